What follows belongs to an exercise in optimizing a design on an open flow for small area, a short achievable clock period and few clock cycles; a production flow would make more cautious choices. RTL that was checked went through simulation tests only; none was proved equivalent to the original. Runs are listed by start time; runs that overlapped did not see each other's results, and the first one shown may already differ from the original design. Not every run is shown, and edits may drop behaviour that the tests do not exercise. Only the layout flow was run in runs 2 to 7; the RTL was not checked for function there. Power and IR drop assume default switching activity.

[design.v]
module chk_unit (
    input  wire        clk,
    input  wire        rst,
    input  wire        cfg_enable,
    input  wire        cfg_restart,
    input  wire [6:0]  cfg_width,       
    input  wire [63:0] cfg_poly,
    input  wire [63:0] cfg_init,
    input  wire [63:0] cfg_xorout,
    input  wire        cfg_refin,
    input  wire        cfg_refout,
    input  wire [1:0]  cfg_mode,        
    input  wire        cfg_scope,       
    input  wire [1:0]  cfg_fold_mode,   
    input  wire [63:0] cfg_fold_tag,
    input  wire [63:0] cfg_expect,
    input  wire        clr_mismatch_hist,
    input  wire        in_valid,
    output wire        in_ready,
    input  wire [7:0]  in_data,
    input  wire        in_first,
    input  wire        in_last,
    input  wire [63:0] in_tag,
    output reg         item_done,
    output reg  [63:0] result,
    output reg         st_enabled,
    output reg         st_mismatch,
    output reg         st_mismatch_hist,
    output reg  [31:0] items,
    output reg  [31:0] mismatches,
    output reg  [63:0] last_bad
);
    localparam S_IDLE = 3'd0;    
    localparam S_STAG = 3'd1;    
    localparam S_WAIT = 3'd2;    
    localparam S_TAG  = 3'd3;    
    localparam S_DATA = 3'd4;    
    localparam S_FIN  = 3'd5;    
    reg  [2:0]  state;
    reg  [2:0]  tag_cnt;
    reg         mid;             
    reg  [6:0]  s_width;
    reg  [63:0] s_poly;
    reg  [63:0] s_xorout;
    reg         s_refin;
    reg         s_refout;
    reg  [1:0]  s_mode;
    reg  [1:0]  s_fold;
    reg         s_scope;
    reg  [63:0] s_tag;
    reg  [63:0] s_expect;
    reg  [63:0] crc;             
    reg  [31:0] hold;            
    reg  [2:0]  held;
    wire start  = cfg_enable & (cfg_restart | ~st_enabled);
    assign in_ready = (state == S_IDLE) | (state == S_DATA) | ((state == S_WAIT) & mid);
    wire accept = in_valid & in_ready;
    reg  [7:0]  step_byte;
    reg  [63:0] step_out;
    reg  [63:0] mask;
    reg  [7:0]  fb;
    reg         top;
    integer     i;
    always @* begin
        if (s_width == 7'd64)
            mask = {64{1'b1}};
        else
            mask = ({63'd0, 1'b1} << s_width) - 64'd1;
    end
    always @* begin
        if (s_refin)
            for (i = 0; i < 8; i = i + 1) fb[i] = step_byte[7 - i];
        else
            fb = step_byte;
        step_out = crc;
        for (i = 7; i >= 0; i = i - 1) begin
            top      = step_out[s_width - 7'd1];
            step_out = (step_out << 1) & mask;
            if (top ^ fb[i])
                step_out = step_out ^ s_poly;
        end
    end
    wire [2:0]  nbytes  = s_width[5:3];                
    wire [5:0]  old_pos = 6'd32 - {nbytes, 3'b000};   
    wire [31:0] hold_nx = {in_data, hold[31:8]};
    wire [7:0]  hold_old = hold[old_pos +: 8];
    wire        hold_full = (held == nbytes);
    always @* begin
        case (state)
            S_STAG, S_TAG: step_byte = s_tag[{tag_cnt, 3'b000} +: 8];
            default:       step_byte = (s_mode == 2'd2) ? hold_old : in_data;
        endcase
    end
    reg  [63:0] rev;
    reg  [63:0] final_val;
    always @* begin
        for (i = 0; i < 64; i = i + 1) rev[i] = crc[63 - i];
        if (s_refout)
            final_val = (rev >> (7'd64 - s_width)) ^ s_xorout;
        else
            final_val = crc ^ s_xorout;
        final_val = final_val & mask;
    end
    wire [63:0] trailer  = {32'd0, hold >> old_pos};
    wire [63:0] expected = (s_mode == 2'd2) ? trailer : s_expect;
    wire        compared = (s_mode != 2'd0);
    wire        bad      = compared & (final_val != expected);
    wire [31:0] items_inc = (items == 32'hFFFF_FFFF) ? items : items + 32'd1;
    always @(posedge clk) begin
        if (rst) begin
            state            <= S_IDLE;
            tag_cnt          <= 3'd0;
            mid              <= 1'b0;
            s_width          <= 7'd32;
            s_poly           <= 64'd0;
            s_xorout         <= 64'd0;
            s_refin          <= 1'b0;
            s_refout         <= 1'b0;
            s_mode           <= 2'd0;
            s_fold           <= 2'd0;
            s_scope          <= 1'b0;
            s_tag            <= 64'd0;
            s_expect         <= 64'd0;
            crc              <= 64'd0;
            hold             <= 32'd0;
            held             <= 3'd0;
            item_done        <= 1'b0;
            result           <= 64'd0;
            st_enabled       <= 1'b0;
            st_mismatch      <= 1'b0;
            st_mismatch_hist <= 1'b0;
            items            <= 32'd0;
            mismatches       <= 32'd0;
            last_bad         <= 64'd0;
        end else begin
            st_enabled <= cfg_enable;
            item_done  <= 1'b0;
            if (accept)
                mid <= ~in_last;
            if (clr_mismatch_hist)
                st_mismatch_hist <= 1'b0;
            case (state)
                S_STAG: begin
                    crc     <= step_out;
                    tag_cnt <= tag_cnt + 3'd1;
                    if (tag_cnt == 3'd7)
                        state <= S_WAIT;
                end
                S_WAIT: begin
                    if (in_valid & in_first & ~mid) begin
                        s_width  <= cfg_width;
                        s_poly   <= cfg_poly;
                        s_xorout <= cfg_xorout;
                        s_refin  <= cfg_refin;
                        s_refout <= cfg_refout;
                        s_mode   <= cfg_mode;
                        s_fold   <= cfg_fold_mode;
                        s_expect <= cfg_expect;
                        held     <= 3'd0;
                        if (!s_scope) begin
                            crc <= cfg_init;
                            s_tag <= (cfg_fold_mode == 2'd2) ? in_tag : cfg_fold_tag;
                        end
                        tag_cnt <= 3'd0;
                        if (!s_scope && cfg_fold_mode != 2'd0)
                            state <= S_TAG;
                        else
                            state <= S_DATA;
                    end
                end
                S_TAG: begin
                    crc     <= step_out;
                    tag_cnt <= tag_cnt + 3'd1;
                    if (tag_cnt == 3'd7)
                        state <= S_DATA;
                end
                S_DATA: begin
                    if (accept) begin
                        if (s_mode == 2'd2) begin
                            hold <= hold_nx;
                            if (hold_full)
                                crc <= step_out;
                            else
                                held <= held + 3'd1;
                        end else begin
                            crc <= step_out;
                        end
                        if (in_last)
                            state <= S_FIN;
                    end
                end
                S_FIN: begin
                    item_done <= 1'b1;
                    result    <= final_val;
                    items     <= items_inc;
                    if (compared)
                        st_mismatch <= bad;
                    if (bad) begin
                        if (mismatches != 32'hFFFF_FFFF)
                            mismatches <= mismatches + 32'd1;
                        if (s_fold == 2'd2)
                            last_bad <= s_tag;
                        else
                            last_bad <= {32'd0, items_inc};
                        st_mismatch_hist <= 1'b1;
                    end
                    state <= S_WAIT;
                end
                default: ;
            endcase
            if (!cfg_enable) begin
                state <= S_IDLE;
            end else if (start) begin
                s_width  <= cfg_width;
                s_poly   <= cfg_poly;
                s_xorout <= cfg_xorout;
                s_refin  <= cfg_refin;
                s_refout <= cfg_refout;
                s_mode   <= cfg_mode;
                s_fold   <= cfg_fold_mode;
                s_scope  <= cfg_scope;
                s_expect <= cfg_expect;
                s_tag    <= cfg_fold_tag;
                crc      <= cfg_init;
                tag_cnt  <= 3'd0;
                items    <= 32'd0;
                if (cfg_scope && cfg_fold_mode == 2'd1)
                    state <= S_STAG;
                else
                    state <= S_WAIT;
            end
        end
    end
endmodule
[run.sh]
#!/bin/bash
# synth_recipe.tcl (not shown) runs the flow's synth.tcl, then flattens the netlist and writes it again
# the make line also repeats each setting of config.mk as NAME=value (left out here)
make -C /OpenROAD-flow-scripts/flow DESIGN_CONFIG=/design/flow/config.mk WORK_HOME=/design/flow/orfs CLKGATE_MAP_FILE= SYNTH_SCRIPT=/design/flow/synth_recipe.tcl finish
[config.mk]
export PLATFORM = sky130hd
export DESIGN_NAME = chk_unit
export DESIGN_NICKNAME = chk_unit
export VERILOG_FILES = /design/flow/design.v
export SDC_FILE = /design/flow/constraint.sdc
export NUM_CORES = 4
export LEC_CHECK = 0
export CAP_MARGIN = 20
export CORE_MARGIN = 2
export CORE_UTILIZATION = 25
export PLACE_DENSITY = 0.35
export SLEW_MARGIN = 20
[constraint.sdc]
create_clock -name core_clock -period 25.0 [get_ports {clk}]
set_input_delay 5.0000 -clock core_clock [delete_from_list [all_inputs] [get_ports {clk}]]
set_output_delay 5.0000 -clock core_clock [all_outputs]
set_load 0.01 [all_outputs]
==> run_summary.xml, run 1 <==
<?xml version="1.0" encoding="UTF-8"?>
<metrics>
  <group name="synth">
    <metric name="warnings_synthesis" unit="">1</metric>
    <metric name="synth.top_cell.area_share" unit="%">20.1</metric>
    <metric name="postSynthNetCount" unit="">9017</metric>
    <metric name="post_synth_inst_count" unit="">8589</metric>
    <metric name="synth_mux_area_share" unit="%">5.98</metric>
    <metric name="postSynth.asyncResetShare" unit="%">0</metric>
    <metric name="yosys_cell_types" unit="">122</metric>
    <metric name="synthesis.area" unit="µm²">57000</metric>
    <metric name="synth_compound_gate_area_share" unit="%">29.1</metric>
    <metric name="seq_area_frac_synth" unit="%">20.1</metric>
    <metric name="synth_comb_area_leader" unit="">compound AO/OA/AOI/OAI gates</metric>
    <metric name="synth_seq_cells" unit="">572</metric>
    <metric name="post_synth.cell_area_avg" unit="µm²">6.64</metric>
    <metric name="synth_flop_cell" unit="">dfxtp_1</metric>
    <metric name="count_of_flip_flops_with_a_built_in_enable_after_synthesis" unit="">0</metric>
    <metric name="post_synth_and_or_nand_nor_area_fraction" unit="%">28.7</metric>
    <metric name="synth.top_cells.by_area" unit="">dfxtp_1 (20%), nand2_1 (11%), nor2_1 (6.8%)</metric>
    <metric name="post_synth_fa_ha_maj_area_fraction" unit="%">0.307</metric>
    <metric name="synth_largest_area_cell" unit="">dfxtp_1</metric>
    <metric name="synth_xor_area_share" unit="%">9.53</metric>
  </group>
  <group name="die">
    <metric name="die-width" unit="µm">482</metric>
    <metric name="io_pins" unit="">611</metric>
    <metric name="num_rows" unit="">175</metric>
    <metric name="design.die.area" unit="µm²">232000</metric>
    <metric name="die_y" unit="µm">482</metric>
    <metric name="initial_util" unit="%">25.1</metric>
    <metric name="fp.coreArea" unit="µm²">227000</metric>
  </group>
  <group name="worst_setup_path">
    <metric name="timing.critical_path.mode_cell" unit="">buf_4</metric>
    <metric name="critical_path.max_stage_delay" unit="ps">880</metric>
    <metric name="critPathSlowestCell" unit="">o221ai_4</metric>
    <metric name="worstSetupStartpointType" unit="">input port</metric>
    <metric name="critical_path_required" unit="ps">25640</metric>
    <metric name="path_max_fanout" unit="">31</metric>
    <metric name="critical_path.endpoint_type" unit="">register</metric>
    <metric name="criticalPathCategory" unit="">in2reg</metric>
    <metric name="worstPathArrival" unit="ps">24290</metric>
  </group>
  <group name="timing">
    <metric name="finalHoldViolations" unit="">0</metric>
    <metric name="tcrit_tclk_final" unit="%">94.6</metric>
    <metric name="rsz0062_at_grt" unit="">false</metric>
    <metric name="final.setup.tns" unit="ps">0</metric>
    <metric name="period_minus_slack" unit="ps">23650</metric>
    <metric name="highest_achievable_clock_rate" unit="GHz">0.0423</metric>
    <metric name="worst-slew-pin-transition" unit="ps">1240</metric>
    <metric name="final_critical_path_setup_slack" unit="ps">1350</metric>
    <metric name="skew" unit="ps">89.5</metric>
    <metric name="slew_violations" unit="">0</metric>
    <metric name="max_slew_margin" unit="%">17.7</metric>
    <metric name="timing.final.setup_violations" unit="">0</metric>
  </group>
  <group name="clock_network">
    <metric name="tritoncts_num_sinks" unit="">572</metric>
    <metric name="cts_tree" unit="">built</metric>
    <metric name="worst_skew_pair.late_latency" unit="ps">800</metric>
    <metric name="cts_max_level" unit="">3</metric>
    <metric name="clk_transition_reported_paths" unit="ps">70</metric>
    <metric name="total_of_cells_resized_after_clock_tree_synthesis" unit="">0</metric>
    <metric name="cts_root_buffer" unit="">clkbuf_16</metric>
    <metric name="cts_setup_buffers" unit="">0</metric>
    <metric name="hold_buffers" unit="">0</metric>
    <metric name="number_of_cts_inserted_buffers" unit="">77</metric>
    <metric name="clk_path_buf_depth" unit="">3</metric>
  </group>
  <group name="route">
    <metric name="totalWireLength" unit="µm">511000</metric>
    <metric name="first_pass_iters" unit="">8</metric>
    <metric name="detail-route-antenna-nets" unit="">0</metric>
    <metric name="detailroute.via_count" unit="">77338</metric>
    <metric name="viasPerCell" unit="">6.17</metric>
    <metric name="remaining_drc_errors" unit="">0</metric>
    <metric name="initialDrtViolationCount" unit="">11605</metric>
    <metric name="wl_per_cell" unit="µm">40.8</metric>
  </group>
  <group name="placement">
    <metric name="detailed_place_hpwl" unit="µm">401000</metric>
    <metric name="detailedPlace.worstSlack" unit="ps">1270</metric>
    <metric name="place_congestion" unit="">1.05</metric>
    <metric name="io_buffers" unit="">610</metric>
    <metric name="placed_cell_area" unit="µm²">71700</metric>
  </group>
  <group name="cells_and_area">
    <metric name="fin_area" unit="µm²">74400</metric>
    <metric name="layout-drive-gt1-share" unit="%">14.2</metric>
    <metric name="syn_to_final_growth" unit="%">30.4</metric>
    <metric name="finish.utilization" unit="%">32.7</metric>
    <metric name="final_nets" unit="">9827</metric>
  </group>
  <group name="grt">
    <metric name="first_global_vias" unit="">69642</metric>
    <metric name="antenna_found_initial" unit="">117</metric>
    <metric name="first_pass_grt_wire_length" unit="µm">662000</metric>
    <metric name="total_overflow_reported_by_the_global_router" unit="">0</metric>
    <metric name="grt_start_max_net_pins" unit="">153</metric>
    <metric name="grt.total_usage" unit="%">42.2</metric>
  </group>
  <group name="pwr">
    <metric name="p_leak" unit="nW">26.6</metric>
    <metric name="design_power_total" unit="mW">5.82</metric>
    <metric name="peakVddDrop" unit="V">0.0000527</metric>
    <metric name="powerDensity" unit="nW/µm²">78.3</metric>
  </group>
  <group name="run_status">
    <metric name="outcome" unit="">finished clean</metric>
  </group>
  <group name="hold_path">
    <metric name="hold_class" unit="">reg2reg</metric>
  </group>
  <group name="flow_run">
    <metric name="max_cap_violations" unit="">0</metric>
  </group>
</metrics>
==> final timing paths <==
path	start	to	slack, ps	depth (start not counted)
worst max-delay path	in_data[0]	crc[27]	1350	62
worst max register to register	s_width[0]	crc[27]	2650	67
worst min register to register	s_poly[16]	s_poly[16]	450	2
worst min-delay path	s_poly[16]	s_poly[16]	450	2
==> logic make-up after synthesis <==
logic type,after synthesis
DFF,572
and+or+nand+nor,3772
xor gates and xnor gates,618
AOI/OAI and AO/OA,2453
adders and majority gates,14
buffers and inverters,900
muxes,260
==> flip-flops by register name, indices dropped and copies added, names as in the netlist, 7 cells and up <==
name / count
crc: 64
last_bad: 64
result: 64
s_expect: 64
s_poly: 64
s_tag: 64
s_xorout: 64
hold: 32
items: 32
mismatches: 32
s_width: 7
==> report_power, final <==
| part | internal [mW] | leakage, nW | switching, mW |
|---|---|---|---|
| logic | 1.16 | 20.7 | 2.51 |
| registers | 0.949 | 4.68 | 0.0474 |
| clock network | 0.642 | 1.21 | 0.513 |
==> cell usage after synthesis, types with 41 or more instances <==
| master | number |
|---|---|
| a211oi_1 | 162 |
| a21oi_1 | 760 |
| a221oi_1 | 89 |
| a22oi_1 | 54 |
| a311oi_1 | 76 |
| a31oi_1 | 104 |
| and2_1 | 77 |
| and3_1 | 100 |
| buf_1 | 76 |
| buf_2 | 91 |
| clkbuf_1 | 603 |
| dfxtp_1 | 572 |
| inv_1 | 100 |
| mux2_2 | 41 |
| mux2i_1 | 153 |
| mux4_2 | 59 |
| nand2_1 | 1740 |
| nand2b_1 | 43 |
| nand3_1 | 261 |
| nand4_1 | 66 |
| nor2_1 | 1030 |
| nor3_1 | 176 |
| nor4_1 | 43 |
| o211ai_1 | 60 |
| o21a_1 | 85 |
| o21ai_0 | 315 |
| o221ai_1 | 127 |
| o22ai_1 | 120 |
| or3_1 | 53 |
| xnor2_1 | 369 |
| xor2_1 | 246 |
==> cell type report <==
type | instances | area, µm²
antenna | 73 | 183
sequential | 572 | 11500
timing repair buffer | 1526 | 13500
clock inverter | 22 | 293
fill | 24687 | 153000
clock buffer | 110 | 2210
multi-input combinational | 7117 | 42600
inverter | 105 | 397
tap | 3009 | 3760
==> stage by stage <==
step,cells,hold slack (ps)
floorplan,8589,427
global placement,12328,440
detailed placement,12328,445
CTS,12460,452
global route,12469,477
finish,12534,453
==> cells in the final DEF, fill, tap and decap left out, types with 89 or more instances in the layout <==
cell type | synthesis | final
nand2_1 | 1740 | 1736
nor2_1 | 1030 | 1008
buf_4 | 17 | 876
a21oi_1 | 760 | 757
clkdlybuf4s50_1 | 0 | 609
dfxtp_1 | 572 | 569
xnor2_1 | 369 | 353
o21ai_0 | 315 | 307
nand3_1 | 261 | 260
xor2_1 | 246 | 242
nor3_1 | 176 | 168
a211oi_1 | 162 | 161
mux2i_1 | 153 | 150
o221ai_1 | 127 | 127
o22ai_1 | 120 | 119
a31oi_1 | 104 | 102
and3_1 | 100 | 100
inv_1 | 100 | 99
a221oi_1 | 89 | 89
==> metal layers <==
| metal | part of all wire [%] | up-vias | track usage [%] |
|---|---|---|---|
| met5 | 0.065 | - | 0 |
| met4 | 5.8 | 52 | 22.8 |
| met3 | 12 | 924 | 14.2 |
| met2 | 39 | 5300 | 56.6 |
| met1 | 43 | 38600 | 58.2 |
| li1 | - | 32462 | - |
==> worst max-delay path: cells and delay by family <==
family | cells | cell delay (ps)
AND/OR/NAND/NOR | 9 | 2270
multiplexers | 4 | 1270
buffers and inverters | 14 | 3650
AO/OA/AOI/OAI | 32 | 10540
XOR/XNOR | 3 | 1370
Testbench counts, summed over its fixed seeds: cycles 69,922.
==> run 2, diff against run 1 <==
==> design.v (replaced) <==
module chk_unit (
    input  wire        clk,
    input  wire        rst,
    input  wire        cfg_enable,
    input  wire        cfg_restart,
    input  wire [6:0]  cfg_width,
    input  wire [63:0] cfg_poly,
    input  wire [63:0] cfg_init,
    input  wire [63:0] cfg_xorout,
    input  wire        cfg_refin,
    input  wire        cfg_refout,
    input  wire [1:0]  cfg_mode,
    input  wire        cfg_scope,
    input  wire [1:0]  cfg_fold_mode,
    input  wire [63:0] cfg_fold_tag,
    input  wire [63:0] cfg_expect,
    input  wire        clr_mismatch_hist,
    input  wire        in_valid,
    output wire        in_ready,
    input  wire [7:0]  in_data,
    input  wire        in_first,
    input  wire        in_last,
    input  wire [63:0] in_tag,
    output reg         item_done,
    output reg  [63:0] result,
    output reg         st_enabled,
    output reg         st_mismatch,
    output reg         st_mismatch_hist,
    output reg  [31:0] items,
    output reg  [31:0] mismatches,
    output reg  [63:0] last_bad
);
    reg         rdy;         
    reg         feed;        
    reg         pre;         
    reg         tact;        
    reg  [2:0]  tcnt;        
    reg         fin;         
    reg  [7:0]  byte_q;
    reg         v_q;         
    reg         l_q;         
    reg  [6:0]  s_width;
    reg  [63:0] s_poly;
    reg  [63:0] s_xorout;
    reg         s_refin;
    reg         s_refout;
    reg  [1:0]  s_mode;
    reg  [1:0]  s_fold;
    reg         s_scope;
    reg  [63:0] s_tag;
    reg  [63:0] cmpv;        
    reg  [2:0]  held;
    reg  [63:0] crc;
    assign in_ready = rdy;
    wire start = cfg_enable & (cfg_restart | ~st_enabled);
    wire kill  = ~cfg_enable | cfg_restart | ~st_enabled;
    wire acc   = in_valid & rdy;
    wire cap   = pre | (rdy & ~feed);    
    wire [2:0]  nb    = s_width[5:3];
    wire        full  = (held == nb);
    wire        m2    = (s_mode == 2'd2);
    wire [7:0]  tbyte = s_tag[{tcnt, 3'b000} +: 8];
    wire [7:0]  dbyte = tact ? tbyte : (m2 ? cmpv[7:0] : byte_q);
    wire        dstep = v_q & ~tact;
    wire        step  = tact | (dstep & (~m2 | full));
    wire [71:0] xc = {crc, 8'd0} >> s_width;       
    wire [71:0] xp = {s_poly, 8'd0} >> s_width;    
    reg  [7:0]  b;
    reg  [7:0]  f;
    reg  [63:0] nx;
    reg  [63:0] mask;
    reg         t;
    integer     i, j;
    always @* begin
        for (i = 0; i < 8; i = i + 1)
            b[i] = s_refin ? dbyte[i] : dbyte[7 - i];
        for (i = 0; i < 8; i = i + 1) begin
            t = xc[7 - i] ^ b[i];
            for (j = 0; j < i; j = j + 1)
                t = t ^ (f[j] & xp[8 - i + j]);
            f[i] = t;
        end
        for (i = 0; i < 64; i = i + 1)
            mask[i] = (s_width > i);
        nx = crc << 8;
        for (i = 0; i < 8; i = i + 1)
            nx = nx ^ ({64{f[i]}} & (s_poly << (7 - i)));
        nx = nx & mask;
    end
    reg  [63:0] rev;
    always @* for (i = 0; i < 64; i = i + 1) rev[i] = crc[63 - i];
    wire [63:0] res       = (s_refout ? (rev >> (7'd64 - s_width)) : crc) ^ s_xorout;
    wire        compared  = (s_mode != 2'd0);
    wire        bad       = compared & (res != cmpv);
    wire [31:0] items_inc = items + {31'd0, ~&items};
    always @(posedge clk) begin
        if (cap) begin
            s_width  <= cfg_width;
            s_poly   <= cfg_poly;
            s_xorout <= cfg_xorout;
            s_refin  <= cfg_refin;
            s_refout <= cfg_refout;
            s_mode   <= cfg_mode;
            s_fold   <= cfg_fold_mode;
            s_tag    <= (cfg_fold_mode == 2'd2) ? in_tag : cfg_fold_tag;
        end
        if (start)
            s_scope <= cfg_scope;
        if (cap & (pre | ~s_scope))
            crc <= cfg_init;
        else if (step)
            crc <= nx;
        if (cap) begin
            cmpv <= (cfg_mode == 2'd2) ? 64'd0 : cfg_expect;
            held <= 3'd0;
        end else if (dstep & m2) begin
            for (i = 0; i < 4; i = i + 1)
                if (i == nb - 3'd1)
                    cmpv[8*i +: 8] <= byte_q;
                else if (i < nb - 3'd1)
                    cmpv[8*i +: 8] <= cmpv[8*i + 8 +: 8];
            if (!full)
                held <= held + 3'd1;
        end
        if (rdy) begin
            byte_q <= in_data;
            l_q    <= in_last;
        end
        if (tact)
            tcnt <= tcnt + 3'd1;
        else
            tcnt <= 3'd0;
        if (rst) begin
            rdy   <= 1'b1;
            feed  <= 1'b0;
            pre   <= 1'b0;
            tact  <= 1'b0;
            v_q   <= 1'b0;
            fin   <= 1'b0;
            s_scope <= 1'b0;
        end else begin
            fin <= dstep & l_q & ~kill;
            if (kill)
                v_q <= 1'b0;
            else if (rdy)
                v_q <= acc & (in_first | feed);
            else
                v_q <= v_q & tact;
            if (kill) begin
                feed <= 1'b0;
                tact <= 1'b0;
                pre  <= start;
                rdy  <= ~start;
            end else begin
                pre <= 1'b0;
                if (pre) begin
                    tact <= s_scope & (cfg_fold_mode == 2'd1);
                    rdy  <= ~(s_scope & (cfg_fold_mode == 2'd1));
                end else if (tact) begin
                    if (tcnt == 3'd7) begin
                        tact <= 1'b0;
                        rdy  <= ~(v_q & l_q);
                    end
                end else begin
                    if (acc) begin
                        if (in_first) begin
                            feed <= ~in_last;
                            if (cfg_fold_mode != 2'd0 && !s_scope) begin
                                tact <= 1'b1;
                                rdy  <= 1'b0;
                            end else
                                rdy  <= ~in_last;
                        end else if (feed & in_last) begin
                            feed <= 1'b0;
                            rdy  <= 1'b0;
                        end
                    end
                    if (dstep & l_q)
                        rdy <= 1'b1;
                end
            end
        end
        if (rst) begin
            item_done        <= 1'b0;
            result           <= 64'd0;
            st_enabled       <= 1'b0;
            st_mismatch      <= 1'b0;
            st_mismatch_hist <= 1'b0;
            items            <= 32'd0;
            mismatches       <= 32'd0;
            last_bad         <= 64'd0;
        end else begin
            st_enabled <= cfg_enable;
            item_done  <= fin;
            if (fin) begin
                result <= res;
                if (compared)
                    st_mismatch <= bad;
            end
            if (start)
                items <= 32'd0;
            else if (fin)
                items <= items_inc;
            if (fin & bad) begin
                mismatches <= mismatches + {31'd0, ~&mismatches};
                last_bad   <= (s_fold == 2'd2) ? s_tag : {32'd0, items_inc};
            end
            st_mismatch_hist <= (fin & bad) | (st_mismatch_hist & ~clr_mismatch_hist);
        end
    end
endmodule
==> run_summary.xml, run 2 <==
<?xml version="1.0" encoding="UTF-8"?>
<metrics>
  <group name="run_status">
    <metric name="outcome" unit="">finished clean</metric>
  </group>
  <group name="die">
    <metric name="die_y" unit="µm">419</metric>
    <metric name="die-width" unit="µm">419</metric>
    <metric name="io_pins" unit="">611</metric>
    <metric name="initial_util" unit="%">25.1</metric>
    <metric name="num_rows" unit="">152</metric>
    <metric name="design.die.area" unit="µm²">175000</metric>
    <metric name="fp.coreArea" unit="µm²">171000</metric>
  </group>
  <group name="pwr">
    <metric name="p_leak" unit="nW">19.0</metric>
    <metric name="powerDensity" unit="nW/µm²">133</metric>
    <metric name="peakVddDrop" unit="V">0.000224</metric>
  </group>
  <group name="placement">
    <metric name="place_congestion" unit="">0.929</metric>
    <metric name="detailedPlace.worstSlack" unit="ps">16260</metric>
    <metric name="detailed_place_hpwl" unit="µm">161000</metric>
    <metric name="io_buffers" unit="">610</metric>
    <metric name="placed_cell_area" unit="µm²">50800</metric>
  </group>
  <group name="timing">
    <metric name="period_minus_slack" unit="ps">8770</metric>
    <metric name="worst-slew-pin-transition" unit="ps">1240</metric>
    <metric name="slew_violations" unit="">0</metric>
    <metric name="tcrit_tclk_final" unit="%">35.1</metric>
    <metric name="final.hold.worst_slack" unit="ps">470</metric>
    <metric name="rsz0062_at_grt" unit="">false</metric>
    <metric name="final.setup.tns" unit="ps">0</metric>
    <metric name="max_slew_margin" unit="%">17.4</metric>
    <metric name="finalHoldViolations" unit="">0</metric>
    <metric name="timing.final.setup_violations" unit="">0</metric>
    <metric name="highest_achievable_clock_rate" unit="GHz">0.114</metric>
    <metric name="final_critical_path_setup_slack" unit="ps">16230</metric>
    <metric name="skew" unit="ps">40.1</metric>
  </group>
  <group name="worst_setup_path">
    <metric name="rr_startpoint" unit="">s_width[1]</metric>
    <metric name="worst_flop_to_flop_path_endpoint" unit="">mismatches[23]</metric>
    <metric name="r2r.worst_path.cells" unit="">21</metric>
    <metric name="path_max_fanout" unit="">35</metric>
    <metric name="critPathSlowestCell" unit="">nor4_1</metric>
    <metric name="criticalPathCategory" unit="">reg2reg</metric>
    <metric name="setup_slack_reg_to_reg" unit="ps">16230</metric>
    <metric name="critical_path.max_stage_delay" unit="ps">860</metric>
    <metric name="critical_path_required" unit="ps">25550</metric>
    <metric name="worst_path_cell_trace" unit="">buf_4 -&gt; inv_1 -&gt; ha_2 -&gt; or3b_2 -&gt; o21ai_0 -&gt; and3_1 -&gt; nand2_1 -&gt; nor2_1 -&gt; a22oi_1 -&gt; xnor2_1 -&gt; xnor2_1 -&gt; nand4_1 -&gt; nor4_1 -&gt; nand4_1 -&gt; nor4_1 -&gt; a31oi_4 -&gt; buf_4 -&gt; nand4_1 -&gt; nor3_1 -&gt; xnor2_1 -&gt; nor2_1</metric>
    <metric name="worstPathArrival" unit="ps">9330</metric>
    <metric name="critical_path.endpoint_type" unit="">register</metric>
    <metric name="worstSetupStartpointType" unit="">register</metric>
  </group>
  <group name="hold_path">
    <metric name="whs_endpoint" unit="">last_bad[56]</metric>
    <metric name="hold_class" unit="">reg2reg</metric>
    <metric name="timing.hold.worst_path_depth" unit="">2</metric>
    <metric name="startpoint_of_the_tightest_hold_check_path" unit="">last_bad[56]</metric>
  </group>
  <group name="synth">
    <metric name="synth.top_cell.area_share" unit="%">23.9</metric>
    <metric name="postSynth.asyncResetShare" unit="%">0</metric>
    <metric name="post_synth.cell_area_avg" unit="µm²">9.64</metric>
    <metric name="synth.most_common_cell" unit="">nand2_1</metric>
    <metric name="synth_flop_cell" unit="">edfxtp_1</metric>
    <metric name="synth_largest_area_cell" unit="">edfxtp_1</metric>
    <metric name="count_of_flip_flops_with_a_built_in_enable_after_synthesis" unit="">342</metric>
    <metric name="seq_area_frac_synth" unit="%">33.6</metric>
    <metric name="post_synth_inst_count" unit="">4457</metric>
    <metric name="warnings_synthesis" unit="">1</metric>
    <metric name="yosys_cell_types" unit="">97</metric>
    <metric name="synth_common_cells" unit="">nand2_1 (673), xnor2_1 (406), edfxtp_1 (342)</metric>
    <metric name="synthesis.area" unit="µm²">43000</metric>
    <metric name="postSynthNetCount" unit="">4886</metric>
    <metric name="synth.top_cells.by_area" unit="">edfxtp_1 (24%), dfxtp_1 (9.7%), mux4_2 (9.3%)</metric>
    <metric name="synth_seq_cells" unit="">551</metric>
  </group>
  <group name="cells_and_area">
    <metric name="layout.cells.most_common" unit="">nand2_1</metric>
    <metric name="layout_common_cells" unit="">nand2_1 (671), clkdlybuf4s50_1 (609), xnor2_1 (400)</metric>
    <metric name="fin_area" unit="µm²">53500</metric>
    <metric name="multi_input_comb_area" unit="µm²">26600</metric>
    <metric name="final_nets" unit="">5242</metric>
    <metric name="fillCellCount" unit="">17772</metric>
    <metric name="layout-drive-gt1-share" unit="%">12.8</metric>
    <metric name="syn_to_final_growth" unit="%">24.5</metric>
    <metric name="regArea" unit="µm²">14500</metric>
  </group>
  <group name="grt">
    <metric name="first_global_vias" unit="">37453</metric>
    <metric name="total_overflow_reported_by_the_global_router" unit="">0</metric>
    <metric name="first_pass_grt_wire_length" unit="µm">308000</metric>
    <metric name="antenna_found_initial" unit="">38</metric>
    <metric name="grt_start_max_net_pins" unit="">108</metric>
    <metric name="grt.total_usage" unit="%">24.7</metric>
  </group>
  <group name="route">
    <metric name="wl_per_cell" unit="µm">31.3</metric>
    <metric name="totalWireLength" unit="µm">223000</metric>
    <metric name="first_pass_iters" unit="">6</metric>
    <metric name="detailroute.via_count" unit="">37771</metric>
    <metric name="viasPerCell" unit="">5.30</metric>
    <metric name="detail-route-antenna-nets" unit="">0</metric>
    <metric name="remaining_drc_errors" unit="">0</metric>
    <metric name="initialDrtViolationCount" unit="">3850</metric>
  </group>
  <group name="clock_network">
    <metric name="cts_setup_buffers" unit="">0</metric>
    <metric name="total_of_cells_resized_after_clock_tree_synthesis" unit="">0</metric>
    <metric name="hold_buffers" unit="">0</metric>
    <metric name="cts_root_buffer" unit="">clkbuf_16</metric>
    <metric name="cts_max_level" unit="">3</metric>
    <metric name="clk_transition_reported_paths" unit="ps">50</metric>
    <metric name="tritoncts_num_sinks" unit="">551</metric>
    <metric name="clk_path_buf_depth" unit="">3</metric>
    <metric name="cts_tree" unit="">built</metric>
    <metric name="worst_skew_pair.late_latency" unit="ps">710</metric>
    <metric name="number_of_cts_inserted_buffers" unit="">78</metric>
  </group>
  <group name="flow_run">
    <metric name="max_cap_violations" unit="">0</metric>
  </group>
</metrics>
==> run 2: changes by cell type in the layout (fill, tap and decap cells not counted), sizes merged, moves of 97 or more <==
cell / change
nor3: -143
nor2: -736
edfxtp: +342
o22ai: -97
buf: -808
a211oi: -133
o221ai: -103
a21oi: -579
mux2i: +101
o21ai: -172
mux4: +118
dfxtp: -363
nand2: -1061
==> run 2: layer usage <==
| layer | up-vias | global-route usage [%] | wire length, µm |
|---|---|---|---|
| met3 | 349 | 5.40 | 16900 |
| li1 | 16768 | - | - |
| met4 | 22 | 8.69 | 7850 |
| met1 | 18855 | 31.7 | 92400 |
| met2 | 1777 | 40.7 | 105000 |
| met5 | - | 0 | 135 |
==> run 2: through the flow <==
stage                     util, %  power (mW)  cells
final                        31.3        7.11   7123
after global placement       29.7        5.91   6966
after detailed placement     29.7        5.93   6966
after global routing         31.3        7.47   7120
after floorplan                 -        4.79   4457
after CTS                    31.2        7.14   7112
==> run 2: critical path: cells and delay by family (launching register included) <==
family | cells | cell delay, ps
xor gates and xnor gates | 3 | 660
adders and majority gates | 1 | 460
buffers and inverters | 3 | 1270
and+or+nand+nor | 11 | 5180
AOI/OAI and AO/OA | 3 | 630
DFF | 1 | 350
==> run 2: layout make-up <==
cell class	count	share of cell area, %
multi-input cells	3438	49.7
flip-flops and latches	551	27.0
repair buffers	718	12.9
well taps	2233	5.22
clock buffers	109	4.00
clock inverters	37	0.907
inverters	26	0.182
diodes	11	0.0514
==> run 2: logic make-up after synthesis <==
group / share of synthesized area, %
compound gates: 11.5
xor+xnor: 15.7
fa+ha+maj: 0.437
buf+inv: 4.88
flops: 33.6
mux: 18.4
simple gates: 15.4
==> run 2: how the worst max path moves through the flow <==
stage,from,endpoint,slack [ps]
global placement,s_width[3],mismatches[23],16040
detailed placement,s_width[3],mismatches[23],16260
CTS,s_width[3],mismatches[23],16200
global route,s_width[1],mismatches[25],15630
finish,s_width[1],mismatches[23],16230
floorplan,rdy,cmpv[16],16080
==> run 2: power breakdown <==
part           switching (mW)  total [mW]  internal (mW)
clock network           0.483        1.17          0.686
logic                    2.35        4.56           2.21
registers               0.276        1.38           1.10
==> run 3, diff against run 2 <==
--- a/design.v
+++ b/design.v
@@ -41,4 +41,5 @@
     reg         l_q;         
     reg  [6:0]  s_width;
+    reg  [5:0]  s_rsh;       
     reg  [63:0] s_poly;
     reg  [63:0] s_xorout;
@@ -56,5 +57,42 @@
     wire kill  = ~cfg_enable | cfg_restart | ~st_enabled;
     wire acc   = in_valid & rdy;
-    wire cap   = pre | (rdy & ~feed);    
+    reg  cap;                
+    reg  rdy_n, feed_n, pre_n, tact_n;
+    always @* begin
+        rdy_n  = rdy;
+        feed_n = feed;
+        pre_n  = 1'b0;
+        tact_n = tact;
+        if (kill) begin
+            feed_n = 1'b0;
+            tact_n = 1'b0;
+            pre_n  = start;
+            rdy_n  = ~start;
+        end else if (pre) begin
+            tact_n = s_scope & (cfg_fold_mode == 2'd1);
+            rdy_n  = ~(s_scope & (cfg_fold_mode == 2'd1));
+        end else if (tact) begin
+            if (tcnt == 3'd7) begin
+                tact_n = 1'b0;
+                rdy_n  = ~(v_q & l_q);
+            end
+        end else begin
+            if (acc) begin
+                if (in_first) begin
+                    feed_n = ~in_last;
+                    if (cfg_fold_mode != 2'd0 && !s_scope) begin
+                        tact_n = 1'b1;
+                        rdy_n  = 1'b0;
+                    end else
+                        rdy_n  = ~in_last;
+                end else if (feed & in_last) begin
+                    feed_n = 1'b0;
+                    rdy_n  = 1'b0;
+                end
+            end
+            if (v_q & l_q)
+                rdy_n = 1'b1;
+        end
+    end
     wire [2:0]  nb    = s_width[5:3];
     wire        full  = (held == nb);
@@ -64,6 +102,25 @@
     wire        dstep = v_q & ~tact;
     wire        step  = tact | (dstep & (~m2 | full));
-    wire [71:0] xc = {crc, 8'd0} >> s_width;       
-    wire [71:0] xp = {s_poly, 8'd0} >> s_width;    
+    function [7:0] win;
+        input [63:0] v;
+        input [6:0]  w;
+        reg   [38:0] a5;
+        reg   [22:0] a4;
+        reg   [14:0] a3;
+        reg   [10:0] a2;
+        reg   [8:0]  a1;
+        reg   [7:0]  a0;
+        begin
+            a5 = w[5] ? v[62:24] : {v[30:0], 8'd0};
+            a4 = w[4] ? a5[38:16] : a5[22:0];
+            a3 = w[3] ? a4[22:8]  : a4[14:0];
+            a2 = w[2] ? a3[14:4]  : a3[10:0];
+            a1 = w[1] ? a2[10:2]  : a2[8:0];
+            a0 = w[0] ? a1[8:1]   : a1[7:0];
+            win = w[6] ? v[63:56] : a0;
+        end
+    endfunction
+    wire [7:0]  xc = win(crc, s_width);       
+    wire [7:0]  xp = win(s_poly, s_width);    
     reg  [7:0]  b;
     reg  [7:0]  f;
@@ -90,5 +147,6 @@
     reg  [63:0] rev;
     always @* for (i = 0; i < 64; i = i + 1) rev[i] = crc[63 - i];
-    wire [63:0] res       = (s_refout ? (rev >> (7'd64 - s_width)) : crc) ^ s_xorout;
+    wire [63:0] tcrc      = s_refout ? (rev >> s_rsh) : crc;
+    wire [63:0] res       = tcrc ^ s_xorout;
     wire        compared  = (s_mode != 2'd0);
     wire        bad       = compared & (res != cmpv);
@@ -97,4 +155,5 @@
         if (cap) begin
             s_width  <= cfg_width;
+            s_rsh    <= 6'd0 - cfg_width[5:0];
             s_poly   <= cfg_poly;
             s_xorout <= cfg_xorout;
@@ -132,13 +191,19 @@
             tcnt <= 3'd0;
         if (rst) begin
-            rdy   <= 1'b1;
-            feed  <= 1'b0;
-            pre   <= 1'b0;
-            tact  <= 1'b0;
-            v_q   <= 1'b0;
-            fin   <= 1'b0;
+            rdy     <= 1'b1;
+            cap     <= 1'b1;
+            feed    <= 1'b0;
+            pre     <= 1'b0;
+            tact    <= 1'b0;
+            v_q     <= 1'b0;
+            fin     <= 1'b0;
             s_scope <= 1'b0;
         end else begin
-            fin <= dstep & l_q & ~kill;
+            rdy  <= rdy_n;
+            cap  <= pre_n | (rdy_n & ~feed_n);
+            feed <= feed_n;
+            pre  <= pre_n;
+            tact <= tact_n;
+            fin  <= dstep & l_q & ~kill;
             if (kill)
                 v_q <= 1'b0;
@@ -147,37 +212,4 @@
             else
                 v_q <= v_q & tact;
-            if (kill) begin
-                feed <= 1'b0;
-                tact <= 1'b0;
-                pre  <= start;
-                rdy  <= ~start;
-            end else begin
-                pre <= 1'b0;
-                if (pre) begin
-                    tact <= s_scope & (cfg_fold_mode == 2'd1);
-                    rdy  <= ~(s_scope & (cfg_fold_mode == 2'd1));
-                end else if (tact) begin
-                    if (tcnt == 3'd7) begin
-                        tact <= 1'b0;
-                        rdy  <= ~(v_q & l_q);
-                    end
-                end else begin
-                    if (acc) begin
-                        if (in_first) begin
-                            feed <= ~in_last;
-                            if (cfg_fold_mode != 2'd0 && !s_scope) begin
-                                tact <= 1'b1;
-                                rdy  <= 1'b0;
-                            end else
-                                rdy  <= ~in_last;
-                        end else if (feed & in_last) begin
-                            feed <= 1'b0;
-                            rdy  <= 1'b0;
-                        end
-                    end
-                    if (dstep & l_q)
-                        rdy <= 1'b1;
-                end
-            end
         end
         if (rst) begin
==> run_summary.xml, run 3 <==
<?xml version="1.0" encoding="UTF-8"?>
<metrics>
  <group name="clock_network">
    <metric name="cts_tree" unit="">built</metric>
    <metric name="clk_transition_reported_paths" unit="ps">60</metric>
    <metric name="total_of_cells_resized_after_clock_tree_synthesis" unit="">0</metric>
    <metric name="cts_root_buffer" unit="">clkbuf_16</metric>
    <metric name="cts_setup_buffers" unit="">0</metric>
    <metric name="hold_buffers" unit="">0</metric>
    <metric name="tritoncts_num_sinks" unit="">557</metric>
    <metric name="worst_skew_pair.late_latency" unit="ps">730</metric>
    <metric name="number_of_cts_inserted_buffers" unit="">78</metric>
    <metric name="cts_max_level" unit="">3</metric>
    <metric name="clk_path_buf_depth" unit="">3</metric>
  </group>
  <group name="synth">
    <metric name="synth_flop_cell" unit="">edfxtp_1</metric>
    <metric name="synthesis.area" unit="µm²">39700</metric>
    <metric name="synth.top_cells.by_area" unit="">edfxtp_1 (26%), xnor2_1 (11%), dfxtp_1 (11%)</metric>
    <metric name="synth_largest_area_cell" unit="">edfxtp_1</metric>
    <metric name="synth_seq_cells" unit="">557</metric>
    <metric name="seq_area_frac_synth" unit="%">36.8</metric>
    <metric name="postSynth.asyncResetShare" unit="%">0</metric>
    <metric name="post_synth.cell_area_avg" unit="µm²">9.48</metric>
    <metric name="synth.top_cell.area_share" unit="%">26.2</metric>
    <metric name="yosys_cell_types" unit="">101</metric>
    <metric name="synth_common_cells" unit="">nand2_1 (577), xnor2_1 (515), edfxtp_1 (347)</metric>
    <metric name="post_synth_inst_count" unit="">4193</metric>
    <metric name="postSynthNetCount" unit="">4620</metric>
    <metric name="warnings_synthesis" unit="">1</metric>
    <metric name="count_of_flip_flops_with_a_built_in_enable_after_synthesis" unit="">347</metric>
    <metric name="synth.most_common_cell" unit="">nand2_1</metric>
  </group>
  <group name="placement">
    <metric name="place_congestion" unit="">0.985</metric>
    <metric name="detailed_place_hpwl" unit="µm">154000</metric>
    <metric name="io_buffers" unit="">610</metric>
    <metric name="placed_cell_area" unit="µm²">48200</metric>
    <metric name="placed_cells_incl_taps" unit="">6657</metric>
  </group>
  <group name="die">
    <metric name="fp.coreArea" unit="µm²">158000</metric>
    <metric name="initial_util" unit="%">25.1</metric>
    <metric name="die_y" unit="µm">403</metric>
    <metric name="num_rows" unit="">146</metric>
    <metric name="die-width" unit="µm">403</metric>
    <metric name="design.die.area" unit="µm²">162000</metric>
    <metric name="io_pins" unit="">611</metric>
  </group>
  <group name="worst_setup_path">
    <metric name="worstSetupStartpointType" unit="">register</metric>
    <metric name="criticalPathCategory" unit="">reg2reg</metric>
    <metric name="worst_path_cell_trace" unit="">buf_4 -&gt; buf_4 -&gt; mux4_2 -&gt; nand2_1 -&gt; a32oi_1 -&gt; o211ai_1 -&gt; a311oi_2 -&gt; or2_1 -&gt; mux2_2 -&gt; o31a_1 -&gt; o311ai_0 -&gt; o311ai_1 -&gt; xnor2_2 -&gt; buf_4 -&gt; nand3b_1 -&gt; a21oi_1 -&gt; or4_4 -&gt; buf_4 -&gt; nand4_1 -&gt; a32o_1</metric>
    <metric name="critical_path.endpoint_type" unit="">register</metric>
    <metric name="setup_slack_reg_to_reg" unit="ps">15840</metric>
    <metric name="critical_path_required" unit="ps">25430</metric>
    <metric name="critical_path.max_stage_delay" unit="ps">840</metric>
    <metric name="worstPathArrival" unit="ps">9590</metric>
    <metric name="critPathSlowestCell" unit="">xnor2_2</metric>
    <metric name="path_max_fanout" unit="">81</metric>
    <metric name="timing.critical_path.mode_cell" unit="">buf_4</metric>
  </group>
  <group name="grt">
    <metric name="antenna_found_initial" unit="">18</metric>
    <metric name="total_overflow_reported_by_the_global_router" unit="">0</metric>
    <metric name="grt.total_usage" unit="%">25.3</metric>
    <metric name="first_global_vias" unit="">35192</metric>
    <metric name="grt_start_max_net_pins" unit="">157</metric>
    <metric name="first_pass_grt_wire_length" unit="µm">292000</metric>
  </group>
  <group name="run_status">
    <metric name="outcome" unit="">finished clean</metric>
  </group>
  <group name="cells_and_area">
    <metric name="syn_to_final_growth" unit="%">27.6</metric>
    <metric name="fillCellCount" unit="">16420</metric>
    <metric name="layout-drive-gt1-share" unit="%">11.6</metric>
    <metric name="finalNonFillerCells" unit="">6804</metric>
    <metric name="regArea" unit="µm²">14600</metric>
    <metric name="layout.cells.most_common" unit="">clkdlybuf4s50_1</metric>
    <metric name="fin_area" unit="µm²">50700</metric>
    <metric name="final_nets" unit="">5092</metric>
    <metric name="layout_common_cells" unit="">clkdlybuf4s50_1 (609), nand2_1 (576), xnor2_1 (512)</metric>
    <metric name="multi_input_comb_area" unit="µm²">23600</metric>
  </group>
  <group name="route">
    <metric name="initialDrtViolationCount" unit="">3216</metric>
    <metric name="detailroute.via_count" unit="">35769</metric>
    <metric name="detail-route-antenna-nets" unit="">0</metric>
    <metric name="remaining_drc_errors" unit="">0</metric>
    <metric name="wl_per_cell" unit="µm">31.2</metric>
    <metric name="totalWireLength" unit="µm">212000</metric>
    <metric name="first_pass_iters" unit="">5</metric>
    <metric name="viasPerCell" unit="">5.26</metric>
  </group>
  <group name="timing">
    <metric name="skew" unit="ps">62.7</metric>
    <metric name="worst-slew-pin-transition" unit="ps">1140</metric>
    <metric name="max_slew_margin" unit="%">23.7</metric>
    <metric name="tcrit_tclk_final" unit="%">36.7</metric>
    <metric name="timing.final.setup_violations" unit="">0</metric>
    <metric name="slew_violations" unit="">0</metric>
    <metric name="period_minus_slack" unit="ps">9160</metric>
    <metric name="highest_achievable_clock_rate" unit="GHz">0.109</metric>
    <metric name="finalHoldViolations" unit="">0</metric>
    <metric name="final.setup.tns" unit="ps">0</metric>
    <metric name="rsz0062_at_grt" unit="">false</metric>
  </group>
  <group name="pwr">
    <metric name="p_leak" unit="nW">17.9</metric>
    <metric name="powerDensity" unit="nW/µm²">136</metric>
    <metric name="design_power_total" unit="mW">6.89</metric>
    <metric name="peakVddDrop" unit="V">0.000261</metric>
  </group>
  <group name="hold_path">
    <metric name="hold_class" unit="">reg2reg</metric>
  </group>
  <group name="flow_run">
    <metric name="max_cap_violations" unit="">0</metric>
  </group>
</metrics>
==> run 3: changes by cell type in the layout (fill, tap and decap cells not counted), moves of 46 or more <==
cell,change
a21oi_1,-46
buf_4,+46
mux4_2,-76
nand2_1,-95
xnor2_1,+112
xnor3_1,-58
xor2_1,-49
==> run 3: path summary, 6_finish.rpt <==
check                                   from      endpoint  cells after the start
worst max-delay path              s_width[4]       crc[15]                     20
worst min register to register  last_bad[42]  last_bad[42]                      2
worst min-delay path            last_bad[42]  last_bad[42]                      2
worst max register to register    s_width[4]       crc[15]                     20
==> run 3: kinds of logic (layout without fill, tap and decap cells) <==
kind of cell    after synthesis  after routing  synth area share, %
simple gates               1405           1405                 16.2
xor+xnor                    661            661                 14.7
compound gates              654            654                 11.5
flops                       557            557                 36.8
mux                         500            500                 16.2
buf+inv                     403            939                 4.19
fa+ha+maj                    13             13                0.409
other cells                   0              3                    0
==> run 3: critical path, delay by kind of cell (launching register included) <==
family                    cells  cell delay [ps]
DFF                           1              320
buffers and inverters         4             2720
xor gates and xnor gates      1              840
and+or+nand+nor               5             1270
muxes                         2              750
AOI/OAI and AO/OA             8             2830
==> run 3: per-layer routing <==
| metal | routed length (µm) | track usage (%) |
|---|---|---|
| met5 | 89 | 0 |
| met2 | 99100 | 41.7 |
| met4 | 7140 | 7.98 |
| met3 | 16000 | 5.81 |
| met1 | 89700 | 32.8 |
==> run 3: metrics by stage <==
stage	utilization [%]	setup WS [ps]	hold WS (ps)
floorplan	-	16490	490
global placement	30.4	16150	454
detailed placement	30.4	15940	460
CTS	32.1	15920	472
global route	32.1	15350	487
finish	32.1	15840	470
==> run 3: area by class of cell <==
| class | instances | area share [%] |
|---|---|---|
| antenna | 3 | 0.0148 |
| clock buffer | 103 | 4.23 |
| clock inverter | 41 | 0.777 |
| inverter | 30 | 0.222 |
| multi-input combinational | 3233 | 46.4 |
| sequential | 557 | 28.8 |
| tap | 2072 | 5.11 |
| timing repair buffer | 765 | 14.4 |
==> run 3: where the power goes <==
group	switching [mW]	internal, mW	total [mW]
combinational	2.69	1.88	4.56
sequential	0.137	1.07	1.21
clock	0.488	0.632	1.12
==> run 4, diff against run 3 <==
==> flow/run.sh (new file) <==
#!/bin/bash
# The standard layout (standard.sh), with two changes to how it is made:
# port buffers are the small sky130 buffer instead of the delay buffer the
# resizer picks, and timing repair aims for a period below the clock period.
# The clock, its period and the I/O constraints are the standard flow's, unchanged.
set -euo pipefail
export BUFFER_PORTS_ARGS="-buffer_cell sky130_fd_sc_hd__buf_1"
export SETUP_SLACK_MARGIN=18
bash standard.sh > standard.log 2>&1
==> standard.sh (new file) <==
#!/bin/bash
# synth_recipe.tcl (not shown) runs the flow's synth.tcl, then flattens the netlist and writes it again
# the make line also repeats each setting of config.mk as NAME=value (left out here)
make -C /OpenROAD-flow-scripts/flow DESIGN_CONFIG=/design/flow/config.mk WORK_HOME=/design/flow/orfs CLKGATE_MAP_FILE= SYNTH_SCRIPT=/design/flow/synth_recipe.tcl "${@:-finish}"
removed: run.sh
==> run_summary.xml, run 4 <==
<?xml version="1.0" encoding="UTF-8"?>
<metrics>
  <group name="run_status">
    <metric name="outcome" unit="">finished clean</metric>
  </group>
  <group name="synth">
    <metric name="synth.top_cells.by_area" unit="">edfxtp_1 (26%), xnor2_1 (11%), dfxtp_1 (11%)</metric>
    <metric name="yosys_cell_types" unit="">101</metric>
    <metric name="synth.top_cell.area_share" unit="%">26.2</metric>
    <metric name="synth.most_common_cell" unit="">nand2_1</metric>
    <metric name="post_synth.cell_area_avg" unit="µm²">9.48</metric>
    <metric name="postSynth.asyncResetShare" unit="%">0</metric>
    <metric name="synth_largest_area_cell" unit="">edfxtp_1</metric>
    <metric name="count_of_flip_flops_with_a_built_in_enable_after_synthesis" unit="">347</metric>
    <metric name="warnings_synthesis" unit="">1</metric>
    <metric name="synth_common_cells" unit="">nand2_1 (577), xnor2_1 (515), edfxtp_1 (347)</metric>
    <metric name="synthesis.area" unit="µm²">39700</metric>
    <metric name="post_synth_inst_count" unit="">4193</metric>
    <metric name="seq_area_frac_synth" unit="%">36.8</metric>
    <metric name="synth_flop_cell" unit="">edfxtp_1</metric>
    <metric name="synth_seq_cells" unit="">557</metric>
    <metric name="postSynthNetCount" unit="">4620</metric>
  </group>
  <group name="grt">
    <metric name="first_global_vias" unit="">35071</metric>
    <metric name="total_overflow_reported_by_the_global_router" unit="">0</metric>
    <metric name="antenna_found_initial" unit="">14</metric>
    <metric name="first_pass_grt_wire_length" unit="µm">286000</metric>
    <metric name="grt_start_max_net_pins" unit="">148</metric>
    <metric name="grt.total_usage" unit="%">24.8</metric>
  </group>
  <group name="clock_network">
    <metric name="number_of_cts_inserted_buffers" unit="">77</metric>
    <metric name="cts_root_buffer" unit="">clkbuf_16</metric>
    <metric name="hold_buffers" unit="">0</metric>
    <metric name="tritoncts_num_sinks" unit="">557</metric>
    <metric name="cts_max_level" unit="">3</metric>
    <metric name="clk_path_buf_depth" unit="">3</metric>
    <metric name="clk_transition_reported_paths" unit="ps">60</metric>
    <metric name="cts_tree" unit="">built</metric>
    <metric name="worst_skew_pair.late_latency" unit="ps">730</metric>
  </group>
  <group name="pwr">
    <metric name="power.switching_fraction" unit="%">47.8</metric>
    <metric name="powerDensity" unit="nW/µm²">150</metric>
    <metric name="netSwitchingPower" unit="mW">3.42</metric>
    <metric name="peakVddDrop" unit="V">0.000207</metric>
    <metric name="internal-power" unit="mW">3.73</metric>
    <metric name="power.share.sequential" unit="%">16.7</metric>
    <metric name="comb_power_share" unit="%">67.2</metric>
    <metric name="power.clock.fraction" unit="%">16.1</metric>
    <metric name="p_leak" unit="nW">16.7</metric>
  </group>
  <group name="hold_path">
    <metric name="hold_class" unit="">reg2reg</metric>
  </group>
  <group name="die">
    <metric name="die-width" unit="µm">403</metric>
    <metric name="initial_util" unit="%">25.1</metric>
    <metric name="fp.coreArea" unit="µm²">158000</metric>
    <metric name="io_pins" unit="">611</metric>
    <metric name="num_rows" unit="">146</metric>
    <metric name="design.die.area" unit="µm²">162000</metric>
    <metric name="die_y" unit="µm">403</metric>
  </group>
  <group name="placement">
    <metric name="placed_cell_area" unit="µm²">44300</metric>
    <metric name="io_buffers" unit="">610</metric>
    <metric name="placed_cells_incl_taps" unit="">6649</metric>
    <metric name="place_congestion" unit="">0.963</metric>
    <metric name="detailed_place_hpwl" unit="µm">149000</metric>
  </group>
  <group name="cells_and_area">
    <metric name="finalNonFillerCells" unit="">6830</metric>
    <metric name="fin_area" unit="µm²">47700</metric>
    <metric name="layout.cells.most_common" unit="">buf_1</metric>
    <metric name="layout_common_cells" unit="">buf_1 (609), nand2_1 (575), xnor2_1 (510)</metric>
    <metric name="fillCellCount" unit="">16814</metric>
    <metric name="syn_to_final_growth" unit="%">19.9</metric>
    <metric name="final_nets" unit="">5116</metric>
    <metric name="layout-drive-gt1-share" unit="%">12.8</metric>
  </group>
  <group name="timing">
    <metric name="highest_achievable_clock_rate" unit="GHz">0.146</metric>
    <metric name="final.setup.tns" unit="ps">0</metric>
    <metric name="slew_violations" unit="">0</metric>
    <metric name="timing.final.setup_violations" unit="">0</metric>
    <metric name="final.hold.worst_slack" unit="ps">429</metric>
    <metric name="worst-slew-pin-transition" unit="ps">1170</metric>
    <metric name="period_minus_slack" unit="ps">6830</metric>
    <metric name="max_slew_margin" unit="%">21.8</metric>
    <metric name="tcrit_tclk_final" unit="%">27.3</metric>
    <metric name="rsz0062_at_grt" unit="">false</metric>
    <metric name="finalHoldViolations" unit="">0</metric>
    <metric name="skew" unit="ps">52.1</metric>
  </group>
  <group name="worst_setup_path">
    <metric name="r2r.worst_path.cells" unit="">20</metric>
    <metric name="timing.critical_path.mode_cell" unit="">or4_4</metric>
    <metric name="worst_path_cell_trace" unit="">buf_12 -&gt; buf_16 -&gt; inv_1 -&gt; a22oi_1 -&gt; o2111ai_1 -&gt; a21oi_1 -&gt; o41a_2 -&gt; nand2_1 -&gt; nor3_2 -&gt; or4_4 -&gt; and2_4 -&gt; nor3_1 -&gt; o311ai_1 -&gt; and2_2 -&gt; o211a_4 -&gt; a21boi_4 -&gt; or4_4 -&gt; clkbuf_16 -&gt; a31o_1 -&gt; a32o_1</metric>
    <metric name="crit_start" unit="">s_width[4]</metric>
    <metric name="worst_flop_to_flop_path_endpoint" unit="">crc[63]</metric>
    <metric name="timing.critical_path.to" unit="">crc[63]</metric>
    <metric name="path_max_fanout" unit="">40</metric>
    <metric name="rr_startpoint" unit="">s_width[4]</metric>
    <metric name="critical_path.max_stage_delay" unit="ps">680</metric>
    <metric name="setup_slack_reg_to_reg" unit="ps">18170</metric>
    <metric name="criticalPathCategory" unit="">reg2reg</metric>
    <metric name="worstSetupStartpointType" unit="">register</metric>
    <metric name="worstPathArrival" unit="ps">7280</metric>
    <metric name="critical_path_required" unit="ps">25440</metric>
    <metric name="critical_path.endpoint_type" unit="">register</metric>
    <metric name="critPathSlowestCell" unit="">or4_4</metric>
  </group>
  <group name="route">
    <metric name="totalWireLength" unit="µm">209000</metric>
    <metric name="remaining_drc_errors" unit="">0</metric>
    <metric name="initialDrtViolationCount" unit="">3290</metric>
    <metric name="detailroute.via_count" unit="">35838</metric>
    <metric name="first_pass_iters" unit="">6</metric>
    <metric name="viasPerCell" unit="">5.25</metric>
    <metric name="detail-route-antenna-nets" unit="">0</metric>
    <metric name="wl_per_cell" unit="µm">30.6</metric>
  </group>
  <group name="flow_run">
    <metric name="max_cap_violations" unit="">0</metric>
  </group>
</metrics>
==> run 4: cell families (layout without fill, tap and decap cells) <==
family / count (synthesis) / count (layout) / share of synthesized area, %
multiplexers: 500 / 500 / 16.2
XOR/XNOR: 661 / 661 / 14.7
AND/OR/NAND/NOR: 1405 / 1407 / 16.2
buffers and inverters: 403 / 960 / 4.19
flip-flops: 557 / 557 / 36.8
AO/OA/AOI/OAI: 654 / 654 / 11.5
other: 0 / 6 / 0
adder cells (fa/ha/maj): 13 / 13 / 0.409
==> run 4: area by class of cell <==
cell class | instances | area (µm²) | share of cell area [%]
Inverter | 30 | 115 | 0.242
Sequential cell | 557 | 14600 | 30.7
Antenna cell | 6 | 15.0 | 0.0315
Timing Repair Buffer | 788 | 3950 | 8.29
Clock buffer | 109 | 2210 | 4.63
Clock inverter | 33 | 425 | 0.893
Tap cell | 2072 | 2590 | 5.44
Multi-Input combinational cell | 3235 | 23700 | 49.8
==> run 4: what timing repair did <==
action / CTS / global route
pin swaps: 4 / 6
endpoints found under the setup margin: 64 / 72
setup buffers: 6 / 21
resized for setup: 53 / 38
gates cloned: 4 / 2
==> run 4: through the flow <==
step / power (mW) / setup slack [ps] / utilization [%]
final: 7.15 / 18170 / 30.1
after global routing: 7.53 / 18010 / 30.1
after CTS: 6.95 / 18000 / 29.9
after detailed placement: 5.63 / 15980 / 28.0
after floorplan: 4.48 / 18620 / -
after global placement: 5.63 / 16080 / 28.0
==> run 4: worst min path at each step <==
| stage | startpoint | to | slack, ps | cells after the start |
|---|---|---|---|---|
| after floorplan | last_bad[35] | last_bad[35] | 490 | 2 |
| after global placement | rdy | l_q | 440 | 0 |
| after detailed placement | rdy | l_q | 450 | 0 |
| after CTS | rdy | l_q | 450 | 0 |
| after global routing | rdy | l_q | 460 | 0 |
| final | rdy | l_q | 430 | 0 |
==> run 4: layer usage <==
metal / global-route usage (%) / routed length (µm) / vias to the layer above
met2: 40.5 / 95900 / 1553
met4: 9.65 / 9720 / 14
li1: - / - / 16067
met3: 5.56 / 16400 / 349
met5: 0 / 97 / -
met1: 31.8 / 86800 / 17855
==> run 4: critical path: cells and delay by family (launching register included) <==
family                 cells  cell delay, ps
and+or+nand+nor            7            2330
AOI/OAI and AO/OA          9            2600
DFF                        1             410
buffers and inverters      4            1170
==> run 4: power by group through the flow <==
stage | logic, mW | clock network, mW | registers (mW)
floorplan | 3.32 | 0 | 1.16
global placement | 4.41 | 0 | 1.22
detailed placement | 4.41 | 0 | 1.22
CTS | 4.56 | 1.19 | 1.20
global route | 5.11 | 1.22 | 1.19
finish | 4.80 | 1.15 | 1.19
==> run 5, diff against run 4 <==
--- a/flow/run.sh
+++ b/flow/run.sh
@@ -6,4 +6,4 @@
 set -euo pipefail
 export BUFFER_PORTS_ARGS="-buffer_cell sky130_fd_sc_hd__buf_1"
-export SETUP_SLACK_MARGIN=18
+export SETUP_SLACK_MARGIN=19.5
 bash standard.sh > standard.log 2>&1
==> run_summary.xml, run 5 <==
<?xml version="1.0" encoding="UTF-8"?>
<metrics>
  <group name="run_status">
    <metric name="outcome" unit="">finished clean</metric>
  </group>
  <group name="grt">
    <metric name="first_global_vias" unit="">37039</metric>
    <metric name="grt_start_max_net_pins" unit="">173</metric>
    <metric name="first_pass_grt_wire_length" unit="µm">307000</metric>
    <metric name="total_overflow_reported_by_the_global_router" unit="">0</metric>
    <metric name="antenna_found_initial" unit="">24</metric>
    <metric name="grt.total_usage" unit="%">26.8</metric>
  </group>
  <group name="pwr">
    <metric name="peakVddDrop" unit="V">0.000226</metric>
    <metric name="design_power_total" unit="mW">8.97</metric>
    <metric name="internal-power" unit="mW">4.73</metric>
    <metric name="netSwitchingPower" unit="mW">4.24</metric>
    <metric name="comb_power_share" unit="%">74.2</metric>
    <metric name="powerDensity" unit="nW/µm²">164</metric>
    <metric name="power.switching_fraction" unit="%">47.2</metric>
    <metric name="p_leak" unit="nW">20.3</metric>
    <metric name="power.clock.fraction" unit="%">12.6</metric>
    <metric name="power.share.sequential" unit="%">13.3</metric>
  </group>
  <group name="worst_setup_path">
    <metric name="worst_path_cell_trace" unit="">mux2i_1 -&gt; a22o_1 -&gt; nor3_1 -&gt; a311o_1 -&gt; o41ai_4 -&gt; buf_4 -&gt; nor4_2 -&gt; a221o_1 -&gt; o31a_1 -&gt; nor2_4 -&gt; mux2_4 -&gt; a2111o_1 -&gt; and2_4 -&gt; o211a_4 -&gt; a21boi_4 -&gt; buf_4 -&gt; buf_6 -&gt; buf_8 -&gt; or4_4 -&gt; a31o_1 -&gt; a32o_1</metric>
    <metric name="crit_start" unit="">s_poly[37]</metric>
    <metric name="timing.critical_path.mode_cell" unit="">buf_4</metric>
    <metric name="path_max_fanout" unit="">11</metric>
    <metric name="worstPathArrival" unit="ps">6750</metric>
    <metric name="worstSetupStartpointType" unit="">register</metric>
    <metric name="critical_path.max_stage_delay" unit="ps">730</metric>
    <metric name="critical_path.endpoint_type" unit="">register</metric>
    <metric name="critical_path_required" unit="ps">25460</metric>
    <metric name="rr_startpoint" unit="">s_poly[37]</metric>
    <metric name="critPathSlowestCell" unit="">edfxtp_1</metric>
    <metric name="criticalPathCategory" unit="">reg2reg</metric>
  </group>
  <group name="clock_network">
    <metric name="worst_skew_pair.late_latency" unit="ps">720</metric>
    <metric name="cts_tree" unit="">built</metric>
    <metric name="cts_root_buffer" unit="">clkbuf_16</metric>
    <metric name="tritoncts_num_sinks" unit="">557</metric>
    <metric name="cts_max_level" unit="">3</metric>
    <metric name="clk_transition_reported_paths" unit="ps">70</metric>
    <metric name="clk_path_buf_depth" unit="">3</metric>
    <metric name="hold_buffers" unit="">0</metric>
    <metric name="number_of_cts_inserted_buffers" unit="">77</metric>
  </group>
  <group name="route">
    <metric name="detailroute.via_count" unit="">38046</metric>
    <metric name="remaining_drc_errors" unit="">0</metric>
    <metric name="viasPerCell" unit="">5.36</metric>
    <metric name="first_pass_iters" unit="">6</metric>
    <metric name="totalWireLength" unit="µm">227000</metric>
    <metric name="initialDrtViolationCount" unit="">3806</metric>
    <metric name="wl_per_cell" unit="µm">31.9</metric>
    <metric name="detail-route-antenna-nets" unit="">0</metric>
  </group>
  <group name="flow_run">
    <metric name="max_cap_violations" unit="">0</metric>
  </group>
  <group name="die">
    <metric name="design.die.area" unit="µm²">162000</metric>
    <metric name="die_y" unit="µm">403</metric>
    <metric name="initial_util" unit="%">25.1</metric>
    <metric name="io_pins" unit="">611</metric>
    <metric name="die-width" unit="µm">403</metric>
    <metric name="fp.coreArea" unit="µm²">158000</metric>
    <metric name="num_rows" unit="">146</metric>
  </group>
  <group name="synth">
    <metric name="post_synth.cell_area_avg" unit="µm²">9.48</metric>
    <metric name="postSynth.asyncResetShare" unit="%">0</metric>
    <metric name="synth_flop_cell" unit="">edfxtp_1</metric>
    <metric name="postSynthNetCount" unit="">4620</metric>
    <metric name="synth_seq_cells" unit="">557</metric>
    <metric name="warnings_synthesis" unit="">1</metric>
    <metric name="synth.top_cell.area_share" unit="%">26.2</metric>
    <metric name="synth_common_cells" unit="">nand2_1 (577), xnor2_1 (515), edfxtp_1 (347)</metric>
    <metric name="post_synth_inst_count" unit="">4193</metric>
    <metric name="synthesis.area" unit="µm²">39700</metric>
    <metric name="synth.most_common_cell" unit="">nand2_1</metric>
    <metric name="synth_largest_area_cell" unit="">edfxtp_1</metric>
    <metric name="count_of_flip_flops_with_a_built_in_enable_after_synthesis" unit="">347</metric>
    <metric name="yosys_cell_types" unit="">101</metric>
    <metric name="seq_area_frac_synth" unit="%">36.8</metric>
    <metric name="synth.top_cells.by_area" unit="">edfxtp_1 (26%), xnor2_1 (11%), dfxtp_1 (11%)</metric>
  </group>
  <group name="timing">
    <metric name="slew_violations" unit="">0</metric>
    <metric name="skew" unit="ps">57.7</metric>
    <metric name="max_slew_margin" unit="%">23.8</metric>
    <metric name="finalHoldViolations" unit="">0</metric>
    <metric name="highest_achievable_clock_rate" unit="GHz">0.159</metric>
    <metric name="period_minus_slack" unit="ps">6290</metric>
    <metric name="final_critical_path_setup_slack" unit="ps">18710</metric>
    <metric name="timing.final.setup_violations" unit="">0</metric>
    <metric name="worst-slew-pin-transition" unit="ps">1130</metric>
    <metric name="final.setup.tns" unit="ps">0</metric>
    <metric name="rsz0062_at_grt" unit="">true</metric>
    <metric name="tcrit_tclk_final" unit="%">25.2</metric>
  </group>
  <group name="placement">
    <metric name="place_congestion" unit="">0.977</metric>
    <metric name="placed_cells_incl_taps" unit="">6628</metric>
    <metric name="detailed_place_hpwl" unit="µm">149000</metric>
    <metric name="detailedPlace.worstSlack" unit="ps">16560</metric>
    <metric name="io_buffers" unit="">610</metric>
    <metric name="placed_cell_area" unit="µm²">44700</metric>
  </group>
  <group name="cells_and_area">
    <metric name="final_nets" unit="">5385</metric>
    <metric name="regArea" unit="µm²">15000</metric>
    <metric name="layout-drive-gt1-share" unit="%">29.5</metric>
    <metric name="layout_common_cells" unit="">nand2_1 (570), xnor2_1 (496), buf_1 (406)</metric>
    <metric name="fillCellCount" unit="">16247</metric>
    <metric name="layout.cells.most_common" unit="">nand2_1</metric>
    <metric name="syn_to_final_growth" unit="%">37.8</metric>
    <metric name="finalNonFillerCells" unit="">7100</metric>
    <metric name="fin_area" unit="µm²">54800</metric>
    <metric name="multi_input_comb_area" unit="µm²">25700</metric>
  </group>
  <group name="hold_path">
    <metric name="hold_class" unit="">reg2reg</metric>
    <metric name="startpoint_of_the_tightest_hold_check_path" unit="">last_bad[49]</metric>
  </group>
</metrics>
## run 5: repair_timing
action | CTS | global route
setup buffers | 198 | 66
hold endpoints to repair | 0 | 0
setup endpoints to repair | 554 | 399
pin swaps | 59 | 49
gates resized for setup | 1008 | 120
cloned | 47 | 11
## run 5: power groups by stage
stage	logic (mW)	registers [mW]	clock network [mW]
floorplan	3.40	1.16	0
global placement	4.33	1.26	0
detailed placement	4.35	1.25	0
CTS	6.21	1.19	1.17
global route	6.91	1.19	1.19
finish	6.65	1.19	1.13
## run 5: path summary, 6_finish.rpt
check,endpoint,slack [ps],depth (start not counted)
setup reg to reg,crc[15],18710,21
setup / recovery,crc[15],18710,21
hold / removal,last_bad[49],470,2
hold reg to reg,last_bad[49],470,2
## run 5: kinds of logic (layout without fill, tap and decap cells)
logic type / count (synthesis) / count (layout) / share of synthesized area, %
other: 0 / 6 / 0
flip-flops: 557 / 557 / 36.8
multiplexers: 500 / 500 / 16.2
buffers and inverters: 403 / 1222 / 4.19
AO/OA/AOI/OAI: 654 / 655 / 11.5
AND/OR/NAND/NOR: 1405 / 1414 / 16.2
adder cells (fa/ha/maj): 13 / 13 / 0.409
XOR/XNOR: 661 / 661 / 14.7
## run 5: layer usage
layer  global-route usage [%]  part of all wire, %
met1                     34.3                   41
met2                     42.4                   45
met3                     6.32                  8.6
met4                     12.8                  5.9
met5                        0                0.035
## run 5: worst max-delay path: cells and delay by family (launching register included)
kind	cells	cell delay [ps]
compound gates	10	2930
simple gates	5	1060
flops	1	730
mux	2	720
buf+inv	4	590
## run 5: through the flow
stage          hold WS [ps]  util [%]
2_1_floorplan           479         -
3_3_place_gp            454      28.3
3_5_place_dp            459      28.3
4_1_cts                 475      33.7
5_1_grt                 484      34.6
6_report                474      34.6
## run 5: area by class of cell
cell class | count | area share (%)
multi-input cells | 3243 | 46.8
flip-flops and latches | 557 | 27.4
repair buffers | 1049 | 16.1
well taps | 2072 | 4.73
clock buffers | 105 | 3.95
clock inverters | 38 | 0.713
inverters | 30 | 0.254
diodes | 6 | 0.0274
==> run 6, diff against run 5 <==
--- a/design.v
+++ b/design.v
@@ -32,6 +32,8 @@
 );
     reg         rdy;         
+    reg         cap;         
     reg         feed;        
     reg         pre;         
+    reg         prep;        
     reg         tact;        
     reg  [2:0]  tcnt;        
@@ -53,14 +55,16 @@
     reg  [2:0]  held;
     reg  [63:0] crc;
+    reg  [7:0]  tw;          
+    reg  [15:0] pw;          
     assign in_ready = rdy;
     wire start = cfg_enable & (cfg_restart | ~st_enabled);
     wire kill  = ~cfg_enable | cfg_restart | ~st_enabled;
     wire acc   = in_valid & rdy;
-    reg  cap;                
-    reg  rdy_n, feed_n, pre_n, tact_n;
+    reg  rdy_n, feed_n, pre_n, prep_n, tact_n;
     always @* begin
         rdy_n  = rdy;
         feed_n = feed;
         pre_n  = 1'b0;
+        prep_n = 1'b0;
         tact_n = tact;
         if (kill) begin
@@ -70,6 +74,14 @@
             rdy_n  = ~start;
         end else if (pre) begin
-            tact_n = s_scope & (cfg_fold_mode == 2'd1);
-            rdy_n  = ~(s_scope & (cfg_fold_mode == 2'd1));
+            prep_n = 1'b1;
+            rdy_n  = 1'b0;
+        end else if (prep) begin
+            if (v_q) begin
+                tact_n = (s_fold != 2'd0);
+                rdy_n  = (s_fold == 2'd0) & ~l_q;
+            end else begin
+                tact_n = s_scope & (s_fold == 2'd1);
+                rdy_n  = ~(s_scope & (s_fold == 2'd1));
+            end
         end else if (tact) begin
             if (tcnt == 3'd7) begin
@@ -81,6 +93,6 @@
                 if (in_first) begin
                     feed_n = ~in_last;
-                    if (cfg_fold_mode != 2'd0 && !s_scope) begin
-                        tact_n = 1'b1;
+                    if (!s_scope) begin
+                        prep_n = 1'b1;
                         rdy_n  = 1'b0;
                     end else
@@ -95,12 +107,5 @@
         end
     end
-    wire [2:0]  nb    = s_width[5:3];
-    wire        full  = (held == nb);
-    wire        m2    = (s_mode == 2'd2);
-    wire [7:0]  tbyte = s_tag[{tcnt, 3'b000} +: 8];
-    wire [7:0]  dbyte = tact ? tbyte : (m2 ? cmpv[7:0] : byte_q);
-    wire        dstep = v_q & ~tact;
-    wire        step  = tact | (dstep & (~m2 | full));
-    function [7:0] win;
+    function [7:0] win8;
         input [63:0] v;
         input [6:0]  w;
@@ -118,12 +123,38 @@
             a1 = w[1] ? a2[10:2]  : a2[8:0];
             a0 = w[0] ? a1[8:1]   : a1[7:0];
-            win = w[6] ? v[63:56] : a0;
+            win8 = w[6] ? v[63:56] : a0;
         end
     endfunction
-    wire [7:0]  xc = win(crc, s_width);       
-    wire [7:0]  xp = win(s_poly, s_width);    
+    function [15:0] win16;
+        input [63:0] v;
+        input [6:0]  w;
+        reg   [46:0] a5;
+        reg   [30:0] a4;
+        reg   [22:0] a3;
+        reg   [18:0] a2;
+        reg   [16:0] a1;
+        reg   [15:0] a0;
+        begin
+            a5 = w[5] ? v[62:16] : {v[30:0], 16'd0};
+            a4 = w[4] ? a5[46:16] : a5[30:0];
+            a3 = w[3] ? a4[30:8]  : a4[22:0];
+            a2 = w[2] ? a3[22:4]  : a3[18:0];
+            a1 = w[1] ? a2[18:2]  : a2[16:0];
+            a0 = w[0] ? a1[16:1]  : a1[15:0];
+            win16 = w[6] ? v[63:48] : a0;
+        end
+    endfunction
+    wire [2:0]  nb    = s_width[5:3];
+    wire        full  = (held == nb);
+    wire        m2    = (s_mode == 2'd2);
+    wire [7:0]  tbyte = s_tag[{tcnt, 3'b000} +: 8];
+    wire [7:0]  dbyte = tact ? tbyte : (m2 ? cmpv[7:0] : byte_q);
+    wire        dstep = v_q & ~tact & ~prep;
+    wire        step  = tact | (dstep & (~m2 | full));
+    wire [7:0]  uw = win8({crc[55:0], 8'd0}, s_width);    
     reg  [7:0]  b;
     reg  [7:0]  f;
     reg  [63:0] nx;
+    reg  [7:0]  tw_nx;
     reg  [63:0] mask;
     reg         t;
@@ -133,7 +164,7 @@
             b[i] = s_refin ? dbyte[i] : dbyte[7 - i];
         for (i = 0; i < 8; i = i + 1) begin
-            t = xc[7 - i] ^ b[i];
+            t = tw[7 - i] ^ b[i];
             for (j = 0; j < i; j = j + 1)
-                t = t ^ (f[j] & xp[8 - i + j]);
+                t = t ^ (f[j] & pw[16 - i + j]);
             f[i] = t;
         end
@@ -144,9 +175,14 @@
             nx = nx ^ ({64{f[i]}} & (s_poly << (7 - i)));
         nx = nx & mask;
+        for (i = 0; i < 8; i = i + 1) begin
+            t = uw[7 - i];
+            for (j = 0; j < 8; j = j + 1)
+                t = t ^ (f[j] & pw[8 - i + j]);
+            tw_nx[7 - i] = t;
+        end
     end
     reg  [63:0] rev;
     always @* for (i = 0; i < 64; i = i + 1) rev[i] = crc[63 - i];
-    wire [63:0] tcrc      = s_refout ? (rev >> s_rsh) : crc;
-    wire [63:0] res       = tcrc ^ s_xorout;
+    wire [63:0] res       = (s_refout ? (rev >> s_rsh) : crc) ^ s_xorout;
     wire        compared  = (s_mode != 2'd0);
     wire        bad       = compared & (res != cmpv);
@@ -164,10 +200,13 @@
             s_tag    <= (cfg_fold_mode == 2'd2) ? in_tag : cfg_fold_tag;
         end
-        if (start)
-            s_scope <= cfg_scope;
         if (cap & (pre | ~s_scope))
             crc <= cfg_init;
         else if (step)
             crc <= nx;
+        if (step)
+            tw <= tw_nx;
+        else
+            tw <= win8(crc, s_width);
+        pw <= win16(s_poly, s_width);
         if (cap) begin
             cmpv <= (cfg_mode == 2'd2) ? 64'd0 : cfg_expect;
@@ -195,4 +234,5 @@
             feed    <= 1'b0;
             pre     <= 1'b0;
+            prep    <= 1'b0;
             tact    <= 1'b0;
             v_q     <= 1'b0;
@@ -204,4 +244,5 @@
             feed <= feed_n;
             pre  <= pre_n;
+            prep <= prep_n;
             tact <= tact_n;
             fin  <= dstep & l_q & ~kill;
@@ -211,5 +252,7 @@
                 v_q <= acc & (in_first | feed);
             else
-                v_q <= v_q & tact;
+                v_q <= v_q & (tact | prep);
+            if (start)
+                s_scope <= cfg_scope;
         end
         if (rst) begin
==> run_summary.xml, run 6 <==
<?xml version="1.0" encoding="UTF-8"?>
<metrics>
  <group name="run_status">
    <metric name="outcome" unit="">finished clean</metric>
  </group>
  <group name="placement">
    <metric name="io_buffers" unit="">610</metric>
    <metric name="detailedPlace.worstSlack" unit="ps">16300</metric>
    <metric name="place_congestion" unit="">0.911</metric>
    <metric name="detailed_place_hpwl" unit="µm">157000</metric>
  </group>
  <group name="synth">
    <metric name="synth_flop_cell" unit="">edfxtp_1</metric>
    <metric name="yosys_cell_types" unit="">80</metric>
    <metric name="seq_area_frac_synth" unit="%">34.8</metric>
    <metric name="synthesis.area" unit="µm²">43500</metric>
    <metric name="postSynthNetCount" unit="">4985</metric>
    <metric name="synth.top_cells.by_area" unit="">edfxtp_1 (24%), dfxtp_1 (11%), xnor2_1 (9.3%)</metric>
    <metric name="synth_common_cells" unit="">nand2_1 (807), xnor2_1 (460), nor2_1 (401)</metric>
    <metric name="post_synth_inst_count" unit="">4557</metric>
    <metric name="warnings_synthesis" unit="">1</metric>
    <metric name="postSynth.asyncResetShare" unit="%">0</metric>
    <metric name="post_synth.cell_area_avg" unit="µm²">9.54</metric>
    <metric name="synth_seq_cells" unit="">581</metric>
    <metric name="count_of_flip_flops_with_a_built_in_enable_after_synthesis" unit="">347</metric>
    <metric name="synth.top_cell.area_share" unit="%">24.0</metric>
    <metric name="synth.most_common_cell" unit="">nand2_1</metric>
    <metric name="synth_largest_area_cell" unit="">edfxtp_1</metric>
  </group>
  <group name="worst_setup_path">
    <metric name="worstPathArrival" unit="ps">1300</metric>
    <metric name="critical_path.max_stage_delay" unit="ps">320</metric>
    <metric name="cp_top_family" unit="">flip-flops</metric>
    <metric name="criticalPathCategory" unit="">reg2out</metric>
    <metric name="worst-path-buf-inv" unit="">2</metric>
    <metric name="worstSetupStartpointType" unit="">register</metric>
    <metric name="path_max_fanout" unit="">2</metric>
    <metric name="critical_path.endpoint_type" unit="">output pin</metric>
    <metric name="critPathSlowestCell" unit="">dfxtp_2</metric>
    <metric name="critical_path_required" unit="ps">20000</metric>
    <metric name="worst_path_cell_trace" unit="">buf_12 -&gt; buf_8</metric>
  </group>
  <group name="die">
    <metric name="design.die.area" unit="µm²">177000</metric>
    <metric name="initial_util" unit="%">25.1</metric>
    <metric name="num_rows" unit="">153</metric>
    <metric name="die-width" unit="µm">421</metric>
    <metric name="die_y" unit="µm">421</metric>
    <metric name="fp.coreArea" unit="µm²">173000</metric>
    <metric name="io_pins" unit="">611</metric>
  </group>
  <group name="pwr">
    <metric name="design_power_total" unit="mW">12.7</metric>
    <metric name="netSwitchingPower" unit="mW">5.36</metric>
    <metric name="power.switching_fraction" unit="%">42.1</metric>
    <metric name="p_leak" unit="nW">22.9</metric>
    <metric name="power.share.sequential" unit="%">11.1</metric>
    <metric name="powerDensity" unit="nW/µm²">214</metric>
    <metric name="power.clock.fraction" unit="%">9.7</metric>
    <metric name="internal-power" unit="mW">7.37</metric>
    <metric name="peakVddDrop" unit="V">0.000180</metric>
    <metric name="comb_power_share" unit="%">79.3</metric>
  </group>
  <group name="route">
    <metric name="wl_per_cell" unit="µm">30.8</metric>
    <metric name="totalWireLength" unit="µm">237000</metric>
    <metric name="detailroute.via_count" unit="">39664</metric>
    <metric name="first_pass_iters" unit="">8</metric>
    <metric name="remaining_drc_errors" unit="">0</metric>
    <metric name="detail-route-antenna-nets" unit="">0</metric>
    <metric name="viasPerCell" unit="">5.15</metric>
    <metric name="initialDrtViolationCount" unit="">4206</metric>
  </group>
  <group name="timing">
    <metric name="timing.final.setup_violations" unit="">0</metric>
    <metric name="highest_achievable_clock_rate" unit="GHz">0.159</metric>
    <metric name="finalHoldViolations" unit="">0</metric>
    <metric name="skew" unit="ps">35.5</metric>
    <metric name="worst-slew-pin-transition" unit="ps">1170</metric>
    <metric name="final_critical_path_setup_slack" unit="ps">18700</metric>
    <metric name="max_slew_margin" unit="%">21.8</metric>
    <metric name="tcrit_tclk_final" unit="%">25.2</metric>
    <metric name="final.setup.tns" unit="ps">0</metric>
    <metric name="period_minus_slack" unit="ps">6300</metric>
    <metric name="rsz0062_at_grt" unit="">true</metric>
    <metric name="slew_violations" unit="">0</metric>
  </group>
  <group name="clock_network">
    <metric name="clk_transition_reported_paths" unit="ps">50</metric>
    <metric name="number_of_cts_inserted_buffers" unit="">80</metric>
    <metric name="tritoncts_num_sinks" unit="">581</metric>
    <metric name="worst_skew_pair.late_latency" unit="ps">750</metric>
    <metric name="cts_root_buffer" unit="">clkbuf_16</metric>
    <metric name="cts_max_level" unit="">3</metric>
    <metric name="clk_path_buf_depth" unit="">3</metric>
    <metric name="cts_tree" unit="">built</metric>
    <metric name="hold_buffers" unit="">0</metric>
  </group>
  <group name="grt">
    <metric name="grt.total_usage" unit="%">25.7</metric>
    <metric name="antenna_found_initial" unit="">27</metric>
    <metric name="grt_start_max_net_pins" unit="">80</metric>
    <metric name="first_global_vias" unit="">38259</metric>
    <metric name="total_overflow_reported_by_the_global_router" unit="">0</metric>
    <metric name="first_pass_grt_wire_length" unit="µm">322000</metric>
  </group>
  <group name="cells_and_area">
    <metric name="layout_common_cells" unit="">nand2_1 (798), xnor2_1 (441), buf_1 (405)</metric>
    <metric name="layout.cells.most_common" unit="">nand2_1</metric>
    <metric name="multi_input_comb_area" unit="µm²">28800</metric>
    <metric name="regArea" unit="µm²">15500</metric>
    <metric name="fillCellCount" unit="">17679</metric>
    <metric name="final_nets" unit="">5737</metric>
    <metric name="layout-drive-gt1-share" unit="%">29.3</metric>
    <metric name="syn_to_final_growth" unit="%">37.0</metric>
  </group>
  <group name="flow_run">
    <metric name="max_cap_violations" unit="">0</metric>
  </group>
  <group name="hold_path">
    <metric name="hold_class" unit="">reg2reg</metric>
  </group>
</metrics>
[run 6: final timing paths]
path | start | endpoint | slack [ps] | depth (start not counted)
min reg2reg | result[53] | result[53] | 480 | 2
max | rdy | in_ready | 18700 | 2
min | result[53] | result[53] | 480 | 2
max reg2reg | tcnt[0] | crc[25] | 19250 | 22
[run 6: area by class of cell]
class / instances / area share (%)
antenna: 6 / 0.0252
clock buffer: 105 / 3.66
clock inverter: 45 / 0.975
inverter: 50 / 0.353
multi-input combinational: 3534 / 48.3
sequential: 581 / 26.0
tap: 2325 / 4.89
timing repair buffer: 1062 / 15.8
[run 6: timing repair]
| action | 4_1_cts | 5_1_grt |
|---|---|---|
| setup endpoints to repair | 588 | 426 |
| gates cloned | 47 | 6 |
| pin swaps | 146 | 74 |
| gates resized for setup | 1139 | 145 |
| setup buffers | 255 | 55 |
[run 6: metal layers]
layer	track usage [%]	vias to the layer above	routed length, µm
li1	-	17559	-
met2	42.1	1878	111000
met4	10.2	4	10700
met1	33.8	19827	99700
met5	0	-	19
met3	4.17	396	15600
[run 6: worst reg2reg max path, cell delays in order (launching register included)]
cell and delay [ps]:
dfxtp_4 380, buf_12 120, mux2_4 310, mux4_2 520
mux4_2 570, buf_6 160, xor2_4 160, buf_12 150
xnor3_2 290, nand4_1 150, o311ai_4 150, xor2_4 200
buf_12 150, nand2_8 60, xor3_2 500, mux2i_4 200
a2bb2oi_4 210, buf_12 180, buf_6 140, buf_16 160
mux2i_4 250, xnor3_1 310, a22o_1 200
[run 6: logic make-up after synthesis]
logic type | count (synthesis) | synth area share (%)
DFF | 581 | 34.8
buffers and inverters | 446 | 3.99
xor gates and xnor gates | 713 | 17.1
adders and majority gates | 14 | 0.403
muxes | 577 | 18.4
AOI/OAI and AO/OA | 678 | 10.2
and+or+nand+nor | 1548 | 15.1
[run 6: power groups by stage]
stage	Clock, mW	Combinational, mW	Sequential [mW]
final	1.23	10.1	1.41
after global routing	1.30	10.5	1.41
after CTS	1.27	9.36	1.40
after detailed placement	0	6.74	1.53
after global placement	0	6.72	1.53
after floorplan	0	5.39	1.27
[run 6: metrics by stage]
stage	area (µm²)	utilization, %	cells	hold slack (ps)
2_1_floorplan	44400	-	4557	469
3_3_place_gp	48500	28.0	7189	462
3_5_place_dp	48500	28.0	7189	465
4_1_cts	58100	33.6	7641	478
5_1_grt	59500	34.4	7706	498
6_report	59500	34.4	7708	478
==> run 7, diff against run 6 <==
--- a/design.v
+++ b/design.v
@@ -31,9 +31,7 @@
     output reg  [63:0] last_bad
 );
-    reg         rdy;         
     reg         cap;         
     reg         feed;        
     reg         pre;         
-    reg         prep;        
     reg         tact;        
     reg  [2:0]  tcnt;        
@@ -57,14 +55,16 @@
     reg  [7:0]  tw;          
     reg  [15:0] pw;          
-    assign in_ready = rdy;
+    reg         rdy_o;
+    reg         nrdy;
+    wire        rdy = ~nrdy;
+    assign in_ready = rdy_o;
     wire start = cfg_enable & (cfg_restart | ~st_enabled);
     wire kill  = ~cfg_enable | cfg_restart | ~st_enabled;
     wire acc   = in_valid & rdy;
-    reg  rdy_n, feed_n, pre_n, prep_n, tact_n;
+    reg  rdy_n, feed_n, pre_n, tact_n;
     always @* begin
         rdy_n  = rdy;
         feed_n = feed;
         pre_n  = 1'b0;
-        prep_n = 1'b0;
         tact_n = tact;
         if (kill) begin
@@ -74,14 +74,6 @@
             rdy_n  = ~start;
         end else if (pre) begin
-            prep_n = 1'b1;
-            rdy_n  = 1'b0;
-        end else if (prep) begin
-            if (v_q) begin
-                tact_n = (s_fold != 2'd0);
-                rdy_n  = (s_fold == 2'd0) & ~l_q;
-            end else begin
-                tact_n = s_scope & (s_fold == 2'd1);
-                rdy_n  = ~(s_scope & (s_fold == 2'd1));
-            end
+            tact_n = s_scope & (cfg_fold_mode == 2'd1);
+            rdy_n  = ~(s_scope & (cfg_fold_mode == 2'd1));
         end else if (tact) begin
             if (tcnt == 3'd7) begin
@@ -93,6 +85,6 @@
                 if (in_first) begin
                     feed_n = ~in_last;
-                    if (!s_scope) begin
-                        prep_n = 1'b1;
+                    if (cfg_fold_mode != 2'd0 && !s_scope) begin
+                        tact_n = 1'b1;
                         rdy_n  = 1'b0;
                     end else
@@ -150,5 +142,5 @@
     wire [7:0]  tbyte = s_tag[{tcnt, 3'b000} +: 8];
     wire [7:0]  dbyte = tact ? tbyte : (m2 ? cmpv[7:0] : byte_q);
-    wire        dstep = v_q & ~tact & ~prep;
+    wire        dstep = v_q & ~tact;
     wire        step  = tact | (dstep & (~m2 | full));
     wire [7:0]  uw = win8({crc[55:0], 8'd0}, s_width);    
@@ -204,9 +196,10 @@
         else if (step)
             crc <= nx;
-        if (step)
+        if (cap & (pre | ~s_scope))
+            tw <= win8(cfg_init, cfg_width);
+        else if (step)
             tw <= tw_nx;
-        else
-            tw <= win8(crc, s_width);
-        pw <= win16(s_poly, s_width);
+        if (cap)
+            pw <= win16(cfg_poly, cfg_width);
         if (cap) begin
             cmpv <= (cfg_mode == 2'd2) ? 64'd0 : cfg_expect;
@@ -230,9 +223,9 @@
             tcnt <= 3'd0;
         if (rst) begin
-            rdy     <= 1'b1;
+            nrdy    <= 1'b0;
+            rdy_o   <= 1'b1;
             cap     <= 1'b1;
             feed    <= 1'b0;
             pre     <= 1'b0;
-            prep    <= 1'b0;
             tact    <= 1'b0;
             v_q     <= 1'b0;
@@ -240,9 +233,9 @@
             s_scope <= 1'b0;
         end else begin
-            rdy  <= rdy_n;
+            nrdy  <= ~rdy_n;
+            rdy_o <= rdy_n;
             cap  <= pre_n | (rdy_n & ~feed_n);
             feed <= feed_n;
             pre  <= pre_n;
-            prep <= prep_n;
             tact <= tact_n;
             fin  <= dstep & l_q & ~kill;
@@ -252,5 +245,5 @@
                 v_q <= acc & (in_first | feed);
             else
-                v_q <= v_q & (tact | prep);
+                v_q <= v_q & tact;
             if (start)
                 s_scope <= cfg_scope;
--- a/flow/run.sh
+++ b/flow/run.sh
@@ -6,4 +6,4 @@
 set -euo pipefail
 export BUFFER_PORTS_ARGS="-buffer_cell sky130_fd_sc_hd__buf_1"
-export SETUP_SLACK_MARGIN=19.5
+export SETUP_SLACK_MARGIN=18.7
 bash standard.sh > standard.log 2>&1
--- a/config.mk
+++ b/config.mk
@@ -8,5 +8,7 @@
 export CAP_MARGIN = 20
 export CORE_MARGIN = 2
-export CORE_UTILIZATION = 25
-export PLACE_DENSITY = 0.35
+export CORE_UTILIZATION = 50
+export CTS_CLUSTER_DIAMETER = 60
+export CTS_CLUSTER_SIZE = 20
+export PLACE_DENSITY = 0.6
 export SLEW_MARGIN = 20
==> run_summary.xml, run 7 <==
<?xml version="1.0" encoding="UTF-8"?>
<metrics>
  <group name="flow_run">
    <metric name="max_cap_violations" unit="">0</metric>
  </group>
  <group name="worst_setup_path">
    <metric name="critPathSlowestCell" unit="">mux4_2</metric>
    <metric name="timing.critical_path.mode_cell" unit="">o21ai_1</metric>
    <metric name="path_max_fanout" unit="">3</metric>
    <metric name="worst-path-buf-inv" unit="">1</metric>
    <metric name="worstSetupStartpointType" unit="">input port</metric>
    <metric name="worstPathArrival" unit="ps">6990</metric>
    <metric name="cp_top_family" unit="">multiplexers</metric>
    <metric name="critical_path_required" unit="ps">25420</metric>
    <metric name="worst_path_cell_trace" unit="">buf_1 -&gt; mux2_2 -&gt; a221o_1 -&gt; o21ai_2 -&gt; o21ai_1 -&gt; mux4_2 -&gt; o211ai_1 -&gt; o21ai_1</metric>
    <metric name="criticalPathCategory" unit="">in2reg</metric>
    <metric name="critical_path.endpoint_type" unit="">register</metric>
    <metric name="critical_path.max_stage_delay" unit="ps">500</metric>
  </group>
  <group name="pwr">
    <metric name="p_leak" unit="nW">17.1</metric>
    <metric name="netSwitchingPower" unit="mW">4.33</metric>
    <metric name="comb_power_share" unit="%">73.5</metric>
    <metric name="peakVddDrop" unit="V">0.000187</metric>
    <metric name="powerDensity" unit="nW/µm²">187</metric>
    <metric name="power.switching_fraction" unit="%">48.3</metric>
    <metric name="power.share.sequential" unit="%">16.3</metric>
    <metric name="power.clock.fraction" unit="%">10.2</metric>
    <metric name="internal-power" unit="mW">4.64</metric>
  </group>
  <group name="die">
    <metric name="initial_util" unit="%">50.4</metric>
    <metric name="design.die.area" unit="µm²">86600</metric>
    <metric name="io_pins" unit="">611</metric>
    <metric name="fp.coreArea" unit="µm²">83600</metric>
    <metric name="num_rows" unit="">106</metric>
    <metric name="die_y" unit="µm">294</metric>
    <metric name="die-width" unit="µm">294</metric>
  </group>
  <group name="timing">
    <metric name="highest_achievable_clock_rate" unit="GHz">0.152</metric>
    <metric name="max_slew_margin" unit="%">29.1</metric>
    <metric name="final.setup.tns" unit="ps">0</metric>
    <metric name="worst-slew-pin-transition" unit="ps">1060</metric>
    <metric name="final.hold.worst_slack" unit="ps">472</metric>
    <metric name="rsz0062_at_grt" unit="">true</metric>
    <metric name="timing.final.setup_violations" unit="">0</metric>
    <metric name="skew" unit="ps">33.9</metric>
    <metric name="tcrit_tclk_final" unit="%">26.3</metric>
    <metric name="period_minus_slack" unit="ps">6570</metric>
    <metric name="finalHoldViolations" unit="">0</metric>
    <metric name="slew_violations" unit="">0</metric>
  </group>
  <group name="route">
    <metric name="wl_per_cell" unit="µm">29.0</metric>
    <metric name="initialDrtViolationCount" unit="">4792</metric>
    <metric name="totalWireLength" unit="µm">174000</metric>
    <metric name="detailroute.via_count" unit="">37277</metric>
    <metric name="detail-route-antenna-nets" unit="">0</metric>
    <metric name="first_pass_iters" unit="">5</metric>
    <metric name="remaining_drc_errors" unit="">0</metric>
    <metric name="viasPerCell" unit="">6.20</metric>
  </group>
  <group name="synth">
    <metric name="warnings_synthesis" unit="">1</metric>
    <metric name="synth_comb_area_leader" unit="">multiplexers</metric>
    <metric name="post_synth_inst_count" unit="">4492</metric>
    <metric name="synth_compound_gate_area_share" unit="%">9.91</metric>
    <metric name="seq_area_frac_synth" unit="%">36.4</metric>
    <metric name="synth_seq_cells" unit="">581</metric>
    <metric name="synth.top_cell.area_share" unit="%">26.4</metric>
    <metric name="post_synth_fa_ha_maj_area_fraction" unit="%">0.446</metric>
    <metric name="synth_common_cells" unit="">nand2_1 (725), xnor2_1 (607), edfxtp_1 (370)</metric>
    <metric name="synthesis.area" unit="µm²">42100</metric>
    <metric name="post_synth.cell_area_avg" unit="µm²">9.38</metric>
    <metric name="synth_xor_area_share" unit="%">16.6</metric>
    <metric name="synth_flop_cell" unit="">edfxtp_1</metric>
    <metric name="synth_largest_area_cell" unit="">edfxtp_1</metric>
    <metric name="postSynthNetCount" unit="">4921</metric>
    <metric name="count_of_flip_flops_with_a_built_in_enable_after_synthesis" unit="">370</metric>
    <metric name="yosys_cell_types" unit="">77</metric>
    <metric name="postSynth.asyncResetShare" unit="%">0</metric>
    <metric name="synth.most_common_cell" unit="">nand2_1</metric>
    <metric name="post_synth_and_or_nand_nor_area_fraction" unit="%">15.2</metric>
    <metric name="synth_mux_area_share" unit="%">17.4</metric>
    <metric name="synth.top_cells.by_area" unit="">edfxtp_1 (26%), xnor2_1 (13%), dfxtp_1 (10%)</metric>
  </group>
  <group name="clock_network">
    <metric name="cts_tree" unit="">built</metric>
    <metric name="tritoncts_num_sinks" unit="">581</metric>
    <metric name="cts_root_buffer" unit="">clkbuf_16</metric>
    <metric name="clk_path_buf_depth" unit="">3</metric>
    <metric name="number_of_cts_inserted_buffers" unit="">56</metric>
    <metric name="clk_transition_reported_paths" unit="ps">80</metric>
    <metric name="cts_max_level" unit="">2</metric>
    <metric name="worst_skew_pair.late_latency" unit="ps">680</metric>
  </group>
  <group name="cells_and_area">
    <metric name="layout_common_cells" unit="">nand2_1 (723), xnor2_1 (601), buf_1 (553)</metric>
    <metric name="multi_input_comb_area" unit="µm²">25500</metric>
    <metric name="layout.cells.most_common" unit="">nand2_1</metric>
    <metric name="fillCellCount" unit="">7554</metric>
    <metric name="finish.utilization" unit="%">57.4</metric>
    <metric name="syn_to_final_growth" unit="%">14.0</metric>
    <metric name="final_nets" unit="">5304</metric>
    <metric name="regArea" unit="µm²">15400</metric>
    <metric name="fin_area" unit="µm²">48000</metric>
    <metric name="layout-drive-gt1-share" unit="%">13.6</metric>
    <metric name="finalNonFillerCells" unit="">6011</metric>
  </group>
  <group name="placement">
    <metric name="placed_cells_incl_taps" unit="">5844</metric>
    <metric name="place_congestion" unit="">1.03</metric>
    <metric name="detailed_place_hpwl" unit="µm">127000</metric>
    <metric name="io_buffers" unit="">610</metric>
    <metric name="placed_cell_area" unit="µm²">44800</metric>
  </group>
  <group name="hold_path">
    <metric name="hold_class" unit="">reg2reg</metric>
  </group>
  <group name="grt">
    <metric name="antenna_found_initial" unit="">17</metric>
    <metric name="grt_start_max_net_pins" unit="">95</metric>
    <metric name="first_pass_grt_wire_length" unit="µm">244000</metric>
    <metric name="first_global_vias" unit="">34220</metric>
    <metric name="grt.total_usage" unit="%">38.7</metric>
    <metric name="total_overflow_reported_by_the_global_router" unit="">0</metric>
  </group>
  <group name="run_status">
    <metric name="outcome" unit="">finished clean</metric>
  </group>
</metrics>
==> run 7: changes by cell type in the layout (fill, tap and decap cells not counted), moves of 95 or more <==
cell     delta
nor2_1     -97
dfxtp_2   -119
dfxtp_1   +136
buf_4     -217
nand3_1   +129
o21ai_0    +95
buf_1     +148
buf_6     -228
xnor2_1   +160
==> run 7: path summary, 6_finish.rpt <==
path	from	to	slack, ps	cells after the start
worst max-delay path	cfg_init[46]	tw[1]	18430	8
worst min-delay path	last_bad[35]	last_bad[35]	470	2
worst max register to register	tcnt[0]	crc[53]	18820	17
worst min register to register	last_bad[35]	last_bad[35]	470	2
==> run 7: layout make-up <==
cell class              count  share of cell area, %
repair buffers            712                   7.40
clock buffers              61                   3.04
repair inverters            2                 0.0313
diodes                     11                 0.0574
clock inverters            42                   1.07
well taps                1080                   2.82
flip-flops and latches    581                   32.1
inverters                  35                  0.300
multi-input cells        3487                   53.2
==> run 7: power by group through the flow <==
stage               clock [mW]  sequential (mW)  combinational (mW)
floorplan                    0             1.25                5.07
global placement             0             1.46                6.15
detailed placement           0             1.46                6.18
CTS                      0.920             1.44                6.35
global route             0.957             1.45                7.00
finish                   0.914             1.46                6.59
==> run 7: worst min-delay path, cell delays in order (launching register included) <==
cell and delay [ps]:
dfxtp_1 320, nand2b_1 60, a21oi_1 50
==> run 7: cell families (layout without fill, tap and decap cells) <==
group,Yosys count,in the layout
adders and majority gates,15,15
AOI/OAI and AO/OA,671,671
and+or+nand+nor,1466,1468
muxes,541,541
other,0,11
xor gates and xnor gates,791,792
DFF,581,581
buffers and inverters,427,852
==> run 7: per-stage QoR <==
stage | power (mW) | setup WS, ps
after global placement | 7.61 | 16490
after CTS | 8.71 | 18490
after floorplan | 6.32 | 17940
after detailed placement | 7.64 | 16480
final | 8.97 | 18430
after global routing | 9.41 | 18320
==> run 7: layer usage <==
metal	GRT usage (%)	wire length (µm)	up-vias
met3	7.06	17800	414
met1	52.3	68200	18092
met2	59.3	77700	2213
met5	0	86	-
li1	-	-	16546
met4	19.8	10400	12
==> run 7: timing repair <==
action                                  4_1_cts  5_1_grt
hold buffers                                  0        0
resized for setup                           154       59
pin swaps                                    11       17
gates cloned                                 10        5
setup buffers                                16       22
endpoints found under the setup margin      193      157
==> run 8, diff against run 7 <==
--- a/design.v
+++ b/design.v
@@ -31,5 +31,4 @@
     output reg  [63:0] last_bad
 );
-    reg         cap;         
     reg         feed;        
     reg         pre;         
@@ -53,6 +52,4 @@
     reg  [2:0]  held;
     reg  [63:0] crc;
-    reg  [7:0]  tw;          
-    reg  [15:0] pw;          
     reg         rdy_o;
     reg         nrdy;
@@ -62,4 +59,5 @@
     wire kill  = ~cfg_enable | cfg_restart | ~st_enabled;
     wire acc   = in_valid & rdy;
+    reg  cap;                
     reg  rdy_n, feed_n, pre_n, tact_n;
     always @* begin
@@ -99,5 +97,12 @@
         end
     end
-    function [7:0] win8;
+    wire [2:0]  nb    = s_width[5:3];
+    wire        full  = (held == nb);
+    wire        m2    = (s_mode == 2'd2);
+    wire [7:0]  tbyte = s_tag[{tcnt, 3'b000} +: 8];
+    wire [7:0]  dbyte = tact ? tbyte : (m2 ? cmpv[7:0] : byte_q);
+    wire        dstep = v_q & ~tact;
+    wire        step  = tact | (dstep & (~m2 | full));
+    function [7:0] win;
         input [63:0] v;
         input [6:0]  w;
@@ -115,38 +120,12 @@
             a1 = w[1] ? a2[10:2]  : a2[8:0];
             a0 = w[0] ? a1[8:1]   : a1[7:0];
-            win8 = w[6] ? v[63:56] : a0;
+            win = w[6] ? v[63:56] : a0;
         end
     endfunction
-    function [15:0] win16;
-        input [63:0] v;
-        input [6:0]  w;
-        reg   [46:0] a5;
-        reg   [30:0] a4;
-        reg   [22:0] a3;
-        reg   [18:0] a2;
-        reg   [16:0] a1;
-        reg   [15:0] a0;
-        begin
-            a5 = w[5] ? v[62:16] : {v[30:0], 16'd0};
-            a4 = w[4] ? a5[46:16] : a5[30:0];
-            a3 = w[3] ? a4[30:8]  : a4[22:0];
-            a2 = w[2] ? a3[22:4]  : a3[18:0];
-            a1 = w[1] ? a2[18:2]  : a2[16:0];
-            a0 = w[0] ? a1[16:1]  : a1[15:0];
-            win16 = w[6] ? v[63:48] : a0;
-        end
-    endfunction
-    wire [2:0]  nb    = s_width[5:3];
-    wire        full  = (held == nb);
-    wire        m2    = (s_mode == 2'd2);
-    wire [7:0]  tbyte = s_tag[{tcnt, 3'b000} +: 8];
-    wire [7:0]  dbyte = tact ? tbyte : (m2 ? cmpv[7:0] : byte_q);
-    wire        dstep = v_q & ~tact;
-    wire        step  = tact | (dstep & (~m2 | full));
-    wire [7:0]  uw = win8({crc[55:0], 8'd0}, s_width);    
+    wire [7:0]  xc = win(crc, s_width);       
+    wire [7:0]  xp = win(s_poly, s_width);    
     reg  [7:0]  b;
     reg  [7:0]  f;
     reg  [63:0] nx;
-    reg  [7:0]  tw_nx;
     reg  [63:0] mask;
     reg         t;
@@ -156,7 +135,7 @@
             b[i] = s_refin ? dbyte[i] : dbyte[7 - i];
         for (i = 0; i < 8; i = i + 1) begin
-            t = tw[7 - i] ^ b[i];
+            t = xc[7 - i] ^ b[i];
             for (j = 0; j < i; j = j + 1)
-                t = t ^ (f[j] & pw[16 - i + j]);
+                t = t ^ (f[j] & xp[8 - i + j]);
             f[i] = t;
         end
@@ -167,14 +146,9 @@
             nx = nx ^ ({64{f[i]}} & (s_poly << (7 - i)));
         nx = nx & mask;
-        for (i = 0; i < 8; i = i + 1) begin
-            t = uw[7 - i];
-            for (j = 0; j < 8; j = j + 1)
-                t = t ^ (f[j] & pw[8 - i + j]);
-            tw_nx[7 - i] = t;
-        end
     end
     reg  [63:0] rev;
     always @* for (i = 0; i < 64; i = i + 1) rev[i] = crc[63 - i];
-    wire [63:0] res       = (s_refout ? (rev >> s_rsh) : crc) ^ s_xorout;
+    wire [63:0] tcrc      = s_refout ? (rev >> s_rsh) : crc;
+    wire [63:0] res       = tcrc ^ s_xorout;
     wire        compared  = (s_mode != 2'd0);
     wire        bad       = compared & (res != cmpv);
@@ -192,14 +166,10 @@
             s_tag    <= (cfg_fold_mode == 2'd2) ? in_tag : cfg_fold_tag;
         end
+        if (start)
+            s_scope <= cfg_scope;
         if (cap & (pre | ~s_scope))
             crc <= cfg_init;
         else if (step)
             crc <= nx;
-        if (cap & (pre | ~s_scope))
-            tw <= win8(cfg_init, cfg_width);
-        else if (step)
-            tw <= tw_nx;
-        if (cap)
-            pw <= win16(cfg_poly, cfg_width);
         if (cap) begin
             cmpv <= (cfg_mode == 2'd2) ? 64'd0 : cfg_expect;
@@ -246,6 +216,4 @@
             else
                 v_q <= v_q & tact;
-            if (start)
-                s_scope <= cfg_scope;
         end
         if (rst) begin
--- a/config.mk
+++ b/config.mk
@@ -10,5 +10,5 @@
 export CORE_UTILIZATION = 50
 export CTS_CLUSTER_DIAMETER = 60
-export CTS_CLUSTER_SIZE = 20
+export CTS_CLUSTER_SIZE = 16
 export PLACE_DENSITY = 0.6
 export SLEW_MARGIN = 20
==> run_summary.xml, run 8 <==
<?xml version="1.0" encoding="UTF-8"?>
<metrics>
  <group name="run_status">
    <metric name="outcome" unit="">finished clean</metric>
  </group>
  <group name="synth">
    <metric name="postSynthNetCount" unit="">4933</metric>
    <metric name="synth_xor_area_share" unit="%">14.1</metric>
    <metric name="synth_flop_cell" unit="">edfxtp_1</metric>
    <metric name="post_synth_and_or_nand_nor_area_fraction" unit="%">18.5</metric>
    <metric name="synthesis.area" unit="µm²">40300</metric>
    <metric name="synth_mux_area_share" unit="%">13.5</metric>
    <metric name="seq_area_frac_synth" unit="%">36.3</metric>
    <metric name="synth.top_cell.area_share" unit="%">25.8</metric>
    <metric name="synth_common_cells" unit="">nand2_1 (697), xnor2_1 (509), nor2_1 (417)</metric>
    <metric name="synth.most_common_cell" unit="">nand2_1</metric>
    <metric name="synth_compound_gate_area_share" unit="%">12.8</metric>
    <metric name="warnings_synthesis" unit="">1</metric>
    <metric name="synth_largest_area_cell" unit="">edfxtp_1</metric>
    <metric name="postSynth.asyncResetShare" unit="%">0</metric>
    <metric name="count_of_flip_flops_with_a_built_in_enable_after_synthesis" unit="">347</metric>
    <metric name="synth.top_cells.by_area" unit="">edfxtp_1 (26%), xnor2_1 (11%), dfxtp_1 (10%)</metric>
    <metric name="synth_seq_cells" unit="">558</metric>
    <metric name="post_synth_inst_count" unit="">4506</metric>
    <metric name="synth_comb_area_leader" unit="">simple AND/OR/NAND/NOR gates</metric>
    <metric name="post_synth.cell_area_avg" unit="µm²">8.95</metric>
    <metric name="yosys_cell_types" unit="">92</metric>
    <metric name="post_synth_fa_ha_maj_area_fraction" unit="%">0.403</metric>
  </group>
  <group name="clock_network">
    <metric name="tritoncts_num_sinks" unit="">558</metric>
    <metric name="clk_transition_reported_paths" unit="ps">70</metric>
    <metric name="worst_skew_pair.late_latency" unit="ps">680</metric>
    <metric name="clk_path_buf_depth" unit="">3</metric>
    <metric name="cts_tree" unit="">built</metric>
    <metric name="hold_buffers" unit="">0</metric>
    <metric name="cts_max_level" unit="">2</metric>
    <metric name="number_of_cts_inserted_buffers" unit="">56</metric>
    <metric name="cts_root_buffer" unit="">clkbuf_16</metric>
  </group>
  <group name="worst_setup_path">
    <metric name="cp_top_family" unit="">simple AND/OR/NAND/NOR gates</metric>
    <metric name="timing.critical_path.mode_cell" unit="">mux2i_1</metric>
    <metric name="critical_path.endpoint_type" unit="">register</metric>
    <metric name="worst_flop_to_flop_path_endpoint" unit="">crc[38]</metric>
    <metric name="path_max_fanout" unit="">47</metric>
    <metric name="timing.critical_path.depth" unit="">19</metric>
    <metric name="criticalPathCategory" unit="">reg2reg</metric>
    <metric name="rr_startpoint" unit="">crc[43]</metric>
    <metric name="critPathSlowestCell" unit="">edfxtp_1</metric>
    <metric name="crit_start" unit="">crc[43]</metric>
    <metric name="setup_slack_reg_to_reg" unit="ps">18690</metric>
    <metric name="timing.critical_path.to" unit="">crc[38]</metric>
    <metric name="r2r.worst_path.cells" unit="">19</metric>
    <metric name="worst-path-buf-inv" unit="">2</metric>
    <metric name="critical_path.max_stage_delay" unit="ps">1060</metric>
    <metric name="critical_path_required" unit="ps">25450</metric>
    <metric name="worst_path_cell_trace" unit="">mux2i_1 -&gt; o22ai_1 -&gt; o21ai_1 -&gt; and4b_1 -&gt; a311oi_4 -&gt; nor4b_1 -&gt; and4_1 -&gt; o311ai_1 -&gt; o211ai_1 -&gt; nor4_2 -&gt; or2_4 -&gt; buf_12 -&gt; xnor3_2 -&gt; mux2i_1 -&gt; or3_4 -&gt; and2_4 -&gt; buf_16 -&gt; and3_1 -&gt; o41ai_2</metric>
    <metric name="worstSetupStartpointType" unit="">register</metric>
    <metric name="worstPathArrival" unit="ps">6760</metric>
  </group>
  <group name="timing">
    <metric name="final.setup.tns" unit="ps">0</metric>
    <metric name="max_slew_margin" unit="%">23.7</metric>
    <metric name="highest_achievable_clock_rate" unit="GHz">0.158</metric>
    <metric name="slew_violations" unit="">0</metric>
    <metric name="finalHoldViolations" unit="">0</metric>
    <metric name="tcrit_tclk_final" unit="%">25.3</metric>
    <metric name="worst-slew-pin-transition" unit="ps">1130</metric>
    <metric name="rsz0062_at_grt" unit="">false</metric>
    <metric name="period_minus_slack" unit="ps">6310</metric>
    <metric name="skew" unit="ps">51.9</metric>
    <metric name="timing.final.setup_violations" unit="">0</metric>
  </group>
  <group name="placement">
    <metric name="place_congestion" unit="">1.07</metric>
    <metric name="detailed_place_hpwl" unit="µm">128000</metric>
    <metric name="placed_cell_area" unit="µm²">43200</metric>
    <metric name="placed_cells_incl_taps" unit="">5879</metric>
    <metric name="io_buffers" unit="">610</metric>
  </group>
  <group name="grt">
    <metric name="met1_track_demand_over_resource_in_global_routing" unit="%">55.8</metric>
    <metric name="first_global_vias" unit="">34917</metric>
    <metric name="met2_usage_grt" unit="%">61.7</metric>
    <metric name="gr-usage-met3" unit="%">13.4</metric>
    <metric name="grt.total_usage" unit="%">42.4</metric>
    <metric name="first_pass_grt_wire_length" unit="µm">254000</metric>
    <metric name="grt.busiest_layer" unit="">met2</metric>
    <metric name="grt_start_max_net_pins" unit="">180</metric>
    <metric name="total_overflow_reported_by_the_global_router" unit="">0</metric>
    <metric name="antenna_found_initial" unit="">22</metric>
  </group>
  <group name="die">
    <metric name="num_rows" unit="">104</metric>
    <metric name="die-width" unit="µm">288</metric>
    <metric name="io_pins" unit="">611</metric>
    <metric name="die_y" unit="µm">288</metric>
    <metric name="initial_util" unit="%">50.3</metric>
    <metric name="fp.coreArea" unit="µm²">80200</metric>
    <metric name="design.die.area" unit="µm²">83000</metric>
  </group>
  <group name="cells_and_area">
    <metric name="layout_common_cells" unit="">nand2_1 (695), buf_1 (577), xnor2_1 (486)</metric>
    <metric name="syn_to_final_growth" unit="%">16.1</metric>
    <metric name="layout.cells.most_common" unit="">nand2_1</metric>
    <metric name="final_nets" unit="">5401</metric>
    <metric name="layout-drive-gt1-share" unit="%">13.5</metric>
    <metric name="finalNonFillerCells" unit="">6095</metric>
    <metric name="fin_area" unit="µm²">46800</metric>
    <metric name="finish.utilization" unit="%">58.4</metric>
  </group>
  <group name="pwr">
    <metric name="design_power_total" unit="mW">6.69</metric>
    <metric name="p_leak" unit="nW">17.3</metric>
    <metric name="peakVddDrop" unit="V">0.000213</metric>
    <metric name="powerDensity" unit="nW/µm²">143</metric>
  </group>
  <group name="route">
    <metric name="viasPerCell" unit="">6.40</metric>
    <metric name="first_pass_iters" unit="">8</metric>
    <metric name="detail-route-antenna-nets" unit="">0</metric>
    <metric name="wl_per_cell" unit="µm">30.4</metric>
    <metric name="remaining_drc_errors" unit="">0</metric>
    <metric name="initialDrtViolationCount" unit="">5734</metric>
    <metric name="detailroute.via_count" unit="">39035</metric>
    <metric name="totalWireLength" unit="µm">185000</metric>
  </group>
  <group name="hold_path">
    <metric name="hold_class" unit="">reg2reg</metric>
  </group>
  <group name="flow_run">
    <metric name="max_cap_violations" unit="">0</metric>
  </group>
</metrics>
## run 8: cell types whose count changed after synthesis, sizes merged, moves of 41 or more
cell and delta:
a21oi +154, and3 +106, mux2 -41, mux4 -48, nand3 -77, nand4 +58
nor2 +115, o21ai -83, xnor2 -99, xor2 -55
## run 8: metal layers
layer	vias up	routed length, µm	share of wire, %
met1	18646	70100	38
li1	16933	-	-
met4	18	12800	6.9
met2	2785	77700	42
met3	653	24500	13
met5	-	137	0.074
## run 8: cell type report
cell class	count	area (µm²)
inverters	38	163
flip-flops and latches	558	14700
multi-input cells	3517	24400
repair buffers	801	4240
fillers	7326	33300
clock buffers	76	1520
diodes	14	35.0
well taps	1060	1330
clock inverters	29	425
repair inverters	2	10.0
## run 8: timing repair
item,in CTS,in global routing
pin swaps,7,12
resized for setup,120,82
setup buffers,29,52
setup endpoints to repair,195,133
cloned,9,7
## run 8: kinds of logic after synthesis
kind of cell | count (synthesis)
simple gates | 1649
mux | 418
fa+ha+maj | 13
compound gates | 796
buf+inv | 433
xor+xnor | 639
flops | 558
## run 8: tightest hold or removal path, delay by kind of cell, from the launching register on
kind | cells | cell delay, ps
AND/OR/NAND/NOR | 1 | 50
flip-flops | 1 | 310
AO/OA/AOI/OAI | 1 | 50
## run 8: stage by stage
step	setup WS, ps	hold WS (ps)
2_1_floorplan	18620	481
3_3_place_gp	16630	445
3_5_place_dp	16450	450
4_1_cts	18650	460
5_1_grt	18580	501
6_report	18690	463
## run 8: worst min path at each step
| stage | from | endpoint | slack, ps | cells after the start |
|---|---|---|---|---|
| after floorplan | st_mismatch | st_mismatch | 480 | 2 |
| after global placement | st_mismatch | st_mismatch | 440 | 2 |
| after detailed placement | st_mismatch | st_mismatch | 450 | 2 |
| after CTS | st_mismatch | st_mismatch | 460 | 2 |
| after global routing | st_mismatch_hist | st_mismatch_hist | 500 | 2 |
| final | st_mismatch | st_mismatch | 460 | 2 |
## run 8: power by group
part           internal, mW  switching (mW)
Clock                 0.477           0.424
Combinational          1.89            2.68
Sequential             1.06           0.159
Testbench counts for the RTL of run 8, summed over its fixed seeds: cycles 68,466.
==> run 9, diff against run 8 <==
--- a/design.v
+++ b/design.v
@@ -145,9 +145,8 @@
         for (i = 0; i < 8; i = i + 1)
             nx = nx ^ ({64{f[i]}} & (s_poly << (7 - i)));
-        nx = nx & mask;
     end
     reg  [63:0] rev;
     always @* for (i = 0; i < 64; i = i + 1) rev[i] = crc[63 - i];
-    wire [63:0] tcrc      = s_refout ? (rev >> s_rsh) : crc;
+    wire [63:0] tcrc      = s_refout ? (rev >> s_rsh) : (crc & mask);
     wire [63:0] res       = tcrc ^ s_xorout;
     wire        compared  = (s_mode != 2'd0);
==> run_summary.xml, run 9 <==
<?xml version="1.0" encoding="UTF-8"?>
<metrics>
  <group name="placement">
    <metric name="detailed_place_hpwl" unit="µm">116000</metric>
    <metric name="place_congestion" unit="">1.01</metric>
    <metric name="placed_cell_area" unit="µm²">43100</metric>
    <metric name="io_buffers" unit="">610</metric>
  </group>
  <group name="route">
    <metric name="detailroute.via_count" unit="">36672</metric>
    <metric name="initialDrtViolationCount" unit="">4605</metric>
    <metric name="remaining_drc_errors" unit="">0</metric>
    <metric name="viasPerCell" unit="">6.30</metric>
    <metric name="totalWireLength" unit="µm">167000</metric>
    <metric name="wl_per_cell" unit="µm">28.6</metric>
    <metric name="detail-route-antenna-nets" unit="">0</metric>
    <metric name="first_pass_iters" unit="">6</metric>
  </group>
  <group name="die">
    <metric name="fp.coreArea" unit="µm²">80000</metric>
    <metric name="die_y" unit="µm">288</metric>
    <metric name="io_pins" unit="">611</metric>
    <metric name="initial_util" unit="%">50.3</metric>
    <metric name="num_rows" unit="">104</metric>
    <metric name="design.die.area" unit="µm²">82700</metric>
    <metric name="die-width" unit="µm">288</metric>
  </group>
  <group name="synth">
    <metric name="postSynth.asyncResetShare" unit="%">0</metric>
    <metric name="postSynthNetCount" unit="">4720</metric>
    <metric name="synthesis.area" unit="µm²">40200</metric>
    <metric name="synth_common_cells" unit="">nand2_1 (671), edfxtp_1 (347), xnor2_1 (293)</metric>
    <metric name="post_synth_and_or_nand_nor_area_fraction" unit="%">16.8</metric>
    <metric name="count_of_flip_flops_with_a_built_in_enable_after_synthesis" unit="">347</metric>
    <metric name="synth_compound_gate_area_share" unit="%">11.9</metric>
    <metric name="warnings_synthesis" unit="">1</metric>
    <metric name="synth_largest_area_cell" unit="">edfxtp_1</metric>
    <metric name="synth_flop_cell" unit="">edfxtp_1</metric>
    <metric name="post_synth_fa_ha_maj_area_fraction" unit="%">0.435</metric>
    <metric name="post_synth.cell_area_avg" unit="µm²">9.37</metric>
    <metric name="seq_area_frac_synth" unit="%">36.4</metric>
    <metric name="synth.most_common_cell" unit="">nand2_1</metric>
    <metric name="synth.top_cells.by_area" unit="">edfxtp_1 (26%), dfxtp_1 (11%), mux2i_1 (6.5%)</metric>
    <metric name="synth_xor_area_share" unit="%">15.0</metric>
    <metric name="synth.top_cell.area_share" unit="%">25.9</metric>
    <metric name="synth_mux_area_share" unit="%">15.3</metric>
    <metric name="post_synth_inst_count" unit="">4292</metric>
    <metric name="yosys_cell_types" unit="">91</metric>
    <metric name="synth_comb_area_leader" unit="">simple AND/OR/NAND/NOR gates</metric>
    <metric name="synth_seq_cells" unit="">558</metric>
  </group>
  <group name="cells_and_area">
    <metric name="layout-drive-gt1-share" unit="%">11.4</metric>
    <metric name="layout.cells.most_common" unit="">nand2_1</metric>
    <metric name="finish.utilization" unit="%">57.4</metric>
    <metric name="multi_input_comb_area" unit="µm²">24300</metric>
    <metric name="regArea" unit="µm²">14700</metric>
    <metric name="layout_common_cells" unit="">nand2_1 (668), buf_1 (588), edfxtp_1 (347)</metric>
    <metric name="fillCellCount" unit="">7274</metric>
    <metric name="final_nets" unit="">5134</metric>
    <metric name="fin_area" unit="µm²">46000</metric>
    <metric name="syn_to_final_growth" unit="%">14.2</metric>
  </group>
  <group name="grt">
    <metric name="total_overflow_reported_by_the_global_router" unit="">0</metric>
    <metric name="antenna_found_initial" unit="">16</metric>
    <metric name="grt_start_max_net_pins" unit="">95</metric>
    <metric name="first_global_vias" unit="">34074</metric>
    <metric name="first_pass_grt_wire_length" unit="µm">237000</metric>
    <metric name="grt.total_usage" unit="%">38.8</metric>
  </group>
  <group name="clock_network">
    <metric name="clk_transition_reported_paths" unit="ps">70</metric>
    <metric name="cts_tree" unit="">built</metric>
    <metric name="clk_path_buf_depth" unit="">3</metric>
    <metric name="tritoncts_num_sinks" unit="">558</metric>
    <metric name="number_of_cts_inserted_buffers" unit="">56</metric>
    <metric name="worst_skew_pair.late_latency" unit="ps">660</metric>
    <metric name="hold_buffers" unit="">0</metric>
    <metric name="cts_max_level" unit="">2</metric>
    <metric name="cts_root_buffer" unit="">clkbuf_16</metric>
  </group>
  <group name="pwr">
    <metric name="comb_power_share" unit="%">68.7</metric>
    <metric name="power.switching_fraction" unit="%">46.0</metric>
    <metric name="netSwitchingPower" unit="mW">3.18</metric>
    <metric name="peakVddDrop" unit="V">0.000255</metric>
    <metric name="power.clock.fraction" unit="%">12.7</metric>
    <metric name="powerDensity" unit="nW/µm²">150</metric>
    <metric name="internal-power" unit="mW">3.73</metric>
    <metric name="power.share.sequential" unit="%">18.6</metric>
    <metric name="p_leak" unit="nW">17.3</metric>
    <metric name="design_power_total" unit="mW">6.91</metric>
  </group>
  <group name="run_status">
    <metric name="outcome" unit="">finished clean</metric>
  </group>
  <group name="worst_setup_path">
    <metric name="criticalPathCategory" unit="">reg2out</metric>
    <metric name="cp_top_family" unit="">flip-flops</metric>
    <metric name="critPathSlowestCell" unit="">dfxtp_2</metric>
    <metric name="worst-path-buf-inv" unit="">1</metric>
    <metric name="worstPathArrival" unit="ps">1270</metric>
    <metric name="critical_path.max_stage_delay" unit="ps">410</metric>
    <metric name="path_max_fanout" unit="">8</metric>
    <metric name="critical_path_required" unit="ps">20000</metric>
    <metric name="worst_path_cell_trace" unit="">buf_1</metric>
    <metric name="critical_path.endpoint_type" unit="">output pin</metric>
    <metric name="worstSetupStartpointType" unit="">register</metric>
  </group>
  <group name="timing">
    <metric name="slew_violations" unit="">0</metric>
    <metric name="rsz0062_at_grt" unit="">true</metric>
    <metric name="highest_achievable_clock_rate" unit="GHz">0.159</metric>
    <metric name="final.hold.worst_slack" unit="ps">468</metric>
    <metric name="finalHoldViolations" unit="">0</metric>
    <metric name="max_slew_margin" unit="%">25.3</metric>
    <metric name="worst-slew-pin-transition" unit="ps">1120</metric>
    <metric name="period_minus_slack" unit="ps">6270</metric>
    <metric name="timing.final.setup_violations" unit="">0</metric>
    <metric name="skew" unit="ps">40.4</metric>
    <metric name="final.setup.tns" unit="ps">0</metric>
    <metric name="tcrit_tclk_final" unit="%">25.1</metric>
  </group>
  <group name="hold_path">
    <metric name="hold_class" unit="">reg2reg</metric>
  </group>
  <group name="flow_run">
    <metric name="max_cap_violations" unit="">0</metric>
  </group>
</metrics>
==> run 9: logic make-up after synthesis <==
| logic type | count (synthesis) |
|---|---|
| buffers and inverters | 414 |
| adders and majority gates | 14 |
| DFF | 558 |
| xor gates and xnor gates | 590 |
| AOI/OAI and AO/OA | 756 |
| and+or+nand+nor | 1491 |
| muxes | 469 |
==> run 9: worst paths after layout <==
path	startpoint	end	slack (ps)	depth (start not counted)
setup / recovery	items[12]	items[12]	18730	1
hold / removal	last_bad[32]	last_bad[32]	470	2
hold reg to reg	last_bad[32]	last_bad[32]	470	2
setup reg to reg	s_width[4]	crc[2]	18870	21
==> run 9: timing repair <==
| action | in CTS | in global routing |
|---|---|---|
| gates resized for setup | 105 | 49 |
| pin swaps | 5 | 7 |
| setup buffers | 13 | 3 |
| setup endpoints to repair | 186 | 121 |
| cloned | 6 | 3 |
==> run 9: power by group through the flow <==
stage | Sequential, mW | Clock (mW) | Combinational [mW]
6_report | 1.28 | 0.880 | 4.75
5_1_grt | 1.28 | 0.919 | 5.05
4_1_cts | 1.26 | 0.888 | 4.58
3_5_place_dp | 1.28 | 0 | 4.22
3_3_place_gp | 1.28 | 0 | 4.17
2_1_floorplan | 1.18 | 0 | 3.43
==> run 9: area by class of cell <==
class,count,area share [%]
clock inverters,35,0.874
repair buffers,727,7.82
multi-input cells,3321,52.8
inverters,42,0.357
well taps,1060,2.89
diodes,8,0.0436
clock buffers,71,3.24
flip-flops and latches,558,32.0
==> run 9: per-layer routing <==
layer	wire length [µm]	track usage (%)	part of all wire [%]	vias to the layer above
li1	-	-	-	16192
met1	65300	52.4	39	17731
met2	73700	59.2	44	2297
met3	18300	8.72	11	442
met4	9210	18.4	5.5	10
met5	65	0	0.039	-
==> run 9: metrics by stage <==
| step | setup slack [ps] | std cells |
|---|---|---|
| 2_1_floorplan | 18620 | 4292 |
| 3_3_place_gp | 16150 | 5683 |
| 3_5_place_dp | 16010 | 5683 |
| 4_1_cts | 18700 | 5808 |
| 5_1_grt | 18650 | 5815 |
| 6_report | 18730 | 5822 |
Testbench counts for the RTL of run 9, summed over its fixed seeds: cycles 68,466.
==> run 10, diff against run 9 <==
--- a/flow/run.sh
+++ b/flow/run.sh
@@ -6,4 +6,4 @@
 set -euo pipefail
 export BUFFER_PORTS_ARGS="-buffer_cell sky130_fd_sc_hd__buf_1"
-export SETUP_SLACK_MARGIN=18.7
+export SETUP_SLACK_MARGIN=18.9
 bash standard.sh > standard.log 2>&1
--- a/config.mk
+++ b/config.mk
@@ -9,6 +9,6 @@
 export CORE_MARGIN = 2
 export CORE_UTILIZATION = 50
-export CTS_CLUSTER_DIAMETER = 60
-export CTS_CLUSTER_SIZE = 16
+export CTS_CLUSTER_DIAMETER = 100
+export CTS_CLUSTER_SIZE = 24
 export PLACE_DENSITY = 0.6
 export SLEW_MARGIN = 20
==> run_summary.xml, run 10 <==
<?xml version="1.0" encoding="UTF-8"?>
<metrics>
  <group name="synth">
    <metric name="synth_largest_area_cell" unit="">edfxtp_1</metric>
    <metric name="synth_compound_gate_area_share" unit="%">11.9</metric>
    <metric name="seq_area_frac_synth" unit="%">36.4</metric>
    <metric name="yosys_cell_types" unit="">91</metric>
    <metric name="synthesis.area" unit="µm²">40200</metric>
    <metric name="post_synth_and_or_nand_nor_area_fraction" unit="%">16.8</metric>
    <metric name="synth_seq_cells" unit="">558</metric>
    <metric name="warnings_synthesis" unit="">1</metric>
    <metric name="synth_xor_area_share" unit="%">15.0</metric>
    <metric name="postSynthNetCount" unit="">4720</metric>
    <metric name="synth_common_cells" unit="">nand2_1 (671), edfxtp_1 (347), xnor2_1 (293)</metric>
    <metric name="postSynth.asyncResetShare" unit="%">0</metric>
    <metric name="synth_flop_cell" unit="">edfxtp_1</metric>
    <metric name="synth.top_cells.by_area" unit="">edfxtp_1 (26%), dfxtp_1 (11%), mux2i_1 (6.5%)</metric>
    <metric name="count_of_flip_flops_with_a_built_in_enable_after_synthesis" unit="">347</metric>
    <metric name="synth.most_common_cell" unit="">nand2_1</metric>
    <metric name="synth.top_cell.area_share" unit="%">25.9</metric>
    <metric name="post_synth.cell_area_avg" unit="µm²">9.37</metric>
    <metric name="post_synth_fa_ha_maj_area_fraction" unit="%">0.435</metric>
    <metric name="post_synth_inst_count" unit="">4292</metric>
    <metric name="synth_comb_area_leader" unit="">simple AND/OR/NAND/NOR gates</metric>
    <metric name="synth_mux_area_share" unit="%">15.3</metric>
  </group>
  <group name="timing">
    <metric name="period_minus_slack" unit="ps">6120</metric>
    <metric name="max_slew_margin" unit="%">27.3</metric>
    <metric name="timing.final.setup_violations" unit="">0</metric>
    <metric name="skew" unit="ps">46.3</metric>
    <metric name="rsz0062_at_grt" unit="">true</metric>
    <metric name="final.hold.worst_slack" unit="ps">470</metric>
    <metric name="highest_achievable_clock_rate" unit="GHz">0.163</metric>
    <metric name="finalHoldViolations" unit="">0</metric>
    <metric name="tcrit_tclk_final" unit="%">24.5</metric>
    <metric name="worst-slew-pin-transition" unit="ps">1090</metric>
    <metric name="final.setup.tns" unit="ps">0</metric>
    <metric name="slew_violations" unit="">0</metric>
  </group>
  <group name="worst_setup_path">
    <metric name="criticalPathCategory" unit="">reg2reg</metric>
    <metric name="path_max_fanout" unit="">32</metric>
    <metric name="worstSetupStartpointType" unit="">register</metric>
    <metric name="critical_path_required" unit="ps">25330</metric>
    <metric name="setup_slack_reg_to_reg" unit="ps">18880</metric>
    <metric name="r2r.worst_path.cells" unit="">21</metric>
    <metric name="worst_flop_to_flop_path_endpoint" unit="">crc[61]</metric>
    <metric name="rr_startpoint" unit="">crc[7]</metric>
    <metric name="critical_path.endpoint_type" unit="">register</metric>
    <metric name="worstPathArrival" unit="ps">6450</metric>
  </group>
  <group name="die">
    <metric name="fp.coreArea" unit="µm²">80000</metric>
    <metric name="die_y" unit="µm">288</metric>
    <metric name="design.die.area" unit="µm²">82700</metric>
    <metric name="initial_util" unit="%">50.3</metric>
    <metric name="die-width" unit="µm">288</metric>
    <metric name="num_rows" unit="">104</metric>
    <metric name="io_pins" unit="">611</metric>
  </group>
  <group name="route">
    <metric name="wl_per_cell" unit="µm">29.4</metric>
    <metric name="initialDrtViolationCount" unit="">4726</metric>
    <metric name="detail-route-antenna-nets" unit="">0</metric>
    <metric name="totalWireLength" unit="µm">173000</metric>
    <metric name="first_pass_iters" unit="">6</metric>
    <metric name="detailroute.via_count" unit="">37451</metric>
    <metric name="remaining_drc_errors" unit="">0</metric>
    <metric name="viasPerCell" unit="">6.34</metric>
  </group>
  <group name="clock_network">
    <metric name="number_of_cts_inserted_buffers" unit="">36</metric>
    <metric name="worst_skew_pair.late_latency" unit="ps">630</metric>
    <metric name="cts_max_level" unit="">2</metric>
    <metric name="clk_path_buf_depth" unit="">3</metric>
    <metric name="clk_transition_reported_paths" unit="ps">100</metric>
    <metric name="cts_tree" unit="">built</metric>
    <metric name="hold_buffers" unit="">0</metric>
    <metric name="tritoncts_num_sinks" unit="">558</metric>
    <metric name="cts_root_buffer" unit="">clkbuf_16</metric>
  </group>
  <group name="pwr">
    <metric name="power.clock.fraction" unit="%">9.3</metric>
    <metric name="netSwitchingPower" unit="mW">3.44</metric>
    <metric name="peakVddDrop" unit="V">0.000245</metric>
    <metric name="comb_power_share" unit="%">73.0</metric>
    <metric name="internal-power" unit="mW">3.79</metric>
    <metric name="powerDensity" unit="nW/µm²">149</metric>
    <metric name="power.share.sequential" unit="%">17.6</metric>
    <metric name="power.switching_fraction" unit="%">47.5</metric>
    <metric name="p_leak" unit="nW">18.8</metric>
  </group>
  <group name="grt">
    <metric name="grt_start_max_net_pins" unit="">98</metric>
    <metric name="first_global_vias" unit="">35247</metric>
    <metric name="total_overflow_reported_by_the_global_router" unit="">0</metric>
    <metric name="grt.total_usage" unit="%">40.1</metric>
    <metric name="first_pass_grt_wire_length" unit="µm">244000</metric>
    <metric name="antenna_found_initial" unit="">13</metric>
  </group>
  <group name="run_status">
    <metric name="outcome" unit="">finished clean</metric>
  </group>
  <group name="cells_and_area">
    <metric name="layout_common_cells" unit="">nand2_1 (669), buf_1 (412), edfxtp_1 (347)</metric>
    <metric name="layout.cells.most_common" unit="">nand2_1</metric>
    <metric name="final_nets" unit="">5236</metric>
    <metric name="syn_to_final_growth" unit="%">20.3</metric>
    <metric name="layout-drive-gt1-share" unit="%">20.8</metric>
  </group>
  <group name="flow_run">
    <metric name="max_cap_violations" unit="">0</metric>
  </group>
  <group name="placement">
    <metric name="io_buffers" unit="">610</metric>
    <metric name="place_congestion" unit="">0.994</metric>
    <metric name="detailed_place_hpwl" unit="µm">118000</metric>
  </group>
  <group name="hold_path">
    <metric name="timing.hold.worst_path_depth" unit="">2</metric>
    <metric name="hold_class" unit="">reg2reg</metric>
    <metric name="startpoint_of_the_tightest_hold_check_path" unit="">last_bad[62]</metric>
    <metric name="whs_endpoint" unit="">last_bad[62]</metric>
  </group>
</metrics>
run 10: cell counts after synthesis:
No cell type changed its count.
run 10: timing repair:
action,CTS,global route
gates cloned,12,7
gates resized for setup,730,108
setup endpoints to repair,396,383
pin swaps,9,32
setup buffers,93,35
run 10: power by group through the flow:
stage | sequential (mW) | combinational (mW) | clock, mW
after floorplan | 1.18 | 3.43 | 0
after global placement | 1.28 | 4.18 | 0
after detailed placement | 1.28 | 4.23 | 0
after CTS | 1.26 | 4.66 | 0.683
after global routing | 1.27 | 5.54 | 0.710
final | 1.28 | 5.28 | 0.675
run 10: through the flow:
stage	instances	power (mW)	area (µm²)	setup slack [ps]	util, %
floorplan	4292	4.61	40200	18730	-
global placement	5683	5.46	43100	16450	53.9
detailed placement	5683	5.51	43100	16310	53.9
CTS	5853	6.60	47400	18860	59.3
global route	5902	7.51	48400	18810	60.5
finish	5905	7.23	48400	18880	60.5
run 10: cell type report:
class	count	area, µm²
timing repair buffer	846	6070
antenna	10	25.0
fill	6924	31600
clock buffer	50	975
tap	1060	1330
inverter	42	164
multi-input combinational	3324	24600
sequential	558	15000
clock inverter	15	268
run 10: cells by family (layout without fill, tap and decap cells):
| logic type | count (synthesis) | after routing |
|---|---|---|
| mux | 469 | 469 |
| compound gates | 756 | 757 |
| xor+xnor | 590 | 591 |
| simple gates | 1491 | 1493 |
| buf+inv | 414 | 953 |
| fa+ha+maj | 14 | 14 |
| other cells | 0 | 10 |
| flops | 558 | 558 |
run 10: critical path, stage by stage (launching register included):
cell	delay, ps
edfxtp_1	900
mux2i_1	240
o221ai_2	270
a22oi_1	170
a221o_1	420
o31ai_2	360
nand3_2	200
nand2_1	160
o2bb2ai_2	120
or4_4	580
a211o_1	360
and3_4	200
or3_4	430
buf_12	200
nand3_4	120
xnor2_4	150
xnor2_4	150
buf_12	160
buf_12	160
clkbuf_16	200
and3_1	170
o31ai_1	60
run 10: how the worst max path moves through the flow:
stage | start | to | slack [ps] | depth (start not counted)
6_report | crc[7] | crc[61] | 18880 | 21
3_5_place_dp | s_width[4] | crc[59] | 16310 | 21
5_1_grt | s_width[4] | crc[58] | 18810 | 22
2_1_floorplan | cfg_fold_mode[1] | s_tag[13] | 18730 | 4
4_1_cts | last_bad[26] | last_bad[26] | 18860 | 1
3_3_place_gp | s_width[4] | crc[23] | 16450 | 21
run 10: layer usage:
metal | vias to the layer above | GRT usage [%] | part of all wire (%) | routed length (µm)
li1 | 16369 | - | - | -
met1 | 18103 | 53.2 | 38 | 66600
met2 | 2396 | 61.7 | 44 | 75800
met3 | 581 | 7.92 | 11 | 18900
met4 | 2 | 22.2 | 6.9 | 12000
met5 | - | 0 | 0.0069 | 12
==> run 11, diff against run 10 <==
--- a/flow/run.sh
+++ b/flow/run.sh
@@ -6,4 +6,4 @@
 set -euo pipefail
 export BUFFER_PORTS_ARGS="-buffer_cell sky130_fd_sc_hd__buf_1"
-export SETUP_SLACK_MARGIN=18.9
+export SETUP_SLACK_MARGIN=18.7
 bash standard.sh > standard.log 2>&1
--- a/config.mk
+++ b/config.mk
@@ -8,7 +8,7 @@
 export CAP_MARGIN = 20
 export CORE_MARGIN = 2
-export CORE_UTILIZATION = 50
-export CTS_CLUSTER_DIAMETER = 100
-export CTS_CLUSTER_SIZE = 24
-export PLACE_DENSITY = 0.6
+export CORE_UTILIZATION = 60
+export CTS_CLUSTER_DIAMETER = 60
+export CTS_CLUSTER_SIZE = 16
+export PLACE_DENSITY = 0.7
 export SLEW_MARGIN = 20
==> run_summary.xml, run 11 <==
<?xml version="1.0" encoding="UTF-8"?>
<metrics>
  <group name="die">
    <metric name="design.die.area" unit="µm²">69100</metric>
    <metric name="die-width" unit="µm">263</metric>
    <metric name="die_y" unit="µm">263</metric>
    <metric name="initial_util" unit="%">60.9</metric>
    <metric name="fp.coreArea" unit="µm²">66100</metric>
    <metric name="num_rows" unit="">94</metric>
    <metric name="io_pins" unit="">611</metric>
  </group>
  <group name="worst_setup_path">
    <metric name="worst_path_cell_trace" unit="">buf_1</metric>
    <metric name="path_max_fanout" unit="">4</metric>
    <metric name="critical_path.endpoint_type" unit="">output pin</metric>
    <metric name="critPathSlowestCell" unit="">dfxtp_1</metric>
    <metric name="critical_path.max_stage_delay" unit="ps">400</metric>
    <metric name="worst-path-buf-inv" unit="">1</metric>
    <metric name="worstSetupStartpointType" unit="">register</metric>
    <metric name="critical_path_required" unit="ps">20000</metric>
    <metric name="worstPathArrival" unit="ps">1270</metric>
    <metric name="crit_start" unit="">items[26]</metric>
    <metric name="rr_startpoint" unit="">s_width[0]</metric>
    <metric name="criticalPathCategory" unit="">reg2out</metric>
    <metric name="cp_top_family" unit="">flip-flops</metric>
  </group>
  <group name="synth">
    <metric name="post_synth.cell_area_avg" unit="µm²">9.37</metric>
    <metric name="synth_common_cells" unit="">nand2_1 (671), edfxtp_1 (347), xnor2_1 (293)</metric>
    <metric name="count_of_flip_flops_with_a_built_in_enable_after_synthesis" unit="">347</metric>
    <metric name="postSynthNetCount" unit="">4720</metric>
    <metric name="yosys_cell_types" unit="">91</metric>
    <metric name="seq_area_frac_synth" unit="%">36.4</metric>
    <metric name="warnings_synthesis" unit="">1</metric>
    <metric name="postSynth.asyncResetShare" unit="%">0</metric>
    <metric name="synth_largest_area_cell" unit="">edfxtp_1</metric>
    <metric name="synth_flop_cell" unit="">edfxtp_1</metric>
    <metric name="synth_seq_cells" unit="">558</metric>
    <metric name="synth.most_common_cell" unit="">nand2_1</metric>
    <metric name="post_synth_inst_count" unit="">4292</metric>
    <metric name="synth.top_cells.by_area" unit="">edfxtp_1 (26%), dfxtp_1 (11%), mux2i_1 (6.5%)</metric>
    <metric name="synthesis.area" unit="µm²">40200</metric>
    <metric name="synth.top_cell.area_share" unit="%">25.9</metric>
  </group>
  <group name="pwr">
    <metric name="powerDensity" unit="nW/µm²">149</metric>
    <metric name="p_leak" unit="nW">17.1</metric>
    <metric name="design_power_total" unit="mW">6.78</metric>
    <metric name="peakVddDrop" unit="V">0.000306</metric>
  </group>
  <group name="timing">
    <metric name="highest_achievable_clock_rate" unit="GHz">0.159</metric>
    <metric name="rsz0062_at_grt" unit="">true</metric>
    <metric name="final_critical_path_setup_slack" unit="ps">18730</metric>
    <metric name="finalHoldViolations" unit="">0</metric>
    <metric name="final.setup.tns" unit="ps">0</metric>
    <metric name="skew" unit="ps">36.7</metric>
    <metric name="slew_violations" unit="">0</metric>
    <metric name="tcrit_tclk_final" unit="%">25.1</metric>
    <metric name="worst-slew-pin-transition" unit="ps">1110</metric>
    <metric name="max_slew_margin" unit="%">25.7</metric>
    <metric name="period_minus_slack" unit="ps">6270</metric>
    <metric name="timing.final.setup_violations" unit="">0</metric>
  </group>
  <group name="cells_and_area">
    <metric name="regArea" unit="µm²">14700</metric>
    <metric name="layout-drive-gt1-share" unit="%">10.9</metric>
    <metric name="fillCellCount" unit="">5303</metric>
    <metric name="final_nets" unit="">5126</metric>
    <metric name="layout.cells.most_common" unit="">nand2_1</metric>
    <metric name="syn_to_final_growth" unit="%">12.9</metric>
    <metric name="multi_input_comb_area" unit="µm²">24300</metric>
    <metric name="layout_common_cells" unit="">nand2_1 (668), buf_1 (598), edfxtp_1 (347)</metric>
  </group>
  <group name="clock_network">
    <metric name="tritoncts_num_sinks" unit="">558</metric>
    <metric name="cts_max_level" unit="">2</metric>
    <metric name="cts_tree" unit="">built</metric>
    <metric name="cts_root_buffer" unit="">clkbuf_16</metric>
    <metric name="clk_transition_reported_paths" unit="ps">70</metric>
    <metric name="worst_skew_pair.late_latency" unit="ps">650</metric>
    <metric name="number_of_cts_inserted_buffers" unit="">49</metric>
    <metric name="clk_path_buf_depth" unit="">3</metric>
  </group>
  <group name="grt">
    <metric name="grt_start_max_net_pins" unit="">95</metric>
    <metric name="grt.total_usage" unit="%">44.0</metric>
    <metric name="first_global_vias" unit="">34543</metric>
    <metric name="antenna_found_initial" unit="">11</metric>
    <metric name="total_overflow_reported_by_the_global_router" unit="">0</metric>
    <metric name="first_pass_grt_wire_length" unit="µm">228000</metric>
  </group>
  <group name="route">
    <metric name="first_pass_iters" unit="">8</metric>
    <metric name="initialDrtViolationCount" unit="">6169</metric>
    <metric name="viasPerCell" unit="">6.70</metric>
    <metric name="remaining_drc_errors" unit="">0</metric>
    <metric name="wl_per_cell" unit="µm">28.2</metric>
    <metric name="detail-route-antenna-nets" unit="">0</metric>
    <metric name="detailroute.via_count" unit="">37572</metric>
    <metric name="totalWireLength" unit="µm">158000</metric>
  </group>
  <group name="placement">
    <metric name="place_congestion" unit="">1.05</metric>
    <metric name="io_buffers" unit="">610</metric>
    <metric name="detailedPlace.worstSlack" unit="ps">16350</metric>
    <metric name="detailed_place_hpwl" unit="µm">109000</metric>
  </group>
  <group name="flow_run">
    <metric name="max_cap_violations" unit="">0</metric>
  </group>
  <group name="run_status">
    <metric name="outcome" unit="">finished clean</metric>
  </group>
  <group name="hold_path">
    <metric name="hold_class" unit="">reg2reg</metric>
    <metric name="startpoint_of_the_tightest_hold_check_path" unit="">last_bad[57]</metric>
  </group>
</metrics>
run 11: cell types whose count changed in the layout (fill, tap and decap cells not counted), moves of 5 or more:
| cell | previous run | this run |
|---|---|---|
| clkbuf_16 | 43 | 55 |
| inv_8 | 0 | 5 |
| buf_4 | 197 | 85 |
| xnor2_1 | 277 | 288 |
| buf_1 | 412 | 598 |
| dfxtp_1 | 14 | 178 |
| dfxtp_4 | 38 | 4 |
| o31ai_1 | 53 | 66 |
| dfxtp_2 | 159 | 29 |
| buf_6 | 195 | 6 |
| o31ai_2 | 15 | 3 |
| xnor2_2 | 15 | 6 |
| inv_6 | 2 | 8 |
run 11: logic make-up after synthesis:
family / share of synthesized area [%]
xor+xnor: 15.0
flops: 36.4
compound gates: 11.9
fa+ha+maj: 0.435
mux: 15.3
simple gates: 16.8
buf+inv: 4.17
run 11: final cells by class:
cell class                 instances  share of cell area [%]
tap                              864                    2.38
antenna                            8                  0.0441
clock buffer                      70                    3.04
clock inverter                    21                   0.565
sequential                       558                    32.4
inverter                          42                   0.375
timing repair buffer             725                    7.82
multi-input combinational       3322                    53.4
run 11: stage by stage:
| step | utilization [%] | hold WS (ps) | area, µm² | cells |
|---|---|---|---|---|
| floorplan | - | 490 | 40200 | 4292 |
| global placement | 64.7 | 454 | 42800 | 5475 |
| detailed placement | 64.7 | 461 | 42800 | 5475 |
| CTS | 68.0 | 473 | 45000 | 5589 |
| global route | 68.7 | 485 | 45400 | 5609 |
| finish | 68.7 | 474 | 45400 | 5610 |
run 11: worst register-to-register path: cells and delay by family (launching register included):
| family | cells | cell delay [ps] |
|---|---|---|
| simple gates | 7 | 2580 |
| buf+inv | 3 | 1290 |
| xor+xnor | 2 | 450 |
| compound gates | 6 | 1460 |
| flops | 1 | 340 |
run 11: routing by layer:
| metal | vias to the layer above | global-route usage (%) | routed length [µm] |
|---|---|---|---|
| li1 | 16165 | - | - |
| met1 | 17815 | 59.2 | 58300 |
| met2 | 2955 | 64.5 | 67300 |
| met3 | 629 | 12.0 | 21900 |
| met4 | 8 | 24.4 | 10900 |
| met5 | - | 0 | 53 |
run 11: report_power, final:
group          total, mW  switching [mW]  internal, mW  leakage, nW
registers           1.31           0.224          1.08         5.41
clock network      0.797           0.387         0.410        0.791
logic               4.68            2.53          2.14         10.9
run 11: final timing paths:
check,endpoint,slack (ps),cells after the start
hold / removal,last_bad[57],470,2
setup / recovery,items[26],18730,1
hold reg to reg,last_bad[57],470,2
setup reg to reg,last_bad[36],18830,18
run 11: timing repair:
| item | in CTS | in global routing |
|---|---|---|
| setup buffers | 16 | 10 |
| resized for setup | 66 | 75 |
| hold buffers | 0 | 0 |
| setup endpoints to repair | 180 | 177 |
| gates cloned | 7 | 3 |
| pin swaps | 8 | 5 |
==> run 12, diff against run 11 <==
--- a/flow/run.sh
+++ b/flow/run.sh
@@ -6,4 +6,4 @@
 set -euo pipefail
 export BUFFER_PORTS_ARGS="-buffer_cell sky130_fd_sc_hd__buf_1"
-export SETUP_SLACK_MARGIN=18.7
+export SETUP_SLACK_MARGIN=18.5
 bash standard.sh > standard.log 2>&1
--- a/config.mk
+++ b/config.mk
@@ -8,7 +8,7 @@
 export CAP_MARGIN = 20
 export CORE_MARGIN = 2
-export CORE_UTILIZATION = 60
+export CORE_UTILIZATION = 50
 export CTS_CLUSTER_DIAMETER = 60
 export CTS_CLUSTER_SIZE = 16
-export PLACE_DENSITY = 0.7
+export PLACE_DENSITY = 0.6
 export SLEW_MARGIN = 20
==> run_summary.xml, run 12 <==
<?xml version="1.0" encoding="UTF-8"?>
<metrics>
  <group name="worst_setup_path">
    <metric name="worstSetupStartpointType" unit="">register</metric>
    <metric name="criticalPathCategory" unit="">reg2out</metric>
    <metric name="timing.critical_path.depth" unit="">1</metric>
    <metric name="worst_path_cell_trace" unit="">buf_1</metric>
    <metric name="critical_path.max_stage_delay" unit="ps">570</metric>
    <metric name="critical_path_required" unit="ps">20000</metric>
    <metric name="path_max_fanout" unit="">9</metric>
    <metric name="critPathSlowestCell" unit="">dfxtp_1</metric>
    <metric name="crit_start" unit="">mismatches[2]</metric>
    <metric name="cp_top_family" unit="">flip-flops</metric>
    <metric name="worstPathArrival" unit="ps">1410</metric>
    <metric name="critical_path.endpoint_type" unit="">output pin</metric>
    <metric name="rr_startpoint" unit="">s_width[3]</metric>
    <metric name="worst-path-buf-inv" unit="">1</metric>
    <metric name="r2r.worst_path.cells" unit="">23</metric>
  </group>
  <group name="cells_and_area">
    <metric name="layout-drive-gt1-share" unit="%">10.3</metric>
    <metric name="finish.utilization" unit="%">57.2</metric>
    <metric name="layout.cells.most_common" unit="">nand2_1</metric>
    <metric name="layout_common_cells" unit="">nand2_1 (668), buf_1 (609), edfxtp_1 (347)</metric>
    <metric name="final_nets" unit="">5130</metric>
    <metric name="syn_to_final_growth" unit="%">13.7</metric>
  </group>
  <group name="timing">
    <metric name="period_minus_slack" unit="ps">6410</metric>
    <metric name="worst-slew-pin-transition" unit="ps">1110</metric>
    <metric name="rsz0062_at_grt" unit="">false</metric>
    <metric name="finalHoldViolations" unit="">0</metric>
    <metric name="final.setup.tns" unit="ps">0</metric>
    <metric name="slew_violations" unit="">0</metric>
    <metric name="skew" unit="ps">41.2</metric>
    <metric name="tcrit_tclk_final" unit="%">25.6</metric>
    <metric name="highest_achievable_clock_rate" unit="GHz">0.156</metric>
    <metric name="timing.final.setup_violations" unit="">0</metric>
    <metric name="max_slew_margin" unit="%">26.2</metric>
  </group>
  <group name="synth">
    <metric name="yosys_cell_types" unit="">91</metric>
    <metric name="synth_xor_area_share" unit="%">15.0</metric>
    <metric name="synthesis.area" unit="µm²">40200</metric>
    <metric name="synth_largest_area_cell" unit="">edfxtp_1</metric>
    <metric name="synth_compound_gate_area_share" unit="%">11.9</metric>
    <metric name="warnings_synthesis" unit="">1</metric>
    <metric name="synth_seq_cells" unit="">558</metric>
    <metric name="post_synth_inst_count" unit="">4292</metric>
    <metric name="synth_mux_area_share" unit="%">15.3</metric>
    <metric name="postSynth.asyncResetShare" unit="%">0</metric>
    <metric name="synth.top_cell.area_share" unit="%">25.9</metric>
    <metric name="post_synth.cell_area_avg" unit="µm²">9.37</metric>
    <metric name="synth.most_common_cell" unit="">nand2_1</metric>
    <metric name="seq_area_frac_synth" unit="%">36.4</metric>
    <metric name="synth_comb_area_leader" unit="">simple AND/OR/NAND/NOR gates</metric>
    <metric name="post_synth_fa_ha_maj_area_fraction" unit="%">0.435</metric>
    <metric name="synth_common_cells" unit="">nand2_1 (671), edfxtp_1 (347), xnor2_1 (293)</metric>
    <metric name="synth_flop_cell" unit="">edfxtp_1</metric>
    <metric name="postSynthNetCount" unit="">4720</metric>
    <metric name="count_of_flip_flops_with_a_built_in_enable_after_synthesis" unit="">347</metric>
    <metric name="post_synth_and_or_nand_nor_area_fraction" unit="%">16.8</metric>
    <metric name="synth.top_cells.by_area" unit="">edfxtp_1 (26%), dfxtp_1 (11%), mux2i_1 (6.5%)</metric>
  </group>
  <group name="placement">
    <metric name="detailed_place_hpwl" unit="µm">116000</metric>
    <metric name="place_congestion" unit="">1.01</metric>
    <metric name="io_buffers" unit="">610</metric>
  </group>
  <group name="run_status">
    <metric name="outcome" unit="">finished clean</metric>
  </group>
  <group name="pwr">
    <metric name="peakVddDrop" unit="V">0.000273</metric>
    <metric name="powerDensity" unit="nW/µm²">149</metric>
    <metric name="p_leak" unit="nW">17.1</metric>
  </group>
  <group name="grt">
    <metric name="grt_start_max_net_pins" unit="">95</metric>
    <metric name="first_pass_grt_wire_length" unit="µm">236000</metric>
    <metric name="total_overflow_reported_by_the_global_router" unit="">0</metric>
    <metric name="grt.total_usage" unit="%">38.7</metric>
    <metric name="first_global_vias" unit="">33965</metric>
    <metric name="antenna_found_initial" unit="">14</metric>
  </group>
  <group name="route">
    <metric name="wl_per_cell" unit="µm">28.5</metric>
    <metric name="initialDrtViolationCount" unit="">4668</metric>
    <metric name="totalWireLength" unit="µm">166000</metric>
    <metric name="first_pass_iters" unit="">5</metric>
    <metric name="detail-route-antenna-nets" unit="">0</metric>
    <metric name="viasPerCell" unit="">6.30</metric>
    <metric name="detailroute.via_count" unit="">36653</metric>
    <metric name="remaining_drc_errors" unit="">0</metric>
  </group>
  <group name="clock_network">
    <metric name="tritoncts_num_sinks" unit="">558</metric>
    <metric name="clk_transition_reported_paths" unit="ps">70</metric>
    <metric name="number_of_cts_inserted_buffers" unit="">56</metric>
    <metric name="cts_tree" unit="">built</metric>
    <metric name="clk_path_buf_depth" unit="">3</metric>
    <metric name="worst_skew_pair.late_latency" unit="ps">660</metric>
    <metric name="cts_max_level" unit="">2</metric>
    <metric name="cts_root_buffer" unit="">clkbuf_16</metric>
    <metric name="hold_buffers" unit="">0</metric>
  </group>
  <group name="hold_path">
    <metric name="startpoint_of_the_tightest_hold_check_path" unit="">last_bad[32]</metric>
    <metric name="hold_class" unit="">reg2reg</metric>
    <metric name="timing.hold.worst_path_depth" unit="">2</metric>
  </group>
  <group name="die">
    <metric name="fp.coreArea" unit="µm²">80000</metric>
    <metric name="die-width" unit="µm">288</metric>
    <metric name="num_rows" unit="">104</metric>
    <metric name="design.die.area" unit="µm²">82700</metric>
    <metric name="die_y" unit="µm">288</metric>
    <metric name="initial_util" unit="%">50.3</metric>
    <metric name="io_pins" unit="">611</metric>
  </group>
  <group name="flow_run">
    <metric name="max_cap_violations" unit="">0</metric>
  </group>
</metrics>
[run 12: logic make-up after synthesis]
logic type / after synthesis
buffers and inverters: 414
adders and majority gates: 14
muxes: 469
xor gates and xnor gates: 590
and+or+nand+nor: 1491
DFF: 558
AOI/OAI and AO/OA: 756
[run 12: final cells by class]
| cell class | count | area, µm² |
|---|---|---|
| clock buffers | 71 | 1490 |
| diodes | 10 | 25.0 |
| multi-input cells | 3320 | 24200 |
| fillers | 7311 | 34300 |
| well taps | 1060 | 1330 |
| inverters | 42 | 164 |
| repair buffers | 724 | 3490 |
| flip-flops and latches | 558 | 14700 |
| clock inverters | 35 | 402 |
[run 12: path summary, 6_finish.rpt]
path              slack, ps       endpoint
hold reg to reg         470   last_bad[32]
setup reg to reg      18690        crc[34]
hold / removal          470   last_bad[32]
setup / recovery      18590  mismatches[2]
[run 12: worst register-to-register path, delay by kind of cell, from the launching register on]
family                 cells  cell delay (ps)
AO/OA/AOI/OAI              9             2450
XOR/XNOR                   2              320
buffers and inverters      6             1420
flip-flops                 1              370
AND/OR/NAND/NOR            6             1580
[run 12: power by group]
part           total [mW]  switching (mW)  internal [mW]
logic                4.67            2.54           2.14
registers            1.28           0.201           1.08
clock network       0.880           0.428          0.453
[run 12: what timing repair did]
action                     CTS  global route
setup endpoints to repair  119           115
gates resized for setup     47            43
cloned                       5             2
pin swaps                    3             6
setup buffers                7             7
[run 12: metal layers]
metal / track usage [%] / vias up / share of wire (%)
li1: - / 16192 / -
met2: 59.1 / 2336 / 44
met4: 18.5 / 12 / 5.6
met5: 0 / - / 0.053
met1: 52.2 / 17672 / 39
met3: 8.63 / 441 / 11
[run 12: through the flow]
step	power, mW	std cells	worst slack (ps)	hold slack, ps	instance area (µm²)
final	6.84	5820	18590	468	45800
after global placement	5.45	5683	16150	454	43100
after CTS	6.63	5801	18510	468	45400
after detailed placement	5.50	5683	16010	458	43100
after floorplan	4.61	4292	18620	490	40200
after global routing	7.17	5811	18510	481	45700

[what the ideal ports hide]
In the flow no input, the clock included, has a driving cell. The finished layouts below were timed again as built, in two steps.
Step 1, drivers: a clkbuf_16 drives clk and a buf_2 each remaining input, both assumed.
Step 2 moves the port delays by t, midway between the first and last clock arrival at a register: inputs arrive t later, outputs are due t later. That takes back most of the time a late clock gives input paths.
Slacks: ideal ports / drivers / drivers and shift; pairs: ideal ports / drivers.
| run | shift t [ns] | setup slack, ns | hold WS [ns] |
|---|---|---|---|
| run 1 | 0.864 | 1.347 / 1.429 / 0.565 | 0.453 / 0.453 / 0.453 |
| run 2 | 0.772 | 16.226 / 16.226 / 16.226 | 0.470 / 0.470 / 0.470 |
| run 3 | 0.784 | 15.837 / 15.837 / 15.837 | 0.470 / 0.470 / 0.470 |
| run 4 | 0.790 | 18.166 / 18.166 / 18.166 | 0.429 / 0.429 / 0.429 |
| run 5 | 0.780 | 18.706 / 18.624 / 18.706 | 0.474 / 0.474 / 0.474 |
| run 6 | 0.816 | 18.702 / 18.618 / 18.573 | 0.478 / 0.478 / 0.478 |
| run 7 | 0.737 | 18.431 / 18.259 / 17.522 | 0.472 / 0.472 / 0.472 |
| run 8 | 0.728 | 18.687 / 18.645 / 18.212 | 0.463 / 0.463 / 0.463 |
| run 9 | 0.722 | 18.729 / 18.652 / 18.242 | 0.468 / 0.468 / 0.468 |
| run 10 | 0.685 | 18.876 / 18.807 / 18.343 | 0.470 / 0.470 / 0.470 |
| run 11 | 0.700 | 18.726 / 18.654 / 18.228 | 0.474 / 0.474 / 0.474 |
| run 12 | 0.716 | 18.593 / 18.520 / 18.244 | 0.468 / 0.468 / 0.468 |
After both steps setup and hold are still met in every run listed. The setup slack of run 7, which loses most, moves by -0.172 ns with the drivers and by -0.909 ns with both steps.
